Context: an optimization exercise on an open-source flow, tuned for small area, a short achievable clock period and few clock cycles per item. The choices shown serve that exercise and are no tape-out recipe.
At most, simulation tests tie the RTL to the original design; equivalence was not proved.
The runs stand in the order in which they began. Some may have run side by side, so a run need not build on the results above it, and the first need not be the original design.
Some runs may be left out. An edit can pass the tests and still lose a function that they never use.
Only the layout flow was run in runs 2 to 12; the RTL was not checked for function there.
Power is estimated from default activity; no workload was simulated.

`design/flow/config.mk`:
```
export PLATFORM = sky130hd
export DESIGN_NAME = sha256_unit
export DESIGN_NICKNAME = sha256_unit
export VERILOG_FILES = /design/flow/design.v
export SDC_FILE = /design/flow/constraint.sdc
export NUM_CORES = 4
export LEC_CHECK = 0
export CAP_MARGIN = 20
export CORE_MARGIN = 2
export CORE_UTILIZATION = 40
export SLEW_MARGIN = 20
```
`design/flow/constraint.sdc`:
```
create_clock -name core_clock -period 10.0 [get_ports {clk}]
set_input_delay 2.0000 -clock core_clock [delete_from_list [all_inputs] [get_ports {clk}]]
set_output_delay 2.0000 -clock core_clock [all_outputs]
set_load 0.01 [all_outputs]
```
`design/flow/design.v`:
```
module sha256_unit (
    input  wire         clk,
    input  wire         rst,
    input  wire         init,
    input  wire         blk_valid,
    input  wire [511:0] block,
    output wire         busy,
    output wire [255:0] digest
);
    reg  [31:0] h0, h1, h2, h3, h4, h5, h6, h7;    
    reg  [31:0] a, b, c, d, e, f, g, h;            
    reg  [31:0] w [0:15];                          
    reg  [5:0]  round;                             
    reg         running;                           
    reg         finish;                            
    assign busy   = running | finish;
    assign digest = {h0, h1, h2, h3, h4, h5, h6, h7};
    reg [31:0] k;
    always @(*) begin
        case (round)
            6'd0:  k = 32'h428a2f98; 6'd1:  k = 32'h71374491; 6'd2:  k = 32'hb5c0fbcf; 6'd3:  k = 32'he9b5dba5;
            6'd4:  k = 32'h3956c25b; 6'd5:  k = 32'h59f111f1; 6'd6:  k = 32'h923f82a4; 6'd7:  k = 32'hab1c5ed5;
            6'd8:  k = 32'hd807aa98; 6'd9:  k = 32'h12835b01; 6'd10: k = 32'h243185be; 6'd11: k = 32'h550c7dc3;
            6'd12: k = 32'h72be5d74; 6'd13: k = 32'h80deb1fe; 6'd14: k = 32'h9bdc06a7; 6'd15: k = 32'hc19bf174;
            6'd16: k = 32'he49b69c1; 6'd17: k = 32'hefbe4786; 6'd18: k = 32'h0fc19dc6; 6'd19: k = 32'h240ca1cc;
            6'd20: k = 32'h2de92c6f; 6'd21: k = 32'h4a7484aa; 6'd22: k = 32'h5cb0a9dc; 6'd23: k = 32'h76f988da;
            6'd24: k = 32'h983e5152; 6'd25: k = 32'ha831c66d; 6'd26: k = 32'hb00327c8; 6'd27: k = 32'hbf597fc7;
            6'd28: k = 32'hc6e00bf3; 6'd29: k = 32'hd5a79147; 6'd30: k = 32'h06ca6351; 6'd31: k = 32'h14292967;
            6'd32: k = 32'h27b70a85; 6'd33: k = 32'h2e1b2138; 6'd34: k = 32'h4d2c6dfc; 6'd35: k = 32'h53380d13;
            6'd36: k = 32'h650a7354; 6'd37: k = 32'h766a0abb; 6'd38: k = 32'h81c2c92e; 6'd39: k = 32'h92722c85;
            6'd40: k = 32'ha2bfe8a1; 6'd41: k = 32'ha81a664b; 6'd42: k = 32'hc24b8b70; 6'd43: k = 32'hc76c51a3;
            6'd44: k = 32'hd192e819; 6'd45: k = 32'hd6990624; 6'd46: k = 32'hf40e3585; 6'd47: k = 32'h106aa070;
            6'd48: k = 32'h19a4c116; 6'd49: k = 32'h1e376c08; 6'd50: k = 32'h2748774c; 6'd51: k = 32'h34b0bcb5;
            6'd52: k = 32'h391c0cb3; 6'd53: k = 32'h4ed8aa4a; 6'd54: k = 32'h5b9cca4f; 6'd55: k = 32'h682e6ff3;
            6'd56: k = 32'h748f82ee; 6'd57: k = 32'h78a5636f; 6'd58: k = 32'h84c87814; 6'd59: k = 32'h8cc70208;
            6'd60: k = 32'h90befffa; 6'd61: k = 32'ha4506ceb; 6'd62: k = 32'hbef9a3f7; default: k = 32'hc67178f2;
        endcase
    end
    wire [31:0] s1    = {e[5:0], e[31:6]} ^ {e[10:0], e[31:11]} ^ {e[24:0], e[31:25]};
    wire [31:0] ch    = (e & f) ^ (~e & g);
    wire [31:0] s0    = {a[1:0], a[31:2]} ^ {a[12:0], a[31:13]} ^ {a[21:0], a[31:22]};
    wire [31:0] maj   = (a & b) ^ (a & c) ^ (b & c);
    wire [31:0] t1    = h + s1 + ch + k + w[0];
    wire [31:0] t2    = s0 + maj;
    wire [31:0] w1    = w[1];
    wire [31:0] w14   = w[14];
    wire [31:0] ss0   = {w1[6:0], w1[31:7]} ^ {w1[17:0], w1[31:18]} ^ (w1 >> 3);
    wire [31:0] ss1   = {w14[16:0], w14[31:17]} ^ {w14[18:0], w14[31:19]} ^ (w14 >> 10);
    wire [31:0] w_new = ss1 + w[9] + ss0 + w[0];
    integer i;
    always @(posedge clk) begin
        if (rst) begin
            h0 <= 32'h6a09e667; h1 <= 32'hbb67ae85; h2 <= 32'h3c6ef372; h3 <= 32'ha54ff53a;
            h4 <= 32'h510e527f; h5 <= 32'h9b05688c; h6 <= 32'h1f83d9ab; h7 <= 32'h5be0cd19;
            running <= 1'b0;
            finish  <= 1'b0;
            round   <= 6'd0;
        end else if (!busy) begin
            if (init) begin
                h0 <= 32'h6a09e667; h1 <= 32'hbb67ae85; h2 <= 32'h3c6ef372; h3 <= 32'ha54ff53a;
                h4 <= 32'h510e527f; h5 <= 32'h9b05688c; h6 <= 32'h1f83d9ab; h7 <= 32'h5be0cd19;
            end else if (blk_valid) begin
                a <= h0; b <= h1; c <= h2; d <= h3;
                e <= h4; f <= h5; g <= h6; h <= h7;
                for (i = 0; i < 16; i = i + 1)
                    w[i] <= {block[32*i +: 8], block[32*i+8 +: 8],
                             block[32*i+16 +: 8], block[32*i+24 +: 8]};
                round   <= 6'd0;
                running <= 1'b1;
            end
        end else if (running) begin
            h <= g; g <= f; f <= e; e <= d + t1;
            d <= c; c <= b; b <= a; a <= t1 + t2;
            for (i = 0; i < 15; i = i + 1)
                w[i] <= w[i+1];
            w[15] <= w_new;
            round <= round + 6'd1;
            if (round == 6'd63) begin
                running <= 1'b0;
                finish  <= 1'b1;
            end
        end else begin
            h0 <= h0 + a; h1 <= h1 + b; h2 <= h2 + c; h3 <= h3 + d;
            h4 <= h4 + e; h5 <= h5 + f; h6 <= h6 + g; h7 <= h7 + h;
            finish <= 1'b0;
        end
    end
endmodule
```
`design/flow/run.sh`:
```
#!/bin/bash
# synth_recipe.tcl (not shown) runs the flow's synth.tcl, then flattens the netlist and writes it again
# the make line also repeats each setting of config.mk as NAME=value (left out here)
make -C /OpenROAD-flow-scripts/flow DESIGN_CONFIG=/design/flow/config.mk WORK_HOME=/design/flow/orfs CLKGATE_MAP_FILE= SYNTH_SCRIPT=/design/flow/synth_recipe.tcl finish
```
==> results.py, run 1 <==
metrics = {
    "run_status": {
        "status": "finished clean",
    },
    "global_routing": {
        "grt_first_pass_wirelength_um": 401000,
        "grt_pass1_vias": 58100,
        "grt_max_degree": 224,
        "grt_antenna_before_repair": 36,
        "track_usage": 0.312,
        "gr-total-overflow": 0,
    },
    "floorplanning": {
        "core_um2": 172000,
        "fp.dieW_um": 421,
        "die_area_um2": 177000,
        "die_h_um": 421,
        "row_count": 152,
        "io_pins": 773,
        "start_util": 0.404,
    },
    "clocking": {
        "htree_levels": 4,
        "clkSinkCount": 1064,
        "cts.clk_slew.worst_paths_ps": 60,
        "cts_buffers": 135,
        "cts_max_path_buffers": 3,
        "cts_resized": 0,
        "cts_root_buf": "clkbuf_16",
        "cts_setup_buffers": 0,
        "hold_buffers": 0,
        "insertion_delay_ps": 820,
        "cts_tree": "built",
    },
    "setup_path": {
        "r2r_start": "e[28]",
        "r2r-end": "a[28]",
        "path_class": "reg -> reg",
        "cpMostUsedCell": "a21o_1",
        "cp-end-kind": "flop",
        "reg2reg_depth": 33,
        "cp.arrival_ps": 8980,
        "startpoint_type": "flop",
        "critical_path_required_ps": 10540,
        "worst-path-max-fanout": 6,
        "cpLargestDelayFamily": "compound AO/OA/AOI/OAI gates",
        "crit_slowest_cell": "edfxtp_1",
        "r2r_setup_slack_ps": 1560,
        "path_buf_inv": 3,
        "slowest_delay_ps": 690,
        "crit_cells": 33,
    },
    "final_layout": {
        "n_fill_cell": 16500,
        "area_growth_pct": 20.5,
        "max_flop_register": "w",
        "drive_gt1_frac": 0.0410,
        "largest_register_ffs": 512,
        "fin_nets": 9475,
        "finalInstanceArea_um2": 83700,
    },
    "worst_hold_path": {
        "min_from": "w[15][23]",
        "hold_path_end": "w[14][23]",
        "hp-class": "reg -> reg",
        "hold_depth": 2,
    },
    "place": {
        "placed_area_um2": 79300,
        "dp_hpwl_um": 215000,
        "place_congestion": 0.969,
        "io_buffers": 772,
    },
    "yosys": {
        "async_flop_share": 0,
        "synth-simple-area-share": 0.190,
        "muxShareOfSynthArea": 0.00655,
        "synth_compound_area_frac": 0.145,
        "synth_top_area_share": 0.332,
        "yosys.area_share.adder": 0.129,
        "yosys_most_used_dff": "edfxtp_1",
        "netlist_area_um2": 69500,
        "synth_top_area_cell": "edfxtp_1",
        "ys_warn_count": 2,
        "ys_top_cells_by_area": "edfxtp_1 33%, nand2_1 13%, dfxtp_1 8.5%",
        "seq_area_frac_synth": 0.417,
        "syn_nets": 8899,
        "synth_comb_area_leader": "simple AND/OR/NAND/NOR gates",
        "ys_ff_latch": 1064,
        "netlist_instances": 7799,
        "synth_edf_count": 768,
        "synthDistinctLibCells": 97,
        "syn_area_per_cell_um2": 8.91,
        "synthXorXnorAreaFrac": 0.0716,
    },
    "route": {
        "num_vias": 59800,
        "vias_per_cell": 5.53,
        "avgRoutedWirePerCell_um": 26.2,
        "drt_iter0_markers": 5899,
        "drc": 0,
        "firstDrtPassIters": 6,
        "ant_nets": 0,
        "routed_wl_um": 283000,
        "m1WireLength_um": 112000,
        "met2WireLength_um": 134000,
        "wl_met3_um": 19600,
        "top_layer": "met5",
    },
    "sta": {
        "hold_viol_final": 0,
        "fmax_mhz": 118,
        "setup_violations": 0,
        "rsz0062_at_grt": "false",
        "fin_skew_ps": 35.5,
        "fin_crit_ps": 8440,
        "slew_violations": 0,
        "tightestPinTransition_ps": 1260,
        "finalSetupTns_ps": 0,
        "relSlewSlack": 0.160,
        "fin_crit_sh": 0.844,
    },
    "run": {
        "drv_cap": 0,
    },
}
## cell usage after synthesis (22+ instances only)
cell type,number
mux2_2,28
ha_1,389
fa_1,195
a211oi_1,57
edfxtp_1,768
o21bai_1,43
xnor2_1,378
o21ai_0,264
or3_1,23
xor2_1,190
o22ai_1,92
a31oi_1,44
nand3_1,80
inv_1,342
a22oi_1,68
o21ai_1,80
nor3_1,63
nand2_1,2318
maj3_1,22
nand4_1,24
a21oi_1,443
nor2b_1,41
o21a_1,42
a21o_1,210
nand2b_1,142
buf_1,37
clkbuf_1,333
and3_1,30
and2_1,27
dfxtp_1,296
nor2_1,378
o211ai_1,39
## cells in the final DEF (no fill, tap or decap), types with 42 or more instances in the layout
cell | netlist | routed
nor2_1 | 378 | 372
a21oi_1 | 443 | 442
nand3_1 | 80 | 80
o21ai_0 | 264 | 264
o21ai_1 | 80 | 80
xor2_1 | 190 | 190
clkdlybuf4s50_1 | 0 | 771
o22ai_1 | 92 | 92
ha_1 | 389 | 389
a31oi_1 | 44 | 44
buf_4 | 0 | 49
clkbuf_16 | 0 | 139
nand2b_1 | 142 | 139
nor3_1 | 63 | 63
fa_1 | 195 | 195
a22oi_1 | 68 | 68
a21o_1 | 210 | 210
dfxtp_1 | 296 | 296
nand2_1 | 2318 | 2317
o21bai_1 | 43 | 43
o21a_1 | 42 | 42
edfxtp_1 | 768 | 768
a211oi_1 | 57 | 57
inv_1 | 342 | 341
xnor2_1 | 378 | 377
## how the worst max path moves through the flow
stage / from / to
5_1_grt: e[26] / a[28]
6_report: e[28] / a[28]
3_3_place_gp: e[26] / a[30]
4_1_cts: e[26] / a[28]
2_1_floorplan: rst / a[0]
3_5_place_dp: e[26] / a[28]
## tightest hold or removal path: stages, from the launching register on
cell      delay, ps
edfxtp_1        320
nand2_1          50
nand2_1          50
## kinds of logic (layout without fill, tap and decap cells)
logic type | after synthesis | after routing
buf+inv | 737 | 1425
mux | 42 | 42
xor+xnor | 568 | 568
other cells | 0 | 17
compound gates | 1581 | 1581
fa+ha+maj | 606 | 606
simple gates | 3201 | 3201
flops | 1064 | 1064
## through the flow
step	setup WS (ps)	cells	util	hold WS, ps
after floorplan	-4180	7799	-	491
after global placement	1690	10500	0.461	478
after detailed placement	1590	10500	0.461	483
after CTS	1560	10800	0.486	497
after global routing	932	10800	0.486	518
final	1560	10800	0.486	491
## routing by layer
| metal | vias to the layer above | GRT usage |
|---|---|---|
| met3 | 543 | 0.0637 |
| met2 | 2254 | 0.515 |
| met5 | - | 0 |
| met1 | 29000 | 0.384 |
| li1 | 27900 | - |
| met4 | 32 | 0.169 |
## cell type report
| class | instances | area (um^2) | share of cell area |
|---|---|---|---|
| repair buffers | 829 | 8270 | 0.0987 |
| flip-flops and latches | 1064 | 29000 | 0.346 |
| clock buffers | 183 | 3730 | 0.0446 |
| well taps | 2310 | 2890 | 0.0345 |
| clock inverters | 66 | 689 | 0.00823 |
| multi-input cells | 5998 | 37800 | 0.452 |
| diodes | 17 | 42.5 | 0.000508 |
| inverters | 347 | 1310 | 0.0156 |
Testbench counts, summed over its fixed seeds: cycles 50,997, blocks 768.
Power of run 1 is not shown: the default activity estimate is doubtful for this run.
==> run 2, diff against run 1 <==
==> design/flow/design.v (replaced) <==
module sha256_unit (
    input  wire         clk,
    input  wire         rst,
    input  wire         init,
    input  wire         blk_valid,
    input  wire [511:0] block,
    output wire         busy,
    output wire [255:0] digest
);
    reg  [31:0] a, b, c, d, e, f, g, h;            
    reg  [31:0] hs0, hs1, hs2, hs3, hs4, hs5, hs6, hs7;  
    reg  [31:0] w [0:15];                          
    reg  [31:0] pa, pe;                            
    reg  [5:0]  rnd;                               
    reg         running;
    reg         first;                             
    assign busy   = running;
    assign digest = {a, b, c, d, e, f, g, h};
    wire last     = running & (rnd == 6'd0);       
    wire pre_last = running & (rnd == 6'd63);      
    wire acc_blk  = !running & blk_valid;
    wire run_next = acc_blk | (running & !last);
    wire load_iv  = rst | (!running & init);
    wire go       = running & !rst;
    reg [31:0] k;
    always @(*) begin
        case (rnd)
            6'd0:  k = 32'h428a2f98; 6'd1:  k = 32'h71374491; 6'd2:  k = 32'hb5c0fbcf; 6'd3:  k = 32'he9b5dba5;
            6'd4:  k = 32'h3956c25b; 6'd5:  k = 32'h59f111f1; 6'd6:  k = 32'h923f82a4; 6'd7:  k = 32'hab1c5ed5;
            6'd8:  k = 32'hd807aa98; 6'd9:  k = 32'h12835b01; 6'd10: k = 32'h243185be; 6'd11: k = 32'h550c7dc3;
            6'd12: k = 32'h72be5d74; 6'd13: k = 32'h80deb1fe; 6'd14: k = 32'h9bdc06a7; 6'd15: k = 32'hc19bf174;
            6'd16: k = 32'he49b69c1; 6'd17: k = 32'hefbe4786; 6'd18: k = 32'h0fc19dc6; 6'd19: k = 32'h240ca1cc;
            6'd20: k = 32'h2de92c6f; 6'd21: k = 32'h4a7484aa; 6'd22: k = 32'h5cb0a9dc; 6'd23: k = 32'h76f988da;
            6'd24: k = 32'h983e5152; 6'd25: k = 32'ha831c66d; 6'd26: k = 32'hb00327c8; 6'd27: k = 32'hbf597fc7;
            6'd28: k = 32'hc6e00bf3; 6'd29: k = 32'hd5a79147; 6'd30: k = 32'h06ca6351; 6'd31: k = 32'h14292967;
            6'd32: k = 32'h27b70a85; 6'd33: k = 32'h2e1b2138; 6'd34: k = 32'h4d2c6dfc; 6'd35: k = 32'h53380d13;
            6'd36: k = 32'h650a7354; 6'd37: k = 32'h766a0abb; 6'd38: k = 32'h81c2c92e; 6'd39: k = 32'h92722c85;
            6'd40: k = 32'ha2bfe8a1; 6'd41: k = 32'ha81a664b; 6'd42: k = 32'hc24b8b70; 6'd43: k = 32'hc76c51a3;
            6'd44: k = 32'hd192e819; 6'd45: k = 32'hd6990624; 6'd46: k = 32'hf40e3585; 6'd47: k = 32'h106aa070;
            6'd48: k = 32'h19a4c116; 6'd49: k = 32'h1e376c08; 6'd50: k = 32'h2748774c; 6'd51: k = 32'h34b0bcb5;
            6'd52: k = 32'h391c0cb3; 6'd53: k = 32'h4ed8aa4a; 6'd54: k = 32'h5b9cca4f; 6'd55: k = 32'h682e6ff3;
            6'd56: k = 32'h748f82ee; 6'd57: k = 32'h78a5636f; 6'd58: k = 32'h84c87814; 6'd59: k = 32'h8cc70208;
            6'd60: k = 32'h90befffa; 6'd61: k = 32'ha4506ceb; 6'd62: k = 32'hbef9a3f7; default: k = 32'hc67178f2;
        endcase
    end
    wire [31:0] w0f = w[0] & {32{first}};          
    wire [31:0] s1  = {e[5:0], e[31:6]} ^ {e[10:0], e[31:11]} ^ {e[24:0], e[31:25]};
    wire [31:0] ch  = (e & f) ^ (~e & g);
    wire [31:0] s0  = {a[1:0], a[31:2]} ^ {a[12:0], a[31:13]} ^ {a[21:0], a[31:22]};
    wire [31:0] mj  = (a & b) | (a & c) | (b & c);
    wire [31:0] x1s = pa ^ w0f ^ ch;
    wire [31:0] x1c = {(pa[30:0] & w0f[30:0]) | (pa[30:0] & ch[30:0]) | (w0f[30:0] & ch[30:0]), 1'b0};
    wire [31:0] x2s = x1s ^ x1c ^ mj;
    wire [31:0] x2c = {(x1s[30:0] & x1c[30:0]) | (x1s[30:0] & mj[30:0]) | (x1c[30:0] & mj[30:0]), 1'b0};
    wire [31:0] x3s = x2s ^ x2c ^ s1;
    wire [31:0] x3c = {(x2s[30:0] & x2c[30:0]) | (x2s[30:0] & s1[30:0]) | (x2c[30:0] & s1[30:0]), 1'b0};
    wire [31:0] x4s = x3s ^ x3c ^ s0;
    wire [31:0] x4c = {(x3s[30:0] & x3c[30:0]) | (x3s[30:0] & s0[30:0]) | (x3c[30:0] & s0[30:0]), 1'b0};
    wire [31:0] a_new = x4s + x4c;
    wire [31:0] y1s = pe ^ w0f ^ ch;
    wire [31:0] y1c = {(pe[30:0] & w0f[30:0]) | (pe[30:0] & ch[30:0]) | (w0f[30:0] & ch[30:0]), 1'b0};
    wire [31:0] y2s = y1s ^ y1c ^ s1;
    wire [31:0] y2c = {(y1s[30:0] & y1c[30:0]) | (y1s[30:0] & s1[30:0]) | (y1c[30:0] & s1[30:0]), 1'b0};
    wire [31:0] e_new = y2s + y2c;
    wire [31:0] oph = running ? g : h;
    wire [31:0] opd = running ? c : d;
    wire [31:0] opw = running ? w[1] : 32'd0;
    wire [31:0] pa_next = oph + opw + k + (hs0 & {32{pre_last}});
    wire [31:0] pe_next = opd + oph + opw + k + (hs4 & {32{pre_last}});
    wire [31:0] w1    = w[1];
    wire [31:0] w14   = w[14];
    wire [31:0] ss0   = {w1[6:0], w1[31:7]} ^ {w1[17:0], w1[31:18]} ^ (w1 >> 3);
    wire [31:0] ss1   = {w14[16:0], w14[31:17]} ^ {w14[18:0], w14[31:19]} ^ (w14 >> 10);
    wire [31:0] w_new = ss1 + w[9] + ss0 + w[0];
    wire [31:0] lm = {32{last}};
    integer i;
    always @(posedge clk) begin
        if (rst) begin
            running <= 1'b0;
            first   <= 1'b0;
            rnd     <= 6'd0;
        end else begin
            running <= run_next;
            first   <= acc_blk;
            rnd     <= run_next ? rnd + 6'd1 : 6'd0;
        end
        if (go) begin
            a <= a_new;          b <= a + (hs1 & lm); c <= b + (hs2 & lm); d <= c + (hs3 & lm);
            e <= e_new;          f <= e + (hs5 & lm); g <= f + (hs6 & lm); h <= g + (hs7 & lm);
        end else if (load_iv) begin
            a <= 32'h6a09e667; b <= 32'hbb67ae85; c <= 32'h3c6ef372; d <= 32'ha54ff53a;
            e <= 32'h510e527f; f <= 32'h9b05688c; g <= 32'h1f83d9ab; h <= 32'h5be0cd19;
        end
        if (!running) begin
            hs0 <= a; hs1 <= b; hs2 <= c; hs3 <= d;
            hs4 <= e; hs5 <= f; hs6 <= g; hs7 <= h;
        end
        pa <= pa_next;
        pe <= pe_next;
        for (i = 0; i < 15; i = i + 1)
            w[i] <= running ? w[i+1] : {block[32*i +: 8], block[32*i+8 +: 8],
                                        block[32*i+16 +: 8], block[32*i+24 +: 8]};
        w[15] <= running ? w_new : {block[487:480], block[495:488], block[503:496], block[511:504]};
    end
endmodule
==> run 2 against run 1 <==
Net effect:
- flip-flop and latch count rose by 64
- largest cell class unchanged
- critical endpoint is now a[27]
- via count is 12% lower
- global-route usage shrank 1.2 points
- hold slack worse by 53 ps
- first-iteration DRC count decreased by 24%
- critical path depth shrank 13
- non-clock buffer count up 11
- register-to-register slack better by 1600 ps
- final cell count fell by 11%
==> results.py, run 2 <==
metrics = {
    "sta": {
        "fmax_mhz": 145,
        "fin_skew_ps": 38.7,
        "relSlewSlack": 0.175,
        "hold_viol_final": 0,
        "setup_violations": 0,
        "rsz0062_at_grt": "false",
        "tightestPinTransition_ps": 1220,
        "slew_violations": 0,
        "fin_crit_ps": 6870,
        "fin_crit_sh": 0.687,
        "finalSetupTns_ps": 0,
    },
    "place": {
        "io_buffers": 772,
        "place_congestion": 0.978,
        "placed_area_um2": 79500,
        "dp_hpwl_um": 214000,
    },
    "run": {
        "drv_cap": 0,
    },
    "yosys": {
        "netlist_area_um2": 69100,
        "yosys_most_used_dff": "dfxtp_1",
        "synth_top_area_cell": "edfxtp_1",
        "async_flop_share": 0,
        "ys_top_cells_by_area": "edfxtp_1 22%, dfxtp_1 18%, fa_1 11%",
        "syn_area_per_cell_um2": 10.8,
        "netlist_instances": 6407,
        "ys_ff_latch": 1128,
        "synth_most_common_cell": "dfxtp_1",
        "synthDistinctLibCells": 80,
        "synth_edf_count": 512,
        "seq_area_frac_synth": 0.401,
        "synth_common_cells": "616 x dfxtp_1, 512 x edfxtp_1, 507 x mux2_2",
        "syn_nets": 7665,
        "ys_warn_count": 2,
        "synth_top_area_share": 0.222,
    },
    "setup_path": {
        "cp.arrival_ps": 7390,
        "r2r_start": "e[0]",
        "path_class": "reg -> reg",
        "crit_slowest_cell": "edfxtp_1",
        "cpMostUsedCell": "fa_1",
        "slowest_delay_ps": 600,
        "crit_path_cell_trace": "mux2i_1 -> inv_1 -> fa_1 -> fa_1 -> inv_1 -> fa_1 -> inv_1 -> fa_1 -> ha_1 -> fa_1 -> a211oi_1 -> nor2_1 -> o31ai_1 -> a2111oi_2 -> nor4_1 -> o31ai_1 -> a311oi_1 -> o21bai_1 -> xnor2_1 -> nand2_1",
        "worst-path-max-fanout": 7,
        "startpoint_type": "flop",
        "cp-end-kind": "flop",
        "cpLargestDelayFamily": "adder cells",
        "startpoint": "e[0]",
        "critical_path_required_ps": 10520,
        "path_buf_inv": 3,
    },
    "power": {
        "comb_power_share": 0.630,
        "p_int_w": 0.0169,
        "p_sw_w": 0.0141,
        "pwr-share-seq": 0.207,
        "clockPowerShare": 0.163,
        "switching_share": 0.455,
        "powerDensity_nw_per_um2": 369,
        "p_leak_nw": 34.4,
        "ir_drop_v": 0.000755,
    },
    "global_routing": {
        "grt_first_pass_wirelength_um": 376000,
        "track_usage": 0.300,
        "grt_pass1_vias": 51400,
        "grt_antenna_before_repair": 45,
        "grt_max_degree": 160,
        "gr-total-overflow": 0,
    },
    "clocking": {
        "cts_buffers": 136,
        "htree_levels": 4,
        "cts_tree": "built",
        "cts_setup_buffers": 0,
        "hold_buffers": 0,
        "cts_root_buf": "clkbuf_16",
        "insertion_delay_ps": 820,
        "cts_resized": 0,
        "cts_max_path_buffers": 3,
        "clkSinkCount": 1128,
        "cts.clk_slew.worst_paths_ps": 60,
    },
    "route": {
        "vias_per_cell": 5.46,
        "top_layer": "met5",
        "ant_nets": 0,
        "num_vias": 52400,
        "avgRoutedWirePerCell_um": 28.2,
        "wl_met3_um": 19400,
        "drc": 0,
        "drt_iter0_markers": 4467,
        "met2WireLength_um": 128000,
        "routed_wl_um": 270000,
        "m1WireLength_um": 109000,
        "firstDrtPassIters": 6,
    },
    "final_layout": {
        "layout_common_cells": "772 x clkdlybuf4s50_1, 615 x dfxtp_1, 512 x edfxtp_1",
        "fin_util": 0.490,
        "fin_nets": 8410,
        "largest_register_ffs": 512,
        "finalInstanceArea_um2": 84100,
        "drive_gt1_frac": 0.114,
        "area_growth_pct": 21.7,
        "max_flop_register": "w",
        "final_common_cell": "clkdlybuf4s50_1",
    },
    "floorplanning": {
        "fp.dieW_um": 420,
        "io_pins": 773,
        "core_um2": 172000,
        "row_count": 152,
        "die_h_um": 420,
        "start_util": 0.403,
        "die_area_um2": 176000,
    },
    "run_status": {
        "status": "finished clean",
    },
    "worst_hold_path": {
        "min_from": "w[4][2]",
        "hp-class": "reg -> reg",
    },
}
-- run 2: worst paths after layout --
path,endpoint,slack (ps),cells after the start
worst max register to register,a[27],3130,20
worst min register to register,w[3][2],440,1
worst min-delay path,w[3][2],440,1
worst max-delay path,a[27],3130,20
-- run 2: kinds of logic after synthesis --
family | share of synthesized area
adder cells (fa/ha/maj) | 0.176
AND/OR/NAND/NOR | 0.0980
multiplexers | 0.0908
flip-flops | 0.401
buffers and inverters | 0.0394
AO/OA/AOI/OAI | 0.123
XOR/XNOR | 0.0713
-- run 2: metal layers --
layer	up-vias	track usage
met1	26000	0.377
met4	32	0.139
li1	23900	-
met3	475	0.0663
met5	-	0
met2	1992	0.492
-- run 2: per-stage QoR --
stage / setup slack [ps] / instances / power (W) / hold slack, ps
floorplan: 1530 / 6407 / 0.0206 / 433
global placement: 3070 / 9324 / 0.0255 / 436
detailed placement: 3040 / 9324 / 0.0256 / 438
CTS: 3190 / 9569 / 0.0309 / 436
global route: 2740 / 9577 / 0.0335 / 449
finish: 3130 / 9585 / 0.0310 / 438
-- run 2: cell type report --
cell class                 instances  area (um^2)
antenna                           16         40.0
clock buffer                     189         3800
tap                             2310         2890
timing repair buffer             840         8310
fill                           15800        87600
multi-input combinational       4560        38800
sequential                      1128        27700
clock inverter                    56          728
inverter                         486         1830
-- run 2: power by group through the flow --
stage | clock network, W | registers [W] | logic [W]
6_report | 0.00507 | 0.00643 | 0.0196
5_1_grt | 0.00531 | 0.00647 | 0.0217
4_1_cts | 0.00514 | 0.00642 | 0.0193
3_5_place_dp | 0 | 0.00651 | 0.0191
3_3_place_gp | 0 | 0.00650 | 0.0190
2_1_floorplan | 0 | 0.00620 | 0.0144
==> run 3, diff against run 2 <==
--- a/design/flow/design.v
+++ b/design/flow/design.v
@@ -15,13 +15,13 @@
     reg         running;
     reg         first;                             
     assign busy   = running;
-    assign digest = {a, b, c, d, e, f, g, h};
+    assign digest = {hs0, hs1, hs2, hs3, hs4, hs5, hs6, hs7};
     wire last     = running & (rnd == 6'd0);       
     wire pre_last = running & (rnd == 6'd63);      
+    wire tail     = running & ((rnd == 6'd62) | (rnd == 6'd63) | (rnd == 6'd0));  
     wire acc_blk  = !running & blk_valid;
     wire run_next = acc_blk | (running & !last);
     wire load_iv  = rst | (!running & init);
-    wire go       = running & !rst;
     reg [31:0] k;
     always @(*) begin
         case (rnd)
@@ -62,8 +62,8 @@
     wire [31:0] y2s = y1s ^ y1c ^ s1;
     wire [31:0] y2c = {(y1s[30:0] & y1c[30:0]) | (y1s[30:0] & s1[30:0]) | (y1c[30:0] & s1[30:0]), 1'b0};
     wire [31:0] e_new = y2s + y2c;
-    wire [31:0] oph = running ? g : h;
-    wire [31:0] opd = running ? c : d;
+    wire [31:0] oph = running ? g : hs7;
+    wire [31:0] opd = running ? c : hs3;
     wire [31:0] opw = running ? w[1] : 32'd0;
     wire [31:0] pa_next = oph + opw + k + (hs0 & {32{pre_last}});
     wire [31:0] pe_next = opd + oph + opw + k + (hs4 & {32{pre_last}});
@@ -72,7 +72,8 @@
     wire [31:0] ss0   = {w1[6:0], w1[31:7]} ^ {w1[17:0], w1[31:18]} ^ (w1 >> 3);
     wire [31:0] ss1   = {w14[16:0], w14[31:17]} ^ {w14[18:0], w14[31:19]} ^ (w14 >> 10);
     wire [31:0] w_new = ss1 + w[9] + ss0 + w[0];
-    wire [31:0] lm = {32{last}};
+    wire [31:0] sum_a = hs3 + a;
+    wire [31:0] sum_e = hs7 + e;
     integer i;
     always @(posedge clk) begin
         if (rst) begin
@@ -84,16 +85,25 @@
             first   <= acc_blk;
             rnd     <= run_next ? rnd + 6'd1 : 6'd0;
         end
-        if (go) begin
-            a <= a_new;          b <= a + (hs1 & lm); c <= b + (hs2 & lm); d <= c + (hs3 & lm);
-            e <= e_new;          f <= e + (hs5 & lm); g <= f + (hs6 & lm); h <= g + (hs7 & lm);
-        end else if (load_iv) begin
-            a <= 32'h6a09e667; b <= 32'hbb67ae85; c <= 32'h3c6ef372; d <= 32'ha54ff53a;
-            e <= 32'h510e527f; f <= 32'h9b05688c; g <= 32'h1f83d9ab; h <= 32'h5be0cd19;
+        if (running) begin
+            a <= a_new; b <= a; c <= b; d <= c;
+            e <= e_new; f <= e; g <= f; h <= g;
+        end else begin
+            a <= hs0; b <= hs1; c <= hs2; d <= hs3;
+            e <= hs4; f <= hs5; g <= hs6; h <= hs7;
         end
-        if (!running) begin
-            hs0 <= a; hs1 <= b; hs2 <= c; hs3 <= d;
-            hs4 <= e; hs5 <= f; hs6 <= g; hs7 <= h;
+        if (load_iv) begin
+            hs0 <= 32'h6a09e667; hs1 <= 32'hbb67ae85; hs2 <= 32'h3c6ef372; hs3 <= 32'ha54ff53a;
+            hs4 <= 32'h510e527f; hs5 <= 32'h9b05688c; hs6 <= 32'h1f83d9ab; hs7 <= 32'h5be0cd19;
+        end else begin
+            if (last) begin
+                hs0 <= a_new;
+                hs4 <= e_new;
+            end
+            if (tail) begin
+                hs1 <= sum_a; hs2 <= hs1; hs3 <= hs2;
+                hs5 <= sum_e; hs6 <= hs5; hs7 <= hs6;
+            end
         end
         pa <= pa_next;
         pe <= pe_next;
==> run 3 against run 2 <==
Net effect:
- critical path depth is 3 lower
- global-route usage is 1.5 points higher
- utilization increased by 0.44 points
- setup slack better by 270 ps
- synthesized cell count fell by 4.4%
- final cell count is 7.6% lower
- critical endpoint is now pe[30]
- still clean
- synthesized area shrank 13%
- clock-buffer cell count is 23 lower
- hold slack worse by 20 ps
- highest routed layer unchanged
- non-clock buffer count shrank 17
==> results.py, run 3 <==
metrics = {
    "route": {
        "firstDrtPassIters": 9,
        "drc": 0,
        "met2WireLength_um": 113000,
        "drt_iter0_markers": 4536,
        "m1WireLength_um": 107000,
        "ant_nets": 0,
        "routed_wl_um": 251000,
        "vias_per_cell": 5.45,
        "num_vias": 48200,
        "wl_met3_um": 21100,
        "avgRoutedWirePerCell_um": 28.3,
        "top_layer": "met5",
    },
    "yosys": {
        "ys_warn_count": 2,
        "yosys.area_share.adder": 0.175,
        "async_flop_share": 0,
        "synth_top_area_share": 0.353,
        "synth-simple-area-share": 0.0993,
        "synth_most_common_cell": "dfxtp_1",
        "yosys_most_used_dff": "dfxtp_1",
        "synth_common_cells": "1064 x dfxtp_1, 654 x mux2_2, 635 x nand2_1",
        "muxShareOfSynthArea": 0.136,
        "synth_comb_area_leader": "adder cells",
        "synthXorXnorAreaFrac": 0.0706,
        "synth_top_area_cell": "dfxtp_1",
        "seq_area_frac_synth": 0.353,
        "syn_area_per_cell_um2": 9.85,
        "synth_edf_count": 0,
        "synth_compound_area_frac": 0.119,
        "netlist_area_um2": 60300,
        "ys_ff_latch": 1064,
        "ys_top_cells_by_area": "dfxtp_1 35%, fa_1 12%, mux2_2 12%",
        "netlist_instances": 6124,
        "syn_nets": 7255,
        "synthDistinctLibCells": 82,
    },
    "global_routing": {
        "grt_max_degree": 182,
        "gr-total-overflow": 0,
        "grt_antenna_before_repair": 42,
        "track_usage": 0.315,
        "grt_first_pass_wirelength_um": 344000,
        "grt_pass1_vias": 46300,
    },
    "clocking": {
        "cts_setup_buffers": 0,
        "cts.clk_slew.worst_paths_ps": 60,
        "cts_tree": "built",
        "cts_buffers": 117,
        "htree_levels": 3,
        "cts_max_path_buffers": 3,
        "clkSinkCount": 1064,
        "cts_resized": 0,
        "insertion_delay_ps": 790,
        "cts_root_buf": "clkbuf_16",
        "hold_buffers": 0,
    },
    "setup_path": {
        "r2r_setup_slack_ps": 3390,
        "path_class": "reg -> reg",
        "startpoint_type": "flop",
        "cp-end-kind": "flop",
        "worst-path-max-fanout": 107,
        "critical_path_required_ps": 10660,
        "cp.arrival_ps": 7270,
    },
    "place": {
        "dp_hpwl_um": 203000,
        "io_buffers": 772,
        "place_congestion": 0.996,
    },
    "final_layout": {
        "multiInputGateArea_um2": 36300,
        "seq_area_um2": 21300,
        "largest_register_ffs": 512,
        "layout_common_cells": "1063 x dfxtp_1, 772 x clkdlybuf4s50_1, 654 x mux2_2",
        "max_flop_register": "w",
        "n_fill_cell": 14000,
        "drive_gt1_frac": 0.139,
        "fin_nets": 7858,
        "area_growth_pct": 22.7,
        "final_common_cell": "dfxtp_1",
    },
    "sta": {
        "tightestPinTransition_ps": 1300,
        "setup_violations": 0,
        "rsz0062_at_grt": "false",
        "fmax_mhz": 151,
        "fin_crit_sh": 0.661,
        "hold_viol_final": 0,
        "fin_skew_ps": 65.9,
        "fin_crit_ps": 6610,
        "slew_violations": 0,
        "relSlewSlack": 0.109,
        "finalSetupTns_ps": 0,
    },
    "floorplanning": {
        "die_h_um": 392,
        "fp.dieW_um": 392,
        "core_um2": 150000,
        "start_util": 0.403,
        "die_area_um2": 154000,
        "row_count": 142,
        "io_pins": 773,
    },
    "worst_hold_path": {
        "hp-class": "reg -> reg",
    },
    "run_status": {
        "status": "finished clean",
    },
    "run": {
        "drv_cap": 0,
    },
}
[run 3: path summary, 6_finish.rpt]
check,startpoint,end,cells after the start
max,running,pe[30],17
min,w[15][22],w[14][22],1
max reg2reg,running,pe[30],17
min reg2reg,w[15][22],w[14][22],1
[run 3: cell families (layout without fill, tap and decap cells)]
kind of cell / after synthesis / after routing
fa+ha+maj: 619 / 619
compound gates: 1136 / 1136
other cells: 0 / 13
mux: 736 / 736
buf+inv: 756 / 1456
flops: 1064 / 1064
xor+xnor: 486 / 486
simple gates: 1327 / 1327
[run 3: layout make-up]
| class | count | share of cell area |
|---|---|---|
| Antenna cell | 13 | 0.000440 |
| Inverter | 417 | 0.0212 |
| Tap cell | 2016 | 0.0341 |
| Multi-Input combinational cell | 4304 | 0.490 |
| Clock inverter | 50 | 0.00894 |
| Timing Repair Buffer | 823 | 0.111 |
| Sequential cell | 1064 | 0.288 |
| Clock buffer | 166 | 0.0465 |
[run 3: worst max-delay path: stages, from the launching register on]
cell	delay [ps]
dfxtp_4	690
buf_12	540
mux2i_1	970
fa_1	580
inv_1	90
fa_1	430
fa_1	380
ha_1	350
a21o_1	170
a21oi_1	490
nand2_1	100
a21oi_1	400
nor4b_1	220
o41a_1	470
a21o_1	230
nand2b_1	80
nand2_1	70
xor2_1	140
[run 3: per-layer routing]
| layer | vias to the layer above | GRT usage |
|---|---|---|
| li1 | 22000 | - |
| met5 | - | 0 |
| met3 | 347 | 0.0702 |
| met1 | 23800 | 0.427 |
| met4 | 34 | 0.121 |
| met2 | 2004 | 0.489 |
[run 3: through the flow]
step | instance area (um^2) | hold WS [ps] | std cells | utilization | setup slack (ps)
2_1_floorplan | 60300 | 433 | 6124 | - | 4370
3_3_place_gp | 69800 | 436 | 8623 | 0.466 | 3070
3_5_place_dp | 69800 | 439 | 8623 | 0.466 | 2960
4_1_cts | 73900 | 421 | 8839 | 0.494 | 3500
5_1_grt | 74000 | 439 | 8846 | 0.494 | 3260
6_report | 74000 | 418 | 8853 | 0.494 | 3390
Power of run 3 is not shown: the default activity estimate is doubtful for this run.
==> run 4, diff against run 3 <==
--- a/design/flow/design.v
+++ b/design/flow/design.v
@@ -50,13 +50,13 @@
     wire [31:0] mj  = (a & b) | (a & c) | (b & c);
     wire [31:0] x1s = pa ^ w0f ^ ch;
     wire [31:0] x1c = {(pa[30:0] & w0f[30:0]) | (pa[30:0] & ch[30:0]) | (w0f[30:0] & ch[30:0]), 1'b0};
-    wire [31:0] x2s = x1s ^ x1c ^ mj;
-    wire [31:0] x2c = {(x1s[30:0] & x1c[30:0]) | (x1s[30:0] & mj[30:0]) | (x1c[30:0] & mj[30:0]), 1'b0};
-    wire [31:0] x3s = x2s ^ x2c ^ s1;
-    wire [31:0] x3c = {(x2s[30:0] & x2c[30:0]) | (x2s[30:0] & s1[30:0]) | (x2c[30:0] & s1[30:0]), 1'b0};
-    wire [31:0] x4s = x3s ^ x3c ^ s0;
-    wire [31:0] x4c = {(x3s[30:0] & x3c[30:0]) | (x3s[30:0] & s0[30:0]) | (x3c[30:0] & s0[30:0]), 1'b0};
-    wire [31:0] a_new = x4s + x4c;
+    wire [31:0] z1s = mj ^ s1 ^ s0;
+    wire [31:0] z1c = {(mj[30:0] & s1[30:0]) | (mj[30:0] & s0[30:0]) | (s1[30:0] & s0[30:0]), 1'b0};
+    wire [31:0] x2s = x1s ^ x1c ^ z1s;
+    wire [31:0] x2c = {(x1s[30:0] & x1c[30:0]) | (x1s[30:0] & z1s[30:0]) | (x1c[30:0] & z1s[30:0]), 1'b0};
+    wire [31:0] x3s = x2s ^ x2c ^ z1c;
+    wire [31:0] x3c = {(x2s[30:0] & x2c[30:0]) | (x2s[30:0] & z1c[30:0]) | (x2c[30:0] & z1c[30:0]), 1'b0};
+    wire [31:0] a_new = x3s + x3c;
     wire [31:0] y1s = pe ^ w0f ^ ch;
     wire [31:0] y1c = {(pe[30:0] & w0f[30:0]) | (pe[30:0] & ch[30:0]) | (w0f[30:0] & ch[30:0]), 1'b0};
     wire [31:0] y2s = y1s ^ y1c ^ s1;
==> run 4 against run 3 <==
Net effect:
- via count increased by 1.7%
- routed wire length is 1.7% higher
- maximum frequency about the same
- final cell count increased by 0.60%
- clock-buffer cell count is 5 lower
- cell area rose by 0.45%
- non-clock buffer count is 11 higher
- synthesized cell count grew 0.69%
- setup slack better by 6.5 ps
==> results.py, run 4 <==
metrics = {
    "final_layout": {
        "largest_register_ffs": 512,
        "fin_nets": 7937,
        "area_growth_pct": 22.4,
        "layout_common_cells": "1062 x dfxtp_1, 772 x clkdlybuf4s50_1, 713 x mux2_2",
        "max_flop_register": "w",
        "final_common_cell": "dfxtp_1",
        "drive_gt1_frac": 0.146,
    },
    "route": {
        "ant_nets": 0,
        "vias_per_cell": 5.51,
        "routed_wl_um": 255000,
        "drt_iter0_markers": 4688,
        "avgRoutedWirePerCell_um": 28.7,
        "firstDrtPassIters": 6,
        "drc": 0,
        "num_vias": 49000,
    },
    "sta": {
        "hold_viol_final": 0,
        "setup_violations": 0,
        "slew_violations": 0,
        "fin_crit_sh": 0.660,
        "finalSetupTns_ps": 0,
        "rsz0062_at_grt": "false",
        "tightestPinTransition_ps": 1160,
        "fin_skew_ps": 39.5,
        "relSlewSlack": 0.219,
        "fin_crit_ps": 6600,
        "fmax_mhz": 151,
    },
    "global_routing": {
        "grt.busiest_layer": "met2",
        "gr-total-overflow": 0,
        "grt_first_pass_wirelength_um": 357000,
        "grt_antenna_before_repair": 38,
        "groute.layer.met2.usage": 0.502,
        "use_met1": 0.434,
        "track_usage": 0.319,
        "met3_usage": 0.0656,
        "grt_pass1_vias": 47600,
        "grt_max_degree": 162,
    },
    "yosys": {
        "seq_area_frac_synth": 0.351,
        "synth_common_cells": "1064 x dfxtp_1, 713 x mux2_2, 608 x nand2_1",
        "async_flop_share": 0,
        "syn_area_per_cell_um2": 9.85,
        "netlist_area_um2": 60700,
        "ys_ff_latch": 1064,
        "synth_edf_count": 0,
        "syn_nets": 7321,
        "netlist_instances": 6166,
        "synthDistinctLibCells": 78,
        "ys_top_cells_by_area": "dfxtp_1 35%, fa_1 13%, mux2_2 13%",
        "yosys_most_used_dff": "dfxtp_1",
        "ys_warn_count": 2,
        "synth_top_area_share": 0.351,
        "synth_most_common_cell": "dfxtp_1",
        "synth_top_area_cell": "dfxtp_1",
    },
    "setup_path": {
        "r2r_setup_slack_ps": 3400,
        "critical_path_required_ps": 10640,
        "cp.arrival_ps": 7240,
        "path_class": "reg -> reg",
        "cp-end-kind": "flop",
        "startpoint": "running",
        "worst-path-max-fanout": 84,
        "startpoint_type": "flop",
        "r2r_start": "running",
        "reg2reg_depth": 15,
    },
    "clocking": {
        "cts.clk_slew.worst_paths_ps": 60,
        "cts_buffers": 117,
        "cts_root_buf": "clkbuf_16",
        "cts_max_path_buffers": 3,
        "clkSinkCount": 1064,
        "htree_levels": 3,
        "cts_tree": "built",
        "cts_setup_buffers": 0,
        "insertion_delay_ps": 790,
        "cts_resized": 0,
        "hold_buffers": 0,
    },
    "worst_hold_path": {
        "min_from": "w[6][7]",
        "hp-class": "reg -> reg",
        "hold_depth": 1,
    },
    "run_status": {
        "status": "finished clean",
    },
    "floorplanning": {
        "row_count": 142,
        "die_h_um": 394,
        "core_um2": 150000,
        "io_pins": 773,
        "fp.dieW_um": 394,
        "die_area_um2": 155000,
        "start_util": 0.404,
    },
    "run": {
        "drv_cap": 0,
    },
    "place": {
        "place_congestion": 1.01,
        "dp_hpwl_um": 208000,
        "io_buffers": 772,
    },
}
## run 4: worst max-delay path, cell delays in order (launching register included)
cell     delay (ps)
dfxtp_4         840
buf_4           470
buf_4           860
and2_1          360
fa_1            460
fa_1            440
ha_1            370
nor2b_1         160
o31a_1          260
nor3b_1         190
a21oi_1         150
o41ai_1         760
o31ai_1         340
a31oi_1         330
o21ai_0         180
xnor2_1         150
## run 4: cells by family after synthesis
family,Yosys count,share of synthesized area
mux,753,0.139
simple gates,1300,0.0967
compound gates,1109,0.114
fa+ha+maj,640,0.182
buf+inv,849,0.0528
xor+xnor,451,0.0650
flops,1064,0.351
## run 4: cell type report
cell class | instances | area [um^2]
fill | 14000 | 76000
clock buffer | 161 | 3310
timing repair buffer | 834 | 8230
tap | 2016 | 2520
multi-input combinational | 4253 | 36300
antenna | 10 | 25.0
inverter | 512 | 1920
clock inverter | 56 | 733
sequential | 1064 | 21300
## run 4: through the flow
step	area [um^2]	worst slack [ps]	std cells	hold slack (ps)	util
6_report	74300	3400	8906	440	0.495
5_1_grt	74300	3150	8903	454	0.494
4_1_cts	74300	3510	8896	433	0.494
3_5_place_dp	70300	3560	8679	439	0.467
3_3_place_gp	70300	3660	8679	436	0.467
2_1_floorplan	60700	4190	6166	433	-
## run 4: worst paths after layout
kind                   to
setup / recovery   pa[31]
hold / removal    w[5][7]
setup reg to reg   pa[31]
hold reg to reg   w[5][7]
## run 4: routing by layer
layer / part of all wire / wire (um)
met3: 0.082 / 21000
met5: 0.00083 / 213
met1: 0.43 / 109000
met4: 0.041 / 10400
met2: 0.45 / 115000
Power of run 4 is not shown: the default activity estimate is doubtful for this run.
==> run 5, diff against run 4 <==
--- a/design/flow/config.mk
+++ b/design/flow/config.mk
@@ -8,4 +8,5 @@
 export CAP_MARGIN = 20
 export CORE_MARGIN = 2
 export CORE_UTILIZATION = 40
+export SETUP_SLACK_MARGIN = 5
 export SLEW_MARGIN = 20
==> run 5 against run 4 <==
Net effect:
- still clean on timing, DRC and antenna
- first-iteration DRC count up 5.2%
- clock-buffer cell count up 11
- flip-flop and latch count unchanged
- maximum frequency up 26%
- critical path depth up 3
- sequential share of layout area down 0.81 points
- clock skew up 51 ps
- die area unchanged
- via count up 1.3%
- non-clock buffer count up 78
- synthesized cell count unchanged
- global-route usage up 0.24 points
==> results.py, run 5 <==
metrics = {
    "run_status": {
        "status": "finished clean",
    },
    "final_layout": {
        "max_flop_register": "w",
        "layout_common_cells": "981 x dfxtp_1, 772 x clkdlybuf4s50_1, 695 x mux2_2",
        "seq_area_um2": 21500,
        "area_growth_pct": 27.1,
        "largest_register_ffs": 512,
        "drive_gt1_frac": 0.197,
        "fin_nets": 8017,
        "finalInstanceArea_um2": 77200,
        "final_common_cell": "dfxtp_1",
        "multiInputGateArea_um2": 37800,
        "n_fill_cell": 13700,
    },
    "global_routing": {
        "grt_max_degree": 188,
        "track_usage": 0.322,
        "gr-total-overflow": 0,
        "grt.busiest_layer": "met2",
        "grt_antenna_before_repair": 32,
        "grt_pass1_vias": 48100,
        "groute.layer.met2.usage": 0.504,
        "met3_usage": 0.0615,
        "use_met1": 0.436,
        "grt_first_pass_wirelength_um": 360000,
    },
    "yosys": {
        "async_flop_share": 0,
        "ys_top_cells_by_area": "dfxtp_1 35%, fa_1 13%, mux2_2 13%",
        "synth-simple-area-share": 0.0967,
        "syn_area_per_cell_um2": 9.85,
        "syn_nets": 7321,
        "ys_warn_count": 2,
        "synth_common_cells": "1064 x dfxtp_1, 713 x mux2_2, 608 x nand2_1",
        "synth_edf_count": 0,
        "synthDistinctLibCells": 78,
        "netlist_area_um2": 60700,
        "yosys.area_share.adder": 0.182,
        "synth_most_common_cell": "dfxtp_1",
        "synth_compound_area_frac": 0.114,
        "ys_ff_latch": 1064,
        "netlist_instances": 6166,
        "synth_top_area_cell": "dfxtp_1",
        "synth_top_area_share": 0.351,
        "yosys_most_used_dff": "dfxtp_1",
        "muxShareOfSynthArea": 0.139,
        "synth_comb_area_leader": "adder cells",
        "synthXorXnorAreaFrac": 0.0650,
        "seq_area_frac_synth": 0.351,
    },
    "run": {
        "drv_cap": 0,
    },
    "clocking": {
        "clkSinkCount": 1064,
        "insertion_delay_ps": 810,
        "hold_buffers": 0,
        "cts_root_buf": "clkbuf_16",
        "cts.clk_slew.worst_paths_ps": 60,
        "cts_max_path_buffers": 3,
        "cts_tree": "built",
        "cts_buffers": 119,
        "htree_levels": 3,
    },
    "sta": {
        "tightestPinTransition_ps": 1220,
        "rsz0062_at_grt": "true",
        "fmax_mhz": 191,
        "fin_skew_ps": 90.1,
        "fin_crit_sh": 0.523,
        "fin_crit_ps": 5230,
        "hold_viol_final": 0,
        "slew_violations": 0,
        "setup_violations": 0,
        "relSlewSlack": 0.166,
        "hold_ws_ps": 448,
        "finalSetupTns_ps": 0,
    },
    "floorplanning": {
        "die_h_um": 394,
        "start_util": 0.404,
        "fp.dieW_um": 394,
        "row_count": 142,
        "core_um2": 150000,
        "io_pins": 773,
        "die_area_um2": 155000,
    },
    "setup_path": {
        "startpoint_type": "flop",
        "cp-end-kind": "flop",
        "worst-path-max-fanout": 6,
        "critical_path_required_ps": 10620,
        "cp.arrival_ps": 5850,
        "path_class": "reg -> reg",
    },
    "route": {
        "firstDrtPassIters": 6,
        "ant_nets": 0,
        "drt_iter0_markers": 4934,
        "drc": 0,
        "routed_wl_um": 259000,
        "vias_per_cell": 5.53,
        "num_vias": 49700,
        "avgRoutedWirePerCell_um": 28.9,
    },
    "worst_hold_path": {
        "hp-class": "reg -> reg",
    },
    "place": {
        "place_congestion": 1.01,
        "io_buffers": 772,
        "dp_hpwl_um": 205000,
        "placed_area_um2": 70200,
    },
}
run 5: cell counts after synthesis:
No cell type changed its count.
run 5: logic make-up (layout without fill, tap and decap cells):
kind of cell,count (synthesis),after routing
AND/OR/NAND/NOR,1300,1300
AO/OA/AOI/OAI,1109,1109
flip-flops,1064,1064
buffers and inverters,849,1646
multiplexers,753,753
adder cells (fa/ha/maj),640,640
XOR/XNOR,451,451
other,0,13
run 5: final cells by class:
class,count,area share
Multi-Input combinational cell,4253,0.490
Inverter,512,0.0250
Antenna cell,13,0.000421
Clock inverter,50,0.00926
Sequential cell,1064,0.279
Clock buffer,172,0.0448
Tap cell,2016,0.0327
Timing Repair Buffer,912,0.120
run 5: metal layers:
metal	up-vias	wire length (um)
met2	2352	116000
met4	28	12100
li1	22200	-
met3	468	22000
met1	24600	109000
met5	-	172
run 5: worst max-delay path, stage by stage, from the launching register on:
cell and delay [ps]:
dfxtp_4 390, xnor2_2 230, xnor2_2 160, inv_1 90, fa_1 510, inv_1 60
fa_1 550, fa_1 460, ha_4 280, nor2b_2 160, o31a_1 330, o311ai_4 370
a21oi_4 160, a2111oi_4 350, nor2_2 100, o41ai_4 280, o31ai_2 110, xor2_1 180
mux2_2 270
run 5: worst paths after layout:
path                            cells after the start       to  slack [ps]     from
worst min register to register                      1  w[7][7]         450  w[8][7]
worst max-delay path                               18    a[30]        4770    e[10]
worst max register to register                     18    a[30]        4770    e[10]
worst min-delay path                                1  w[7][7]         450  w[8][7]
run 5: timing repair:
action                     in CTS  in global routing
resized for setup             232                209
pin swaps                      23                 54
gates cloned                    4                  5
setup endpoints to repair     122                 82
setup buffers                  25                 54
run 5: per-stage QoR:
step,setup slack [ps],util,std cells
detailed placement,3560,0.467,8668
CTS,4750,0.503,8919
floorplan,5000,-,6166
global route,4710,0.513,8983
global placement,3550,0.467,8668
finish,4770,0.514,8992
Power of run 5 is not shown: the default activity estimate is doubtful for this run.
==> run 6, diff against run 5 <==
--- a/design/flow/config.mk
+++ b/design/flow/config.mk
@@ -8,5 +8,5 @@
 export CAP_MARGIN = 20
 export CORE_MARGIN = 2
 export CORE_UTILIZATION = 40
-export SETUP_SLACK_MARGIN = 5
+export SETUP_SLACK_MARGIN = 2
 export SLEW_MARGIN = 20
==> run 6 against run 5 <==
Net effect:
- still clean
- via count is 1.3% lower
- utilization decreased by 1.9 points
- sequential share of layout area up 0.81 points
==> results.py, run 6 <==
metrics = {
    "place": {
        "place_congestion": 1.01,
        "io_buffers": 772,
        "placed_area_um2": 70300,
        "dp_hpwl_um": 208000,
    },
    "clocking": {
        "cts_max_path_buffers": 3,
        "clkSinkCount": 1064,
        "cts_resized": 0,
        "htree_levels": 3,
        "cts_setup_buffers": 0,
        "insertion_delay_ps": 790,
        "cts.clk_slew.worst_paths_ps": 60,
        "cts_tree": "built",
        "hold_buffers": 0,
        "cts_root_buf": "clkbuf_16",
        "cts_buffers": 117,
    },
    "route": {
        "routed_wl_um": 255000,
        "num_vias": 49000,
        "drc": 0,
        "ant_nets": 0,
        "drt_iter0_markers": 4688,
        "avgRoutedWirePerCell_um": 28.7,
        "vias_per_cell": 5.51,
        "firstDrtPassIters": 6,
    },
    "final_layout": {
        "layout_common_cells": "1062 x dfxtp_1, 772 x clkdlybuf4s50_1, 713 x mux2_2",
        "n_fill_cell": 14000,
        "max_flop_register": "w",
        "finalInstanceArea_um2": 74300,
        "area_growth_pct": 22.4,
        "largest_register_ffs": 512,
        "fin_util": 0.495,
        "drive_gt1_frac": 0.146,
        "fin_nets": 7937,
        "final_common_cell": "dfxtp_1",
    },
    "worst_hold_path": {
        "min_from": "w[6][7]",
        "hold_path_end": "w[5][7]",
        "hp-class": "reg -> reg",
        "hold_depth": 1,
    },
    "yosys": {
        "synth_top_area_cell": "dfxtp_1",
        "ys_top_cells_by_area": "dfxtp_1 35%, fa_1 13%, mux2_2 13%",
        "yosys_most_used_dff": "dfxtp_1",
        "seq_area_frac_synth": 0.351,
        "async_flop_share": 0,
        "ys_ff_latch": 1064,
        "synthDistinctLibCells": 78,
        "synth_top_area_share": 0.351,
        "synth_edf_count": 0,
        "netlist_instances": 6166,
        "synth_common_cells": "1064 x dfxtp_1, 713 x mux2_2, 608 x nand2_1",
        "syn_area_per_cell_um2": 9.85,
        "netlist_area_um2": 60700,
        "synth_most_common_cell": "dfxtp_1",
        "syn_nets": 7321,
        "ys_warn_count": 2,
    },
    "sta": {
        "fin_crit_sh": 0.660,
        "tightestPinTransition_ps": 1160,
        "fin_skew_ps": 39.5,
        "rsz0062_at_grt": "false",
        "setup_violations": 0,
        "fmax_mhz": 151,
        "slew_violations": 0,
        "finalSetupTns_ps": 0,
        "fin_crit_ps": 6600,
        "hold_viol_final": 0,
        "relSlewSlack": 0.219,
    },
    "global_routing": {
        "groute.layer.met2.usage": 0.502,
        "met3_usage": 0.0656,
        "grt_max_degree": 162,
        "grt.busiest_layer": "met2",
        "use_met1": 0.434,
        "track_usage": 0.319,
        "grt_pass1_vias": 47600,
        "grt_antenna_before_repair": 38,
        "gr-total-overflow": 0,
        "grt_first_pass_wirelength_um": 357000,
    },
    "setup_path": {
        "cp.arrival_ps": 7240,
        "critical_path_required_ps": 10640,
        "r2r-end": "pa[31]",
        "r2r_setup_slack_ps": 3400,
        "reg2reg_depth": 15,
        "cp-end-kind": "flop",
        "worst-path-max-fanout": 84,
        "r2r_start": "running",
        "path_class": "reg -> reg",
        "startpoint_type": "flop",
    },
    "floorplanning": {
        "start_util": 0.404,
        "die_area_um2": 155000,
        "core_um2": 150000,
        "row_count": 142,
        "die_h_um": 394,
        "fp.dieW_um": 394,
        "io_pins": 773,
    },
    "run_status": {
        "status": "finished clean",
    },
    "run": {
        "drv_cap": 0,
    },
}
-- run 6: routing by layer --
layer | share of wire | vias up
met2 | 0.45 | 2124
met5 | 0.00083 | -
met3 | 0.082 | 403
li1 | - | 22100
met4 | 0.041 | 34
met1 | 0.43 | 24400
-- run 6: worst max path at each step --
| stage | from | end | slack (ps) | cells past startpoint |
|---|---|---|---|---|
| 4_1_cts | running | pa[31] | 3510 | 15 |
| 3_3_place_gp | rst | k[29] | 3660 | 14 |
| 3_5_place_dp | running | pa[31] | 3560 | 15 |
| 2_1_floorplan | running | pe[31] | 4190 | 22 |
| 5_1_grt | running | pe[30] | 3150 | 18 |
| 6_report | running | pa[31] | 3400 | 15 |
-- run 6: per-stage QoR --
step	setup WS [ps]	std cells	hold WS (ps)
6_report	3400	8906	440
5_1_grt	3150	8903	454
4_1_cts	3510	8896	433
3_5_place_dp	3560	8679	439
3_3_place_gp	3660	8679	436
2_1_floorplan	4190	6166	433
-- run 6: cell families after synthesis --
group / count (synthesis) / share of synthesized area
flops: 1064 / 0.351
simple gates: 1300 / 0.0967
xor+xnor: 451 / 0.0650
compound gates: 1109 / 0.114
fa+ha+maj: 640 / 0.182
buf+inv: 849 / 0.0528
mux: 753 / 0.139
-- run 6: layout make-up --
type	instances	area [um^2]	share of cell area
antenna	10	25.0	0.000337
multi-input combinational	4253	36300	0.488
tap	2016	2520	0.0339
inverter	512	1920	0.0259
timing repair buffer	834	8230	0.111
sequential	1064	21300	0.287
clock buffer	161	3310	0.0446
clock inverter	56	733	0.00986
-- run 6: worst max-delay path: stages, from the launching register on --
cell,delay (ps)
dfxtp_4,840
buf_4,470
buf_4,860
and2_1,360
fa_1,460
fa_1,440
ha_1,370
nor2b_1,160
o31a_1,260
nor3b_1,190
a21oi_1,150
o41ai_1,760
o31ai_1,340
a31oi_1,330
o21ai_0,180
xnor2_1,150
Power of run 6 is not shown: the default activity estimate is doubtful for this run.
==> run 7, diff against run 6 <==
--- a/design/flow/design.v
+++ b/design/flow/design.v
@@ -13,15 +13,18 @@
     reg  [31:0] pa, pe;                            
     reg  [5:0]  rnd;                               
     reg         running;
+    reg         run_p;                             
     reg         first;                             
     assign busy   = running;
-    assign digest = {hs0, hs1, hs2, hs3, hs4, hs5, hs6, hs7};
+    assign digest = {a, hs1, hs2, hs3, e, hs5, hs6, hs7};
     wire last     = running & (rnd == 6'd0);       
     wire pre_last = running & (rnd == 6'd63);      
     wire tail     = running & ((rnd == 6'd62) | (rnd == 6'd63) | (rnd == 6'd0));  
     wire acc_blk  = !running & blk_valid;
     wire run_next = acc_blk | (running & !last);
     wire load_iv  = rst | (!running & init);
+    wire go       = running & !rst;
+    wire pre_last_p = run_p & (rnd == 6'd63);
     reg [31:0] k;
     always @(*) begin
         case (rnd)
@@ -62,11 +65,11 @@
     wire [31:0] y2s = y1s ^ y1c ^ s1;
     wire [31:0] y2c = {(y1s[30:0] & y1c[30:0]) | (y1s[30:0] & s1[30:0]) | (y1c[30:0] & s1[30:0]), 1'b0};
     wire [31:0] e_new = y2s + y2c;
-    wire [31:0] oph = running ? g : hs7;
-    wire [31:0] opd = running ? c : hs3;
-    wire [31:0] opw = running ? w[1] : 32'd0;
-    wire [31:0] pa_next = oph + opw + k + (hs0 & {32{pre_last}});
-    wire [31:0] pe_next = opd + oph + opw + k + (hs4 & {32{pre_last}});
+    wire [31:0] oph = run_p ? g : hs7;
+    wire [31:0] opd = run_p ? c : hs3;
+    wire [31:0] opw = run_p ? w[1] : 32'd0;
+    wire [31:0] pa_next = ((oph + opw) + (hs0 & {32{pre_last_p}})) + k;
+    wire [31:0] pe_next = (((oph + opw) + opd) + (hs4 & {32{pre_last_p}})) + k;
     wire [31:0] w1    = w[1];
     wire [31:0] w14   = w[14];
     wire [31:0] ss0   = {w1[6:0], w1[31:7]} ^ {w1[17:0], w1[31:18]} ^ (w1 >> 3);
@@ -78,32 +81,37 @@
     always @(posedge clk) begin
         if (rst) begin
             running <= 1'b0;
+            run_p   <= 1'b0;
             first   <= 1'b0;
             rnd     <= 6'd0;
         end else begin
             running <= run_next;
+            run_p   <= (!run_p & blk_valid) | (run_p & (rnd != 6'd0));
             first   <= acc_blk;
             rnd     <= run_next ? rnd + 6'd1 : 6'd0;
         end
+        if (go) begin
+            a <= a_new;
+            e <= e_new;
+        end else if (load_iv) begin
+            a <= 32'h6a09e667;
+            e <= 32'h510e527f;
+        end
         if (running) begin
-            a <= a_new; b <= a; c <= b; d <= c;
-            e <= e_new; f <= e; g <= f; h <= g;
+            b <= a; c <= b; d <= c;
+            f <= e; g <= f; h <= g;
         end else begin
-            a <= hs0; b <= hs1; c <= hs2; d <= hs3;
-            e <= hs4; f <= hs5; g <= hs6; h <= hs7;
+            b <= hs1; c <= hs2; d <= hs3;
+            f <= hs5; g <= hs6; h <= hs7;
+            hs0 <= a;
+            hs4 <= e;
         end
         if (load_iv) begin
-            hs0 <= 32'h6a09e667; hs1 <= 32'hbb67ae85; hs2 <= 32'h3c6ef372; hs3 <= 32'ha54ff53a;
-            hs4 <= 32'h510e527f; hs5 <= 32'h9b05688c; hs6 <= 32'h1f83d9ab; hs7 <= 32'h5be0cd19;
-        end else begin
-            if (last) begin
-                hs0 <= a_new;
-                hs4 <= e_new;
-            end
-            if (tail) begin
-                hs1 <= sum_a; hs2 <= hs1; hs3 <= hs2;
-                hs5 <= sum_e; hs6 <= hs5; hs7 <= hs6;
-            end
+            hs1 <= 32'hbb67ae85; hs2 <= 32'h3c6ef372; hs3 <= 32'ha54ff53a;
+            hs5 <= 32'h9b05688c; hs6 <= 32'h1f83d9ab; hs7 <= 32'h5be0cd19;
+        end else if (tail) begin
+            hs1 <= sum_a; hs2 <= hs1; hs3 <= hs2;
+            hs5 <= sum_e; hs6 <= hs5; hs7 <= hs6;
         end
         pa <= pa_next;
         pe <= pe_next;
--- a/design/flow/config.mk
+++ b/design/flow/config.mk
@@ -8,5 +8,5 @@
 export CAP_MARGIN = 20
 export CORE_MARGIN = 2
 export CORE_UTILIZATION = 40
-export SETUP_SLACK_MARGIN = 2
+export SETUP_SLACK_MARGIN = 5
 export SLEW_MARGIN = 20
==> run 7 against run 6 <==
Net effect:
- via count grew 3.6%
- non-clock buffer count grew 208
- sequential share of layout area shrank 0.11 points
- global-route usage grew 0.55 points
- die area grew 1.3%
- final cell count grew 2.5%
- setup slack gained 490 ps
- first-iteration DRC count grew 4.2%
- synthesized area grew 1.3%
- critical path type unchanged
==> results.py, run 7 <==
metrics = {
    "route": {
        "drt_iter0_markers": 4886,
        "vias_per_cell": 5.56,
        "num_vias": 50800,
        "ant_nets": 0,
        "drc": 0,
        "firstDrtPassIters": 6,
        "routed_wl_um": 263000,
        "avgRoutedWirePerCell_um": 28.8,
    },
    "clocking": {
        "cts_buffers": 119,
        "cts.clk_slew.worst_paths_ps": 60,
        "insertion_delay_ps": 790,
        "cts_root_buf": "clkbuf_16",
        "clkSinkCount": 1065,
        "cts_tree": "built",
        "hold_buffers": 0,
        "cts_max_path_buffers": 3,
        "htree_levels": 3,
    },
    "final_layout": {
        "fin_util": 0.520,
        "area_growth_pct": 28.8,
        "final_common_cell": "dfxtp_1",
        "layout_common_cells": "925 x dfxtp_1, 771 x clkdlybuf4s50_1, 699 x mux2_2",
        "n_fill_cell": 13800,
        "largest_register_ffs": 512,
        "max_flop_register": "w",
        "finalInstanceArea_um2": 79200,
        "fin_nets": 8114,
        "drive_gt1_frac": 0.211,
    },
    "setup_path": {
        "cp.arrival_ps": 6820,
        "critical_path_required_ps": 10710,
        "worst-path-max-fanout": 5,
        "path_class": "reg -> reg",
        "crit_slowest_cell": "dfxtp_1",
        "cp-end-kind": "flop",
        "startpoint_type": "flop",
        "slowest_delay_ps": 830,
    },
    "yosys": {
        "ys_top_cells_by_area": "dfxtp_1 31%, mux2_2 13%, fa_1 11%",
        "synth_compound_area_frac": 0.119,
        "synth-simple-area-share": 0.102,
        "yosys_most_used_dff": "dfxtp_1",
        "seq_area_frac_synth": 0.367,
        "synthDistinctLibCells": 95,
        "yosys.area_share.adder": 0.166,
        "muxShareOfSynthArea": 0.134,
        "netlist_area_um2": 61500,
        "ys_warn_count": 2,
        "syn_nets": 7255,
        "synth_edf_count": 128,
        "netlist_instances": 6130,
        "async_flop_share": 0,
        "synth_top_area_share": 0.305,
        "synth_top_area_cell": "dfxtp_1",
        "ys_ff_latch": 1065,
        "synth_most_common_cell": "dfxtp_1",
        "synth_common_cells": "937 x dfxtp_1, 704 x mux2_2, 596 x nand2_1",
        "synthXorXnorAreaFrac": 0.0636,
        "synth_comb_area_leader": "adder cells",
        "syn_area_per_cell_um2": 10.0,
    },
    "place": {
        "dp_hpwl_um": 203000,
        "place_congestion": 1.02,
        "io_buffers": 772,
        "placed_area_um2": 71500,
        "dp_slack_ps": 3070,
    },
    "sta": {
        "fin_crit_sh": 0.611,
        "fmax_mhz": 164,
        "fin_skew_ps": 75.6,
        "tightestPinTransition_ps": 1090,
        "fin_ws_ps": 3890,
        "hold_viol_final": 0,
        "slew_violations": 0,
        "relSlewSlack": 0.252,
        "finalSetupTns_ps": 0,
        "fin_crit_ps": 6110,
        "rsz0062_at_grt": "true",
        "setup_violations": 0,
    },
    "global_routing": {
        "grt_antenna_before_repair": 39,
        "track_usage": 0.325,
        "gr-total-overflow": 0,
        "grt_first_pass_wirelength_um": 365000,
        "grt_max_degree": 153,
        "grt_pass1_vias": 49700,
    },
    "floorplanning": {
        "core_um2": 152000,
        "start_util": 0.404,
        "die_area_um2": 157000,
        "io_pins": 773,
        "fp.dieW_um": 396,
        "row_count": 143,
        "die_h_um": 396,
    },
    "worst_hold_path": {
        "hp-class": "reg -> reg",
    },
    "run_status": {
        "status": "finished clean",
    },
    "run": {
        "drv_cap": 0,
    },
}
-- run 7: layout make-up --
cell class / instances / area [um^2] / area share
clock buffers: 177 / 3540 / 0.0447
multi-input cells: 4292 / 37900 / 0.479
clock inverters: 48 / 663 / 0.00837
repair buffers: 1042 / 10100 / 0.128
diodes: 8 / 20.0 / 0.000253
inverters: 469 / 1780 / 0.0225
flip-flops and latches: 1065 / 22600 / 0.286
well taps: 2030 / 2540 / 0.0321
-- run 7: cell families after synthesis --
family,after synthesis
AO/OA/AOI/OAI,1141
adder cells (fa/ha/maj),610
XOR/XNOR,443
AND/OR/NAND/NOR,1361
multiplexers,736
flip-flops,1065
buffers and inverters,774
-- run 7: metal layers --
metal / vias to the layer above / part of all wire / global-route usage
met1: 25000 / 0.38 / 0.391
li1: 22800 / - / -
met5: - / 0.00074 / 0
met4: 28 / 0.054 / 0.142
met2: 2439 / 0.48 / 0.553
met3: 567 / 0.089 / 0.0745
-- run 7: what timing repair did --
| action | CTS | global route |
|---|---|---|
| pin swaps | 75 | 95 |
| setup buffers | 152 | 51 |
| gates cloned | 2 | 0 |
| setup endpoints to repair | 114 | 155 |
| resized for setup | 205 | 175 |
-- run 7: final timing paths --
check / startpoint / endpoint / slack, ps / cells past startpoint
max: w[1][5] / pe[31] / 3890 / 25
min: w[7][5] / w[6][5] / 450 / 1
max reg2reg: w[1][5] / pe[31] / 3890 / 25
min reg2reg: w[7][5] / w[6][5] / 450 / 1
-- run 7: stage by stage --
stage,hold slack [ps],std cells
2_1_floorplan,433,6130
3_3_place_gp,436,8693
3_5_place_dp,440,8693
4_1_cts,456,9072
5_1_grt,460,9127
6_report,453,9131
-- run 7: critical path, delay by kind of cell (launching register included) --
kind / cells / cell delay (ps)
flops: 1 / 830
simple gates: 6 / 1250
compound gates: 8 / 1540
xor+xnor: 2 / 250
buf+inv: 5 / 570
fa+ha+maj: 4 / 1590
Power of run 7 is not shown: the default activity estimate is doubtful for this run.
==> run 8, diff against run 7 <==
--- a/design/flow/design.v
+++ b/design/flow/design.v
@@ -18,7 +18,6 @@
     assign busy   = running;
     assign digest = {a, hs1, hs2, hs3, e, hs5, hs6, hs7};
     wire last     = running & (rnd == 6'd0);       
-    wire pre_last = running & (rnd == 6'd63);      
     wire tail     = running & ((rnd == 6'd62) | (rnd == 6'd63) | (rnd == 6'd0));  
     wire acc_blk  = !running & blk_valid;
     wire run_next = acc_blk | (running & !last);
@@ -68,13 +67,31 @@
     wire [31:0] oph = run_p ? g : hs7;
     wire [31:0] opd = run_p ? c : hs3;
     wire [31:0] opw = run_p ? w[1] : 32'd0;
-    wire [31:0] pa_next = ((oph + opw) + (hs0 & {32{pre_last_p}})) + k;
-    wire [31:0] pe_next = (((oph + opw) + opd) + (hs4 & {32{pre_last_p}})) + k;
+    wire [31:0] hs0f = hs0 & {32{pre_last_p}};
+    wire [31:0] hs4f = hs4 & {32{pre_last_p}};
+    wire [31:0] p1s = oph ^ opw ^ hs0f;
+    wire [31:0] p1c = {(oph[30:0] & opw[30:0]) | (oph[30:0] & hs0f[30:0]) | (opw[30:0] & hs0f[30:0]), 1'b0};
+    wire [31:0] p2s = p1s ^ p1c ^ k;
+    wire [31:0] p2c = {(p1s[30:0] & p1c[30:0]) | (p1s[30:0] & k[30:0]) | (p1c[30:0] & k[30:0]), 1'b0};
+    wire [31:0] pa_next = p2s + p2c;
+    wire [31:0] q1s = oph ^ opw ^ opd;
+    wire [31:0] q1c = {(oph[30:0] & opw[30:0]) | (oph[30:0] & opd[30:0]) | (opw[30:0] & opd[30:0]), 1'b0};
+    wire [31:0] q2s = q1s ^ q1c ^ hs4f;
+    wire [31:0] q2c = {(q1s[30:0] & q1c[30:0]) | (q1s[30:0] & hs4f[30:0]) | (q1c[30:0] & hs4f[30:0]), 1'b0};
+    wire [31:0] q3s = q2s ^ q2c ^ k;
+    wire [31:0] q3c = {(q2s[30:0] & q2c[30:0]) | (q2s[30:0] & k[30:0]) | (q2c[30:0] & k[30:0]), 1'b0};
+    wire [31:0] pe_next = q3s + q3c;
     wire [31:0] w1    = w[1];
     wire [31:0] w14   = w[14];
     wire [31:0] ss0   = {w1[6:0], w1[31:7]} ^ {w1[17:0], w1[31:18]} ^ (w1 >> 3);
     wire [31:0] ss1   = {w14[16:0], w14[31:17]} ^ {w14[18:0], w14[31:19]} ^ (w14 >> 10);
-    wire [31:0] w_new = ss1 + w[9] + ss0 + w[0];
+    wire [31:0] w9    = w[9];
+    wire [31:0] w0    = w[0];
+    wire [31:0] m1s   = w0 ^ w9 ^ ss0;
+    wire [31:0] m1c   = {(w0[30:0] & w9[30:0]) | (w0[30:0] & ss0[30:0]) | (w9[30:0] & ss0[30:0]), 1'b0};
+    wire [31:0] m2s   = m1s ^ m1c ^ ss1;
+    wire [31:0] m2c   = {(m1s[30:0] & m1c[30:0]) | (m1s[30:0] & ss1[30:0]) | (m1c[30:0] & ss1[30:0]), 1'b0};
+    wire [31:0] w_new = m2s + m2c;
     wire [31:0] sum_a = hs3 + a;
     wire [31:0] sum_e = hs7 + e;
     integer i;
--- a/design/flow/config.mk
+++ b/design/flow/config.mk
@@ -5,6 +5,7 @@
 export SDC_FILE = /design/flow/constraint.sdc
 export NUM_CORES = 4
 export LEC_CHECK = 0
+export ABC_AREA = 1
 export CAP_MARGIN = 20
 export CORE_MARGIN = 2
 export CORE_UTILIZATION = 40
==> run 8 against run 7 <==
Net effect:
- die area increased by 6.6%
- critical path type unchanged
- setup slack gained 1000 ps
- clock skew decreased by 26 ps
- maximum frequency is 21% higher
- clock-buffer cell count fell by 6
==> results.py, run 8 <==
metrics = {
    "route": {
        "drt_iter0_markers": 7447,
        "drc": 0,
        "firstDrtPassIters": 8,
        "vias_per_cell": 5.25,
        "avgRoutedWirePerCell_um": 27.3,
        "num_vias": 63600,
        "ant_nets": 0,
        "routed_wl_um": 331000,
    },
    "yosys": {
        "synth_edf_count": 128,
        "synthDistinctLibCells": 50,
        "synth_top_area_share": 0.286,
        "synth_common_cells": "3344 x nand2_1, 1310 x inv_1, 937 x dfxtp_1",
        "synth_most_common_cell": "nand2_1",
        "yosys_most_used_dff": "dfxtp_1",
        "ys_ff_latch": 1065,
        "syn_area_per_cell_um2": 7.25,
        "ys_warn_count": 2,
        "async_flop_share": 0,
        "netlist_area_um2": 65600,
        "netlist_instances": 9043,
        "syn_nets": 10200,
        "ys_top_cells_by_area": "dfxtp_1 29%, nand2_1 19%, fa_1 12%",
        "synth_top_area_cell": "dfxtp_1",
        "seq_area_frac_synth": 0.345,
    },
    "sta": {
        "fin_crit_sh": 0.507,
        "hold_ws_ps": 414,
        "fin_crit_ps": 5070,
        "rsz0062_at_grt": "true",
        "setup_violations": 0,
        "tightestPinTransition_ps": 1240,
        "hold_viol_final": 0,
        "slew_violations": 0,
        "relSlewSlack": 0.164,
        "fmax_mhz": 197,
        "finalSetupTns_ps": 0,
        "fin_skew_ps": 49.9,
    },
    "setup_path": {
        "crit_slowest_cell": "fa_1",
        "crit_path_cell_trace": "inv_6 -> buf_16 -> nand2_1 -> nand2_1 -> fa_1 -> fa_1 -> inv_1 -> fa_1 -> inv_1 -> ha_1 -> nand2_1 -> nand2_1 -> a21oi_4 -> o21a_1 -> nand2_1 -> nand2_1 -> nand3_2 -> nand3_1 -> nand2_1",
        "cpLargestDelayFamily": "adder cells",
        "startpoint_type": "flop",
        "worst-path-max-fanout": 60,
        "path_class": "reg -> reg",
        "cpMostUsedCell": "nand2_1",
        "path_buf_inv": 4,
        "slowest_delay_ps": 510,
        "critical_path_required_ps": 10700,
        "cp.arrival_ps": 5770,
        "cp-end-kind": "flop",
    },
    "run_status": {
        "status": "finished clean",
    },
    "final_layout": {
        "max_flop_register": "w",
        "area_growth_pct": 24.3,
        "fin_cells": 12100,
        "largest_register_ffs": 512,
        "fin_nets": 11000,
        "layout_common_cells": "3330 x nand2_1, 1308 x inv_1, 935 x dfxtp_1",
        "final_common_cell": "nand2_1",
        "finalInstanceArea_um2": 81500,
        "seq_area_um2": 22600,
        "n_fill_cell": 16100,
        "multiInputGateArea_um2": 37100,
        "drive_gt1_frac": 0.0601,
    },
    "global_routing": {
        "met3_usage": 0.0972,
        "track_usage": 0.386,
        "gr-total-overflow": 0,
        "grt_max_degree": 240,
        "grt.busiest_layer": "met2",
        "grt_pass1_vias": 60600,
        "grt_antenna_before_repair": 41,
        "groute.layer.met2.usage": 0.561,
        "grt_first_pass_wirelength_um": 458000,
        "use_met1": 0.550,
    },
    "clocking": {
        "cts_buffers": 119,
        "cts_root_buf": "clkbuf_16",
        "cts.clk_slew.worst_paths_ps": 70,
        "insertion_delay_ps": 800,
        "htree_levels": 3,
        "cts_max_path_buffers": 3,
        "cts_tree": "built",
        "clkSinkCount": 1065,
    },
    "place": {
        "dp.cells": 11700,
        "io_buffers": 772,
        "place_congestion": 1.09,
        "placed_area_um2": 75100,
        "dp_hpwl_um": 265000,
    },
    "worst_hold_path": {
        "hp-class": "reg -> reg",
    },
    "floorplanning": {
        "die_area_um2": 167000,
        "start_util": 0.403,
        "die_h_um": 409,
        "io_pins": 773,
        "fp.dieW_um": 409,
        "row_count": 148,
        "core_um2": 163000,
    },
    "run": {
        "drv_cap": 0,
    },
}
-- run 8: what timing repair did --
item                                    4_1_cts  5_1_grt
pin swaps                                     2        9
cloned                                        1        0
gates resized for setup                      83       87
hold buffers                                  0        0
endpoints found under the setup margin      105       87
setup buffers                                79       89
-- run 8: area by class of cell --
type,instances,share of cell area
inverter,1320,0.0611
clock inverter,55,0.00786
multi-input combinational,6290,0.455
clock buffer,171,0.0433
timing repair buffer,1009,0.121
antenna,19,0.000583
sequential,1065,0.277
tap,2175,0.0334
-- run 8: layer usage --
layer / up-vias / part of all wire
li1: 29300 / -
met1: 30600 / 0.44
met2: 3154 / 0.41
met3: 510 / 0.11
met4: 28 / 0.044
met5: - / 0.00061
-- run 8: worst paths after layout --
| check | startpoint | end | slack [ps] | cells after the start |
|---|---|---|---|---|
| worst max-delay path | run_p | pe[31] | 4930 | 19 |
| worst min-delay path | w[13][12] | w[12][12] | 410 | 2 |
| worst max register to register | run_p | pe[31] | 4930 | 19 |
| worst min register to register | w[13][12] | w[12][12] | 410 | 2 |
-- run 8: kinds of logic (layout without fill, tap and decap cells) --
group | after synthesis | after routing | synth area share
adders and majority gates | 639 | 639 | 0.168
buffers and inverters | 1689 | 2555 | 0.0986
and+or+nand+nor | 4414 | 4415 | 0.269
DFF | 1065 | 1065 | 0.345
other | 0 | 19 | 0
muxes | 2 | 2 | 0.000305
xor gates and xnor gates | 328 | 328 | 0.0438
AOI/OAI and AO/OA | 906 | 906 | 0.0758
-- run 8: tightest hold or removal path, cell delays in order, from the launching register on --
cell,delay (ps)
dfxtp_1,300
nand2_1,40
nand2_1,50
-- run 8: per-stage QoR --
step / util / setup slack [ps]
global placement: 0.461 / 3420
CTS: 0.494 / 4870
floorplan: - / 5440
detailed placement: 0.461 / 3370
global route: 0.501 / 4890
finish: 0.501 / 4930
Power of run 8 is left out: the tool's default activity adds up to more than one toggle a clock period on the data nets, which glitch-free logic cannot reach.
==> run 9, diff against run 8 <==
==> design/flow/flow/run.sh (new file) <==
#!/bin/bash
# The standard layout (standard.sh, unchanged synthesis), with the
# port buffers that placement inserts made of the smallest buffer cell.
set -euo pipefail
bash standard.sh finish "BUFFER_PORTS_ARGS=-buffer_cell sky130_fd_sc_hd__buf_1" > standard_flow.log 2>&1
==> design/flow/standard.sh (new file) <==
#!/bin/bash
# synth_recipe.tcl (not shown) runs the flow's synth.tcl, then flattens the netlist and writes it again
# the make line also repeats each setting of config.mk as NAME=value (left out here)
make -C /OpenROAD-flow-scripts/flow DESIGN_CONFIG=/design/flow/config.mk WORK_HOME=/design/flow/orfs CLKGATE_MAP_FILE= SYNTH_SCRIPT=/design/flow/synth_recipe.tcl "${@:-finish}"
--- a/design/flow/config.mk
+++ b/design/flow/config.mk
@@ -5,7 +5,6 @@
 export SDC_FILE = /design/flow/constraint.sdc
 export NUM_CORES = 4
 export LEC_CHECK = 0
-export ABC_AREA = 1
 export CAP_MARGIN = 20
 export CORE_MARGIN = 2
 export CORE_UTILIZATION = 40
removed: design/flow/run.sh
==> run 9 against run 8 <==
Net effect:
- still clean
- die area is 6.4% lower
- critical path depth is 2 lower
- routed wire length decreased by 24%
- register-to-register slack worse by 30 ps
- synthesized area down 6.4%
- global-route usage down 7.5 points
- clock-buffer cell count shrank 4
- clock skew hardly changed
- setup slack got worse by 29 ps
- synthesized cell count down 33%
- hold slack better by 14 ps
- largest cell class unchanged
- highest routed layer unchanged
==> results.py, run 9 <==
metrics = {
    "global_routing": {
        "track_usage": 0.311,
        "grt_max_degree": 198,
        "grt_first_pass_wirelength_um": 351000,
        "gr-total-overflow": 0,
        "grt_pass1_vias": 48000,
        "grt_antenna_before_repair": 33,
    },
    "setup_path": {
        "critical_path_required_ps": 10500,
        "cp.arrival_ps": 5600,
        "worst-path-max-fanout": 6,
        "r2r_setup_slack_ps": 4900,
        "path_class": "reg -> reg",
        "startpoint_type": "flop",
        "cp-end-kind": "flop",
    },
    "sta": {
        "fin_crit_sh": 0.510,
        "fin_skew_ps": 50.0,
        "fin_crit_ps": 5100,
        "fmax_mhz": 196,
        "setup_violations": 0,
        "tightestPinTransition_ps": 1140,
        "slew_violations": 0,
        "hold_viol_final": 0,
        "finalSetupTns_ps": 0,
        "rsz0062_at_grt": "true",
        "relSlewSlack": 0.232,
    },
    "yosys": {
        "syn_area_per_cell_um2": 10.1,
        "netlist_area_um2": 61400,
        "synth_top_area_share": 0.306,
        "ys_warn_count": 2,
        "seq_area_frac_synth": 0.368,
        "ys_ff_latch": 1065,
        "synth_edf_count": 128,
        "synthDistinctLibCells": 102,
        "syn_nets": 7207,
        "synth_top_area_cell": "dfxtp_1",
        "netlist_instances": 6052,
        "synth_common_cells": "937 x dfxtp_1, 678 x mux2_2, 625 x inv_1",
        "yosys_most_used_dff": "dfxtp_1",
        "async_flop_share": 0,
        "synth_most_common_cell": "dfxtp_1",
        "ys_top_cells_by_area": "dfxtp_1 31%, fa_1 13%, mux2_2 12%",
    },
    "clocking": {
        "htree_levels": 3,
        "cts_tree": "built",
        "hold_buffers": 0,
        "insertion_delay_ps": 780,
        "cts_buffers": 120,
        "clkSinkCount": 1065,
        "cts.clk_slew.worst_paths_ps": 60,
        "cts_root_buf": "clkbuf_16",
        "cts_max_path_buffers": 3,
    },
    "final_layout": {
        "max_flop_register": "w",
        "drive_gt1_frac": 0.205,
        "n_fill_cell": 14300,
        "layout_common_cells": "921 x dfxtp_1, 772 x buf_1, 674 x mux2_2",
        "final_common_cell": "dfxtp_1",
        "area_growth_pct": 20.7,
        "largest_register_ffs": 512,
        "fin_util": 0.487,
        "fin_nets": 8059,
    },
    "floorplanning": {
        "row_count": 143,
        "die_h_um": 396,
        "fp.dieW_um": 396,
        "io_pins": 773,
        "core_um2": 152000,
        "die_area_um2": 157000,
        "start_util": 0.404,
    },
    "route": {
        "ant_nets": 0,
        "routed_wl_um": 252000,
        "vias_per_cell": 5.42,
        "num_vias": 49000,
        "drt_iter0_markers": 4039,
        "firstDrtPassIters": 6,
        "avgRoutedWirePerCell_um": 27.8,
        "drc": 0,
    },
    "run": {
        "drv_cap": 0,
    },
    "worst_hold_path": {
        "hp-class": "reg -> reg",
    },
    "place": {
        "io_buffers": 772,
        "place_congestion": 1.02,
        "dp_hpwl_um": 195000,
    },
    "run_status": {
        "status": "finished clean",
    },
}
==> run 9: logic make-up (layout without fill, tap and decap cells) <==
kind of cell / count (synthesis) / in the layout / share of synthesized area
flops: 1065 / 1065 / 0.368
buf+inv: 941 / 1895 / 0.0586
mux: 729 / 729 / 0.133
xor+xnor: 443 / 443 / 0.0633
simple gates: 1205 / 1205 / 0.0883
other cells: 0 / 10 / 0
fa+ha+maj: 640 / 640 / 0.180
compound gates: 1029 / 1029 / 0.109
==> run 9: critical path: stages, from the launching register on <==
cell,delay [ps]
edfxtp_1,570
xor2_2,270
xnor2_4,290
fa_1,480
fa_1,540
inv_1,50
fa_1,490
ha_2,320
o21a_1,210
nor2_1,140
a21oi_2,80
a22o_4,300
a311o_1,280
buf_6,140
o31ai_4,340
o21ai_1,120
xnor2_1,160
nor2_1,50
==> run 9: stage by stage <==
stage               setup slack, ps  cell area, um^2  hold slack (ps)  std cells
floorplan                      5010            61400              433       6052
global placement               3680            66200              436       8611
detailed placement             3570            66200              438       8611
CTS                            4960            72500              419       8962
global route                   4770            74000              439       9039
finish                         4900            74100              428       9046
==> run 9: per-layer routing <==
layer | vias up | part of all wire | GRT usage | wire, um
li1 | 22100 | - | - | -
met3 | 457 | 0.085 | 0.0601 | 21300
met1 | 24000 | 0.39 | 0.393 | 98700
met5 | - | 0.00025 | 0 | 63
met2 | 2426 | 0.47 | 0.511 | 117000
met4 | 10 | 0.057 | 0.147 | 14400
==> run 9: repair_timing <==
action,in CTS,in global routing
cloned,4,3
pin swaps,48,89
hold endpoints to repair,0,0
setup endpoints to repair,104,63
setup buffers,123,70
gates resized for setup,149,183
==> run 9: worst paths after layout <==
| kind | cells after the start | start | endpoint |
|---|---|---|---|
| max reg2reg | 17 | a[10] | a[24] |
| min | 1 | w[15][26] | w[14][26] |
| max | 17 | a[10] | a[24] |
| min reg2reg | 1 | w[15][26] | w[14][26] |
==> run 9: layout make-up <==
| type | instances | area [um^2] | share of cell area |
|---|---|---|---|
| clock buffer | 167 | 3600 | 0.0486 |
| inverter | 631 | 2380 | 0.0321 |
| clock inverter | 57 | 855 | 0.0115 |
| sequential | 1065 | 22600 | 0.306 |
| tap | 2030 | 2540 | 0.0343 |
| antenna | 10 | 25.0 | 0.000338 |
| multi-input combinational | 4046 | 36700 | 0.496 |
| timing repair buffer | 1040 | 5330 | 0.0720 |
Power of run 9 is not shown: the default activity estimate is doubtful for this run.
==> run 10, diff against run 9 <==
==> design/flow/run.sh (new file) <==
#!/bin/bash
# synth_recipe.tcl (not shown) runs the flow's synth.tcl, then flattens the netlist and writes it again
# the make line also repeats each setting of config.mk as NAME=value (left out here)
make -C /OpenROAD-flow-scripts/flow DESIGN_CONFIG=/design/flow/config.mk WORK_HOME=/design/flow/orfs CLKGATE_MAP_FILE= SYNTH_SCRIPT=/design/flow/synth_recipe.tcl finish
removed: design/flow/flow/run.sh
removed: design/flow/standard.sh
==> run 10 against run 9 <==
Net effect:
- synthesized cell count unchanged
- routed wire length about the same
- critical endpoint is now a[26]
- register-to-register slack worse by 100 ps
- still clean on timing, DRC and antenna
- global-route usage up 0.27 points
- critical path depth up 3
- die area unchanged
- clock skew up 3.7 ps
==> results.py, run 10 <==
metrics = {
    "global_routing": {
        "grt_first_pass_wirelength_um": 354000,
        "met3_usage": 0.0612,
        "grt_antenna_before_repair": 36,
        "gr-total-overflow": 0,
        "track_usage": 0.314,
        "grt_pass1_vias": 48400,
        "use_met1": 0.392,
        "grt.busiest_layer": "met2",
        "groute.layer.met2.usage": 0.524,
        "grt_max_degree": 171,
    },
    "sta": {
        "slew_violations": 0,
        "fin_crit_ps": 5210,
        "hold_viol_final": 0,
        "rsz0062_at_grt": "true",
        "relSlewSlack": 0.212,
        "fmax_mhz": 192,
        "tightestPinTransition_ps": 1170,
        "fin_skew_ps": 53.7,
        "finalSetupTns_ps": 0,
        "fin_crit_sh": 0.521,
        "setup_violations": 0,
    },
    "final_layout": {
        "drive_gt1_frac": 0.203,
        "multiInputGateArea_um2": 36800,
        "area_growth_pct": 28.3,
        "n_fill_cell": 13800,
        "final_common_cell": "dfxtp_1",
        "seq_area_um2": 22600,
        "fin_nets": 8069,
        "layout_common_cells": "926 x dfxtp_1, 771 x clkdlybuf4s50_1, 667 x mux2_2",
        "fin_util": 0.518,
        "largest_register_ffs": 512,
        "max_flop_register": "w",
    },
    "yosys": {
        "seq_area_frac_synth": 0.368,
        "ys_warn_count": 2,
        "ys_ff_latch": 1065,
        "yosys_most_used_dff": "dfxtp_1",
        "netlist_area_um2": 61400,
        "synth_common_cells": "937 x dfxtp_1, 678 x mux2_2, 625 x inv_1",
        "synth_most_common_cell": "dfxtp_1",
        "syn_area_per_cell_um2": 10.1,
        "syn_nets": 7207,
        "synth_top_area_cell": "dfxtp_1",
        "synthDistinctLibCells": 102,
        "netlist_instances": 6052,
        "synth_edf_count": 128,
        "synth_top_area_share": 0.306,
        "async_flop_share": 0,
        "ys_top_cells_by_area": "dfxtp_1 31%, fa_1 13%, mux2_2 12%",
    },
    "route": {
        "drt_iter0_markers": 4150,
        "routed_wl_um": 252000,
        "firstDrtPassIters": 6,
        "ant_nets": 0,
        "drc": 0,
        "num_vias": 48700,
        "vias_per_cell": 5.39,
        "avgRoutedWirePerCell_um": 27.8,
    },
    "run_status": {
        "status": "finished clean",
    },
    "place": {
        "place_congestion": 0.966,
        "io_buffers": 772,
        "dp_hpwl_um": 196000,
    },
    "setup_path": {
        "cp.arrival_ps": 5690,
        "cpMostUsedCell": "fa_1",
        "startpoint_type": "flop",
        "crit_path_cell_trace": "buf_4 -> xor2_1 -> xnor2_2 -> fa_1 -> fa_1 -> inv_1 -> fa_1 -> ha_2 -> inv_2 -> fa_2 -> nor2b_4 -> o31ai_4 -> a21oi_2 -> a22o_1 -> a311o_1 -> o31ai_4 -> buf_6 -> o31ai_2 -> xnor2_1 -> nor2_1",
        "slowest_delay_ps": 500,
        "reg2reg_depth": 20,
        "crit_slowest_cell": "fa_1",
        "critical_path_required_ps": 10480,
        "cp-end-kind": "flop",
        "worst-path-max-fanout": 4,
        "path_class": "reg -> reg",
    },
    "worst_hold_path": {
        "hp-class": "reg -> reg",
        "hold_depth": 1,
    },
    "floorplanning": {
        "core_um2": 152000,
        "die_area_um2": 157000,
        "row_count": 143,
        "fp.dieW_um": 396,
        "die_h_um": 396,
        "io_pins": 773,
        "start_util": 0.404,
    },
    "clocking": {
        "insertion_delay_ps": 790,
        "cts.clk_slew.worst_paths_ps": 60,
        "clkSinkCount": 1065,
        "cts_tree": "built",
        "htree_levels": 3,
        "cts_buffers": 118,
        "cts_max_path_buffers": 3,
        "cts_root_buf": "clkbuf_16",
        "hold_buffers": 0,
    },
    "run": {
        "drv_cap": 0,
    },
}
## run 10: cell counts after synthesis
Identical to the previous run, type by type.
## run 10: layer usage
layer,vias to the layer above,share of wire
li1,22100,-
met1,24100,0.40
met2,2154,0.48
met3,439,0.074
met4,16,0.051
met5,-,0.00040
## run 10: cell families after synthesis
family	count (synthesis)	share of synthesized area
fa+ha+maj	640	0.180
compound gates	1029	0.109
flops	1065	0.368
xor+xnor	443	0.0633
mux	729	0.133
simple gates	1205	0.0883
buf+inv	941	0.0586
## run 10: through the flow
step | cells | hold WS (ps) | area, um^2 | setup slack, ps
after detailed placement | 8623 | 439 | 71100 | 3010
after floorplan | 6052 | 433 | 61400 | 5010
after global placement | 8623 | 436 | 71100 | 3000
after global routing | 9047 | 459 | 78700 | 4680
after CTS | 8960 | 452 | 77200 | 4850
final | 9051 | 445 | 78700 | 4790
## run 10: repair_timing
item	in CTS	in global routing
setup buffers	114	81
gates cloned	6	0
gates resized for setup	201	174
pin swaps	54	85
setup endpoints to repair	122	53
## run 10: cell type report
type,instances,share of cell area
Timing Repair Buffer,1052,0.132
Clock buffer,172,0.0439
Multi-Input combinational cell,4046,0.468
Tap cell,2030,0.0323
Clock inverter,45,0.00617
Sequential cell,1065,0.287
Antenna cell,10,0.000318
Inverter,631,0.0305
## run 10: worst max-delay path: cells and delay by family (launching register included)
family                     cells  cell delay (ps)
DFF                            1              400
buffers and inverters          4              420
and+or+nand+nor                2              220
xor gates and xnor gates       3              630
AOI/OAI and AO/OA              6             1200
adders and majority gates      5             2020
## run 10: final timing paths
path                                  to     start  slack, ps
worst min register to register  w[14][7]  w[15][7]        440
worst max-delay path               a[26]      a[4]       4790
worst min-delay path            w[14][7]  w[15][7]        440
worst max register to register     a[26]      a[4]       4790
Power of run 10 is not shown: the default activity estimate is doubtful for this run.
==> run 11, diff against run 10 <==
==> design/flow/flow/run.sh (new file) <==
#!/bin/bash
# The standard layout (standard.sh, unchanged synthesis), with the
# port buffers that placement inserts made of the smallest buffer cell.
set -euo pipefail
bash standard.sh finish "BUFFER_PORTS_ARGS=-buffer_cell sky130_fd_sc_hd__buf_1" > standard_flow.log 2>&1
==> design/flow/standard.sh (new file) <==
#!/bin/bash
# synth_recipe.tcl (not shown) runs the flow's synth.tcl, then flattens the netlist and writes it again
# the make line also repeats each setting of config.mk as NAME=value (left out here)
make -C /OpenROAD-flow-scripts/flow DESIGN_CONFIG=/design/flow/config.mk WORK_HOME=/design/flow/orfs CLKGATE_MAP_FILE= SYNTH_SCRIPT=/design/flow/synth_recipe.tcl "${@:-finish}"
--- a/design/flow/config.mk
+++ b/design/flow/config.mk
@@ -8,5 +8,6 @@
 export CAP_MARGIN = 20
 export CORE_MARGIN = 2
 export CORE_UTILIZATION = 40
+export CTS_BUF_LIST = sky130_fd_sc_hd__clkbuf_4 sky130_fd_sc_hd__clkbuf_8
 export SETUP_SLACK_MARGIN = 5
 export SLEW_MARGIN = 20
removed: design/flow/run.sh
==> run 11 against run 10 <==
Net effect:
- still clean on timing, DRC and antenna
- critical path depth unchanged
- sequential share of layout area up 2.0 points
- synthesized area unchanged
- synthesized cell count unchanged
- clock skew up 20 ps
- hold slack worse by 31 ps
- clock-buffer cell count up 131
- setup slack better by 17 ps
- maximum frequency up 0.34%
- critical endpoint is now a[30]
==> results.py, run 11 <==
metrics = {
    "setup_path": {
        "cp-end-kind": "flop",
        "cpMostUsedCell": "fa_1",
        "path_class": "reg -> reg",
        "critical_path_required_ps": 10650,
        "crit_slowest_cell": "fa_1",
        "cp.arrival_ps": 5840,
        "crit_path_cell_trace": "buf_6 -> xnor2_4 -> xnor2_2 -> inv_1 -> fa_1 -> fa_1 -> inv_1 -> fa_1 -> ha_4 -> inv_2 -> fa_2 -> nor2b_4 -> o31ai_4 -> a21oi_2 -> a22o_4 -> a311o_2 -> o31ai_4 -> o21ai_2 -> xnor2_1 -> nand2_1",
        "worst-path-max-fanout": 4,
        "startpoint_type": "flop",
        "slowest_delay_ps": 510,
    },
    "floorplanning": {
        "core_um2": 152000,
        "row_count": 143,
        "start_util": 0.404,
        "die_area_um2": 157000,
        "die_h_um": 396,
        "io_pins": 773,
        "fp.dieW_um": 396,
    },
    "place": {
        "place_congestion": 1.02,
        "dp_hpwl_um": 195000,
        "io_buffers": 772,
        "dp_slack_ps": 3570,
    },
    "sta": {
        "tightestPinTransition_ps": 1250,
        "rsz0062_at_grt": "true",
        "setup_violations": 0,
        "hold_viol_final": 0,
        "fin_skew_ps": 73.9,
        "fin_ws_ps": 4810,
        "fin_crit_ps": 5190,
        "fmax_mhz": 193,
        "hold_ws_ps": 414,
        "slew_violations": 0,
        "finalSetupTns_ps": 0,
        "fin_crit_sh": 0.519,
        "relSlewSlack": 0.167,
    },
    "clocking": {
        "cts_root_buf": "clkbuf_8",
        "insertion_delay_ps": 960,
        "cts.clk_slew.worst_paths_ps": 70,
        "cts_tree": "built",
        "cts_max_path_buffers": 3,
        "hold_buffers": 0,
        "cts_buffers": 188,
        "htree_levels": 4,
        "clkSinkCount": 1065,
    },
    "yosys": {
        "synth_top_area_cell": "dfxtp_1",
        "synthDistinctLibCells": 102,
        "ys_ff_latch": 1065,
        "syn_area_per_cell_um2": 10.1,
        "syn_nets": 7207,
        "netlist_area_um2": 61400,
        "seq_area_frac_synth": 0.368,
        "netlist_instances": 6052,
        "yosys_most_used_dff": "dfxtp_1",
        "synth_most_common_cell": "dfxtp_1",
        "synth_edf_count": 128,
        "synth_common_cells": "937 x dfxtp_1, 678 x mux2_2, 625 x inv_1",
        "synth_top_area_share": 0.306,
        "ys_top_cells_by_area": "dfxtp_1 31%, fa_1 13%, mux2_2 12%",
        "ys_warn_count": 2,
        "async_flop_share": 0,
    },
    "final_layout": {
        "largest_register_ffs": 512,
        "seq_area_um2": 22600,
        "drive_gt1_frac": 0.216,
        "multiInputGateArea_um2": 36600,
        "fin_nets": 8112,
        "fin_util": 0.485,
        "n_fill_cell": 14400,
        "area_growth_pct": 20.1,
        "max_flop_register": "w",
        "layout_common_cells": "920 x dfxtp_1, 772 x buf_1, 677 x mux2_2",
        "final_common_cell": "dfxtp_1",
    },
    "route": {
        "drc": 0,
        "avgRoutedWirePerCell_um": 27.7,
        "num_vias": 49400,
        "routed_wl_um": 253000,
        "vias_per_cell": 5.40,
        "drt_iter0_markers": 4122,
        "ant_nets": 0,
        "firstDrtPassIters": 6,
    },
    "global_routing": {
        "grt_pass1_vias": 48800,
        "grt_first_pass_wirelength_um": 353000,
        "track_usage": 0.313,
        "grt_antenna_before_repair": 39,
        "grt_max_degree": 198,
        "gr-total-overflow": 0,
    },
    "worst_hold_path": {
        "hp-class": "reg -> reg",
    },
    "run": {
        "drv_cap": 0,
    },
    "run_status": {
        "status": "finished clean",
    },
}
-- run 11: cell counts after synthesis --
No cell type changed its count.
-- run 11: logic make-up after synthesis --
group,after synthesis,share of synthesized area
flops,1065,0.368
fa+ha+maj,640,0.180
simple gates,1205,0.0883
xor+xnor,443,0.0633
mux,729,0.133
compound gates,1029,0.109
buf+inv,941,0.0586
-- run 11: through the flow --
stage          cell area (um^2)  std cells
3_3_place_gp              66200       8611
5_1_grt                   73700       9148
6_report                  73700       9156
4_1_cts                   72500       9086
3_5_place_dp              66200       8611
2_1_floorplan             61400       6052
-- run 11: final timing paths --
kind	from	end	slack, ps	depth (start not counted)
worst max-delay path	e[13]	a[30]	4810	20
worst min-delay path	w[6][31]	w[5][31]	410	1
worst max register to register	e[13]	a[30]	4810	20
worst min register to register	w[6][31]	w[5][31]	410	1
-- run 11: worst max-delay path: cells and delay by family (launching register included) --
| family | cells | cell delay, ps |
|---|---|---|
| AO/OA/AOI/OAI | 6 | 1550 |
| flip-flops | 1 | 400 |
| AND/OR/NAND/NOR | 2 | 130 |
| buffers and inverters | 4 | 360 |
| XOR/XNOR | 3 | 580 |
| adder cells (fa/ha/maj) | 5 | 1900 |
-- run 11: metal layers --
metal	track usage	vias to the layer above	wire [um]
li1	-	22200	-
met1	0.390	24200	98400
met4	0.135	14	12300
met5	0	-	95
met3	0.0719	474	22800
met2	0.519	2518	120000
-- run 11: cell type report --
| cell class | instances | share of cell area |
|---|---|---|
| inverter | 631 | 0.0322 |
| sequential | 1065 | 0.307 |
| clock buffer | 303 | 0.0516 |
| clock inverter | 45 | 0.00772 |
| tap | 2030 | 0.0344 |
| timing repair buffer | 1025 | 0.0706 |
| multi-input combinational | 4046 | 0.496 |
| antenna | 11 | 0.000373 |
-- run 11: what timing repair did --
item,4_1_cts,5_1_grt
pin swaps,45,64
gates cloned,3,4
setup buffers,124,54
endpoints found under the setup margin,90,65
resized for setup,162,132
Power of run 11 is not shown: the default activity estimate is doubtful for this run.
==> run 12, diff against run 11 <==
--- a/design/flow/config.mk
+++ b/design/flow/config.mk
@@ -7,7 +7,6 @@
 export LEC_CHECK = 0
 export CAP_MARGIN = 20
 export CORE_MARGIN = 2
-export CORE_UTILIZATION = 40
-export CTS_BUF_LIST = sky130_fd_sc_hd__clkbuf_4 sky130_fd_sc_hd__clkbuf_8
+export CORE_UTILIZATION = 55
 export SETUP_SLACK_MARGIN = 5
 export SLEW_MARGIN = 20
==> run 12 against run 11 <==
Net effect:
- synthesized cell count unchanged
- sequential share of layout area increased by 0.40 points
- setup slack gained 49 ps
- register-to-register slack improved by 50 ps
- critical path depth shrank 1
- hold slack gained 6.6 ps
- largest cell class unchanged
- synthesized area unchanged
- routed wire length decreased by 5.2%
==> results.py, run 12 <==
metrics = {
    "setup_path": {
        "slowest_delay_ps": 550,
        "cp.arrival_ps": 5620,
        "crit_path_cell_trace": "xnor2_4 -> xnor2_2 -> inv_1 -> fa_1 -> fa_1 -> inv_1 -> fa_1 -> ha_2 -> inv_2 -> fa_2 -> nor2b_4 -> o31ai_4 -> a21oi_2 -> a22o_4 -> a311o_1 -> o31ai_4 -> o31ai_2 -> xnor2_1 -> nor2_1",
        "cp-end-kind": "flop",
        "path_buf_inv": 3,
        "cpLargestDelayFamily": "adder cells",
        "path_class": "reg -> reg",
        "crit_slowest_cell": "edfxtp_1",
        "worst-path-max-fanout": 4,
        "critical_path_required_ps": 10480,
        "startpoint_type": "flop",
        "cpMostUsedCell": "fa_1",
    },
    "final_layout": {
        "drive_gt1_frac": 0.198,
        "largest_register_ffs": 512,
        "n_fill_cell": 8894,
        "max_flop_register": "w",
        "seq_area_um2": 22600,
        "finalInstanceArea_um2": 72800,
        "area_growth_pct": 18.6,
        "multiInputGateArea_um2": 36600,
        "layout_common_cells": "922 x dfxtp_1, 772 x buf_1, 658 x mux2_2",
        "fin_nets": 8035,
        "final_common_cell": "dfxtp_1",
    },
    "yosys": {
        "synth_top_area_share": 0.306,
        "synthDistinctLibCells": 102,
        "syn_nets": 7207,
        "synth_top_area_cell": "dfxtp_1",
        "synth_common_cells": "937 x dfxtp_1, 678 x mux2_2, 625 x inv_1",
        "seq_area_frac_synth": 0.368,
        "synth_edf_count": 128,
        "yosys_most_used_dff": "dfxtp_1",
        "ys_ff_latch": 1065,
        "netlist_area_um2": 61400,
        "synth_most_common_cell": "dfxtp_1",
        "syn_area_per_cell_um2": 10.1,
        "netlist_instances": 6052,
        "ys_top_cells_by_area": "dfxtp_1 31%, fa_1 13%, mux2_2 12%",
        "ys_warn_count": 2,
        "async_flop_share": 0,
    },
    "sta": {
        "rsz0062_at_grt": "true",
        "slew_violations": 0,
        "fmax_mhz": 195,
        "setup_violations": 0,
        "fin_crit_ps": 5140,
        "fin_ws_ps": 4860,
        "finalSetupTns_ps": 0,
        "hold_viol_final": 0,
        "fin_skew_ps": 76.0,
        "fin_crit_sh": 0.514,
        "tightestPinTransition_ps": 1270,
        "relSlewSlack": 0.147,
    },
    "run": {
        "drv_cap": 0,
    },
    "place": {
        "placed_area_um2": 65500,
        "dp_hpwl_um": 182000,
        "dp_slack_ps": 3740,
        "place_congestion": 1.03,
        "io_buffers": 772,
    },
    "route": {
        "drt_iter0_markers": 4759,
        "m1WireLength_um": 89700,
        "top_layer": "met5",
        "routed_wl_um": 240000,
        "num_vias": 49800,
        "ant_nets": 0,
        "firstDrtPassIters": 7,
        "wl_met3_um": 25200,
        "vias_per_cell": 5.88,
        "drc": 0,
        "avgRoutedWirePerCell_um": 28.3,
        "met2WireLength_um": 106000,
    },
    "floorplanning": {
        "core_um2": 111000,
        "die_area_um2": 114000,
        "fp.dieW_um": 338,
        "io_pins": 773,
        "start_util": 0.555,
        "row_count": 122,
        "die_h_um": 338,
    },
    "clocking": {
        "cts_max_path_buffers": 3,
        "cts_root_buf": "clkbuf_16",
        "insertion_delay_ps": 770,
        "htree_levels": 3,
        "cts_tree": "built",
        "clkSinkCount": 1065,
        "cts.clk_slew.worst_paths_ps": 70,
        "cts_buffers": 112,
    },
    "global_routing": {
        "gr-total-overflow": 0,
        "grt_pass1_vias": 48000,
        "track_usage": 0.410,
        "grt_antenna_before_repair": 25,
        "grt_first_pass_wirelength_um": 335000,
        "grt_max_degree": 151,
    },
    "run_status": {
        "status": "finished clean",
    },
    "worst_hold_path": {
        "hp-class": "reg -> reg",
    },
}
run 12: cell counts after synthesis:
Identical to the previous run, type by type.
run 12: stage by stage:
step	hold slack (ps)	std cells	util
6_report	421	8477	0.658
4_1_cts	400	8400	0.645
3_5_place_dp	438	8063	0.592
2_1_floorplan	433	6052	-
5_1_grt	420	8468	0.657
3_3_place_gp	436	8063	0.592
run 12: metal layers:
| metal | vias up | global-route usage |
|---|---|---|
| met2 | 2795 | 0.633 |
| met4 | 16 | 0.270 |
| met1 | 24300 | 0.515 |
| met5 | - | 0 |
| met3 | 671 | 0.0960 |
| li1 | 22000 | - |
run 12: cell families (layout without fill, tap and decap cells):
group / count (synthesis) / count (layout) / share of synthesized area
adder cells (fa/ha/maj): 640 / 640 / 0.180
other: 0 / 12 / 0
flip-flops: 1065 / 1065 / 0.368
buffers and inverters: 941 / 1866 / 0.0586
XOR/XNOR: 443 / 443 / 0.0633
AND/OR/NAND/NOR: 1205 / 1205 / 0.0883
AO/OA/AOI/OAI: 1029 / 1029 / 0.109
multiplexers: 729 / 729 / 0.133
run 12: final timing paths:
check	startpoint	to	slack, ps	depth (start not counted)
setup / recovery	e[27]	a[26]	4860	19
hold / removal	w[15][20]	w[14][20]	420	1
setup reg to reg	e[27]	a[26]	4860	19
hold reg to reg	w[15][20]	w[14][20]	420	1
run 12: area by class of cell:
class | count | share of cell area
multi-input cells | 4046 | 0.504
flip-flops and latches | 1065 | 0.311
repair buffers | 1024 | 0.0721
clock buffers | 168 | 0.0465
inverters | 631 | 0.0327
well taps | 1488 | 0.0256
clock inverters | 43 | 0.00820
diodes | 12 | 0.000413
run 12: what timing repair did:
action | in CTS | in global routing
hold buffers | 0 | 0
setup buffers | 121 | 61
pin swaps | 30 | 67
resized for setup | 165 | 163
cloned | 5 | 4
setup endpoints to repair | 125 | 69
Power of run 12 is not shown: the default activity estimate is doubtful for this run.
==> run 13, diff against run 12 <==
--- a/design/flow/design.v
+++ b/design/flow/design.v
@@ -14,7 +14,7 @@
     reg  [5:0]  rnd;                               
     reg         running;
     reg         run_p;                             
-    reg         first;                             
+    reg         f_plast, f_last;                   
     assign busy   = running;
     assign digest = {a, hs1, hs2, hs3, e, hs5, hs6, hs7};
     wire last     = running & (rnd == 6'd0);       
@@ -23,7 +23,6 @@
     wire run_next = acc_blk | (running & !last);
     wire load_iv  = rst | (!running & init);
     wire go       = running & !rst;
-    wire pre_last_p = run_p & (rnd == 6'd63);
     reg [31:0] k;
     always @(*) begin
         case (rnd)
@@ -45,42 +44,62 @@
             6'd60: k = 32'h90befffa; 6'd61: k = 32'ha4506ceb; 6'd62: k = 32'hbef9a3f7; default: k = 32'hc67178f2;
         endcase
     end
-    wire [31:0] w0f = w[0] & {32{first}};          
+    function [31:0] ska;
+        input [31:0] x, y;
+        reg   [31:0] g, p, gn, pn;
+        integer   l, j, m;
+        begin
+            g = x & y;
+            p = x ^ y;
+            for (l = 1; l < 32; l = l * 2) begin
+                for (j = 0; j < 32; j = j + 1) begin
+                    m = (j & ~(2 * l - 1)) + l - 1;
+                    if ((j & l) != 0) begin
+                        gn[j] = g[j] | (p[j] & g[m]);
+                        pn[j] = p[j] & p[m];
+                    end else begin
+                        gn[j] = g[j];
+                        pn[j] = p[j];
+                    end
+                end
+                g = gn;
+                p = pn;
+            end
+            ska = (x ^ y) ^ {g[30:0], 1'b0};
+        end
+    endfunction
     wire [31:0] s1  = {e[5:0], e[31:6]} ^ {e[10:0], e[31:11]} ^ {e[24:0], e[31:25]};
     wire [31:0] ch  = (e & f) ^ (~e & g);
     wire [31:0] s0  = {a[1:0], a[31:2]} ^ {a[12:0], a[31:13]} ^ {a[21:0], a[31:22]};
     wire [31:0] mj  = (a & b) | (a & c) | (b & c);
-    wire [31:0] x1s = pa ^ w0f ^ ch;
-    wire [31:0] x1c = {(pa[30:0] & w0f[30:0]) | (pa[30:0] & ch[30:0]) | (w0f[30:0] & ch[30:0]), 1'b0};
-    wire [31:0] z1s = mj ^ s1 ^ s0;
-    wire [31:0] z1c = {(mj[30:0] & s1[30:0]) | (mj[30:0] & s0[30:0]) | (s1[30:0] & s0[30:0]), 1'b0};
-    wire [31:0] x2s = x1s ^ x1c ^ z1s;
-    wire [31:0] x2c = {(x1s[30:0] & x1c[30:0]) | (x1s[30:0] & z1s[30:0]) | (x1c[30:0] & z1s[30:0]), 1'b0};
-    wire [31:0] x3s = x2s ^ x2c ^ z1c;
-    wire [31:0] x3c = {(x2s[30:0] & x2c[30:0]) | (x2s[30:0] & z1c[30:0]) | (x2c[30:0] & z1c[30:0]), 1'b0};
+    wire [31:0] x1s = pa ^ mj ^ ch;
+    wire [31:0] x1c = {(pa[30:0] & mj[30:0]) | (pa[30:0] & ch[30:0]) | (mj[30:0] & ch[30:0]), 1'b0};
+    wire [31:0] x2s = x1s ^ x1c ^ s1;
+    wire [31:0] x2c = {(x1s[30:0] & x1c[30:0]) | (x1s[30:0] & s1[30:0]) | (x1c[30:0] & s1[30:0]), 1'b0};
+    wire [31:0] x3s = x2s ^ x2c ^ s0;
+    wire [31:0] x3c = {(x2s[30:0] & x2c[30:0]) | (x2s[30:0] & s0[30:0]) | (x2c[30:0] & s0[30:0]), 1'b0};
     wire [31:0] a_new = x3s + x3c;
-    wire [31:0] y1s = pe ^ w0f ^ ch;
-    wire [31:0] y1c = {(pe[30:0] & w0f[30:0]) | (pe[30:0] & ch[30:0]) | (w0f[30:0] & ch[30:0]), 1'b0};
+    wire [31:0] hs4f = hs4 & {32{f_last}};
+    wire [31:0] y1s = pe ^ hs4f ^ ch;
+    wire [31:0] y1c = {(pe[30:0] & hs4f[30:0]) | (pe[30:0] & ch[30:0]) | (hs4f[30:0] & ch[30:0]), 1'b0};
     wire [31:0] y2s = y1s ^ y1c ^ s1;
     wire [31:0] y2c = {(y1s[30:0] & y1c[30:0]) | (y1s[30:0] & s1[30:0]) | (y1c[30:0] & s1[30:0]), 1'b0};
     wire [31:0] e_new = y2s + y2c;
     wire [31:0] oph = run_p ? g : hs7;
     wire [31:0] opd = run_p ? c : hs3;
-    wire [31:0] opw = run_p ? w[1] : 32'd0;
-    wire [31:0] hs0f = hs0 & {32{pre_last_p}};
-    wire [31:0] hs4f = hs4 & {32{pre_last_p}};
-    wire [31:0] p1s = oph ^ opw ^ hs0f;
-    wire [31:0] p1c = {(oph[30:0] & opw[30:0]) | (oph[30:0] & hs0f[30:0]) | (opw[30:0] & hs0f[30:0]), 1'b0};
-    wire [31:0] p2s = p1s ^ p1c ^ k;
-    wire [31:0] p2c = {(p1s[30:0] & p1c[30:0]) | (p1s[30:0] & k[30:0]) | (p1c[30:0] & k[30:0]), 1'b0};
-    wire [31:0] pa_next = p2s + p2c;
-    wire [31:0] q1s = oph ^ opw ^ opd;
-    wire [31:0] q1c = {(oph[30:0] & opw[30:0]) | (oph[30:0] & opd[30:0]) | (opw[30:0] & opd[30:0]), 1'b0};
-    wire [31:0] q2s = q1s ^ q1c ^ hs4f;
-    wire [31:0] q2c = {(q1s[30:0] & q1c[30:0]) | (q1s[30:0] & hs4f[30:0]) | (q1c[30:0] & hs4f[30:0]), 1'b0};
-    wire [31:0] q3s = q2s ^ q2c ^ k;
-    wire [31:0] q3c = {(q2s[30:0] & q2c[30:0]) | (q2s[30:0] & k[30:0]) | (q2c[30:0] & k[30:0]), 1'b0};
-    wire [31:0] pe_next = q3s + q3c;
+    wire [31:0] w0in = {block[7:0], block[15:8], block[23:16], block[31:24]};
+    wire [31:0] opw = run_p ? w[1] : w0in;
+    wire [31:0] hs0f = hs0 & {32{f_plast}};
+    wire [31:0] p1s = oph ^ hs0f ^ k;
+    wire [31:0] p1c = {(oph[30:0] & hs0f[30:0]) | (oph[30:0] & k[30:0]) | (hs0f[30:0] & k[30:0]), 1'b0};
+    wire [31:0] p2s = p1s ^ p1c ^ opw;
+    wire [31:0] p2c = {(p1s[30:0] & p1c[30:0]) | (p1s[30:0] & opw[30:0]) | (p1c[30:0] & opw[30:0]), 1'b0};
+    wire [31:0] pa_next = ska(p2s, p2c);
+    wire [31:0] q1s = oph ^ opd ^ k;
+    wire [31:0] q1c = {(oph[30:0] & opd[30:0]) | (oph[30:0] & k[30:0]) | (opd[30:0] & k[30:0]), 1'b0};
+    wire [31:0] q2s = q1s ^ q1c ^ opw;
+    wire [31:0] q2c = {(q1s[30:0] & q1c[30:0]) | (q1s[30:0] & opw[30:0]) | (q1c[30:0] & opw[30:0]), 1'b0};
+    wire [31:0] pe_next = ska(q2s, q2c);
     wire [31:0] w1    = w[1];
     wire [31:0] w14   = w[14];
     wire [31:0] ss0   = {w1[6:0], w1[31:7]} ^ {w1[17:0], w1[31:18]} ^ (w1 >> 3);
@@ -91,21 +110,23 @@
     wire [31:0] m1c   = {(w0[30:0] & w9[30:0]) | (w0[30:0] & ss0[30:0]) | (w9[30:0] & ss0[30:0]), 1'b0};
     wire [31:0] m2s   = m1s ^ m1c ^ ss1;
     wire [31:0] m2c   = {(m1s[30:0] & m1c[30:0]) | (m1s[30:0] & ss1[30:0]) | (m1c[30:0] & ss1[30:0]), 1'b0};
-    wire [31:0] w_new = m2s + m2c;
-    wire [31:0] sum_a = hs3 + a;
-    wire [31:0] sum_e = hs7 + e;
+    wire [31:0] w_new = ska(m2s, m2c);
+    wire [31:0] sum_a = ska(hs3, a);
+    wire [31:0] sum_e = ska(hs7, e);
     integer i;
     always @(posedge clk) begin
         if (rst) begin
             running <= 1'b0;
             run_p   <= 1'b0;
-            first   <= 1'b0;
             rnd     <= 6'd0;
+            f_plast <= 1'b0;
+            f_last  <= 1'b0;
         end else begin
             running <= run_next;
             run_p   <= (!run_p & blk_valid) | (run_p & (rnd != 6'd0));
-            first   <= acc_blk;
             rnd     <= run_next ? rnd + 6'd1 : 6'd0;
+            f_plast <= running & (rnd == 6'd62);
+            f_last  <= running & (rnd == 6'd63);
         end
         if (go) begin
             a <= a_new;
--- a/design/flow/config.mk
+++ b/design/flow/config.mk
@@ -7,6 +7,6 @@
 export LEC_CHECK = 0
 export CAP_MARGIN = 20
 export CORE_MARGIN = 2
-export CORE_UTILIZATION = 55
+export CORE_UTILIZATION = 40
 export SETUP_SLACK_MARGIN = 5
 export SLEW_MARGIN = 20
==> run 13 against run 12 <==
Net effect:
- critical path depth shrank 5
- sequential share of layout area grew 1.9 points
- final cell count shrank 1.0%
- non-clock buffer count shrank 102
- critical endpoint is now a[20]
- highest routed layer unchanged
- via count shrank 9.3%
- die area grew 30%
- cell area shrank 5.9%
==> results.py, run 13 <==
metrics = {
    "run_status": {
        "status": "finished clean",
    },
    "setup_path": {
        "r2r-end": "a[20]",
        "critical_path_required_ps": 10500,
        "startpoint": "a[4]",
        "startpoint_type": "flop",
        "r2r_setup_slack_ps": 4980,
        "path_class": "reg -> reg",
        "worst-path-max-fanout": 4,
        "cp-end-kind": "flop",
        "crit_path_end": "a[20]",
        "r2r_start": "a[4]",
        "cp.arrival_ps": 5520,
        "reg2reg_depth": 14,
    },
    "clocking": {
        "clkSinkCount": 1066,
        "cts_max_path_buffers": 3,
        "cts_tree": "built",
        "htree_levels": 3,
        "insertion_delay_ps": 800,
        "cts.clk_slew.worst_paths_ps": 70,
        "hold_buffers": 0,
        "cts_buffers": 116,
        "cts_root_buf": "clkbuf_16",
    },
    "place": {
        "place_congestion": 0.960,
        "dp_slack_ps": 3900,
        "dp_hpwl_um": 181000,
        "io_buffers": 772,
    },
    "final_layout": {
        "fin_nets": 7469,
        "multiInputGateArea_um2": 33100,
        "area_growth_pct": 17.5,
        "max_flop_register": "w",
        "seq_area_um2": 22600,
        "drive_gt1_frac": 0.180,
        "final_common_cell": "dfxtp_1",
        "largest_register_ffs": 512,
        "n_fill_cell": 13700,
        "layout_common_cells": "931 x dfxtp_1, 772 x buf_1, 692 x mux2_2",
    },
    "floorplanning": {
        "start_util": 0.402,
        "die_h_um": 386,
        "fp.dieW_um": 386,
        "io_pins": 773,
        "core_um2": 145000,
        "die_area_um2": 149000,
        "row_count": 140,
    },
    "route": {
        "num_vias": 45200,
        "vias_per_cell": 5.38,
        "ant_nets": 0,
        "avgRoutedWirePerCell_um": 27.4,
        "firstDrtPassIters": 5,
        "drt_iter0_markers": 3812,
        "routed_wl_um": 230000,
        "drc": 0,
    },
    "yosys": {
        "seq_area_frac_synth": 0.388,
        "synth_most_common_cell": "dfxtp_1",
        "synth_top_area_share": 0.322,
        "ys_ff_latch": 1066,
        "synthDistinctLibCells": 81,
        "async_flop_share": 0,
        "syn_nets": 6705,
        "syn_area_per_cell_um2": 10.4,
        "ys_top_cells_by_area": "dfxtp_1 32%, mux2_2 13%, fa_1 12%",
        "ys_warn_count": 2,
        "synth_top_area_cell": "dfxtp_1",
        "synth_edf_count": 128,
        "yosys_most_used_dff": "dfxtp_1",
        "synth_common_cells": "938 x dfxtp_1, 692 x mux2_2, 546 x inv_1",
        "netlist_area_um2": 58300,
        "netlist_instances": 5595,
    },
    "sta": {
        "setup_violations": 0,
        "slew_violations": 0,
        "fin_skew_ps": 76.6,
        "fmax_mhz": 199,
        "relSlewSlack": 0.235,
        "fin_crit_ps": 5020,
        "fin_ws_ps": 4980,
        "rsz0062_at_grt": "true",
        "hold_viol_final": 0,
        "tightestPinTransition_ps": 1150,
        "fin_crit_sh": 0.502,
        "finalSetupTns_ps": 0,
    },
    "global_routing": {
        "gr-total-overflow": 0,
        "grt_max_degree": 90,
        "grt_pass1_vias": 44100,
        "grt_first_pass_wirelength_um": 319000,
        "track_usage": 0.300,
        "grt_antenna_before_repair": 39,
    },
    "run": {
        "drv_cap": 0,
    },
    "worst_hold_path": {
        "hp-class": "reg -> reg",
    },
}
## run 13: cell types whose count changed in the layout (fill, tap and decap cells not counted), sizes merged, moves of 25 or more
cell,previous run,this run
fa,403,359
nor2,219,165
and2,86,19
a21oi,326,273
buf,1018,922
inv,637,560
xnor2,307,282
## run 13: how the worst min path moves through the flow
stage,to,startpoint,cells after the start
3_5_place_dp,w[14][4],w[15][4],1
4_1_cts,w[14][16],w[15][16],1
3_3_place_gp,w[14][14],w[15][14],1
2_1_floorplan,w[10][31],w[11][31],1
5_1_grt,w[14][16],w[15][16],1
6_report,w[14][16],w[15][16],1
## run 13: layer usage
| layer | wire length [um] | GRT usage |
|---|---|---|
| met1 | 91300 | 0.373 |
| met2 | 109000 | 0.502 |
| met3 | 16600 | 0.0556 |
| met4 | 13000 | 0.142 |
| met5 | 59 | 0 |
## run 13: metrics by stage
stage / instance area [um^2] / hold slack [ps] / cells / utilization
final: 68500 / 402 / 8389 / 0.472
after global routing: 68500 / 411 / 8383 / 0.472
after CTS: 67800 / 392 / 8337 / 0.467
after detailed placement: 63200 / 438 / 8085 / 0.435
after global placement: 63200 / 436 / 8085 / 0.435
after floorplan: 58300 / 433 / 5595 / -
## run 13: area by class of cell
| cell class | instances | area share |
|---|---|---|
| Clock buffer | 162 | 0.0495 |
| Sequential cell | 1066 | 0.330 |
| Inverter | 551 | 0.0303 |
| Tap cell | 1917 | 0.0350 |
| Multi-Input combinational cell | 3702 | 0.483 |
| Timing Repair Buffer | 922 | 0.0599 |
| Antenna cell | 14 | 0.000511 |
| Clock inverter | 55 | 0.0112 |
## run 13: kinds of logic (layout without fill, tap and decap cells)
family,count (synthesis),after routing,share of synthesized area
AO/OA/AOI/OAI,890,890,0.0970
XOR/XNOR,418,418,0.0628
adder cells (fa/ha/maj),595,595,0.174
buffers and inverters,827,1690,0.0543
flip-flops,1066,1066,0.388
multiplexers,758,758,0.145
other,0,14,0
AND/OR/NAND/NOR,1041,1041,0.0788
## run 13: what timing repair did
item	4_1_cts	5_1_grt
endpoints found under the setup margin	62	24
hold endpoints to repair	0	0
resized for setup	62	77
pin swaps	2	19
setup buffers	35	38
## run 13: critical path: stages (launching register included)
cell and delay, ps:
edfxtp_1 500, o21ai_0 440, fa_1 520, fa_1 480
fa_1 480, inv_1 60, ha_1 350, inv_1 110
o21ai_0 310, nand3_2 220, o21ai_1 370, nand3_1 150
a21boi_0 300, nor3_1 90, nor3_1 370
Testbench counts for the RTL of run 13, summed over its fixed seeds: cycles 50,229, blocks 768.
Power of run 13 is not shown: the default activity estimate is doubtful for this run.
==> run 14, diff against run 13 <==
--- a/design/flow/design.v
+++ b/design/flow/design.v
@@ -14,7 +14,6 @@
     reg  [5:0]  rnd;                               
     reg         running;
     reg         run_p;                             
-    reg         f_plast, f_last;                   
     assign busy   = running;
     assign digest = {a, hs1, hs2, hs3, e, hs5, hs6, hs7};
     wire last     = running & (rnd == 6'd0);       
@@ -23,6 +22,7 @@
     wire run_next = acc_blk | (running & !last);
     wire load_iv  = rst | (!running & init);
     wire go       = running & !rst;
+    wire pre_last_p = run_p & (rnd == 6'd63);
     reg [31:0] k;
     always @(*) begin
         case (rnd)
@@ -44,30 +44,6 @@
             6'd60: k = 32'h90befffa; 6'd61: k = 32'ha4506ceb; 6'd62: k = 32'hbef9a3f7; default: k = 32'hc67178f2;
         endcase
     end
-    function [31:0] ska;
-        input [31:0] x, y;
-        reg   [31:0] g, p, gn, pn;
-        integer   l, j, m;
-        begin
-            g = x & y;
-            p = x ^ y;
-            for (l = 1; l < 32; l = l * 2) begin
-                for (j = 0; j < 32; j = j + 1) begin
-                    m = (j & ~(2 * l - 1)) + l - 1;
-                    if ((j & l) != 0) begin
-                        gn[j] = g[j] | (p[j] & g[m]);
-                        pn[j] = p[j] & p[m];
-                    end else begin
-                        gn[j] = g[j];
-                        pn[j] = p[j];
-                    end
-                end
-                g = gn;
-                p = pn;
-            end
-            ska = (x ^ y) ^ {g[30:0], 1'b0};
-        end
-    endfunction
     wire [31:0] s1  = {e[5:0], e[31:6]} ^ {e[10:0], e[31:11]} ^ {e[24:0], e[31:25]};
     wire [31:0] ch  = (e & f) ^ (~e & g);
     wire [31:0] s0  = {a[1:0], a[31:2]} ^ {a[12:0], a[31:13]} ^ {a[21:0], a[31:22]};
@@ -79,27 +55,27 @@
     wire [31:0] x3s = x2s ^ x2c ^ s0;
     wire [31:0] x3c = {(x2s[30:0] & x2c[30:0]) | (x2s[30:0] & s0[30:0]) | (x2c[30:0] & s0[30:0]), 1'b0};
     wire [31:0] a_new = x3s + x3c;
-    wire [31:0] hs4f = hs4 & {32{f_last}};
-    wire [31:0] y1s = pe ^ hs4f ^ ch;
-    wire [31:0] y1c = {(pe[30:0] & hs4f[30:0]) | (pe[30:0] & ch[30:0]) | (hs4f[30:0] & ch[30:0]), 1'b0};
-    wire [31:0] y2s = y1s ^ y1c ^ s1;
-    wire [31:0] y2c = {(y1s[30:0] & y1c[30:0]) | (y1s[30:0] & s1[30:0]) | (y1c[30:0] & s1[30:0]), 1'b0};
-    wire [31:0] e_new = y2s + y2c;
+    wire [31:0] y1s = pe ^ ch ^ s1;
+    wire [31:0] y1c = {(pe[30:0] & ch[30:0]) | (pe[30:0] & s1[30:0]) | (ch[30:0] & s1[30:0]), 1'b0};
+    wire [31:0] e_new = y1s + y1c;
     wire [31:0] oph = run_p ? g : hs7;
     wire [31:0] opd = run_p ? c : hs3;
     wire [31:0] w0in = {block[7:0], block[15:8], block[23:16], block[31:24]};
     wire [31:0] opw = run_p ? w[1] : w0in;
-    wire [31:0] hs0f = hs0 & {32{f_plast}};
+    wire [31:0] hs0f = hs0 & {32{pre_last_p}};
+    wire [31:0] hs4f = hs4 & {32{pre_last_p}};
     wire [31:0] p1s = oph ^ hs0f ^ k;
     wire [31:0] p1c = {(oph[30:0] & hs0f[30:0]) | (oph[30:0] & k[30:0]) | (hs0f[30:0] & k[30:0]), 1'b0};
     wire [31:0] p2s = p1s ^ p1c ^ opw;
     wire [31:0] p2c = {(p1s[30:0] & p1c[30:0]) | (p1s[30:0] & opw[30:0]) | (p1c[30:0] & opw[30:0]), 1'b0};
-    wire [31:0] pa_next = ska(p2s, p2c);
+    wire [31:0] pa_next = p2s + p2c;
     wire [31:0] q1s = oph ^ opd ^ k;
     wire [31:0] q1c = {(oph[30:0] & opd[30:0]) | (oph[30:0] & k[30:0]) | (opd[30:0] & k[30:0]), 1'b0};
-    wire [31:0] q2s = q1s ^ q1c ^ opw;
-    wire [31:0] q2c = {(q1s[30:0] & q1c[30:0]) | (q1s[30:0] & opw[30:0]) | (q1c[30:0] & opw[30:0]), 1'b0};
-    wire [31:0] pe_next = ska(q2s, q2c);
+    wire [31:0] q2s = q1s ^ q1c ^ hs4f;
+    wire [31:0] q2c = {(q1s[30:0] & q1c[30:0]) | (q1s[30:0] & hs4f[30:0]) | (q1c[30:0] & hs4f[30:0]), 1'b0};
+    wire [31:0] q3s = q2s ^ q2c ^ opw;
+    wire [31:0] q3c = {(q2s[30:0] & q2c[30:0]) | (q2s[30:0] & opw[30:0]) | (q2c[30:0] & opw[30:0]), 1'b0};
+    wire [31:0] pe_next = q3s + q3c;
     wire [31:0] w1    = w[1];
     wire [31:0] w14   = w[14];
     wire [31:0] ss0   = {w1[6:0], w1[31:7]} ^ {w1[17:0], w1[31:18]} ^ (w1 >> 3);
@@ -110,23 +86,19 @@
     wire [31:0] m1c   = {(w0[30:0] & w9[30:0]) | (w0[30:0] & ss0[30:0]) | (w9[30:0] & ss0[30:0]), 1'b0};
     wire [31:0] m2s   = m1s ^ m1c ^ ss1;
     wire [31:0] m2c   = {(m1s[30:0] & m1c[30:0]) | (m1s[30:0] & ss1[30:0]) | (m1c[30:0] & ss1[30:0]), 1'b0};
-    wire [31:0] w_new = ska(m2s, m2c);
-    wire [31:0] sum_a = ska(hs3, a);
-    wire [31:0] sum_e = ska(hs7, e);
+    wire [31:0] w_new = m2s + m2c;
+    wire [31:0] sum_a = hs3 + a;
+    wire [31:0] sum_e = hs7 + e;
     integer i;
     always @(posedge clk) begin
         if (rst) begin
             running <= 1'b0;
             run_p   <= 1'b0;
             rnd     <= 6'd0;
-            f_plast <= 1'b0;
-            f_last  <= 1'b0;
         end else begin
             running <= run_next;
             run_p   <= (!run_p & blk_valid) | (run_p & (rnd != 6'd0));
             rnd     <= run_next ? rnd + 6'd1 : 6'd0;
-            f_plast <= running & (rnd == 6'd62);
-            f_last  <= running & (rnd == 6'd63);
         end
         if (go) begin
             a <= a_new;
==> run 14 against run 13 <==
Net effect:
- still clean on timing, DRC and antenna
- cell area is 2.4% higher
- utilization increased by 0.17 points
- synthesized cell count increased by 4.4%
- critical path type unchanged
- largest cell class unchanged
==> results.py, run 14 <==
metrics = {
    "run_status": {
        "status": "finished clean",
    },
    "final_layout": {
        "fin_cells": 8664,
        "max_flop_register": "w",
        "finalInstanceArea_um2": 70200,
        "area_growth_pct": 17.3,
        "final_common_cell": "dfxtp_1",
        "largest_register_ffs": 512,
        "n_fill_cell": 14000,
        "drive_gt1_frac": 0.180,
        "layout_common_cells": "926 x dfxtp_1, 772 x buf_1, 683 x mux2_2",
        "fin_nets": 7707,
        "multiInputGateArea_um2": 34500,
        "seq_area_um2": 22600,
    },
    "sta": {
        "slew_violations": 0,
        "fin_crit_sh": 0.506,
        "fin_crit_ps": 5060,
        "fmax_mhz": 198,
        "fin_skew_ps": 48.0,
        "hold_viol_final": 0,
        "rsz0062_at_grt": "true",
        "relSlewSlack": 0.287,
        "hold_ws_ps": 448,
        "setup_violations": 0,
        "finalSetupTns_ps": 0,
        "tightestPinTransition_ps": 1070,
    },
    "place": {
        "dp_hpwl_um": 183000,
        "dp.cells": 8296,
        "place_congestion": 0.960,
        "placed_area_um2": 64400,
        "io_buffers": 772,
    },
    "clocking": {
        "cts_root_buf": "clkbuf_16",
        "cts_max_path_buffers": 3,
        "insertion_delay_ps": 770,
        "clkSinkCount": 1064,
        "cts_tree": "built",
        "cts.clk_slew.worst_paths_ps": 70,
        "htree_levels": 3,
        "cts_buffers": 119,
    },
    "yosys": {
        "synth_common_cells": "936 x dfxtp_1, 683 x mux2_2, 516 x nand2_1",
        "ys_ff_latch": 1064,
        "async_flop_share": 0,
        "synth_most_common_cell": "dfxtp_1",
        "synth_top_area_cell": "dfxtp_1",
        "seq_area_frac_synth": 0.377,
        "netlist_area_um2": 59800,
        "netlist_instances": 5841,
        "synth_edf_count": 128,
        "yosys_most_used_dff": "dfxtp_1",
        "syn_nets": 6936,
        "ys_top_cells_by_area": "dfxtp_1 31%, mux2_2 13%, fa_1 11%",
        "synth_top_area_share": 0.313,
        "syn_area_per_cell_um2": 10.2,
        "synthDistinctLibCells": 92,
        "ys_warn_count": 2,
    },
    "route": {
        "avgRoutedWirePerCell_um": 27.0,
        "drc": 0,
        "routed_wl_um": 234000,
        "ant_nets": 0,
        "vias_per_cell": 5.45,
        "drt_iter0_markers": 3884,
        "num_vias": 47200,
        "firstDrtPassIters": 5,
    },
    "setup_path": {
        "crit_slowest_cell": "fa_1",
        "critical_path_required_ps": 10470,
        "startpoint_type": "flop",
        "cp.arrival_ps": 5530,
        "worst-path-max-fanout": 4,
        "path_class": "reg -> reg",
        "cp-end-kind": "flop",
        "cpLargestDelayFamily": "adder cells",
        "path_buf_inv": 2,
        "slowest_delay_ps": 540,
        "cpMostUsedCell": "fa_1",
        "crit_path_cell_trace": "a21o_1 -> o21ai_2 -> fa_1 -> fa_1 -> fa_1 -> inv_1 -> ha_2 -> inv_2 -> fa_2 -> and2b_1 -> o21a_1 -> o21ai_2 -> a2111o_1 -> a211oi_4 -> o211a_4 -> o21a_1 -> mux2i_1 -> a311oi_1",
    },
    "floorplanning": {
        "die_h_um": 391,
        "io_pins": 773,
        "core_um2": 148000,
        "die_area_um2": 153000,
        "fp.dieW_um": 391,
        "row_count": 141,
        "start_util": 0.404,
    },
    "run": {
        "drv_cap": 0,
    },
    "global_routing": {
        "gr-total-overflow": 0,
        "grt_pass1_vias": 46100,
        "grt_antenna_before_repair": 36,
        "track_usage": 0.297,
        "grt_max_degree": 180,
        "grt_first_pass_wirelength_um": 328000,
    },
    "worst_hold_path": {
        "hp-class": "reg -> reg",
    },
}
## run 14: cell types whose count changed after synthesis, sizes merged, moves of 19 or more
cell | previous run | this run
xnor2 | 282 | 339
inv | 549 | 509
nand2 | 541 | 521
xor2 | 136 | 101
a31oi | 24 | 48
nor2 | 165 | 193
clkbuf | 234 | 254
and2 | 19 | 62
a21oi | 273 | 331
a21o | 129 | 148
## run 14: stage by stage
stage	worst slack, ps	util
floorplan	5020	-
global placement	3960	0.435
detailed placement	3860	0.435
CTS	4960	0.468
global route	4790	0.473
finish	4940	0.473
## run 14: repair_timing
item / CTS / global route
hold buffers: 0 / 0
gates cloned: 2 / 1
hold endpoints to repair: 0 / 0
setup buffers: 57 / 65
endpoints found under the setup margin: 62 / 41
gates resized for setup: 60 / 58
pin swaps: 21 / 37
## run 14: area by class of cell
| type | count | area share |
|---|---|---|
| clock inverter | 60 | 0.0101 |
| antenna | 19 | 0.000678 |
| sequential | 1064 | 0.322 |
| clock buffer | 164 | 0.0504 |
| tap | 1930 | 0.0344 |
| timing repair buffer | 951 | 0.0631 |
| inverter | 509 | 0.0274 |
| multi-input combinational | 3967 | 0.492 |
## run 14: path summary, 6_finish.rpt
kind,end,startpoint,slack [ps],cells after the start
min,w[14][11],w[15][11],450,1
max,a[25],a[1],4940,18
min reg2reg,w[14][11],w[15][11],450,1
max reg2reg,a[25],a[1],4940,18
## run 14: routing by layer
layer / global-route usage / vias to the layer above / routed length [um]
met4: 0.144 / 4 / 12300
met1: 0.374 / 23100 / 93300
li1: - / 21500 / -
met2: 0.495 / 2132 / 111000
met3: 0.0484 / 455 / 17800
met5: 0 / - / 21
## run 14: cell families after synthesis
group | count (synthesis) | synth area share
xor gates and xnor gates | 440 | 0.0644
buffers and inverters | 811 | 0.0525
AOI/OAI and AO/OA | 1021 | 0.110
DFF | 1064 | 0.377
and+or+nand+nor | 1161 | 0.0895
adders and majority gates | 580 | 0.164
muxes | 764 | 0.142
Testbench counts for the RTL of run 14, summed over its fixed seeds: cycles 50,229, blocks 768.
Power of run 14 is not shown: the default activity estimate is doubtful for this run.
==> run 15, diff against run 14 <==
==> design/flow/design.v: back to that of run 13 <==
--- a/design/flow/config.mk
+++ b/design/flow/config.mk
@@ -8,5 +8,7 @@
 export CAP_MARGIN = 20
 export CORE_MARGIN = 2
 export CORE_UTILIZATION = 40
+export CTS_CLUSTER_DIAMETER = 100
+export CTS_CLUSTER_SIZE = 24
 export SETUP_SLACK_MARGIN = 5
 export SLEW_MARGIN = 20
==> run 15 against run 14 <==
Net effect:
- still clean
- routed wire length fell by 2.5%
- flip-flop and latch count increased by 2
- utilization fell by 1.9 points
- setup slack better by 170 ps
- non-clock buffer count shrank 36
- via count down 5.3%
- register-to-register slack improved by 170 ps
- final cell count is 4.8% lower
- cell area down 6.0%
- largest cell class unchanged
==> results.py, run 15 <==
metrics = {
    "run_status": {
        "status": "finished clean",
    },
    "final_layout": {
        "multiInputGateArea_um2": 33100,
        "fin_nets": 7401,
        "final_common_cell": "dfxtp_1",
        "seq_area_um2": 22600,
        "fin_cells": 8249,
        "max_flop_register": "w",
        "layout_common_cells": "931 x dfxtp_1, 772 x buf_1, 692 x mux2_2",
        "n_fill_cell": 14000,
        "largest_register_ffs": 512,
        "area_growth_pct": 13.1,
        "drive_gt1_frac": 0.162,
    },
    "route": {
        "num_vias": 44700,
        "firstDrtPassIters": 6,
        "ant_nets": 0,
        "vias_per_cell": 5.41,
        "drc": 0,
        "routed_wl_um": 228000,
        "drt_iter0_markers": 3728,
        "avgRoutedWirePerCell_um": 27.7,
    },
    "setup_path": {
        "worst-path-max-fanout": 8,
        "crit_path_end": "a[31]",
        "reg2reg_depth": 17,
        "startpoint_type": "flop",
        "startpoint": "a[13]",
        "path_class": "reg -> reg",
        "cp-end-kind": "flop",
        "r2r_setup_slack_ps": 5100,
        "cp.arrival_ps": 5370,
        "r2r-end": "a[31]",
        "r2r_start": "a[13]",
        "critical_path_required_ps": 10470,
    },
    "yosys": {
        "syn_nets": 6705,
        "synth_edf_count": 128,
        "async_flop_share": 0,
        "ys_ff_latch": 1066,
        "ys_top_cells_by_area": "dfxtp_1 32%, mux2_2 13%, fa_1 12%",
        "netlist_instances": 5595,
        "synth_top_area_cell": "dfxtp_1",
        "ys_warn_count": 2,
        "yosys_most_used_dff": "dfxtp_1",
        "seq_area_frac_synth": 0.388,
        "syn_area_per_cell_um2": 10.4,
        "synth_most_common_cell": "dfxtp_1",
        "synth_top_area_share": 0.322,
        "synth_common_cells": "938 x dfxtp_1, 692 x mux2_2, 546 x inv_1",
        "synthDistinctLibCells": 81,
        "netlist_area_um2": 58300,
    },
    "sta": {
        "slew_violations": 0,
        "fmax_mhz": 204,
        "relSlewSlack": 0.238,
        "fin_skew_ps": 47.2,
        "tightestPinTransition_ps": 1140,
        "fin_crit_sh": 0.490,
        "hold_ws_ps": 428,
        "setup_violations": 0,
        "hold_viol_final": 0,
        "fin_crit_ps": 4900,
        "rsz0062_at_grt": "true",
        "finalSetupTns_ps": 0,
    },
    "global_routing": {
        "track_usage": 0.297,
        "gr-total-overflow": 0,
        "groute.layer.met2.usage": 0.504,
        "grt_first_pass_wirelength_um": 316000,
        "use_met1": 0.377,
        "met3_usage": 0.0412,
        "grt_pass1_vias": 43500,
        "grt_max_degree": 90,
        "grt_antenna_before_repair": 36,
        "grt.busiest_layer": "met2",
    },
    "clocking": {
        "cts_root_buf": "clkbuf_16",
        "htree_levels": 2,
        "insertion_delay_ps": 730,
        "cts.clk_slew.worst_paths_ps": 100,
        "clkSinkCount": 1066,
        "cts_buffers": 55,
        "cts_max_path_buffers": 3,
        "cts_tree": "built",
    },
    "worst_hold_path": {
        "hp-class": "reg -> reg",
    },
    "floorplanning": {
        "core_um2": 145000,
        "fp.dieW_um": 386,
        "row_count": 140,
        "die_area_um2": 149000,
        "start_util": 0.402,
        "io_pins": 773,
        "die_h_um": 386,
    },
    "place": {
        "dp.cells": 8085,
        "dp_hpwl_um": 181000,
        "place_congestion": 0.960,
        "io_buffers": 772,
    },
    "run": {
        "drv_cap": 0,
    },
}
## run 15: cell types whose count changed after synthesis, sizes merged, moves of 28 or more
cell   previous run  this run
a21oi           331       273
and2             62        19
inv             509       549
nor2            193       165
xnor2           339       282
xor2            101       136
## run 15: repair_timing
action                     4_1_cts  5_1_grt
setup buffers                   34       32
resized for setup               57       63
pin swaps                        2       16
setup endpoints to repair       66       30
hold endpoints to repair         0        0
hold buffers                     0        0
## run 15: layout make-up
class                      instances  share of cell area
tap                             1917              0.0364
clock buffer                      68              0.0221
multi-input combinational       3702               0.501
clock inverter                    16             0.00391
sequential                      1066               0.343
timing repair buffer             915              0.0611
antenna                           14            0.000531
inverter                         551              0.0314
## run 15: worst max-delay path: stages (launching register included)
cell and delay (ps):
edfxtp_1 370, buf_4 220, a21o_1 190, o21ai_2 170, fa_1 510, fa_1 520, inv_1 50, fa_1 490
ha_4 320, nand2_1 130, a2111o_1 420, a41oi_4 300, o2111ai_2 180, o211a_1 200, o21ai_1 190, a21oi_1 90
a41oi_1 180, nand4_1 100
## run 15: layer usage
layer,share of wire,up-vias
met5,0.00030,-
met4,0.052,10
met3,0.066,372
met2,0.48,1843
met1,0.40,22200
li1,-,20200
## run 15: per-stage QoR
step,util,setup slack [ps],area (um^2)
after CTS,0.450,5000,65400
after floorplan,-,5100,58300
after global placement,0.435,3840,63200
after detailed placement,0.435,3900,63200
after global routing,0.454,4870,65900
final,0.454,5100,65900
## run 15: worst min path at each step
stage / from / to / slack [ps] / cells after the start
after floorplan: w[11][31] / w[10][31] / 430 / 1
after global placement: w[15][14] / w[14][14] / 440 / 1
after detailed placement: w[15][4] / w[14][4] / 440 / 1
after CTS: w[15][4] / w[14][4] / 430 / 1
after global routing: w[12][31] / w[11][31] / 440 / 1
final: w[12][31] / w[11][31] / 430 / 1
## run 15: logic make-up after synthesis
kind of cell             share of synthesized area
XOR/XNOR                                    0.0628
adder cells (fa/ha/maj)                      0.174
flip-flops                                   0.388
AO/OA/AOI/OAI                               0.0970
AND/OR/NAND/NOR                             0.0788
buffers and inverters                       0.0543
multiplexers                                 0.145
Testbench counts for the RTL of run 15, summed over its fixed seeds: cycles 50,229, blocks 768.
Power of run 15 is not shown: the default activity estimate is doubtful for this run.
==> run 16, diff against run 15 <==
==> design/flow/flow/run.sh (replaced) <==
#!/bin/bash
# The standard layout (standard.sh, unchanged synthesis), with the
# port buffers that placement inserts made of the smallest buffer cell, and
# timing repair aiming for 6 ns of setup slack.
set -euo pipefail
bash standard.sh finish "BUFFER_PORTS_ARGS=-buffer_cell sky130_fd_sc_hd__buf_1" SETUP_SLACK_MARGIN=6 > standard_flow.log 2>&1
--- a/design/flow/config.mk
+++ b/design/flow/config.mk
@@ -9,6 +9,5 @@
 export CORE_MARGIN = 2
 export CORE_UTILIZATION = 40
 export CTS_CLUSTER_DIAMETER = 100
-export CTS_CLUSTER_SIZE = 24
-export SETUP_SLACK_MARGIN = 5
+export CTS_CLUSTER_SIZE = 20
 export SLEW_MARGIN = 20
==> run 16 against run 15 <==
Net effect:
- setup slack better by 220 ps
- global-route usage up 0.054 points
- synthesized cell count unchanged
- critical path depth unchanged
- sequential share of layout area down 2.1 points
- final cell count up 2.3%
- non-clock buffer count up 167
- critical path type unchanged
- highest routed layer unchanged
==> results.py, run 16 <==
metrics = {
    "yosys": {
        "ys_warn_count": 2,
        "synth_top_area_cell": "dfxtp_1",
        "syn_nets": 6705,
        "synth_edf_count": 128,
        "ys_top_cells_by_area": "dfxtp_1 32%, mux2_2 13%, fa_1 12%",
        "synthXorXnorAreaFrac": 0.0628,
        "synth-simple-area-share": 0.0788,
        "synthDistinctLibCells": 81,
        "netlist_area_um2": 58300,
        "async_flop_share": 0,
        "synth_compound_area_frac": 0.0970,
        "seq_area_frac_synth": 0.388,
        "yosys_most_used_dff": "dfxtp_1",
        "synth_common_cells": "938 x dfxtp_1, 692 x mux2_2, 546 x inv_1",
        "synth_comb_area_leader": "adder cells",
        "muxShareOfSynthArea": 0.145,
        "synth_top_area_share": 0.322,
        "syn_area_per_cell_um2": 10.4,
        "yosys.area_share.adder": 0.174,
        "ys_ff_latch": 1066,
        "netlist_instances": 5595,
        "synth_most_common_cell": "dfxtp_1",
    },
    "route": {
        "routed_wl_um": 229000,
        "num_vias": 45500,
        "drc": 0,
        "ant_nets": 0,
        "vias_per_cell": 5.40,
        "drt_iter0_markers": 3812,
        "firstDrtPassIters": 6,
        "avgRoutedWirePerCell_um": 27.1,
    },
    "setup_path": {
        "worst-path-max-fanout": 5,
        "crit_path_cell_trace": "a21o_1 -> o21ai_0 -> fa_1 -> fa_1 -> inv_1 -> fa_1 -> ha_2 -> nand3_4 -> a2111o_1 -> a41oi_4 -> o2111ai_2 -> o211a_1 -> buf_6 -> o21bai_1 -> a21oi_1 -> xor2_1 -> nand2_1",
        "startpoint_type": "flop",
        "critical_path_required_ps": 10470,
        "cp.arrival_ps": 5160,
        "cp-end-kind": "flop",
        "cpMostUsedCell": "fa_1",
        "crit_slowest_cell": "fa_1",
        "r2r_start": "a[11]",
        "reg2reg_depth": 17,
        "path_class": "reg -> reg",
        "r2r_setup_slack_ps": 5320,
        "startpoint": "a[11]",
        "slowest_delay_ps": 510,
    },
    "sta": {
        "fin_crit_sh": 0.468,
        "setup_violations": 0,
        "relSlewSlack": 0.157,
        "hold_ws_ps": 405,
        "fin_skew_ps": 71.8,
        "hold_viol_final": 0,
        "tightestPinTransition_ps": 1260,
        "finalSetupTns_ps": 0,
        "fmax_mhz": 214,
        "rsz0062_at_grt": "true",
        "fin_crit_ps": 4680,
        "slew_violations": 0,
    },
    "floorplanning": {
        "core_um2": 145000,
        "start_util": 0.402,
        "io_pins": 773,
        "die_area_um2": 149000,
        "row_count": 140,
        "die_h_um": 386,
        "fp.dieW_um": 386,
    },
    "place": {
        "dp.cells": 8078,
        "place_congestion": 0.964,
        "dp_hpwl_um": 174000,
        "io_buffers": 772,
    },
    "run": {
        "drv_cap": 0,
    },
    "clocking": {
        "cts_tree": "built",
        "cts_root_buf": "clkbuf_16",
        "cts.clk_slew.worst_paths_ps": 100,
        "insertion_delay_ps": 730,
        "cts_max_path_buffers": 3,
        "hold_buffers": 0,
        "clkSinkCount": 1066,
        "cts_buffers": 67,
        "htree_levels": 3,
    },
    "global_routing": {
        "grt_max_degree": 156,
        "grt_antenna_before_repair": 42,
        "grt_pass1_vias": 44700,
        "gr-total-overflow": 0,
        "grt_first_pass_wirelength_um": 319000,
        "track_usage": 0.298,
    },
    "worst_hold_path": {
        "hold_depth": 1,
        "hp-class": "reg -> reg",
        "min_from": "w[15][25]",
    },
    "run_status": {
        "status": "finished clean",
    },
    "final_layout": {
        "drive_gt1_frac": 0.232,
        "max_flop_register": "w",
        "layout_common_cells": "908 x dfxtp_1, 768 x buf_1, 673 x mux2_2",
        "area_growth_pct": 20.8,
        "largest_register_ffs": 512,
        "fin_cells": 8435,
        "final_common_cell": "dfxtp_1",
        "fin_util": 0.485,
        "fin_nets": 7580,
    },
}
==> run 16: cell types whose count changed in the layout (fill, tap and decap cells not counted), moves of 32 or more <==
| cell | change |
|---|---|
| ha_1 | -35 |
| buf_6 | +62 |
| a21oi_1 | -43 |
| o21ai_0 | -44 |
| buf_4 | +89 |
| xnor2_1 | -32 |
==> run 16: per-stage QoR <==
stage	setup WS [ps]	instance area, um^2
after detailed placement	4610	63700
after global placement	4650	63700
final	5320	70400
after CTS	5320	69000
after global routing	5180	70400
after floorplan	5230	59100
==> run 16: layout make-up <==
cell class,count,area [um^2]
antenna,16,40.0
clock inverter,17,277
inverter,551,2100
tap,1917,2400
timing repair buffer,1082,5830
multi-input combinational,3702,35300
sequential,1066,22700
fill,13400,74800
clock buffer,84,1820
==> run 16: repair_timing <==
action | in CTS | in global routing
gates resized for setup | 379 | 201
setup buffers | 176 | 60
pin swaps | 142 | 116
cloned | 4 | 0
endpoints found under the setup margin | 234 | 230
==> run 16: worst max-delay path, delay by kind of cell, from the launching register on <==
kind                       cells  cell delay [ps]
adders and majority gates      4             1850
xor gates and xnor gates       1              140
and+or+nand+nor                2              200
buffers and inverters          2              190
AOI/OAI and AO/OA              8             1620
DFF                            1              440
==> run 16: per-layer routing <==
metal,GRT usage,part of all wire,vias to the layer above
li1,-,-,20600
met1,0.386,0.41,22700
met2,0.483,0.47,1793
met3,0.0617,0.079,395
met4,0.121,0.043,30
met5,0,0.00088,-
==> run 16: kinds of logic after synthesis <==
logic type / Yosys count
compound gates: 890
xor+xnor: 418
fa+ha+maj: 595
buf+inv: 827
flops: 1066
mux: 758
simple gates: 1041
==> run 16: worst paths after layout <==
kind | to
min | w[14][25]
max | a[25]
max reg2reg | a[25]
min reg2reg | w[14][25]
Power of run 16 is not shown: the default activity estimate is doubtful for this run.
==> run 17, diff against run 16 <==
==> design/flow/flow/run.sh (replaced) <==
#!/bin/bash
# The standard layout (standard.sh, unchanged synthesis), with the
# port buffers that placement inserts made of the smallest buffer cell.
set -euo pipefail
bash standard.sh finish "BUFFER_PORTS_ARGS=-buffer_cell sky130_fd_sc_hd__buf_1" > standard_flow.log 2>&1
--- a/design/flow/config.mk
+++ b/design/flow/config.mk
@@ -10,4 +10,5 @@
 export CORE_UTILIZATION = 40
 export CTS_CLUSTER_DIAMETER = 100
 export CTS_CLUSTER_SIZE = 20
+export SETUP_SLACK_MARGIN = 5
 export SLEW_MARGIN = 20
==> run 17 against run 16 <==
Net effect:
- critical endpoint is now a[31]
- synthesized area did not move
- critical path depth is the same
- flip-flop and latch count unchanged
- register-to-register slack worse by 230 ps
- non-clock buffer count is 169 lower
- global-route usage rose by 0.12 points
- hold slack better by 35 ps
- routed wire length hardly changed
- cell area is 6.1% lower
==> results.py, run 17 <==
metrics = {
    "setup_path": {
        "crit_slowest_cell": "fa_1",
        "cp.arrival_ps": 5360,
        "r2r-end": "a[31]",
        "path_class": "reg -> reg",
        "cpLargestDelayFamily": "compound AO/OA/AOI/OAI gates",
        "crit_path_end": "a[31]",
        "r2r_start": "a[13]",
        "startpoint_type": "flop",
        "path_buf_inv": 2,
        "crit_path_cell_trace": "buf_4 -> a21o_1 -> o21ai_2 -> fa_1 -> fa_1 -> inv_1 -> fa_1 -> ha_4 -> nand2_1 -> a2111o_1 -> a41oi_4 -> o2111ai_2 -> o211a_1 -> o21ai_1 -> a21oi_1 -> a41oi_1 -> nand4_1",
        "cpMostUsedCell": "fa_1",
        "worst-path-max-fanout": 8,
        "cp-end-kind": "flop",
        "reg2reg_depth": 17,
        "startpoint": "a[13]",
        "r2r_setup_slack_ps": 5090,
        "critical_path_required_ps": 10450,
        "crit_cells": 17,
        "slowest_delay_ps": 520,
    },
    "clocking": {
        "clkSinkCount": 1066,
        "cts_tree": "built",
        "cts_root_buf": "clkbuf_16",
        "insertion_delay_ps": 720,
        "cts_max_path_buffers": 3,
        "hold_buffers": 0,
        "cts.clk_slew.worst_paths_ps": 90,
        "cts_buffers": 66,
        "htree_levels": 3,
    },
    "yosys": {
        "synth_edf_count": 128,
        "synth_top_area_share": 0.322,
        "synth_most_common_cell": "dfxtp_1",
        "ys_top_cells_by_area": "dfxtp_1 32%, mux2_2 13%, fa_1 12%",
        "yosys_most_used_dff": "dfxtp_1",
        "netlist_area_um2": 58300,
        "netlist_instances": 5595,
        "synth_top_area_cell": "dfxtp_1",
        "ys_ff_latch": 1066,
        "async_flop_share": 0,
        "synthDistinctLibCells": 81,
        "seq_area_frac_synth": 0.388,
        "syn_area_per_cell_um2": 10.4,
        "syn_nets": 6705,
        "synth_common_cells": "938 x dfxtp_1, 692 x mux2_2, 546 x inv_1",
        "ys_warn_count": 2,
    },
    "sta": {
        "tightestPinTransition_ps": 1130,
        "finalSetupTns_ps": 0,
        "fin_crit_sh": 0.491,
        "fmax_mhz": 204,
        "rsz0062_at_grt": "true",
        "fin_crit_ps": 4910,
        "fin_skew_ps": 55.2,
        "relSlewSlack": 0.244,
        "hold_viol_final": 0,
        "fin_ws_ps": 5090,
        "setup_violations": 0,
        "slew_violations": 0,
    },
    "global_routing": {
        "track_usage": 0.299,
        "grt_first_pass_wirelength_um": 317000,
        "grt_max_degree": 90,
        "grt_pass1_vias": 43700,
        "gr-total-overflow": 0,
        "grt_antenna_before_repair": 38,
    },
    "final_layout": {
        "fin_nets": 7410,
        "final_common_cell": "dfxtp_1",
        "largest_register_ffs": 512,
        "max_flop_register": "w",
        "drive_gt1_frac": 0.163,
        "layout_common_cells": "931 x dfxtp_1, 771 x buf_1, 692 x mux2_2",
        "area_growth_pct": 13.5,
    },
    "route": {
        "ant_nets": 0,
        "drc": 0,
        "firstDrtPassIters": 6,
        "num_vias": 44700,
        "avgRoutedWirePerCell_um": 27.7,
        "drt_iter0_markers": 3539,
        "vias_per_cell": 5.41,
        "routed_wl_um": 229000,
    },
    "floorplanning": {
        "row_count": 140,
        "die_area_um2": 149000,
        "fp.dieW_um": 386,
        "io_pins": 773,
        "core_um2": 145000,
        "start_util": 0.402,
        "die_h_um": 386,
    },
    "run_status": {
        "status": "finished clean",
    },
    "worst_hold_path": {
        "hp-class": "reg -> reg",
    },
    "place": {
        "place_congestion": 0.960,
        "dp_hpwl_um": 181000,
        "io_buffers": 772,
        "dp_slack_ps": 3900,
    },
    "run": {
        "drv_cap": 0,
    },
}
-- run 17: how the worst min path moves through the flow --
| stage | start | to | slack (ps) | cells past startpoint |
|---|---|---|---|---|
| 5_1_grt | w[13][30] | w[12][30] | 460 | 1 |
| 4_1_cts | w[12][31] | w[11][31] | 440 | 1 |
| 2_1_floorplan | w[11][31] | w[10][31] | 430 | 1 |
| 6_report | w[12][31] | w[11][31] | 440 | 1 |
| 3_5_place_dp | w[15][4] | w[14][4] | 440 | 1 |
| 3_3_place_gp | w[15][14] | w[14][14] | 440 | 1 |
-- run 17: layer usage --
metal | share of wire | track usage
met1 | 0.40 | 0.376
met2 | 0.48 | 0.499
met3 | 0.069 | 0.0474
met4 | 0.054 | 0.146
met5 | 0.00037 | 0
-- run 17: kinds of logic (layout without fill, tap and decap cells) --
group           Yosys count  in the layout  share of synthesized area
flops                  1066           1066                      0.388
other cells               0             18                          0
compound gates          890            890                     0.0970
mux                     758            758                      0.145
xor+xnor                418            418                     0.0628
fa+ha+maj               595            595                      0.174
simple gates           1041           1041                     0.0788
buf+inv                 827           1565                     0.0543
-- run 17: what timing repair did --
action | in CTS | in global routing
endpoints found under the setup margin | 63 | 32
gates resized for setup | 59 | 60
pin swaps | 1 | 16
setup buffers | 34 | 30
-- run 17: metrics by stage --
step	instance area [um^2]	instances	utilization	hold slack, ps
3_5_place_dp	63200	8085	0.435	438
6_report	66200	8268	0.456	440
5_1_grt	66100	8259	0.455	459
3_3_place_gp	63200	8085	0.435	436
4_1_cts	65600	8220	0.452	443
2_1_floorplan	58300	5595	-	433
-- run 17: layout make-up --
class / instances / area [um^2]
timing repair buffer: 913 / 4010
tap: 1917 / 2400
antenna: 18 / 45.0
clock inverter: 15 / 205
sequential: 1066 / 22600
inverter: 551 / 2070
clock buffer: 86 / 1750
fill: 13900 / 79100
multi-input combinational: 3702 / 33000
Power of run 17 is not shown: the default activity estimate is doubtful for this run.
==> run 18, diff against run 17 <==
--- a/design/flow/design.v
+++ b/design/flow/design.v
@@ -12,6 +12,7 @@
     reg  [31:0] w [0:15];                          
     reg  [31:0] pa, pe;                            
     reg  [5:0]  rnd;                               
+    reg  [31:0] kr;                                
     reg         running;
     reg         run_p;                             
     reg         f_plast, f_last;                   
@@ -23,9 +24,10 @@
     wire run_next = acc_blk | (running & !last);
     wire load_iv  = rst | (!running & init);
     wire go       = running & !rst;
+    wire [5:0] rnd1 = rnd + 6'd1;
     reg [31:0] k;
     always @(*) begin
-        case (rnd)
+        case (rnd1)
             6'd0:  k = 32'h428a2f98; 6'd1:  k = 32'h71374491; 6'd2:  k = 32'hb5c0fbcf; 6'd3:  k = 32'he9b5dba5;
             6'd4:  k = 32'h3956c25b; 6'd5:  k = 32'h59f111f1; 6'd6:  k = 32'h923f82a4; 6'd7:  k = 32'hab1c5ed5;
             6'd8:  k = 32'hd807aa98; 6'd9:  k = 32'h12835b01; 6'd10: k = 32'h243185be; 6'd11: k = 32'h550c7dc3;
@@ -80,23 +82,24 @@
     wire [31:0] x3c = {(x2s[30:0] & x2c[30:0]) | (x2s[30:0] & s0[30:0]) | (x2c[30:0] & s0[30:0]), 1'b0};
     wire [31:0] a_new = x3s + x3c;
     wire [31:0] hs4f = hs4 & {32{f_last}};
-    wire [31:0] y1s = pe ^ hs4f ^ ch;
-    wire [31:0] y1c = {(pe[30:0] & hs4f[30:0]) | (pe[30:0] & ch[30:0]) | (hs4f[30:0] & ch[30:0]), 1'b0};
-    wire [31:0] y2s = y1s ^ y1c ^ s1;
-    wire [31:0] y2c = {(y1s[30:0] & y1c[30:0]) | (y1s[30:0] & s1[30:0]) | (y1c[30:0] & s1[30:0]), 1'b0};
+    wire [31:0] y1s = pe ^ ch ^ s1;
+    wire [31:0] y1c = {(pe[30:0] & ch[30:0]) | (pe[30:0] & s1[30:0]) | (ch[30:0] & s1[30:0]), 1'b0};
+    wire [31:0] y2s = y1s ^ y1c ^ hs4f;
+    wire [31:0] y2c = {(y1s[30:0] & y1c[30:0]) | (y1s[30:0] & hs4f[30:0]) | (y1c[30:0] & hs4f[30:0]), 1'b0};
     wire [31:0] e_new = y2s + y2c;
     wire [31:0] oph = run_p ? g : hs7;
     wire [31:0] opd = run_p ? c : hs3;
     wire [31:0] w0in = {block[7:0], block[15:8], block[23:16], block[31:24]};
     wire [31:0] opw = run_p ? w[1] : w0in;
+    wire [31:0] opk = run_p ? kr : 32'h428a2f98;
     wire [31:0] hs0f = hs0 & {32{f_plast}};
-    wire [31:0] p1s = oph ^ hs0f ^ k;
-    wire [31:0] p1c = {(oph[30:0] & hs0f[30:0]) | (oph[30:0] & k[30:0]) | (hs0f[30:0] & k[30:0]), 1'b0};
+    wire [31:0] p1s = oph ^ hs0f ^ opk;
+    wire [31:0] p1c = {(oph[30:0] & hs0f[30:0]) | (oph[30:0] & opk[30:0]) | (hs0f[30:0] & opk[30:0]), 1'b0};
     wire [31:0] p2s = p1s ^ p1c ^ opw;
     wire [31:0] p2c = {(p1s[30:0] & p1c[30:0]) | (p1s[30:0] & opw[30:0]) | (p1c[30:0] & opw[30:0]), 1'b0};
     wire [31:0] pa_next = ska(p2s, p2c);
-    wire [31:0] q1s = oph ^ opd ^ k;
-    wire [31:0] q1c = {(oph[30:0] & opd[30:0]) | (oph[30:0] & k[30:0]) | (opd[30:0] & k[30:0]), 1'b0};
+    wire [31:0] q1s = oph ^ opd ^ opk;
+    wire [31:0] q1c = {(oph[30:0] & opd[30:0]) | (oph[30:0] & opk[30:0]) | (opd[30:0] & opk[30:0]), 1'b0};
     wire [31:0] q2s = q1s ^ q1c ^ opw;
     wire [31:0] q2c = {(q1s[30:0] & q1c[30:0]) | (q1s[30:0] & opw[30:0]) | (q1c[30:0] & opw[30:0]), 1'b0};
     wire [31:0] pe_next = ska(q2s, q2c);
@@ -124,7 +127,7 @@
         end else begin
             running <= run_next;
             run_p   <= (!run_p & blk_valid) | (run_p & (rnd != 6'd0));
-            rnd     <= run_next ? rnd + 6'd1 : 6'd0;
+            rnd     <= run_next ? rnd1 : 6'd0;
             f_plast <= running & (rnd == 6'd62);
             f_last  <= running & (rnd == 6'd63);
         end
@@ -151,6 +154,7 @@
             hs1 <= sum_a; hs2 <= hs1; hs3 <= hs2;
             hs5 <= sum_e; hs6 <= hs5; hs7 <= hs6;
         end
+        kr <= k;
         pa <= pa_next;
         pe <= pe_next;
         for (i = 0; i < 15; i = i + 1)
==> run 18 against run 17 <==
Net effect:
- register-to-register slack got worse by 40 ps
- synthesized cell count is 0.14% higher
- cell area is 0.60% higher
- synthesized area is 0.20% lower
- still clean
- utilization up 0.66 points
- via count down 1.2%
- sequential share of layout area down 0.19 points
- hold slack better by 13 ps
- highest routed layer unchanged
==> results.py, run 18 <==
metrics = {
    "route": {
        "drc": 0,
        "num_vias": 44200,
        "routed_wl_um": 226000,
        "vias_per_cell": 5.34,
        "ant_nets": 0,
        "avgRoutedWirePerCell_um": 27.3,
        "firstDrtPassIters": 5,
        "drt_iter0_markers": 3897,
    },
    "global_routing": {
        "gr-total-overflow": 0,
        "grt_pass1_vias": 43600,
        "grt_antenna_before_repair": 30,
        "grt_first_pass_wirelength_um": 316000,
        "track_usage": 0.296,
        "grt_max_degree": 171,
    },
    "setup_path": {
        "crit_path_cell_trace": "mux2i_2 -> fa_1 -> inv_1 -> fa_1 -> inv_1 -> fa_1 -> inv_1 -> ha_2 -> inv_2 -> fa_2 -> nor2b_2 -> o31a_1 -> nor3_4 -> o31ai_4 -> a221o_1 -> a311oi_2 -> o31ai_1 -> a21oi_1 -> xor2_1 -> nand2_1",
        "critical_path_required_ps": 10470,
        "crit_slowest_cell": "fa_1",
        "cp.arrival_ps": 5430,
        "worst-path-max-fanout": 3,
        "cp-end-kind": "flop",
        "startpoint_type": "flop",
        "path_class": "reg -> reg",
        "slowest_delay_ps": 490,
    },
    "final_layout": {
        "fin_util": 0.462,
        "drive_gt1_frac": 0.168,
        "final_common_cell": "dfxtp_1",
        "fin_nets": 7437,
        "largest_register_ffs": 512,
        "area_growth_pct": 14.4,
        "layout_common_cells": "929 x dfxtp_1, 771 x buf_1, 677 x mux2_2",
        "max_flop_register": "w",
    },
    "clocking": {
        "cts_max_path_buffers": 3,
        "cts_buffers": 61,
        "htree_levels": 2,
        "cts_root_buf": "clkbuf_16",
        "cts.clk_slew.worst_paths_ps": 100,
        "clkSinkCount": 1066,
        "cts_tree": "built",
        "insertion_delay_ps": 730,
    },
    "yosys": {
        "synth_most_common_cell": "dfxtp_1",
        "yosys_most_used_dff": "dfxtp_1",
        "synth_common_cells": "938 x dfxtp_1, 677 x mux2_2, 563 x inv_1",
        "async_flop_share": 0,
        "synth_top_area_cell": "dfxtp_1",
        "ys_top_cells_by_area": "dfxtp_1 32%, mux2_2 13%, fa_1 12%",
        "netlist_instances": 5603,
        "synthDistinctLibCells": 82,
        "seq_area_frac_synth": 0.389,
        "synth_top_area_share": 0.323,
        "synth_edf_count": 128,
        "netlist_area_um2": 58200,
        "ys_ff_latch": 1066,
        "syn_area_per_cell_um2": 10.4,
        "syn_nets": 6712,
        "ys_warn_count": 2,
    },
    "floorplanning": {
        "io_pins": 773,
        "core_um2": 144000,
        "row_count": 139,
        "fp.dieW_um": 385,
        "die_h_um": 385,
        "die_area_um2": 149000,
        "start_util": 0.404,
    },
    "sta": {
        "fin_crit_ps": 4960,
        "fmax_mhz": 202,
        "relSlewSlack": 0.257,
        "slew_violations": 0,
        "rsz0062_at_grt": "true",
        "fin_crit_sh": 0.496,
        "fin_skew_ps": 33.5,
        "tightestPinTransition_ps": 1110,
        "finalSetupTns_ps": 0,
        "setup_violations": 0,
        "hold_viol_final": 0,
    },
    "worst_hold_path": {
        "hp-class": "reg -> reg",
    },
    "place": {
        "dp_hpwl_um": 176000,
        "io_buffers": 772,
        "place_congestion": 0.953,
    },
    "run_status": {
        "status": "finished clean",
    },
    "run": {
        "drv_cap": 0,
    },
}
==> run 18: critical path, delay by kind of cell, from the launching register on <==
family / cells / cell delay (ps)
xor+xnor: 1 / 160
compound gates: 6 / 1500
simple gates: 3 / 390
mux: 1 / 200
buf+inv: 4 / 200
fa+ha+maj: 5 / 1840
flops: 1 / 430
==> run 18: logic make-up (layout without fill, tap and decap cells) <==
logic type,count (synthesis),after routing,share of synthesized area
compound gates,839,839,0.0908
fa+ha+maj,594,594,0.174
buf+inv,843,1597,0.0545
mux,758,758,0.146
other cells,0,18,0
simple gates,1068,1068,0.0807
xor+xnor,435,435,0.0655
flops,1066,1066,0.389
==> run 18: path summary, 6_finish.rpt <==
| kind | start | end | slack (ps) | cells after the start |
|---|---|---|---|---|
| worst max-delay path | e[1] | a[25] | 5040 | 20 |
| worst min-delay path | w[4][14] | w[3][14] | 450 | 1 |
| worst max register to register | e[1] | a[25] | 5040 | 20 |
| worst min register to register | w[4][14] | w[3][14] | 450 | 1 |
==> run 18: layout make-up <==
class                           instances  area, um^2
Inverter                              567        2130
Timing Repair Buffer                  938        4310
Multi-Input combinational cell       3694       33200
Clock inverter                          9         148
Clock buffer                           83        1650
Fill cell                           13700       77400
Antenna cell                           18        45.0
Sequential cell                      1066       22600
Tap cell                             1903        2380
==> run 18: what timing repair did <==
| item | 4_1_cts | 5_1_grt |
|---|---|---|
| hold buffers | 0 | 0 |
| gates resized for setup | 59 | 94 |
| setup buffers | 68 | 34 |
| gates cloned | 2 | 1 |
| endpoints found under the setup margin | 53 | 36 |
| pin swaps | 7 | 26 |
==> run 18: layer usage <==
layer | share of wire | vias to the layer above | GRT usage
met5 | 0.00035 | - | 0
met4 | 0.040 | 10 | 0.104
met3 | 0.073 | 298 | 0.0451
li1 | - | 20200 | -
met2 | 0.48 | 1695 | 0.493
met1 | 0.41 | 22000 | 0.389
==> run 18: stage by stage <==
stage | hold slack (ps) | worst slack [ps] | area, um^2 | std cells
2_1_floorplan | 433 | 5010 | 58200 | 5603
3_3_place_gp | 434 | 4170 | 63100 | 8063
3_5_place_dp | 439 | 4170 | 63100 | 8063
4_1_cts | 451 | 4990 | 65800 | 8225
5_1_grt | 462 | 4860 | 66500 | 8269
6_report | 453 | 5040 | 66600 | 8278
Power of run 18 is not shown: the default activity estimate is doubtful for this run.
==> run 19, diff against run 18 <==
--- a/design/flow/config.mk
+++ b/design/flow/config.mk
@@ -5,10 +5,10 @@
 export SDC_FILE = /design/flow/constraint.sdc
 export NUM_CORES = 4
 export LEC_CHECK = 0
-export CAP_MARGIN = 20
+export CAP_MARGIN = 5
 export CORE_MARGIN = 2
 export CORE_UTILIZATION = 40
 export CTS_CLUSTER_DIAMETER = 100
 export CTS_CLUSTER_SIZE = 20
 export SETUP_SLACK_MARGIN = 5
-export SLEW_MARGIN = 20
+export SLEW_MARGIN = 5
==> run 19 against run 18 <==
Net effect:
- synthesized area unchanged
- flip-flop and latch count unchanged
- register-to-register slack about the same
- global-route usage unchanged
- routed wire length is essentially flat
- first-iteration DRC count rose by 3.8%
- final cell count barely moved
- setup slack lost 3.6 ps
- die area unchanged
- maximum frequency about the same
- via count is essentially flat
- critical path depth decreased by 4
- critical endpoint unchanged
- largest cell class unchanged
==> results.py, run 19 <==
metrics = {
    "sta": {
        "fin_skew_ps": 37.5,
        "fin_crit_sh": 0.496,
        "tightestPinTransition_ps": 1110,
        "rsz0062_at_grt": "true",
        "slew_violations": 0,
        "fin_crit_ps": 4960,
        "relSlewSlack": 0.257,
        "finalSetupTns_ps": 0,
        "fin_ws_ps": 5040,
        "fmax_mhz": 202,
        "setup_violations": 0,
        "hold_viol_final": 0,
    },
    "setup_path": {
        "cp.arrival_ps": 5440,
        "r2r_setup_slack_ps": 5040,
        "startpoint_type": "flop",
        "worst-path-max-fanout": 3,
        "cp-end-kind": "flop",
        "reg2reg_depth": 16,
        "critical_path_required_ps": 10480,
        "r2r_start": "e[11]",
        "startpoint": "e[11]",
        "r2r-end": "a[25]",
        "path_class": "reg -> reg",
    },
    "route": {
        "num_vias": 44200,
        "drc": 0,
        "ant_nets": 0,
        "drt_iter0_markers": 4045,
        "firstDrtPassIters": 5,
        "vias_per_cell": 5.33,
        "routed_wl_um": 226000,
        "avgRoutedWirePerCell_um": 27.3,
    },
    "yosys": {
        "ys_warn_count": 2,
        "ys_ff_latch": 1066,
        "syn_area_per_cell_um2": 10.4,
        "yosys_most_used_dff": "dfxtp_1",
        "async_flop_share": 0,
        "syn_nets": 6712,
        "synth_most_common_cell": "dfxtp_1",
        "ys_top_cells_by_area": "dfxtp_1 32%, mux2_2 13%, fa_1 12%",
        "synth_common_cells": "938 x dfxtp_1, 677 x mux2_2, 563 x inv_1",
        "synth_top_area_cell": "dfxtp_1",
        "synth_top_area_share": 0.323,
        "seq_area_frac_synth": 0.389,
        "synth_edf_count": 128,
        "netlist_instances": 5603,
        "synthDistinctLibCells": 82,
        "netlist_area_um2": 58200,
    },
    "floorplanning": {
        "io_pins": 773,
        "fp.dieW_um": 385,
        "start_util": 0.404,
        "die_h_um": 385,
        "core_um2": 144000,
        "die_area_um2": 149000,
        "row_count": 139,
    },
    "clocking": {
        "cts_buffers": 61,
        "cts_max_path_buffers": 3,
        "cts.clk_slew.worst_paths_ps": 100,
        "insertion_delay_ps": 730,
        "htree_levels": 2,
        "clkSinkCount": 1066,
        "cts_root_buf": "clkbuf_16",
        "cts_tree": "built",
    },
    "final_layout": {
        "seq_area_um2": 22600,
        "area_growth_pct": 14.3,
        "fin_nets": 7439,
        "n_fill_cell": 13700,
        "finalInstanceArea_um2": 66500,
        "largest_register_ffs": 512,
        "final_common_cell": "dfxtp_1",
        "layout_common_cells": "929 x dfxtp_1, 771 x buf_1, 677 x mux2_2",
        "multiInputGateArea_um2": 33200,
        "max_flop_register": "w",
        "drive_gt1_frac": 0.168,
    },
    "global_routing": {
        "gr-total-overflow": 0,
        "grt_max_degree": 171,
        "grt_first_pass_wirelength_um": 316000,
        "grt_antenna_before_repair": 30,
        "grt_pass1_vias": 43600,
        "track_usage": 0.296,
    },
    "worst_hold_path": {
        "hp-class": "reg -> reg",
        "hold_path_end": "w[3][14]",
        "min_from": "w[4][14]",
        "hold_depth": 1,
    },
    "place": {
        "placed_area_um2": 63100,
        "dp_hpwl_um": 176000,
        "io_buffers": 772,
        "dp_slack_ps": 4170,
        "place_congestion": 0.953,
    },
    "run_status": {
        "status": "finished clean",
    },
    "run": {
        "drv_cap": 0,
    },
}
## run 19: metrics by stage
| step | std cells | util | hold slack [ps] |
|---|---|---|---|
| after global placement | 8063 | 0.438 | 434 |
| after floorplan | 5603 | - | 433 |
| final | 8284 | 0.462 | 453 |
| after CTS | 8225 | 0.457 | 451 |
| after global routing | 8271 | 0.462 | 462 |
| after detailed placement | 8063 | 0.438 | 439 |
## run 19: cell families after synthesis
kind of cell / count (synthesis) / synth area share
AOI/OAI and AO/OA: 839 / 0.0908
xor gates and xnor gates: 435 / 0.0655
adders and majority gates: 594 / 0.174
buffers and inverters: 843 / 0.0545
DFF: 1066 / 0.389
muxes: 758 / 0.146
and+or+nand+nor: 1068 / 0.0807
## run 19: layout make-up
type / count / area share
diodes: 22 / 0.000828
clock buffers: 83 / 0.0248
clock inverters: 9 / 0.00222
inverters: 567 / 0.0320
multi-input cells: 3694 / 0.499
flip-flops and latches: 1066 / 0.340
well taps: 1903 / 0.0358
repair buffers: 940 / 0.0649
## run 19: metal layers
layer / global-route usage / vias to the layer above / wire length [um]
li1: - / 20200 / -
met1: 0.389 / 22000 / 93000
met2: 0.493 / 1690 / 108000
met3: 0.0451 / 294 / 16300
met4: 0.104 / 10 / 8890
met5: 0 / - / 80
## run 19: what timing repair did
| action | CTS | global route |
|---|---|---|
| pin swaps | 7 | 26 |
| gates resized for setup | 59 | 84 |
| setup buffers | 68 | 36 |
| gates cloned | 2 | 1 |
| setup endpoints to repair | 53 | 36 |
| hold buffers | 0 | 0 |
## run 19: how the worst max path moves through the flow
stage | endpoint | slack, ps | cells after the start
floorplan | pe[26] | 5010 | 12
global placement | pa[30] | 4170 | 13
detailed placement | pa[30] | 4170 | 13
CTS | pa[30] | 4990 | 15
global route | a[25] | 4870 | 18
finish | a[25] | 5040 | 16
## run 19: worst max-delay path, cell delays in order (launching register included)
cell	delay (ps)
edfxtp_1	450
mux2i_1	330
fa_1	480
inv_1	90
fa_1	440
fa_1	440
ha_1	340
or2_1	270
a21o_1	220
a31oi_4	220
o31ai_4	110
a221o_1	460
a311oi_2	330
o31ai_1	120
a21oi_1	190
xor2_1	160
nand2_1	60
Power of run 19 is not shown: the default activity estimate is doubtful for this run.
==> run 20, diff against run 19 <==
==> design/flow/config.mk (replaced) <==
export PLATFORM = sky130hd
export DESIGN_NAME = sha256_unit
export DESIGN_NICKNAME = sha256_unit
export VERILOG_FILES = /design/flow/design.v
export SDC_FILE = /design/flow/constraint.sdc
export NUM_CORES = 4
export LEC_CHECK = 0
export CAP_MARGIN = 20
export CORE_MARGIN = 2
export CORE_UTILIZATION = 55
export CTS_CLUSTER_DIAMETER = 100
export CTS_CLUSTER_SIZE = 20
export SETUP_SLACK_MARGIN = 5
export SLEW_MARGIN = 20
==> run 20 against run 19 <==
Net effect:
- clock-buffer cell count shrank 4
- die area is 27% lower
- via count about the same
- maximum frequency grew 0.33%
- utilization up 16 points
- non-clock buffer count decreased by 23
- critical path depth fell by 1
- routed wire length is 9.0% lower
==> results.py, run 20 <==
metrics = {
    "clocking": {
        "cts_buffers": 61,
        "cts.clk_slew.worst_paths_ps": 90,
        "insertion_delay_ps": 730,
        "cts_max_path_buffers": 3,
        "clkSinkCount": 1066,
        "htree_levels": 2,
        "cts_root_buf": "clkbuf_16",
        "cts_tree": "built",
    },
    "sta": {
        "relSlewSlack": 0.189,
        "setup_violations": 0,
        "fin_crit_sh": 0.494,
        "slew_violations": 0,
        "finalSetupTns_ps": 0,
        "hold_viol_final": 0,
        "fin_skew_ps": 27.2,
        "fin_crit_ps": 4940,
        "rsz0062_at_grt": "true",
        "fmax_mhz": 202,
        "tightestPinTransition_ps": 1200,
    },
    "global_routing": {
        "track_usage": 0.373,
        "grt_first_pass_wirelength_um": 294000,
        "grt_pass1_vias": 42900,
        "gr-total-overflow": 0,
        "grt_antenna_before_repair": 40,
        "grt_max_degree": 203,
    },
    "yosys": {
        "ys_warn_count": 2,
        "synth_edf_count": 128,
        "synthDistinctLibCells": 82,
        "syn_nets": 6712,
        "ys_ff_latch": 1066,
        "async_flop_share": 0,
        "netlist_area_um2": 58200,
        "synth_most_common_cell": "dfxtp_1",
        "seq_area_frac_synth": 0.389,
        "netlist_instances": 5603,
        "yosys_most_used_dff": "dfxtp_1",
        "syn_area_per_cell_um2": 10.4,
        "ys_top_cells_by_area": "dfxtp_1 32%, mux2_2 13%, fa_1 12%",
        "synth_top_area_share": 0.323,
        "synth_top_area_cell": "dfxtp_1",
        "synth_common_cells": "938 x dfxtp_1, 677 x mux2_2, 563 x inv_1",
    },
    "floorplanning": {
        "core_um2": 105000,
        "start_util": 0.554,
        "io_pins": 773,
        "row_count": 119,
        "fp.dieW_um": 329,
        "die_area_um2": 108000,
        "die_h_um": 329,
    },
    "final_layout": {
        "n_fill_cell": 9172,
        "layout_common_cells": "927 x dfxtp_1, 772 x buf_1, 677 x mux2_2",
        "fin_nets": 7416,
        "largest_register_ffs": 512,
        "max_flop_register": "w",
        "final_common_cell": "dfxtp_1",
        "area_growth_pct": 12.5,
        "drive_gt1_frac": 0.164,
    },
    "worst_hold_path": {
        "hp-class": "reg -> reg",
    },
    "setup_path": {
        "cp-end-kind": "flop",
        "cp.arrival_ps": 5390,
        "path_class": "reg -> reg",
        "worst-path-max-fanout": 6,
        "r2r_setup_slack_ps": 5060,
        "critical_path_required_ps": 10440,
        "startpoint_type": "flop",
    },
    "route": {
        "routed_wl_um": 206000,
        "vias_per_cell": 5.70,
        "avgRoutedWirePerCell_um": 26.5,
        "num_vias": 44100,
        "drc": 0,
        "ant_nets": 0,
        "firstDrtPassIters": 8,
        "drt_iter0_markers": 4176,
    },
    "place": {
        "io_buffers": 772,
        "place_congestion": 0.968,
        "dp_hpwl_um": 161000,
    },
    "run": {
        "drv_cap": 0,
    },
    "run_status": {
        "status": "finished clean",
    },
}
## run 20: logic make-up after synthesis
kind of cell	Yosys count	synth area share
AO/OA/AOI/OAI	839	0.0908
XOR/XNOR	435	0.0655
adder cells (fa/ha/maj)	594	0.174
buffers and inverters	843	0.0545
flip-flops	1066	0.389
multiplexers	758	0.146
AND/OR/NAND/NOR	1068	0.0807
## run 20: path summary, 6_finish.rpt
| check | cells after the start | from | end |
|---|---|---|---|
| setup / recovery | 15 | e[13] | a[25] |
| hold / removal | 1 | w[15][2] | w[14][2] |
| setup reg to reg | 15 | e[13] | a[25] |
| hold reg to reg | 1 | w[15][2] | w[14][2] |
## run 20: timing repair
item                       CTS  global route
setup endpoints to repair   44            44
setup buffers               54            35
hold buffers                 0             0
gates resized for setup     39            74
pin swaps                    3            25
cloned                       1             0
## run 20: worst max-delay path: stages (launching register included)
cell	delay [ps]
edfxtp_1	520
mux2i_2	410
fa_1	470
inv_1	80
fa_1	430
fa_1	440
ha_1	390
nand2_1	70
or3_4	410
o31ai_4	340
a221o_1	320
a311oi_2	150
o31ai_1	280
a21oi_1	110
xor2_1	160
nand2_1	70
## run 20: stage by stage
stage | setup slack [ps] | area, um^2 | std cells | hold WS (ps) | utilization
after floorplan | 5010 | 58200 | 5603 | 433 | -
after global placement | 4380 | 62400 | 7545 | 435 | 0.594
after detailed placement | 4370 | 62400 | 7545 | 438 | 0.594
after CTS | 4960 | 64900 | 7692 | 439 | 0.617
after global routing | 4830 | 65500 | 7746 | 458 | 0.623
final | 5060 | 65500 | 7746 | 444 | 0.623
## run 20: metal layers
layer | vias to the layer above | share of wire | global-route usage
li1 | 20100 | - | -
met1 | 21900 | 0.42 | 0.522
met2 | 1832 | 0.45 | 0.582
met3 | 301 | 0.086 | 0.0661
met4 | 14 | 0.038 | 0.136
met5 | - | 0.00047 | 0
## run 20: final cells by class
cell class | count | area [um^2] | area share
clock buffers | 79 | 1590 | 0.0243
inverters | 567 | 2130 | 0.0325
repair buffers | 917 | 4090 | 0.0625
flip-flops and latches | 1066 | 22600 | 0.346
diodes | 19 | 47.5 | 0.000726
clock inverters | 13 | 186 | 0.00285
multi-input cells | 3694 | 33100 | 0.505
well taps | 1391 | 1740 | 0.0266
Power of run 20 is not shown: the default activity estimate is doubtful for this run.

-- static timing again, ports no longer ideal --
In the flow no input, the clock included, has a driving cell. The finished layouts below were timed again as built, in two steps. Step 1, drivers: a clkbuf_16 drives clk and a buf_2 each remaining input, both assumed. Step 2 also shifts input and output timing later by t, the mid clock arrival at the registers, as if the neighbouring blocks saw the same clock. a / b / c = ideal / step 1 / step 2; a / b = the first two.
run	shift t [ns]	setup WS [ns]	worst register clock-pin slew, ns
run 1	0.891	1.561 / 1.561 / 1.561	0.06 / 0.06
run 2	0.896	3.126 / 3.126 / 3.000	0.06 / 0.06
run 3	0.843	3.392 / 3.392 / 2.799	0.07 / 0.07
run 4	0.843	3.399 / 3.399 / 3.399	0.07 / 0.07
run 5	0.852	4.768 / 4.768 / 4.249	0.08 / 0.08
run 6	0.843	3.399 / 3.399 / 3.399	0.07 / 0.07
run 7	0.838	3.886 / 3.886 / 3.886	0.07 / 0.07
run 8	0.871	4.927 / 4.927 / 4.232	0.07 / 0.07
run 9	0.836	4.899 / 4.899 / 4.335	0.07 / 0.07
run 10	0.841	4.794 / 4.794 / 4.359	0.07 / 0.07
run 11	1.009	4.811 / 4.811 / 4.080	0.08 / 0.08
run 12	0.802	4.860 / 4.860 / 4.366	0.07 / 0.07
run 13	0.839	4.978 / 4.978 / 4.312	0.07 / 0.07
run 14	0.828	4.937 / 4.937 / 4.375	0.07 / 0.07
run 15	0.793	5.103 / 5.103 / 4.373	0.12 / 0.12
run 16	0.785	5.319 / 5.319 / 4.828	0.11 / 0.11
run 17	0.774	5.088 / 5.088 / 4.352	0.10 / 0.10
run 18	0.795	5.043 / 5.043 / 4.400	0.10 / 0.10
run 19	0.795	5.040 / 5.040 / 4.380	0.10 / 0.10
run 20	0.802	5.056 / 5.056 / 4.418	0.10 / 0.10
After both steps every run listed still meets setup and hold. For run 17, which loses most, drivers alone change the setup slack by 0.000 ns; drivers and shift together by -0.736 ns.
